Source: an optimization exercise on an open RTL-to-GDS flow (aim: small area, a short achievable clock period and few clock cycles per item). Production flows keep margins and buffers that such runs may drop.
At most, simulation tests tie the RTL to the original design; equivalence was not proved.
Runs are listed by start time; runs that overlapped did not see each other's results, and the first one shown may already differ from the original design.
Some runs may be left out. An edit can pass the tests and still lose a function that they never use.
Function not checked in run 5: the RTL went through the layout flow alone.
Power figures rest on the tool's default switching activity, not on a simulated workload.

**flow/run.sh**
```bash
#!/bin/bash
# synth_recipe.tcl (not shown) runs the flow's synth.tcl, then flattens the netlist and writes it again
# the make line also repeats each setting of config.mk as NAME=value (left out here)
make -C /OpenROAD-flow-scripts/flow DESIGN_CONFIG=/design/flow/config.mk WORK_HOME=/design/flow/orfs CLKGATE_MAP_FILE= SYNTH_SCRIPT=/design/flow/synth_recipe.tcl finish
```
**flow/config.mk**
```make
export PLATFORM = sky130hd
export DESIGN_NAME = flume_limit
export DESIGN_NICKNAME = flume_limit
export VERILOG_FILES = /design/flow/design.v
export SDC_FILE = /design/flow/constraint.sdc
export NUM_CORES = 4
export LEC_CHECK = 0
export CAP_MARGIN = 20
export CORE_MARGIN = 2
export CORE_UTILIZATION = 40
export SLEW_MARGIN = 20
```
**flow/constraint.sdc**
```tcl
create_clock -name core_clock -period 13.0 [get_ports {clk}]
set_input_delay 2.6000 -clock core_clock [delete_from_list [all_inputs] [get_ports {clk}]]
set_output_delay 2.6000 -clock core_clock [all_outputs]
set_load 0.01 [all_outputs]
```
**flow/design.v**
```verilog
module flume_limit (
    input  wire        clk,
    input  wire        rst,             
    input  wire        in_valid,
    output wire        in_ready,
    input  wire [19:0] in_v_r,          
    input  wire [19:0] in_v_g,
    input  wire [19:0] in_v_b,
    input  wire [3:0]  in_tag,
    input  wire [15:0] in_master,       
    input  wire [19:0] in_ceil,         
    input  wire [19:0] in_fs,           
    input  wire [19:0] in_fg,           
    input  wire        in_emerg,        
    input  wire [19:0] in_elvl,         
    input  wire [19:0] in_pk,           
    input  wire [1:0]  in_sigma,        
    input  wire [15:0] in_d16,          
    output reg         out_valid,
    input  wire        out_ready,
    output reg  [19:0] out_v_r,         
    output reg  [19:0] out_v_g,
    output reg  [19:0] out_v_b,
    output reg  [19:0] out_fs,          
    output reg         out_yield,       
    output reg  [19:0] out_m0,          
    output reg  [15:0] out_dpx          
);
    localparam [19:0] FULL = 20'hFFFFF;
    reg         div_start;
    reg  [39:0] div_num;
    reg  [19:0] div_den;
    wire [39:0] div_q;
    wire        div_done;
    flume_divu #(.NW(40), .DW(20)) u_div (
        .clk(clk), .rst(rst), .start(div_start), .num(div_num), .den(div_den),
        .quo(div_q), .done(div_done)
    );
    localparam [3:0] S_IDLE  = 4'd0,
                     S_PREP  = 4'd1,
                     S_CEIL  = 4'd2,
                     S_CWAIT = 4'd3,
                     S_FLOOR = 4'd4,
                     S_UP    = 4'd5,
                     S_UWAIT = 4'd6,
                     S_DN    = 4'd7,
                     S_DWAIT = 4'd8,
                     S_SWING = 4'd9,
                     S_CMP   = 4'd10,
                     S_KF    = 4'd11,
                     S_MAX0  = 4'd12;
    reg [3:0]  state;
    reg [1:0]  ch;
    reg [59:0] v;          
    reg [3:0]  tag;
    reg [15:0] mst;
    reg [19:0] c, fs, fg, elvl, pk;
    reg        emerg;
    reg [1:0]  sigma;
    reg [15:0] d16;
    reg [19:0] m;          
    reg        yld;
    reg [15:0] up, dn;
    reg [15:0] dpx_r;
    reg [16:0] kfac_r;
    assign in_ready = (state == S_IDLE) && !out_valid;
    wire [16:0] mfac = {1'b0, mst} + {16'd0, mst[15]};
    function [19:0] master;
        input [19:0] x;
        input [16:0] f;
        reg   [36:0] p;
        begin
            p = x * f;
            master = (p + 37'h8000) >> 16;
        end
    endfunction
    function [19:0] max3;
        input [19:0] a, b, e;
        begin
            max3 = a;
            if (b > max3) max3 = b;
            if (e > max3) max3 = e;
        end
    endfunction
    reg [59:0] p_v;
    reg [19:0] p_fs, p_c, p_fg;
    integer i;
    always @(*) begin
        for (i = 0; i < 3; i = i + 1)
            p_v[20*i +: 20] = (tag <= 4'd8) ? master(v[20*i +: 20], mfac) : v[20*i +: 20];
        p_fs = fs;
        if (emerg) begin
            if (tag != 4'hF)
                for (i = 0; i < 3; i = i + 1) p_v[20*i +: 20] = 20'd0;
            if (elvl > p_fs) p_fs = elvl;
        end
        p_c  = (p_fs > c) ? p_fs : c;
        p_fg = (fg < p_c) ? fg : p_c;
    end
    wire [15:0] lim   = (up < dn) ? up : dn;
    wire [15:0] dpx   = (d16 < lim) ? d16 : lim;
    wire        neg   = sigma[1];
    wire [16:0] kfac  = neg ? 17'h10000 - dpx : 17'h10000 + dpx;
    function [19:0] swing;
        input [19:0] x;
        input [16:0] k;
        reg   [37:0] p;
        reg   [21:0] r;
        begin
            p = x * k;
            r = (p + 38'h8000) >> 16;
            swing = (r > {2'b0, FULL}) ? FULL : r[19:0];
        end
    endfunction
    wire [19:0] u = (c < pk) ? c : pk;      
    always @(posedge clk) begin
        div_start <= 1'b0;
        if (rst) begin
            state     <= S_IDLE;
            out_valid <= 1'b0;
        end else begin
            if (out_valid && out_ready)
                out_valid <= 1'b0;
            case (state)
                S_IDLE: if (in_valid && in_ready) begin
                    v[19:0] <= in_v_r; v[39:20] <= in_v_g; v[59:40] <= in_v_b;
                    tag <= in_tag; mst <= in_master;
                    c <= in_ceil; fs <= in_fs; fg <= in_fg;
                    emerg <= in_emerg; elvl <= in_elvl; pk <= in_pk;
                    sigma <= in_sigma; d16 <= in_d16;
                    state <= S_PREP;
                end
                S_PREP: begin
                    for (i = 0; i < 3; i = i + 1) v[20*i +: 20] <= p_v[20*i +: 20];
                    fs  <= p_fs;
                    c   <= p_c;
                    fg  <= p_fg;
                    yld <= (p_fs > c);
                    state <= S_CMP;
                end
                S_CMP: begin
                    m   <= max3(v[19:0], v[39:20], v[59:40]);
                    ch  <= 2'd0;
                    if (max3(v[19:0], v[39:20], v[59:40]) > c) state <= S_CEIL;
                    else state <= S_FLOOR;
                end
                S_CEIL: begin                
                    div_num   <= v[20*ch +: 20] * c;
                    div_den   <= m;
                    div_start <= 1'b1;
                    state     <= S_CWAIT;
                end
                S_CWAIT: if (div_done && !div_start) begin
                    v[20*ch +: 20] <= div_q[19:0];
                    if (ch == 2'd2) state <= S_FLOOR;
                    else begin
                        ch    <= ch + 2'd1;
                        state <= S_CEIL;
                    end
                end
                S_FLOOR: begin
                    for (i = 0; i < 3; i = i + 1)
                        v[20*i +: 20] <= max3(v[20*i +: 20], fs, fg);
                    up <= 16'd0;
                    dn <= 16'd0;
                    state <= S_MAX0;
                end
                S_MAX0: begin
                    m     <= max3(v[19:0], v[39:20], v[59:40]);
                    state <= S_UP;
                end
                S_UP: begin
                    if (sigma[0] == 1'b0 || m == 20'd0) begin
                        state <= S_KF;                
                    end else if (u > m) begin
                        div_num   <= {4'd0, u - m, 16'd0};
                        div_den   <= m;
                        div_start <= 1'b1;
                        state     <= S_UWAIT;
                    end else begin
                        state <= S_DN;
                    end
                end
                S_UWAIT: if (div_done && !div_start) begin
                    up    <= (div_q > 40'hFFFF) ? 16'hFFFF : div_q[15:0];
                    state <= S_DN;
                end
                S_DN: begin
                    if (m > fs) begin
                        div_num   <= {4'd0, m - fs, 16'd0};
                        div_den   <= m;
                        div_start <= 1'b1;
                        state     <= S_DWAIT;
                    end else begin
                        state <= S_KF;
                    end
                end
                S_DWAIT: if (div_done && !div_start) begin
                    dn    <= (div_q > 40'hFFFF) ? 16'hFFFF : div_q[15:0];
                    state <= S_KF;
                end
                S_KF: begin
                    dpx_r  <= dpx;
                    kfac_r <= kfac;
                    state  <= S_SWING;
                end
                S_SWING: begin
                    out_v_r   <= swing(v[19:0], kfac_r);
                    out_v_g   <= swing(v[39:20], kfac_r);
                    out_v_b   <= swing(v[59:40], kfac_r);
                    out_fs    <= fs;
                    out_yield <= yld;
                    out_m0    <= m;
                    out_dpx   <= dpx_r;
                    out_valid <= 1'b1;
                    state     <= S_IDLE;
                end
                default: state <= S_IDLE;
            endcase
        end
    end
endmodule
module flume_divu #(
    parameter NW = 40,
    parameter DW = 20
) (
    input  wire          clk,
    input  wire          rst,
    input  wire          start,
    input  wire [NW-1:0] num,
    input  wire [DW-1:0] den,
    output reg  [NW-1:0] quo,
    output reg           done
);
    reg [DW:0]    rem;
    reg [NW-1:0]  n;
    reg [DW-1:0]  d;
    reg [6:0]     cnt;
    reg           busy;
    wire [DW:0] trial = {rem[DW-1:0], n[NW-1]};
    wire        ge    = trial >= {1'b0, d};
    always @(posedge clk) begin
        if (rst) begin
            busy <= 1'b0;
            done <= 1'b0;
        end else if (start) begin
            rem  <= {(DW+1){1'b0}};
            n    <= num;
            d    <= den;
            quo  <= {NW{1'b0}};
            cnt  <= NW[6:0];
            busy <= 1'b1;
            done <= 1'b0;
        end else if (busy) begin
            rem  <= ge ? trial - {1'b0, d} : trial;
            n    <= {n[NW-2:0], 1'b0};
            quo  <= {quo[NW-2:0], ge};
            cnt  <= cnt - 7'd1;
            if (cnt == 7'd1) begin
                busy <= 1'b0;
                done <= 1'b1;
            end
        end
    end
endmodule
```
==> notes.md, run 1 <==
fin crit share=73.2%; number of DRC markers in iteration 0=7622; clock-pin slew of the registers on the worst-case setup and hold paths=0.06 ns; unrepaired setup endpoints after global routing=no; Final Max Tran Viols=0; synth warn=2; CP max-delay cell=xor2_4; routed vias/inst=5.40; Fin. Hold Viols=0; Clock Tree Buf Depth=4; FP Rows=196; CTS root buf=clkbuf_16; total clock buffers created by CTS=81; die area=292000 um^2; Antenna Nets Post-Route=0; vias after detailed routing=88600; Crit. End Element=flop; # port buffers=321; TNS Setup=0 ns; crit path launch type=flop; initial antenna violation count=23; status=timing/DRC/antenna clean; DRT Wirelength=388000 um; Unique masters post-synth=80; H-tree depth=3; Worst Skew=0.0895 ns; Net Count, Synth=16000; final setup vio count=0; P&R area growth vs syn=8.96%; Syn Area/Cell=9.13 um^2; Post-Synthesis Cells=12600; CTS tree=done; Syn Std Cell Area=115000 um^2; Post-synth EDFFs=590; drt first pass iters=9; crit path max fanout=33; Num Clock Sinks=598; core region area=285000 um^2; ys async rst share=0%; post-DP HPWL=293000 um; GP Congestion=1.02; FF+latch count, synth=598; total track usage=26.9%; Initial Util=40.3%; Required @ worst endpoint=13.52 ns; Die Ht=540 um; CTS Hold Bufs=0; cts repair resizes=0; WL per Instance=23.7 um; leading area contributor after synthesis=fa_1; Worst Hold Class=flop to flop; CP max stage delay=0.90 ns; largest net degree at the start of global routing=109; Main synth FF type=edfxtp_1; Max Cap Viol=0; DRC=0; Top Ports=322; die width=540 um; share of cells above drive strength 1=4.02%; number of global-route vias before repair=91300; Final min period=9.52 ns; Worst Path Arrival=10.04 ns; Clk Latency, worst-skew pair=0.84 ns; Worst Path Class, Setup=flop to flop; Post CTS Setup Buffer Count=0; Synth area leaders=fa_1, edfxtp_1, ha_1; Most common cell on crit path=fa_1; Max Freq=0.105 GHz; # nets final=15900; sequential share of the synthesized area=15.5%; Worst Max-Slew Pin Slew=1.21 ns; Synth top area share=33.7%; first-pass GRT wire length=588000 um; Slew HR=19.2%; Overflow after GRT=0
stage by stage:
step                std cells  worst slack, ns  hold slack [ns]  util [%]  cell area (um^2)
global route            16400             3.02            0.421      43.9            125000
floorplan               12600             3.18            0.400         -            115000
detailed placement      16200             3.56            0.405      43.0            123000
CTS                     16400             3.61            0.412      43.9            125000
finish                  16400             3.48            0.403      43.9            125000
global placement        16200             3.64            0.403      43.0            123000
worst paths after layout:
| check | from | endpoint | slack (ns) | cells past startpoint |
|---|---|---|---|---|
| hold / removal | div_den[2] | u_div.d[2] | 0.40 | 0 |
| setup / recovery | mst[2] | v[38] | 3.48 | 28 |
| hold reg to reg | div_den[2] | u_div.d[2] | 0.40 | 0 |
| setup reg to reg | mst[2] | v[38] | 3.48 | 28 |
placed cells by master, fill, tap and decap left out, types with 115 or more instances in the layout:
| master | n |
|---|---|
| nor2b_1 | 115 |
| and2_1 | 967 |
| mux2i_1 | 164 |
| a21oi_1 | 390 |
| fa_1 | 1937 |
| o21ai_0 | 337 |
| clkdlybuf4s50_1 | 321 |
| edfxtp_1 | 590 |
| buf_4 | 252 |
| xnor2_1 | 125 |
| a21o_1 | 131 |
| nand2_1 | 1770 |
| ha_1 | 1240 |
| inv_1 | 2549 |
| nor2_1 | 444 |
registers in the layout, summed over array words and instances (netlist names), 40 cells and up:
register,flops
v,60
u_div.n,40
div_num,40
u_div.quo,40
kinds of logic (layout without fill, tap and decap cells):
kind of cell / after synthesis / after routing / share of synthesized area, %
DFF: 598 / 598 / 15.5
and+or+nand+nor: 3773 / 3773 / 15.6
buffers and inverters: 3249 / 3274 / 10.6
AOI/OAI and AO/OA: 1357 / 1357 / 7.43
adders and majority gates: 3178 / 3178 / 47.2
muxes: 216 / 216 / 1.94
other: 0 / 18 / 0
xor gates and xnor gates: 217 / 217 / 1.66
cell usage after synthesis (50+ instances only):
cell type / instances
a21o_1: 131
a21oi_1: 393
and2_1: 968
clkbuf_1: 675
edfxtp_1: 590
fa_1: 1937
ha_1: 1241
inv_1: 2549
mux2_2: 51
mux2i_1: 165
nand2_1: 1771
nand2b_1: 50
nand3_1: 82
nand4_1: 85
nor2_1: 447
nor2b_1: 115
nor3_1: 86
nor4_1: 60
o21a_1: 61
o21ai_0: 358
xnor2_1: 132
xor2_1: 84
cell type report:
| cell class | count | area [um^2] |
|---|---|---|
| fill | 28000 | 160000 |
| clock inverter | 50 | 460 |
| sequential | 598 | 17900 |
| inverter | 2549 | 9570 |
| clock buffer | 94 | 2100 |
| timing repair buffer | 581 | 5260 |
| multi-input combinational | 8741 | 85300 |
| tap | 3762 | 4710 |
| antenna | 18 | 45.0 |
per-layer routing:
| metal | vias up | routed length (um) | global-route usage (%) |
|---|---|---|---|
| met1 | 44800 | 160000 | 35.3 |
| met2 | 3688 | 172000 | 42.1 |
| met4 | 12 | 23900 | 13.7 |
| li1 | 39200 | - | - |
| met3 | 888 | 31700 | 5.25 |
| met5 | - | 85 | 0 |
worst max-delay path: cells and delay by family, from the launching register on:
kind | cells | cell delay [ns]
fa+ha+maj | 7 | 3.23
compound gates | 5 | 1.47
buf+inv | 6 | 0.79
xor+xnor | 2 | 1.08
flops | 1 | 0.56
simple gates | 8 | 2.07
Testbench counts, summed over its fixed seeds: cycles 548,115, pixels 9,000.
Power of run 1 is left out: the tool's default activity adds up to more than one toggle a clock period on the data nets, which glitch-free logic cannot reach.
==> run 2: changes to the inputs <==
==> flow/design.v (replaced) <==
module flume_limit (
    input  wire        clk,
    input  wire        rst,             
    input  wire        in_valid,
    output wire        in_ready,
    input  wire [19:0] in_v_r,          
    input  wire [19:0] in_v_g,
    input  wire [19:0] in_v_b,
    input  wire [3:0]  in_tag,
    input  wire [15:0] in_master,       
    input  wire [19:0] in_ceil,         
    input  wire [19:0] in_fs,           
    input  wire [19:0] in_fg,           
    input  wire        in_emerg,        
    input  wire [19:0] in_elvl,         
    input  wire [19:0] in_pk,           
    input  wire [1:0]  in_sigma,        
    input  wire [15:0] in_d16,          
    output reg         out_valid,
    input  wire        out_ready,
    output wire [19:0] out_v_r,         
    output wire [19:0] out_v_g,
    output wire [19:0] out_v_b,
    output reg  [19:0] out_fs,          
    output reg         out_yield,       
    output reg  [19:0] out_m0,          
    output reg  [15:0] out_dpx          
);
    localparam [19:0] FULL = 20'hFFFFF;
    localparam [3:0] S_IDLE  = 4'd0,    
                     S_MUL   = 4'd1,    
                     S_MAX   = 4'd2,    
                     S_CDIV  = 4'd3,    
                     S_FLOOR = 4'd4,    
                     S_SW0   = 4'd5,    
                     S_SDIV  = 4'd6,    
                     S_SK    = 4'd7;    
    localparam [1:0] MD_MST = 2'd0, MD_CEIL = 2'd1, MD_SW = 2'd2;
    reg [3:0]  st;
    reg [3:0]  cnt;
    reg [1:0]  mode;
    reg        cflag;           
    reg        nosw;            
    reg        lt;              
    reg [19:0] xr;              
    reg [19:0] ov [0:2];        
    reg [20:0] rh [0:2];        
    assign out_v_r = ov[0];
    assign out_v_g = ov[1];
    assign out_v_b = ov[2];
    wire [19:0] in_v [0:2];
    assign in_v[0] = in_v_r;
    assign in_v[1] = in_v_g;
    assign in_v[2] = in_v_b;
    wire        start    = in_valid && (!out_valid || out_ready);
    wire [19:0] fs_e     = (in_emerg && in_elvl > in_fs) ? in_elvl : in_fs;
    wire        vz       = in_emerg && (in_tag != 4'hF);
    wire        domaster = (in_tag <= 4'd8) && !vz && (in_master != 16'hFFFF);
    wire        sneg     = in_sigma[1];
    wire [19:0] m01  = (ov[1] > ov[0]) ? ov[1] : ov[0];
    wire [19:0] mx   = (ov[2] > m01) ? ov[2] : m01;
    wire        yld  = out_fs > in_ceil;
    wire [19:0] cpr  = out_yield ? out_fs : in_ceil;       
    wire [19:0] cmx  = yld ? out_fs : in_ceil;             
    wire        hit  = (mx > out_fs) && (mx > in_ceil);    
    wire [19:0] cfg  = (in_ceil < in_fg) ? in_ceil : in_fg;
    wire [19:0] flr  = (out_fs > rh[2][19:0]) ? out_fs : rh[2][19:0];
    wire [19:0] mfl  = (out_m0 > flr) ? out_m0 : flr;
    wire [19:0] upk  = (cpr < in_pk) ? cpr : in_pk;        
    wire [19:0] sa   = rh[0][19:0] - out_m0;               
    wire [19:0] sb   = out_m0 - out_fs;                    
    wire        pos  = (rh[0][19:0] > out_m0) && (out_m0 > out_fs);
    wire        sat  = ({1'b0, rh[0][19:0]} >= {out_m0, 1'b0}) && (out_fs == 20'd0);
    wire [19:0] dnum = (sa < sb) ? sa : sb;
    function [16:0] kfac;
        input        neg;
        input [15:0] d;
        kfac = neg ? (17'h10000 - {1'b0, d}) : (17'h10000 + {1'b0, d});
    endfunction
    wire [24:0] mt [0:2];
    wire [20:0] dr1 [0:2];
    wire [20:0] dr2 [0:2];
    wire        dq1 [0:2];
    wire        dq2 [0:2];
    genvar g;
    generate for (g = 0; g < 3; g = g + 1) begin : ch
        assign mt[g] = {4'd0, rh[g]} + xr * ov[g][3:0];
        wire        nb1 = (st == S_SDIV) ? 1'b0 : ov[g][19];
        wire        nb2 = (st == S_SDIV) ? 1'b0 : ov[g][18];
        wire [20:0] t1  = {rh[g][19:0], nb1};
        assign dq1[g]   = t1 >= {1'b0, out_m0};
        wire [19:0] r1  = dq1[g] ? (t1 - {1'b0, out_m0}) : t1;
        wire [20:0] t2  = {r1, nb2};
        assign dq2[g]   = t2 >= {1'b0, out_m0};
        assign dr2[g]   = dq2[g] ? (t2 - {1'b0, out_m0}) : t2;
        assign dr1[g]   = {1'b0, r1};
    end endgenerate
    wire [1:0]  qb    = {dq1[0], dq2[0]};
    wire [1:0]  db    = in_d16[5'd15 - {cnt[2:0], 1'b0} -: 2];
    wire        mlast = (cnt == 4'd4);
    assign in_ready = (st == S_FLOOR && nosw) ||
                      (st == S_SW0 && !pos) ||
                      (st == S_MUL && mode == MD_SW && mlast);
    integer i;
    always @(posedge clk) begin
        if (rst) begin
            st        <= S_IDLE;
            out_valid <= 1'b0;
        end else begin
            if (out_valid && out_ready)
                out_valid <= 1'b0;
            if (in_ready)
                out_valid <= 1'b1;
            case (st)
                S_IDLE: if (start) begin
                    out_fs <= fs_e;
                    for (i = 0; i < 3; i = i + 1) begin
                        ov[i] <= vz ? 20'd0 : in_v[i];
                        rh[i] <= 21'h8000 + (in_master[15] ? {1'b0, in_v[i]} : 21'd0);
                    end
                    xr   <= {4'd0, in_master};
                    nosw <= !in_sigma[0] || (in_d16 == 16'd0);
                    mode <= MD_MST;
                    cnt  <= 4'd0;
                    st   <= domaster ? S_MUL : S_MAX;
                end
                S_MUL: begin
                    cnt <= cnt + 4'd1;
                    for (i = 0; i < 3; i = i + 1) begin
                        rh[i] <= mt[i][24:4];
                        ov[i] <= {mt[i][3:0], ov[i][19:4]};
                    end
                    if (mlast) begin
                        cnt <= 4'd0;
                        case (mode)
                            MD_MST: begin
                                for (i = 0; i < 3; i = i + 1) ov[i] <= mt[i][19:0];
                                st <= S_MAX;
                            end
                            MD_CEIL: st <= S_CDIV;
                            default: begin
                                for (i = 0; i < 3; i = i + 1)
                                    ov[i] <= mt[i][20] ? FULL : mt[i][19:0];
                                st <= S_IDLE;
                            end
                        endcase
                    end
                end
                S_MAX: begin
                    out_m0    <= mx;
                    out_yield <= yld;
                    rh[2]     <= {1'b0, cfg};
                    cflag     <= hit;
                    if (hit) begin
                        xr <= cmx;
                        for (i = 0; i < 3; i = i + 1) rh[i] <= 21'd0;
                        mode <= MD_CEIL;
                        cnt  <= 4'd0;
                        st   <= S_MUL;
                    end else begin
                        st <= S_FLOOR;
                    end
                end
                S_CDIV: begin
                    cnt <= cnt + 4'd1;
                    for (i = 0; i < 3; i = i + 1) begin
                        rh[i] <= dr2[i];
                        ov[i] <= {ov[i][17:0], dq1[i], dq2[i]};
                    end
                    if (cnt == 4'd9) begin
                        rh[2] <= {1'b0, cfg};
                        st    <= S_FLOOR;
                    end
                end
                S_FLOOR: begin
                    for (i = 0; i < 3; i = i + 1)
                        ov[i] <= (ov[i] > flr) ? ov[i] : flr;
                    out_m0 <= cflag ? cpr : mfl;
                    rh[0]  <= {1'b0, upk};
                    if (nosw) begin
                        out_dpx <= 16'd0;
                        st      <= S_IDLE;
                    end else begin
                        st <= S_SW0;
                    end
                end
                S_SW0: begin
                    cnt <= 4'd0;
                    lt  <= 1'b0;
                    if (!pos) begin
                        out_dpx <= 16'd0;
                        st      <= S_IDLE;
                    end else if (sat) begin
                        out_dpx <= in_d16;
                        xr      <= {3'd0, kfac(sneg, in_d16)};
                        for (i = 0; i < 3; i = i + 1) rh[i] <= 21'h8000;
                        mode <= MD_SW;
                        st   <= S_MUL;
                    end else begin
                        rh[0]   <= {1'b0, dnum};
                        out_dpx <= 16'd0;
                        st      <= S_SDIV;
                    end
                end
                S_SDIV: begin
                    cnt     <= cnt + 4'd1;
                    rh[0]   <= dr2[0];
                    out_dpx <= {out_dpx[13:0], qb};
                    if (!lt && qb > db) begin
                        out_dpx <= in_d16;
                        xr      <= {3'd0, kfac(sneg, in_d16)};
                        for (i = 0; i < 3; i = i + 1) rh[i] <= 21'h8000;
                        mode <= MD_SW;
                        cnt  <= 4'd0;
                        st   <= S_MUL;
                    end else begin
                        if (qb < db) lt <= 1'b1;
                        if (cnt == 4'd7) st <= S_SK;
                    end
                end
                S_SK: begin
                    xr <= {3'd0, kfac(sneg, out_dpx)};
                    for (i = 0; i < 3; i = i + 1) rh[i] <= 21'h8000;
                    mode <= MD_SW;
                    cnt  <= 4'd0;
                    st   <= S_MUL;
                end
                default: st <= S_IDLE;
            endcase
        end
    end
endmodule
==> notes.md, run 2 <==
clock-pin slew of the registers on the worst-case setup and hold paths=0.07 ns (about the same); share of cells above drive strength 1=6.36% (+2.3 points); Max Cap Viol=0 (unchanged); Clock Tree Buf Depth=3 (-1); Worst Path Arrival=8.83 ns (-1.21 ns); final setup vio count=0 (unchanged); post-DP HPWL=159000 um (-46%); Crit. End Element=flop; total track usage=39.0% (+12 points); biggest registers after layout=rh x63, ov x60; TNS Setup=0 ns (unchanged); CTS root buf=clkbuf_16; Synth area leaders=ha_1, edfxtp_1, fa_1; drt first pass iters=12 (+3); most common cell in the synthesized netlist=ha_1; CP max-delay cell=edfxtp_1; P&R area growth vs syn=15.7%; FF+latch count, synth=213 (-64%); CP max stage delay=0.67 ns (-0.23 ns); first-pass GRT wire length=278000 um (-53%); multi-input combinational cell area=30300 um^2 (-65%); Slew HR=14.3% (-4.9 points); Fin. Hold Viols=0 (unchanged); Overflow after GRT=0 (unchanged); die width=315 um (-42%); layout filler cell count=9601 (-66%); Final min period=8.57 ns (-0.954 ns); crit path launch type=flop; Syn Std Cell Area=38800 um^2 (-66%); DRC=0 (unchanged); unrepaired setup endpoints after global routing=no; Worst Max-Slew Pin Slew=1.28 ns (+0.0645 ns); WL per Instance=31.9 um (+35%); most frequent cells in the layout=ha_1, inv_1, nand2_1; Final Max Tran Viols=0 (unchanged); Unique masters post-synth=90 (+13%); Worst Skew=0.0559 ns (-0.0336 ns); cts repair resizes=0 (unchanged); synth warn=3 (+1); Reg with most FFs=rh; Worst Path Class, Setup=flop to flop; Post CTS Setup Buffer Count=0 (unchanged); number of DRC markers in iteration 0=5354 (-30%); status=timing/DRC/antenna clean; H-tree depth=1 (-2); routed vias/inst=6.41 (+19%); Top Ports=322 (unchanged); Net Count, Synth=5583 (-65%); Main synth FF type=edfxtp_1; ys async rst share=0% (unchanged); FP Rows=114 (-42%); Synth top area share=18.3% (-15 points); Syn Area/Cell=8.36 um^2 (-8.4%); GP Congestion=1.04 (+1.8%); Post-synth EDFFs=209 (-65%); core region area=96400 um^2 (-66%); Required @ worst endpoint=13.26 ns (-0.26 ns); commonest non-fill, non-tap cell in the layout=ha_1; Max Freq=0.117 GHz (+11%); leading area contributor after synthesis=ha_1; vias after detailed routing=39900 (-55%); Initial Util=40.2% (-0.074 points); die area=99400 um^2 (-66%); CTS tree=done; sequential share of the synthesized area=16.4% (+0.85 points); Worst Hold Class=flop to flop; Commonest cells post-synth=ha_1, nand2_1, inv_1, a21oi_1, nor2_1; largest net degree at the start of global routing=64 (-41%); Largest register FFs=63 (+5.0%); DRT Wirelength=199000 um (-49%); Clk Latency, worst-skew pair=0.65 ns (-0.19 ns); fin crit share=65.9% (-7.3 points); register area=6360 um^2 (-64%); Num Clock Sinks=213 (-64%); # port buffers=321 (unchanged); crit path max fanout=23 (-30%); initial antenna violation count=9 (-61%); Post-Synthesis Cells=4636 (-63%); # nets final=5863 (-63%); CTS Hold Bufs=0 (unchanged); number of global-route vias before repair=38100 (-58%); Antenna Nets Post-Route=0 (unchanged); Die Ht=315 um (-42%); total clock buffers created by CTS=30 (-63%)
run 2: final cells by class:
type,count,share of cell area (%)
antenna,5,0.0279
clock buffer,37,1.82
clock inverter,19,0.391
inverter,404,3.38
multi-input combinational,3826,67.5
sequential,213,14.2
tap,1276,3.56
timing repair buffer,441,9.18
run 2: logic make-up (layout without fill, tap and decap cells):
group | Yosys count | after routing | share of synthesized area [%]
AO/OA/AOI/OAI | 1359 | 1359 | 23.5
AND/OR/NAND/NOR | 1298 | 1298 | 16.1
adder cells (fa/ha/maj) | 744 | 744 | 27.4
buffers and inverters | 597 | 901 | 5.86
XOR/XNOR | 220 | 220 | 4.97
flip-flops | 213 | 213 | 16.4
multiplexers | 205 | 205 | 5.70
other | 0 | 5 | 0
run 2: path summary, 6_finish.rpt:
check / from / slack (ns) / cells after the start / to
worst max register to register: ov[1][0] / 4.43 / 32 / rh[1][12]
worst min-delay path: cnt[3] / 0.67 / 2 / cnt[3]
worst max-delay path: ov[1][0] / 4.43 / 32 / rh[1][12]
worst min register to register: cnt[3] / 0.67 / 2 / cnt[3]
run 2: worst max-delay path, delay by kind of cell (launching register included):
| kind | cells | cell delay [ns] |
|---|---|---|
| flip-flops | 1 | 0.67 |
| buffers and inverters | 4 | 1.39 |
| multiplexers | 1 | 0.52 |
| adder cells (fa/ha/maj) | 3 | 0.76 |
| AO/OA/AOI/OAI | 13 | 2.78 |
| AND/OR/NAND/NOR | 11 | 2.02 |
run 2: routing by layer:
metal	vias up	routed length (um)	part of all wire, %	GRT usage, %
li1	17700	-	-	-
met1	19300	80000	40	52.1
met2	2425	79800	40	55.7
met3	475	24200	12	11.0
met4	6	14500	7.3	23.1
met5	-	34	0.017	0
run 2: metrics by stage:
stage	hold WS (ns)	instance area, um^2	worst slack [ns]	utilization, %	cells
global placement	0.636	43800	4.74	45.5	6159
global route	0.707	44800	3.94	46.5	6216
CTS	0.668	44800	4.68	46.5	6216
finish	0.671	44900	4.43	46.5	6221
detailed placement	0.651	43800	4.69	45.5	6160
floorplan	0.542	38800	4.41	-	4636
Testbench counts for the RTL of run 2, summed over its fixed seeds: cycles 90,005, pixels 9,000.
Power of run 2 is left out for the same reason.
==> run 3: changes to the inputs <==
==> flow/design.v (replaced) <==
module flume_limit (
    input  wire        clk,
    input  wire        rst,             
    input  wire        in_valid,
    output wire        in_ready,
    input  wire [19:0] in_v_r,          
    input  wire [19:0] in_v_g,
    input  wire [19:0] in_v_b,
    input  wire [3:0]  in_tag,
    input  wire [15:0] in_master,       
    input  wire [19:0] in_ceil,         
    input  wire [19:0] in_fs,           
    input  wire [19:0] in_fg,           
    input  wire        in_emerg,        
    input  wire [19:0] in_elvl,         
    input  wire [19:0] in_pk,           
    input  wire [1:0]  in_sigma,        
    input  wire [15:0] in_d16,          
    output reg         out_valid,
    input  wire        out_ready,
    output wire [19:0] out_v_r,         
    output wire [19:0] out_v_g,
    output wire [19:0] out_v_b,
    output reg  [19:0] out_fs,          
    output reg         out_yield,       
    output reg  [19:0] out_m0,          
    output reg  [15:0] out_dpx          
);
    localparam [19:0] FULL = 20'hFFFFF;
    localparam S_IDLE = 0;
    localparam S_MUL = 1;
    localparam S_MAX = 2;
    localparam S_CDIV = 3;
    localparam S_FLOOR = 4;
    localparam S_SW0 = 5;
    localparam S_SDIV = 6;
    localparam S_SK = 7;
    localparam [1:0] MD_MST = 2'd0, MD_CEIL = 2'd1, MD_SW = 2'd2;
    reg [7:0]  st;
    reg [3:0]  cnt;
    reg [1:0]  mode;
    reg        cflag;           
    reg        nosw;            
    reg        lt;              
    reg [19:0] xr;              
    reg [19:0] ov [0:2];        
    reg [20:0] rh [0:2];        
    assign out_v_r = ov[0];
    assign out_v_g = ov[1];
    assign out_v_b = ov[2];
    wire [19:0] in_v [0:2];
    assign in_v[0] = in_v_r;
    assign in_v[1] = in_v_g;
    assign in_v[2] = in_v_b;
    wire        start    = in_valid && (!out_valid || out_ready);
    wire [19:0] fs_e     = (in_emerg && in_elvl > in_fs) ? in_elvl : in_fs;
    wire        vz       = in_emerg && (in_tag != 4'hF);
    wire        domaster = (in_tag <= 4'd8) && !vz && (in_master != 16'hFFFF);
    wire        sneg     = in_sigma[1];
    wire [15:0] mfac     = in_master + {15'd0, in_master[15]};    
    wire [19:0] m01  = (ov[1] > ov[0]) ? ov[1] : ov[0];
    wire [19:0] mx   = (ov[2] > m01) ? ov[2] : m01;
    wire        yld  = out_fs > in_ceil;
    wire [19:0] cpr  = xr;                                 
    wire [19:0] cmx  = yld ? out_fs : in_ceil;
    wire        hit  = !cflag && (out_m0 > cpr);           
    wire [19:0] cfg  = (in_ceil < in_fg) ? in_ceil : in_fg;
    wire [19:0] flr  = (out_fs > rh[2][19:0]) ? out_fs : rh[2][19:0];
    wire [19:0] mfl  = (out_m0 > flr) ? out_m0 : flr;
    wire [19:0] upk  = (cpr < in_pk) ? cpr : in_pk;        
    wire [20:0] sa   = {1'b0, rh[0][19:0]} - {1'b0, out_m0};    
    wire [20:0] sb   = {1'b0, out_m0} - {1'b0, out_fs};         
    wire        pos  = !sa[20] && (sa[19:0] != 20'd0) && !sb[20] && (sb[19:0] != 20'd0);
    wire [19:0] dnum = (sa[19:0] < sb[19:0]) ? sa[19:0] : sb[19:0];
    wire [16:0] kfac = sneg ? (17'h10000 - {1'b0, out_dpx}) : (17'h10000 + {1'b0, out_dpx});
    wire [24:0] mt [0:2];
    wire [20:0] dr1 [0:2];
    wire [20:0] dr2 [0:2];
    wire        dq1 [0:2];
    wire        dq2 [0:2];
    genvar g;
    generate for (g = 0; g < 3; g = g + 1) begin : ch
        assign mt[g] = {4'd0, rh[g]} + xr * ov[g][3:0];
        wire        nb1 = (st[S_SDIV]) ? 1'b0 : ov[g][19];
        wire        nb2 = (st[S_SDIV]) ? 1'b0 : ov[g][18];
        wire [20:0] t1  = {rh[g][19:0], nb1};
        wire [21:0] s1  = {1'b0, t1} - {2'b0, out_m0};
        assign dq1[g]   = !s1[21];
        wire [19:0] r1  = dq1[g] ? s1[19:0] : t1[19:0];
        wire [20:0] t2  = {r1, nb2};
        wire [21:0] s2  = {1'b0, t2} - {2'b0, out_m0};
        assign dq2[g]   = !s2[21];
        assign dr2[g]   = {1'b0, dq2[g] ? s2[19:0] : t2[19:0]};
        assign dr1[g]   = {1'b0, r1};
    end endgenerate
    wire [1:0]  qb    = {dq1[0], dq2[0]};
    wire [1:0]  db    = in_d16[5'd15 - {cnt[2:0], 1'b0} -: 2];
    wire        mlast = (cnt == 4'd4);
    assign in_ready = (st[S_FLOOR] && nosw && !hit) ||
                      (st[S_SW0] && !pos) ||
                      (st[S_MUL] && mode == MD_SW && mlast);
    integer i;
    always @(posedge clk) begin
        if (rst) begin
            st <= 8'd1 << S_IDLE;
            out_valid <= 1'b0;
        end else begin
            if (out_valid && out_ready)
                out_valid <= 1'b0;
            if (in_ready)
                out_valid <= 1'b1;
            case (1'b1)
                st[S_IDLE]: if (start) begin
                    out_fs <= fs_e;
                    for (i = 0; i < 3; i = i + 1) begin
                        ov[i] <= vz ? 20'd0 : in_v[i];
                        rh[i] <= 21'h8000;
                    end
                    xr   <= {4'd0, mfac};
                    nosw <= !in_sigma[0] || (in_d16 == 16'd0);
                    mode <= MD_MST;
                    cnt  <= 4'd0;
                    st <= domaster ? (8'd1 << S_MUL) : (8'd1 << S_MAX);
                end
                st[S_MUL]: begin
                    cnt <= cnt + 4'd1;
                    for (i = 0; i < 3; i = i + 1) begin
                        rh[i] <= mt[i][24:4];
                        ov[i] <= {mt[i][3:0], ov[i][19:4]};
                    end
                    if (mlast) begin
                        cnt <= 4'd0;
                        case (mode)
                            MD_MST: begin
                                for (i = 0; i < 3; i = i + 1) ov[i] <= mt[i][19:0];
                                st <= 8'd1 << S_MAX;
                            end
                            MD_CEIL: st <= 8'd1 << S_CDIV;
                            default: begin
                                for (i = 0; i < 3; i = i + 1)
                                    ov[i] <= mt[i][20] ? FULL : mt[i][19:0];
                                st <= 8'd1 << S_IDLE;
                            end
                        endcase
                    end
                end
                st[S_MAX]: begin
                    out_m0    <= mx;
                    out_yield <= yld;
                    rh[2]     <= {1'b0, cfg};
                    cflag     <= 1'b0;
                    xr        <= cmx;
                    st <= 8'd1 << S_FLOOR;
                end
                st[S_CDIV]: begin
                    cnt <= cnt + 4'd1;
                    for (i = 0; i < 3; i = i + 1) begin
                        rh[i] <= dr2[i];
                        ov[i] <= {ov[i][17:0], dq1[i], dq2[i]};
                    end
                    if (cnt == 4'd9) begin
                        rh[2] <= {1'b0, cfg};
                        st <= 8'd1 << S_FLOOR;
                    end
                end
                st[S_FLOOR]: if (hit) begin
                    cflag <= 1'b1;
                    for (i = 0; i < 3; i = i + 1) rh[i] <= 21'd0;
                    mode  <= MD_CEIL;
                    cnt   <= 4'd0;
                    st <= 8'd1 << S_MUL;
                end else begin
                    for (i = 0; i < 3; i = i + 1)
                        ov[i] <= (ov[i] > flr) ? ov[i] : flr;
                    out_m0 <= cflag ? cpr : mfl;
                    rh[0]  <= {1'b0, upk};
                    if (nosw) begin
                        out_dpx <= 16'd0;
                        st <= 8'd1 << S_IDLE;
                    end else begin
                        st <= 8'd1 << S_SW0;
                    end
                end
                st[S_SW0]: begin
                    cnt <= 4'd0;
                    lt  <= 1'b0;
                    if (!pos) begin
                        out_dpx <= 16'd0;
                        st <= 8'd1 << S_IDLE;
                    end else begin
                        rh[0]   <= {1'b0, dnum};
                        out_dpx <= 16'd0;
                        st <= 8'd1 << S_SDIV;
                    end
                end
                st[S_SDIV]: begin
                    cnt     <= cnt + 4'd1;
                    rh[0]   <= dr2[0];
                    out_dpx <= {out_dpx[13:0], qb};
                    if (!lt && qb > db) begin
                        out_dpx <= in_d16;
                        st <= 8'd1 << S_SK;
                    end else begin
                        if (qb < db) lt <= 1'b1;
                        if (cnt == 4'd7) st <= 8'd1 << S_SK;
                    end
                end
                st[S_SK]: begin
                    xr <= {3'd0, kfac};
                    for (i = 0; i < 3; i = i + 1) rh[i] <= 21'h8000;
                    mode <= MD_SW;
                    cnt  <= 4'd0;
                    st <= 8'd1 << S_MUL;
                end
                default: ;
            endcase
        end
    end
endmodule
==> notes.md, run 3 <==
Top Ports=322 (unchanged); static leakage=19.1 nW; P&R area growth vs syn=16.9%; number of DRC markers in iteration 0=4077 (-24%); Syn Std Cell Area=36300 um^2 (-6.3%); H-tree depth=2 (+1); Fin. Hold Viols=0 (unchanged); internal reg-to-reg setup slack=4.78 ns (+0.35 ns); routed wl met2=74000 um (-7.3%); Main synth FF type=edfxtp_1; CTS root buf=clkbuf_16; Final min period=8.47 ns (-0.0976 ns); vias after detailed routing=36400 (-8.7%); Syn Area/Cell=8.33 um^2 (-0.37%); crit path launch type=flop; Hold Path Origin=st[7]; reg2reg end=st[6]; Antenna Nets Post-Route=0 (unchanged); total track usage=35.6% (-3.3 points); Initial Util=40.4% (+0.16 points); Worst Path Arrival=5.87 ns (-2.96 ns); Final Max Tran Viols=0 (unchanged); unrepaired setup endpoints after global routing=no; hold path cells=2 (unchanged); Clk Latency, worst-skew pair=0.59 ns (-0.06 ns); clock-pin slew of the registers on the worst-case setup and hold paths=0.06 ns (about the same); CTS Hold Bufs=0 (unchanged); hold endpoint=st[7]; total clock buffers created by CTS=34 (+13%); CP max stage delay=0.67 ns (about the same); die width=305 um (-3.2%); CP max-delay cell=edfxtp_1; routed vias/inst=6.23 (-2.8%); post-DP HPWL=139000 um (-13%); Post-synth EDFFs=209 (unchanged); Reg with most FFs=rh; Layout Utilization=47.2% (+0.69 points); Worst Hold Class=flop to flop; largest net degree at the start of global routing=69 (+7.8%); core region area=90000 um^2 (-6.6%); Critical Path, Cell by Cell=inv_1 -> ha_1 -> inv_1 -> fa_1 -> a211oi_1 -> o211ai_1 -> and2_1 -> xor2_1 -> or3_1 -> or4_1 -> nor4_1 -> nand4_1 -> a31oi_1 -> or2_1 -> clkdlybuf4s50_1; crit path max fanout=9 (-61%); Die Ht=305 um (-3.2%); Required @ worst endpoint=10.40 ns (-2.86 ns); drt first pass iters=6 (-6); Clock Tree Buf Depth=3 (unchanged); FP Rows=110 (-3.5%); fin crit share=65.1% (-0.75 points); Commonest cells post-synth=ha_1, nand2_1, inv_1, nor2_1, a21oi_1; Max Cap Viol=0 (unchanged); # port buffers=321 (unchanged); Routed met3 length=16600 um (-32%); commonest non-fill, non-tap cell in the layout=ha_1; Worst Path Class, Setup=flop to primary output; Largest register FFs=63 (unchanged); initial antenna violation count=7 (-2); Worst Skew=0.0526 ns (-0.00333 ns); Overflow after GRT=0 (unchanged); # nets final=5553 (-5.3%); number of global-route vias before repair=35500 (-6.8%); VDD IR max=0.0000888 V; reg2reg path depth=29 (-9.4%); FF+latch count, synth=218 (+2.3%); WL per Instance=29.2 um (-8.5%); biggest registers after layout=rh x63, ov x60; pwr/cell area=126 nW/um^2; Most common cell on crit path=inv_1; share of cells above drive strength 1=5.89% (-0.47 points); ys async rst share=0% (unchanged); Unique masters post-synth=83 (-7.8%); leading area contributor after synthesis=ha_1; Worst Max-Slew Pin Slew=1.18 ns (-0.101 ns); Synth top area share=18.1% (-0.18 points); Post CTS Setup Buffer Count=0 (unchanged); Post-Synthesis Cells=4361 (-5.9%); final setup vio count=0 (unchanged); R2R Path Start=out_m0[1]; most frequent cells in the layout=ha_1, nand2_1, inv_1; CTS tree=done; DRT Wirelength=171000 um (-14%); Net Count, Synth=5267 (-5.7%); DRC=0 (unchanged); Slew HR=20.1% (+5.8 points); die area=93300 um^2 (-6.2%); TNS Setup=0 ns (unchanged); GP Congestion=1.06 (+2.4%); Num Clock Sinks=218 (+2.3%); cts repair resizes=0 (unchanged); top routing layer used=met5; Crit. End Element=primary output; synth warn=3 (unchanged); first-pass GRT wire length=242000 um (-13%); Max Freq=0.118 GHz (+1.2%); status=timing/DRC/antenna clean; most common cell in the synthesized netlist=ha_1; Met1 Wirelength=63600 um (-21%); Synth area leaders=ha_1, edfxtp_1, fa_1; sequential share of the synthesized area=17.8% (+1.4 points)
==> run 3: changes by cell type after synthesis, moves of 26 or more <==
cell	change
a221oi_1	+31
ha_1	-41
a222oi_1	-55
mux2i_1	+39
a21o_1	-26
clkbuf_1	-29
nand2_1	+43
nor2_1	+74
a21oi_1	-52
and2_1	-105
mux2_2	-31
nand3_1	-71
==> run 3: metrics by stage <==
step | total power (W) | cells | area [um^2] | hold WS [ns] | setup WS (ns)
after floorplan | 0.00297 | 4361 | 36300 | 0.508 | 6.82
after global placement | 0.00421 | 5786 | 41300 | 0.547 | 5.18
after detailed placement | 0.00422 | 5787 | 41300 | 0.543 | 5.07
after CTS | 0.00525 | 5845 | 42500 | 0.554 | 4.59
after global routing | 0.00558 | 5845 | 42500 | 0.578 | 4.26
final | 0.00535 | 5847 | 42500 | 0.570 | 4.53
==> run 3: critical path, delay by kind of cell, from the launching register on <==
kind | cells | cell delay (ns)
and+or+nand+nor | 6 | 1.87
xor gates and xnor gates | 1 | 0.15
AOI/OAI and AO/OA | 3 | 1.16
buffers and inverters | 3 | 0.85
adders and majority gates | 2 | 0.61
DFF | 1 | 0.67
==> run 3: report_power, final <==
part | internal (W) | switching (W) | leakage, nW
sequential | 0.000838 | 0.000114 | 2.04
clock | 0.000630 | 0.000399 | 0.570
combinational | 0.00121 | 0.00216 | 16.5
==> run 3: layer usage <==
layer | track usage (%) | vias to the layer above
li1 | - | 16400
met1 | 42.5 | 17500
met2 | 55.7 | 1991
met3 | 7.47 | 526
met4 | 28.6 | 2
met5 | 0 | -
==> run 3: final cells by class <==
class	instances	area, um^2
antenna	2	5.00
clock buffer	39	890
clock inverter	19	294
fill	8890	47500
inverter	418	1570
multi-input combinational	3560	27900
sequential	218	6460
tap	1176	1470
timing repair buffer	415	3920
==> run 3: worst max path at each step <==
stage	end	slack (ns)	depth (start not counted)	from
final	in_ready	4.53	15	out_m0[0]
after global routing	in_ready	4.26	13	out_m0[1]
after CTS	in_ready	4.59	15	out_m0[0]
after detailed placement	st[6]	5.07	29	out_m0[1]
after global placement	in_ready	5.18	15	out_m0[0]
after floorplan	in_ready	6.82	14	out_m0[0]
==> run 3: cell families (layout without fill, tap and decap cells) <==
| logic type | after synthesis | count (layout) | share of synthesized area (%) |
|---|---|---|---|
| adder cells (fa/ha/maj) | 703 | 703 | 27.8 |
| AO/OA/AOI/OAI | 1219 | 1219 | 22.0 |
| multiplexers | 212 | 212 | 6.16 |
| other | 0 | 2 | 0 |
| buffers and inverters | 583 | 891 | 6.11 |
| XOR/XNOR | 199 | 199 | 4.80 |
| AND/OR/NAND/NOR | 1227 | 1227 | 15.4 |
| flip-flops | 218 | 218 | 17.8 |
Testbench counts for the RTL of run 3, summed over its fixed seeds: cycles 94,225, pixels 9,000.
==> run 4: changes to the inputs <==
--- a/flow/design.v
+++ b/flow/design.v
@@ -41,8 +41,10 @@
     reg [1:0]  mode;
     reg        cflag;           
     reg        nosw;            
+    reg        gtf;             
     reg        lt;              
     reg [19:0] xr;              
+    reg [19:0] hr;              
     reg [19:0] ov [0:2];        
     reg [20:0] rh [0:2];        
     assign out_v_r = ov[0];
@@ -56,7 +58,6 @@
     wire [19:0] fs_e     = (in_emerg && in_elvl > in_fs) ? in_elvl : in_fs;
     wire        vz       = in_emerg && (in_tag != 4'hF);
     wire        domaster = (in_tag <= 4'd8) && !vz && (in_master != 16'hFFFF);
-    wire        sneg     = in_sigma[1];
     wire [15:0] mfac     = in_master + {15'd0, in_master[15]};    
     wire [19:0] m01  = (ov[1] > ov[0]) ? ov[1] : ov[0];
     wire [19:0] mx   = (ov[2] > m01) ? ov[2] : m01;
@@ -65,14 +66,19 @@
     wire [19:0] cmx  = yld ? out_fs : in_ceil;
     wire        hit  = !cflag && (out_m0 > cpr);           
     wire [19:0] cfg  = (in_ceil < in_fg) ? in_ceil : in_fg;
-    wire [19:0] flr  = (out_fs > rh[2][19:0]) ? out_fs : rh[2][19:0];
-    wire [19:0] mfl  = (out_m0 > flr) ? out_m0 : flr;
+    wire [19:0] flc  = (out_fs > rh[2][19:0]) ? out_fs : rh[2][19:0];
+    wire [19:0] flr  = cflag ? hr : flc;                   
+    wire        gt0  = ov[0] > flr;
+    wire        gt1  = ov[1] > flr;
+    wire        gt2  = ov[2] > flr;
+    wire [19:0] mfl  = (gt0 || gt1 || gt2) ? out_m0 : flr;    
     wire [19:0] upk  = (cpr < in_pk) ? cpr : in_pk;        
     wire [20:0] sa   = {1'b0, rh[0][19:0]} - {1'b0, out_m0};    
     wire [20:0] sb   = {1'b0, out_m0} - {1'b0, out_fs};         
     wire        pos  = !sa[20] && (sa[19:0] != 20'd0) && !sb[20] && (sb[19:0] != 20'd0);
     wire [19:0] dnum = (sa[19:0] < sb[19:0]) ? sa[19:0] : sb[19:0];
-    wire [16:0] kfac = sneg ? (17'h10000 - {1'b0, out_dpx}) : (17'h10000 + {1'b0, out_dpx});
+    wire [15:0] dsel = gtf ? hr[15:0] : out_dpx;              
+    wire [16:0] kfac = hr[16] ? (17'h10000 - {1'b0, dsel}) : (17'h10000 + {1'b0, dsel});
     wire [24:0] mt [0:2];
     wire [20:0] dr1 [0:2];
     wire [20:0] dr2 [0:2];
@@ -94,9 +100,10 @@
         assign dr1[g]   = {1'b0, r1};
     end endgenerate
     wire [1:0]  qb    = {dq1[0], dq2[0]};
-    wire [1:0]  db    = in_d16[5'd15 - {cnt[2:0], 1'b0} -: 2];
+    wire [1:0]  db    = hr[5'd15 - {cnt[2:0], 1'b0} -: 2];
     wire        mlast = (cnt == 4'd4);
-    assign in_ready = (st[S_FLOOR] && nosw && !hit) ||
+    assign in_ready = (st[S_FLOOR] && nosw && !cflag) || st[S_SW0];
+    wire   done     = (st[S_FLOOR] && nosw && !hit) ||
                       (st[S_SW0] && !pos) ||
                       (st[S_MUL] && mode == MD_SW && mlast);
     integer i;
@@ -107,7 +114,7 @@
         end else begin
             if (out_valid && out_ready)
                 out_valid <= 1'b0;
-            if (in_ready)
+            if (done)
                 out_valid <= 1'b1;
             case (1'b1)
                 st[S_IDLE]: if (start) begin
@@ -159,19 +166,20 @@
                         ov[i] <= {ov[i][17:0], dq1[i], dq2[i]};
                     end
                     if (cnt == 4'd9) begin
-                        rh[2] <= {1'b0, cfg};
                         st <= 8'd1 << S_FLOOR;
                     end
                 end
                 st[S_FLOOR]: if (hit) begin
                     cflag <= 1'b1;
+                    hr    <= flc;
                     for (i = 0; i < 3; i = i + 1) rh[i] <= 21'd0;
                     mode  <= MD_CEIL;
                     cnt   <= 4'd0;
                     st <= 8'd1 << S_MUL;
                 end else begin
-                    for (i = 0; i < 3; i = i + 1)
-                        ov[i] <= (ov[i] > flr) ? ov[i] : flr;
+                    ov[0]  <= gt0 ? ov[0] : flr;
+                    ov[1]  <= gt1 ? ov[1] : flr;
+                    ov[2]  <= gt2 ? ov[2] : flr;
                     out_m0 <= cflag ? cpr : mfl;
                     rh[0]  <= {1'b0, upk};
                     if (nosw) begin
@@ -184,6 +192,8 @@
                 st[S_SW0]: begin
                     cnt <= 4'd0;
                     lt  <= 1'b0;
+                    gtf <= 1'b0;
+                    hr  <= {3'd0, in_sigma[1], in_d16};
                     if (!pos) begin
                         out_dpx <= 16'd0;
                         st <= 8'd1 << S_IDLE;
@@ -198,14 +208,15 @@
                     rh[0]   <= dr2[0];
                     out_dpx <= {out_dpx[13:0], qb};
                     if (!lt && qb > db) begin
-                        out_dpx <= in_d16;
-                        st <= 8'd1 << S_SK;
+                        gtf <= 1'b1;
+                        st  <= 8'd1 << S_SK;
                     end else begin
                         if (qb < db) lt <= 1'b1;
                         if (cnt == 4'd7) st <= 8'd1 << S_SK;
                     end
                 end
                 st[S_SK]: begin
+                    out_dpx <= dsel;
                     xr <= {3'd0, kfac};
                     for (i = 0; i < 3; i = i + 1) rh[i] <= 21'h8000;
                     mode <= MD_SW;
==> notes.md, run 4 <==
Worst Skew=0.0426 ns (-0.0101 ns); internal reg-to-reg setup slack=5.49 ns (+0.71 ns); Synth top area share=18.5% (+0.36 points); ys async rst share=0% (unchanged); DRT Wirelength=183000 um (+7.0%); Antenna Nets Post-Route=0 (unchanged); number of global-route vias before repair=36400 (+2.3%); P&R area growth vs syn=16.5%; share of cells above drive strength 1=5.88% (about the same); pre-CTS WS=5.54 ns (+0.468 ns); largest net degree at the start of global routing=63 (-8.7%); FF+latch count, synth=239 (+9.6%); synth warn=3 (unchanged); Post CTS Setup Buffer Count=0 (unchanged); first-pass GRT wire length=256000 um (+5.8%); Simple-Gate Fraction of Synth Area=15.6% (+0.27 points); Setup crit start=out_m0[1]; CTS tree=done; CP max stage delay=0.67 ns (about the same); TNS Setup=0 ns (unchanged); unrepaired setup endpoints after global routing=no; Overflow after GRT=0 (unchanged); Max Freq=0.133 GHz (+13%); biggest registers after layout=rh x63, ov x60; Required @ worst endpoint=13.30 ns (+2.90 ns); VDD IR max=0.000134 V (+51%); leading area contributor after synthesis=edfxtp_1; CP max-delay cell=inv_1; final setup vio count=0 (unchanged); post-DP HPWL=147000 um (+5.8%); Post-synth EDFFs=230 (+10%); core region area=92900 um^2 (+3.2%); Commonest cells post-synth=ha_1, nand2_1, inv_1, nor2_1, a21oi_1; routed vias/inst=6.21 (-0.41%); hold endpoint=st[7]; Top Ports=322 (unchanged); post-route cell area=43500 um^2 (+2.3%); Placed Instance Area=42300 um^2 (+2.5%); status=timing/DRC/antenna clean; cts repair resizes=0 (unchanged); Clock Tree Buf Depth=3 (unchanged); Reg with most FFs=rh; sequential share of the synthesized area=19.0% (+1.2 points); Slew HR=11.6% (-8.5 points); pwr/cell area=182 nW/um^2 (+45%); fin crit share=57.8% (-7.4 points); Num Clock Sinks=239 (+9.6%); Largest register FFs=63 (unchanged); Worst Hold Class=flop to flop; reg2reg path depth=23 (-21%); crit path max fanout=33 (+24); die area=95800 um^2 (+2.7%); worst setup margin=5.49 ns (+0.956 ns); Clk Latency, worst-skew pair=0.61 ns (+0.02 ns); hold path cells=2 (unchanged); Net Count, Synth=5324 (+1.1%); Post-Synthesis Cells=4438 (+1.8%); clock-pin slew of the registers on the worst-case setup and hold paths=0.06 ns (about the same); Hold Path Origin=st[7]; Die Ht=309 um (+1.3%); DRC=0 (unchanged); die width=309 um (+1.3%); # port buffers=321 (unchanged); drt first pass iters=14 (+8); CTS Hold Bufs=0 (unchanged); Critical Path, Cell by Cell=inv_1 -> ha_1 -> nand2b_1 -> a21oi_1 -> o22ai_1 -> a21oi_1 -> a211oi_1 -> o21a_1 -> buf_4 -> mux2i_1 -> ha_1 -> nor2b_1 -> o31a_1 -> o311ai_1 -> or4b_1 -> o21a_1 -> nor3_2 -> o31ai_1 -> a21boi_4 -> buf_4 -> ha_1 -> a211o_1 -> a21oi_1; largest family of logic cells by synthesized area=adder cells; vias after detailed routing=37200 (+2.1%); Worst Path Arrival=7.81 ns (+1.94 ns); post-synthesis xor/xnor area fraction=4.98% (+0.18 points); total clock buffers created by CTS=35 (+2.9%); Final min period=7.51 ns (-0.956 ns); mux contribution to synthesized area=7.24% (+1.1 points); crit path launch type=flop; initial antenna violation count=17 (+10); Adder-Cell Fraction of Synth Area=26.4% (-1.4 points); GP Congestion=1.03 (-2.5%); Syn Std Cell Area=37300 um^2 (+2.7%); static leakage=19.4 nW (+1.5%); Max Cap Viol=0 (unchanged); Syn Area/Cell=8.41 um^2 (+0.93%); # nets final=5601 (+0.86%); reg2reg end=gtf; FP Rows=112 (+1.8%); Synth area leaders=edfxtp_1, ha_1, fa_1; Initial Util=40.2% (-0.20 points); commonest non-fill, non-tap cell in the layout=ha_1; total power=0.00791 W (+48%); Worst Path Class, Setup=flop to flop; WL per Instance=30.5 um (+4.3%); most common cell in the synthesized netlist=ha_1; Worst Max-Slew Pin Slew=1.32 ns (+0.142 ns); total track usage=37.4% (+1.8 points); Unique masters post-synth=92 (+11%); R2R Path Start=out_m0[1]; most frequent cells in the layout=ha_1, nand2_1, inv_1; Crit. End Element=flop; number of DRC markers in iteration 0=4603 (+13%); Main synth FF type=edfxtp_1; CTS root buf=clkbuf_16; Final Max Tran Viols=0 (unchanged); compound-cell area share of the yosys netlist=20.7% (-1.3 points); Fin. Hold Viols=0 (unchanged); layout filler cell count=9216 (+3.7%); H-tree depth=2 (unchanged)
-- run 4: area by class of cell --
cell class              instances  area, um^2  share of cell area (%)
diodes                          2        5.00                  0.0115
flip-flops and latches        239        7090                    16.3
clock inverters                22         278                   0.639
clock buffers                  41         898                    2.07
inverters                     413        1550                    3.56
multi-input cells            3605       28100                    64.7
well taps                    1254        1570                    3.61
repair buffers                421        3960                    9.12
-- run 4: report_power, final --
group	total (W)	leakage, nW	internal, W	switching [W]
registers	0.00116	2.22	0.000981	0.000181
logic	0.00571	16.6	0.00198	0.00373
clock network	0.00104	0.569	0.000599	0.000439
-- run 4: cells by family after synthesis --
| logic type | count (synthesis) |
|---|---|
| AO/OA/AOI/OAI | 1187 |
| XOR/XNOR | 212 |
| adder cells (fa/ha/maj) | 683 |
| buffers and inverters | 594 |
| flip-flops | 239 |
| multiplexers | 258 |
| AND/OR/NAND/NOR | 1265 |
-- run 4: worst max path at each step --
stage	slack [ns]	cells after the start	endpoint
after floorplan	6.63	24	gtf
after global placement	5.63	23	gtf
after detailed placement	5.54	23	gtf
after CTS	5.53	23	gtf
after global routing	5.07	27	st[6]
final	5.49	23	gtf
-- run 4: through the flow --
step | instances | utilization [%] | hold slack, ns
floorplan | 4438 | - | 0.496
global placement | 5932 | 45.5 | 0.525
detailed placement | 5932 | 45.5 | 0.530
CTS | 5995 | 46.8 | 0.538
global route | 5995 | 46.8 | 0.598
finish | 5997 | 46.8 | 0.548
-- run 4: critical path: cells and delay by family, from the launching register on --
family	cells	cell delay, ns
AOI/OAI and AO/OA	12	2.94
and+or+nand+nor	4	0.98
muxes	1	0.37
adders and majority gates	3	0.97
DFF	1	0.47
buffers and inverters	3	1.43
-- run 4: routing by layer --
metal	vias to the layer above	global-route usage (%)	wire length, um
li1	16600	-	-
met1	17900	46.2	69200
met2	2195	56.3	76400
met3	546	10.9	21900
met4	12	25.4	15000
met5	-	0	90
Testbench counts for the RTL of run 4, summed over its fixed seeds: cycles 94,225, pixels 9,000.
==> run 5: changes to the inputs <==
--- a/flow/design.v
+++ b/flow/design.v
@@ -46,7 +46,7 @@
     reg [19:0] xr;              
     reg [19:0] hr;              
     reg [19:0] ov [0:2];        
-    reg [20:0] rh [0:2];        
+    reg [19:0] rh [0:2];        
     assign out_v_r = ov[0];
     assign out_v_g = ov[1];
     assign out_v_b = ov[2];
@@ -77,9 +77,10 @@
     wire [20:0] sb   = {1'b0, out_m0} - {1'b0, out_fs};         
     wire        pos  = !sa[20] && (sa[19:0] != 20'd0) && !sb[20] && (sb[19:0] != 20'd0);
     wire [19:0] dnum = (sa[19:0] < sb[19:0]) ? sa[19:0] : sb[19:0];
-    wire [15:0] dsel = gtf ? hr[15:0] : out_dpx;              
+    wire        gtl  = gtf || (!lt && out_dpx[1:0] > hr[1:0]);  
+    wire [15:0] dsel = gtl ? hr[15:0] : out_dpx;              
     wire [16:0] kfac = hr[16] ? (17'h10000 - {1'b0, dsel}) : (17'h10000 + {1'b0, dsel});
-    wire [24:0] mt [0:2];
+    wire [23:0] mt [0:2];
     wire [20:0] dr1 [0:2];
     wire [20:0] dr2 [0:2];
     wire        dq1 [0:2];
@@ -100,7 +101,8 @@
         assign dr1[g]   = {1'b0, r1};
     end endgenerate
     wire [1:0]  qb    = {dq1[0], dq2[0]};
-    wire [1:0]  db    = hr[5'd15 - {cnt[2:0], 1'b0} -: 2];
+    wire [1:0]  pb    = out_dpx[1:0];
+    wire [1:0]  db    = hr[5'd17 - {cnt[2:0], 1'b0} -: 2];
     wire        mlast = (cnt == 4'd4);
     assign in_ready = (st[S_FLOOR] && nosw && !cflag) || st[S_SW0];
     wire   done     = (st[S_FLOOR] && nosw && !hit) ||
@@ -121,7 +123,7 @@
                     out_fs <= fs_e;
                     for (i = 0; i < 3; i = i + 1) begin
                         ov[i] <= vz ? 20'd0 : in_v[i];
-                        rh[i] <= 21'h8000;
+                        rh[i] <= 20'h8000;
                     end
                     xr   <= {4'd0, mfac};
                     nosw <= !in_sigma[0] || (in_d16 == 16'd0);
@@ -132,7 +134,7 @@
                 st[S_MUL]: begin
                     cnt <= cnt + 4'd1;
                     for (i = 0; i < 3; i = i + 1) begin
-                        rh[i] <= mt[i][24:4];
+                        rh[i] <= mt[i][23:4];
                         ov[i] <= {mt[i][3:0], ov[i][19:4]};
                     end
                     if (mlast) begin
@@ -154,7 +156,7 @@
                 st[S_MAX]: begin
                     out_m0    <= mx;
                     out_yield <= yld;
-                    rh[2]     <= {1'b0, cfg};
+                    rh[2]     <= cfg;
                     cflag     <= 1'b0;
                     xr        <= cmx;
                     st <= 8'd1 << S_FLOOR;
@@ -162,7 +164,7 @@
                 st[S_CDIV]: begin
                     cnt <= cnt + 4'd1;
                     for (i = 0; i < 3; i = i + 1) begin
-                        rh[i] <= dr2[i];
+                        rh[i] <= dr2[i][19:0];
                         ov[i] <= {ov[i][17:0], dq1[i], dq2[i]};
                     end
                     if (cnt == 4'd9) begin
@@ -172,7 +174,7 @@
                 st[S_FLOOR]: if (hit) begin
                     cflag <= 1'b1;
                     hr    <= flc;
-                    for (i = 0; i < 3; i = i + 1) rh[i] <= 21'd0;
+                    for (i = 0; i < 3; i = i + 1) rh[i] <= 20'd0;
                     mode  <= MD_CEIL;
                     cnt   <= 4'd0;
                     st <= 8'd1 << S_MUL;
@@ -181,7 +183,7 @@
                     ov[1]  <= gt1 ? ov[1] : flr;
                     ov[2]  <= gt2 ? ov[2] : flr;
                     out_m0 <= cflag ? cpr : mfl;
-                    rh[0]  <= {1'b0, upk};
+                    rh[0]  <= upk;
                     if (nosw) begin
                         out_dpx <= 16'd0;
                         st <= 8'd1 << S_IDLE;
@@ -198,27 +200,27 @@
                         out_dpx <= 16'd0;
                         st <= 8'd1 << S_IDLE;
                     end else begin
-                        rh[0]   <= {1'b0, dnum};
+                        rh[0]   <= dnum;
                         out_dpx <= 16'd0;
                         st <= 8'd1 << S_SDIV;
                     end
                 end
                 st[S_SDIV]: begin
                     cnt     <= cnt + 4'd1;
-                    rh[0]   <= dr2[0];
+                    rh[0]   <= dr2[0][19:0];
                     out_dpx <= {out_dpx[13:0], qb};
-                    if (!lt && qb > db) begin
+                    if (cnt != 4'd0 && !lt && pb > db) begin
                         gtf <= 1'b1;
                         st  <= 8'd1 << S_SK;
                     end else begin
-                        if (qb < db) lt <= 1'b1;
+                        if (cnt != 4'd0 && pb < db) lt <= 1'b1;
                         if (cnt == 4'd7) st <= 8'd1 << S_SK;
                     end
                 end
                 st[S_SK]: begin
                     out_dpx <= dsel;
                     xr <= {3'd0, kfac};
-                    for (i = 0; i < 3; i = i + 1) rh[i] <= 21'h8000;
+                    for (i = 0; i < 3; i = i + 1) rh[i] <= 20'h8000;
                     mode <= MD_SW;
                     cnt  <= 4'd0;
                     st <= 8'd1 << S_MUL;
==> flow/flow/run.sh (new file) <==
#!/bin/bash
# Standard synthesis and layout; the only change is that the port buffers
# that global placement inserts are the smallest buffer cell.
set -euo pipefail
bash standard.sh synth > synth.log 2>&1
export BUFFER_PORTS_ARGS="-buffer_cell sky130_fd_sc_hd__buf_1"
bash standard.sh finish > layout.log 2>&1
==> flow/standard.sh (new file) <==
#!/bin/bash
# synth_recipe.tcl (not shown) runs the flow's synth.tcl, then flattens the netlist and writes it again
# the make line also repeats each setting of config.mk as NAME=value (left out here)
make -C /OpenROAD-flow-scripts/flow DESIGN_CONFIG=/design/flow/config.mk WORK_HOME=/design/flow/orfs CLKGATE_MAP_FILE= SYNTH_SCRIPT=/design/flow/synth_recipe.tcl "${@:-finish}"
removed: flow/run.sh
==> notes.md, run 5 <==
largest net degree at the start of global routing=73 (+16%); reg2reg path depth=21 (-8.7%); FP Rows=112 (unchanged); Synth top area share=18.2% (-0.34 points); share of cells above drive strength 1=5.53% (-0.36 points); static leakage=18.3 nW (-5.5%); hold path cells=2 (unchanged); Overflow after GRT=0 (unchanged); number of cells after detailed placement=5974 (+0.71%); multi-input combinational cell area=28400 um^2 (+1.1%); Crit. End Element=flop; routed vias/inst=6.34 (+2.2%); vias after detailed routing=38300 (+2.8%); first-pass GRT wire length=250000 um (-2.3%); Layout Utilization=44.5% (-2.4 points); Final min period=7.50 ns (-0.0161 ns); Post-Synthesis Cells=4474 (+0.81%); drt first pass iters=9 (-5); total track usage=35.9% (-1.6 points); Worst Hold Class=flop to flop; Top Ports=322 (unchanged); Antenna Nets Post-Route=0 (unchanged); H-tree depth=1 (-1); crit path max fanout=26 (-21%); CTS Hold Bufs=0 (unchanged); Num Clock Sinks=236 (-1.3%); DRC=0 (unchanged); Syn Area/Cell=8.39 um^2 (-0.27%); post-DP HPWL=143000 um (-2.5%); # port buffers=321 (unchanged); Die Ht=310 um (+0.27%); Max Cap Viol=0 (unchanged); CTS tree=done; sequential share of the synthesized area=18.6% (-0.34 points); Net Count, Synth=5347 (+0.43%); Post-synth EDFFs=227 (-1.3%); pwr/cell area=220 nW/um^2 (+21%); Commonest cells post-synth=ha_1, nor2_1, inv_1, nand2_1, a21oi_1; VDD IR max=0.000214 V (+59%); Initial Util=40.3% (+0.097 points); initial antenna violation count=7 (-10); leading area contributor after synthesis=edfxtp_1; Layout Cells excl Fill=6033 (+0.60%); clock-pin slew of the registers on the worst-case setup and hold paths=0.06 ns (about the same); ys async rst share=0% (unchanged); most common cell in the synthesized netlist=ha_1; DRT Wirelength=177000 um (-3.2%); Required @ worst endpoint=13.43 ns (+0.13 ns); WL per Instance=29.3 um (-3.8%); P&R area growth vs syn=10.4%; TNS Setup=0 ns (unchanged); cts repair resizes=0 (unchanged); Worst Skew=0.0247 ns (-0.0179 ns); Final Max Tran Viols=0 (unchanged); die width=310 um (+0.27%); Fin. Hold Viols=0 (unchanged); Worst Max-Slew Pin Slew=1.28 ns (-0.0349 ns); Unique masters post-synth=100 (+8.7%); Main synth FF type=edfxtp_1; Slew HR=13.4% (+1.7 points); Syn Std Cell Area=37500 um^2 (+0.54%); number of DRC markers in iteration 0=5144 (+12%); layout filler cell count=9443 (+2.5%); most frequent cells in the layout=ha_1, nor2_1, inv_1; CTS root buf=clkbuf_16; Synth area leaders=edfxtp_1, ha_1, fa_1; Clk Latency, worst-skew pair=0.64 ns (+0.03 ns); fin crit share=57.7% (-0.12 points); Worst Path Class, Setup=flop to flop; total power=0.00911 W (+15%); synth warn=3 (unchanged); register area=7000 um^2 (-1.3%); GP Congestion=1.06 (+2.2%); core region area=93200 um^2 (+0.30%); unrepaired setup endpoints after global routing=no; crit path launch type=flop; number of global-route vias before repair=36500 (+0.31%); die area=96300 um^2 (+0.53%); Worst Path Arrival=7.93 ns (+0.12 ns); Max Freq=0.133 GHz (+0.22%); total clock buffers created by CTS=31 (-11%); biggest registers after layout=ov x60, rh x60; # nets final=5626 (+0.45%); Post CTS Setup Buffer Count=0 (unchanged); Clock Tree Buf Depth=3 (unchanged); commonest non-fill, non-tap cell in the layout=ha_1; status=timing/DRC/antenna clean; final setup vio count=0 (unchanged); FF+latch count, synth=236 (-1.3%)
[run 5: power by group]
group | total, W | internal, W | switching [W]
combinational | 0.00695 | 0.00239 | 0.00457
sequential | 0.00125 | 0.00100 | 0.000250
clock | 0.000901 | 0.000497 | 0.000404
total | 0.00911 | 0.00389 | 0.00522
[run 5: critical path: stages, from the launching register on]
cell	delay, ns
edfxtp_1	0.47
inv_1	0.65
ha_1	0.35
nor2b_1	0.15
o31a_1	0.30
o21ai_1	0.28
o211ai_1	0.19
a211o_1	0.34
a21boi_2	0.14
buf_4	0.33
mux2i_1	0.41
ha_1	0.30
nor2b_1	0.15
o31a_1	0.29
o31a_1	0.33
or3_1	0.36
a221o_1	0.38
a41oi_2	0.23
a21boi_4	0.91
mux2i_1	0.29
o21ai_0	0.10
a221oi_1	0.33
[run 5: cell families (layout without fill, tap and decap cells)]
| family | Yosys count | after routing | share of synthesized area [%] |
|---|---|---|---|
| multiplexers | 220 | 220 | 6.19 |
| AO/OA/AOI/OAI | 1267 | 1267 | 22.3 |
| adder cells (fa/ha/maj) | 671 | 671 | 25.8 |
| buffers and inverters | 567 | 869 | 5.79 |
| XOR/XNOR | 198 | 198 | 4.62 |
| other | 0 | 3 | 0 |
| AND/OR/NAND/NOR | 1315 | 1315 | 16.6 |
| flip-flops | 236 | 236 | 18.6 |
[run 5: path summary, 6_finish.rpt]
check	startpoint	to	slack, ns
min	out_dpx[4]	out_dpx[6]	0.60
max reg2reg	out_m0[1]	rh[0][17]	5.50
min reg2reg	out_dpx[4]	out_dpx[6]	0.60
max	out_m0[1]	rh[0][17]	5.50
[run 5: layout make-up]
type,count,area share [%]
antenna,3,0.0181
clock buffer,34,1.90
clock inverter,22,0.529
inverter,398,3.61
multi-input combinational,3671,68.7
sequential,236,16.9
tap,1254,3.79
timing repair buffer,415,4.61
[run 5: metal layers]
metal	global-route usage, %	part of all wire (%)	vias up
li1	-	-	16900
met1	45.0	38	18400
met2	54.9	43	2358
met3	8.78	11	575
met4	23.5	8.3	6
met5	0	0.021	-
[run 5: through the flow]
stage               instance area [um^2]  worst slack (ns)  hold slack (ns)
CTS                                41400              5.54            0.605
detailed placement                 40400              5.54            0.581
finish                             41400              5.50            0.601
global route                       41400              5.03            0.633
floorplan                          37500              6.81            0.533
global placement                   40400              5.69            0.579
==> run 6: changes to the inputs <==
--- a/flow/design.v
+++ b/flow/design.v
@@ -41,7 +41,6 @@
     reg [1:0]  mode;
     reg        cflag;           
     reg        nosw;            
-    reg        gtf;             
     reg        lt;              
     reg [19:0] xr;              
     reg [19:0] hr;              
@@ -77,9 +76,11 @@
     wire [20:0] sb   = {1'b0, out_m0} - {1'b0, out_fs};         
     wire        pos  = !sa[20] && (sa[19:0] != 20'd0) && !sb[20] && (sb[19:0] != 20'd0);
     wire [19:0] dnum = (sa[19:0] < sb[19:0]) ? sa[19:0] : sb[19:0];
-    wire        gtl  = gtf || (!lt && out_dpx[1:0] > hr[1:0]);  
+    wire        gtl  = !lt && out_dpx[1:0] > hr[1:0];        
     wire [15:0] dsel = gtl ? hr[15:0] : out_dpx;              
-    wire [16:0] kfac = hr[16] ? (17'h10000 - {1'b0, dsel}) : (17'h10000 + {1'b0, dsel});
+    wire [15:0] ksrc = st[S_SW0] ? in_d16 : dsel;
+    wire        kneg = st[S_SW0] ? in_sigma[1] : hr[16];
+    wire [16:0] kfac = kneg ? (17'h10000 - {1'b0, ksrc}) : (17'h10000 + {1'b0, ksrc});
     wire [23:0] mt [0:2];
     wire [20:0] dr1 [0:2];
     wire [20:0] dr2 [0:2];
@@ -194,13 +195,15 @@
                 st[S_SW0]: begin
                     cnt <= 4'd0;
                     lt  <= 1'b0;
-                    gtf <= 1'b0;
                     hr  <= {3'd0, in_sigma[1], in_d16};
                     if (!pos) begin
                         out_dpx <= 16'd0;
                         st <= 8'd1 << S_IDLE;
                     end else begin
                         rh[0]   <= dnum;
+                        rh[1]   <= 20'h8000;
+                        rh[2]   <= 20'h8000;
+                        xr      <= {3'd0, kfac};
                         out_dpx <= 16'd0;
                         st <= 8'd1 << S_SDIV;
                     end
@@ -210,8 +213,11 @@
                     rh[0]   <= dr2[0][19:0];
                     out_dpx <= {out_dpx[13:0], qb};
                     if (cnt != 4'd0 && !lt && pb > db) begin
-                        gtf <= 1'b1;
-                        st  <= 8'd1 << S_SK;
+                        out_dpx <= hr[15:0];
+                        rh[0]   <= 20'h8000;
+                        mode    <= MD_SW;
+                        cnt     <= 4'd0;
+                        st      <= 8'd1 << S_MUL;
                     end else begin
                         if (cnt != 4'd0 && pb < db) lt <= 1'b1;
                         if (cnt == 4'd7) st <= 8'd1 << S_SK;
==> flow/run.sh (new file) <==
#!/bin/bash
# synth_recipe.tcl (not shown) runs the flow's synth.tcl, then flattens the netlist and writes it again
# the make line also repeats each setting of config.mk as NAME=value (left out here)
make -C /OpenROAD-flow-scripts/flow DESIGN_CONFIG=/design/flow/config.mk WORK_HOME=/design/flow/orfs CLKGATE_MAP_FILE= SYNTH_SCRIPT=/design/flow/synth_recipe.tcl finish
--- a/flow/config.mk
+++ b/flow/config.mk
@@ -5,6 +5,7 @@
 export SDC_FILE = /design/flow/constraint.sdc
 export NUM_CORES = 4
 export LEC_CHECK = 0
+export ABC_AREA = 1
 export CAP_MARGIN = 20
 export CORE_MARGIN = 2
 export CORE_UTILIZATION = 40
removed: flow/flow/run.sh
removed: flow/standard.sh
==> notes.md, run 6 <==
CP delay by family, top=simple AND/OR/NAND/NOR gates; hold endpoint=st[7]; Fin. Hold Viols=0 (unchanged); Die Ht=317 um (+2.1%); largest family of logic cells by synthesized area=adder cells; WP buf/inv=1 (-1); Final min period=6.58 ns (-0.919 ns); WP depth=24 (+14%); vias after detailed routing=42700 (+11%); FP Rows=114 (+1.8%); core region area=96900 um^2 (+3.9%); Net Count, Synth=6409 (+20%); total track usage=37.1% (+1.3 points); most frequent cells in the layout=nand2_1, inv_1, a21oi_1; Worst Max-Slew Pin Slew=1.18 ns (-0.0994 ns); GP Congestion=1.06 (+0.41%); R2R Path Start=out_fs[17]; TNS Setup=0 ns (unchanged); final setup vio count=0 (unchanged); Clock Power Share=18.8% (+8.9 points); internal reg-to-reg setup slack=6.42 ns (+0.92 ns); CP max-delay cell=o21ai_0; Post CTS Setup Buffer Count=0 (unchanged); Int Power=0.00261 W (-33%); pre-CTS WS=6.55 ns (+1.01 ns); share of cells above drive strength 1=5.12% (-0.41 points); most common cell in the synthesized netlist=nand2_1; Post-Synthesis Cells=5536 (+24%); Syn Std Cell Area=39200 um^2 (+4.4%); pwr/cell area=124 nW/um^2 (-44%); static leakage=21.5 nW (+18%); Top Ports=322 (unchanged); Post-synth EDFFs=226 (-0.44%); FF+latch count, synth=235 (-0.42%); number of cells after detailed placement=7016 (+17%); Adder-Cell Fraction of Synth Area=24.7% (-1.1 points); Most common cell on crit path=nand2_1; Commonest cells post-synth=nand2_1, inv_1, a21oi_1, ha_1, o21ai_0; Hold Path Origin=st[7]; Num Clock Sinks=235 (-0.42%); drt first pass iters=7 (-2); mux contribution to synthesized area=0.0575% (-6.1 points); layout filler cell count=9997 (+5.9%); Worst Path Class, Setup=flop to flop; number of DRC markers in iteration 0=5297 (+3.0%); Overflow after GRT=0 (unchanged); routed vias/inst=6.03 (-5.0%); # nets final=6650 (+18%); Flop pwr share=18.1% (+4.3 points); total clock buffers created by CTS=34 (+9.7%); register area=6970 um^2 (-0.45%); die width=317 um (+2.1%); number of global-route vias before repair=40400 (+11%); die area=100000 um^2 (+4.3%); compound-cell area share of the yosys netlist=21.7% (-0.59 points); CTS tree=done; P&R area growth vs syn=14.8%; post-synthesis xor/xnor area fraction=4.17% (-0.45 points); VDD IR max=0.000116 V (-46%); Clock Tree Buf Depth=3 (unchanged); Switch Pwr=0.00297 W (-43%); H-tree depth=2 (+1); CTS Hold Bufs=0 (unchanged); commonest non-fill, non-tap cell in the layout=nand2_1; multi-input combinational cell area=28200 um^2 (-0.67%); DRT Wirelength=191000 um (+8.0%); Initial Util=40.4% (+0.18 points); largest net degree at the start of global routing=61 (-16%); Max Freq=0.152 GHz (+14%); unrepaired setup endpoints after global routing=no; Required @ worst endpoint=13.20 ns (-0.23 ns); cts repair resizes=0 (unchanged); hold path cells=1 (-1); post-DP HPWL=154000 um (+7.3%); combinational share of power=63.1% (-13 points); status=timing/DRC/antenna clean; Synth area leaders=edfxtp_1, ha_1, nand2_1; reg2reg end=out_m0[1]; reg2reg path depth=24 (+14%); Final Max Tran Viols=0 (unchanged); Unique masters post-synth=80 (-20%); initial antenna violation count=4 (-3); fin crit share=50.6% (-7.1 points); worst setup margin=6.42 ns (+0.919 ns); Worst Path Arrival=6.77 ns (-1.16 ns); ys async rst share=0% (unchanged); Synth top area share=17.3% (-0.84 points); Crit. End Element=flop; Simple-Gate Fraction of Synth Area=21.2% (+4.6 points); # port buffers=321 (unchanged); CTS root buf=clkbuf_16; WL per Instance=27.0 um (-8.0%); Worst Skew=0.0400 ns (+0.0153 ns); CP max stage delay=1.03 ns (+0.12 ns); crit path launch type=flop; synth warn=3 (unchanged); first-pass GRT wire length=272000 um (+8.6%); biggest registers after layout=ov x60, rh x60; Main synth FF type=edfxtp_1; Critical Path, Cell by Cell=ha_1 -> nand2_1 -> nor2_1 -> nand2_1 -> nor2_2 -> nand2_1 -> nand3_2 -> nand2_2 -> o21ai_0 -> nand2_1 -> o21ai_1 -> ha_1 -> inv_1 -> nor4_1 -> nand4_1 -> nor2_1 -> nand2_1 -> nor2_1 -> nand3_1 -> nand2_1 -> nand2_1 -> nor2_1 -> nand2_1 -> a21oi_4; Worst Hold Class=flop to flop; clock-pin slew of the registers on the worst-case setup and hold paths=0.07 ns (about the same); leading area contributor after synthesis=edfxtp_1; Antenna Nets Post-Route=0 (unchanged); sequential share of the synthesized area=17.8% (-0.86 points); DRC=0 (unchanged); crit path max fanout=40 (+54%); Layout Cells excl Fill=7079 (+17%); switch share=53.2% (-4.1 points); Clk Latency, worst-skew pair=0.60 ns (-0.04 ns); Slew HR=20.6% (+7.2 points); Syn Area/Cell=7.08 um^2 (-16%); Max Cap Viol=0 (unchanged)
==> run 6: cell types whose count changed after synthesis, moves of 110 or more <==
cell,change
a21oi_1,+189
mux2i_1,-159
a21o_1,-110
nand3_1,+115
inv_1,+441
nand2_1,+863
o21ai_0,+163
==> run 6: cell type report <==
| type | count | area share, % |
|---|---|---|
| well taps | 1276 | 3.55 |
| multi-input cells | 4258 | 62.8 |
| clock buffers | 38 | 1.97 |
| diodes | 1 | 0.00556 |
| clock inverters | 23 | 0.640 |
| inverters | 850 | 7.10 |
| flip-flops and latches | 235 | 15.5 |
| repair buffers | 398 | 8.43 |
==> run 6: power groups by stage <==
stage | Sequential [W] | Combinational, W | Clock, W
final | 0.00101 | 0.00352 | 0.00105
after global routing | 0.00101 | 0.00378 | 0.00107
after CTS | 0.00101 | 0.00340 | 0.00104
after detailed placement | 0.00102 | 0.00338 | 0
after global placement | 0.00102 | 0.00337 | 0
after floorplan | 0.000971 | 0.00216 | 0
==> run 6: logic make-up (layout without fill, tap and decap cells) <==
logic type	after synthesis	count (layout)
compound gates	1427	1427
xor+xnor	183	183
fa+ha+maj	670	670
buf+inv	1043	1309
flops	235	235
mux	1	1
other cells	0	1
simple gates	1977	1977
==> run 6: per-stage QoR <==
step / cell area (um^2) / power (W) / hold WS (ns) / util [%]
floorplan: 39200 / 0.00313 / 0.531 / -
global placement: 43800 / 0.00440 / 0.586 / 45.2
detailed placement: 43800 / 0.00440 / 0.589 / 45.2
CTS: 45000 / 0.00545 / 0.607 / 46.4
global route: 45000 / 0.00585 / 0.645 / 46.4
finish: 45000 / 0.00558 / 0.629 / 46.4
==> run 6: layer usage <==
metal	vias to the layer above	track usage [%]	part of all wire, %
met5	-	0.616	0.060
met2	2545	55.6	42
met4	6	26.4	8.7
met3	654	9.21	12
li1	19300	-	-
met1	20200	46.6	38
==> run 6: worst max-delay path by stage <==
| stage | start | slack, ns | to |
|---|---|---|---|
| after global routing | out_m0[15] | 6.06 | rh[2][1] |
| final | out_fs[17] | 6.42 | out_m0[1] |
| after floorplan | out_fs[19] | 7.98 | out_m0[0] |
| after detailed placement | in_fg[14] | 6.55 | rh[2][13] |
| after global placement | rh[2][5] | 6.46 | out_m0[10] |
| after CTS | ov[2][3] | 6.68 | ov[2][1] |
Testbench counts for the RTL of run 6, summed over its fixed seeds: cycles 94,225, pixels 9,000.
==> run 7: changes to the inputs <==
==> flow/flow/run.sh (new file) <==
#!/bin/bash
# Standard synthesis and layout; the only change is that the port buffers
# that global placement inserts are the smallest buffer cell.
set -euo pipefail
bash standard.sh synth > synth.log 2>&1
export BUFFER_PORTS_ARGS="-buffer_cell sky130_fd_sc_hd__buf_1"
bash standard.sh finish > layout.log 2>&1
==> flow/standard.sh (new file) <==
#!/bin/bash
# synth_recipe.tcl (not shown) runs the flow's synth.tcl, then flattens the netlist and writes it again
# the make line also repeats each setting of config.mk as NAME=value (left out here)
make -C /OpenROAD-flow-scripts/flow DESIGN_CONFIG=/design/flow/config.mk WORK_HOME=/design/flow/orfs CLKGATE_MAP_FILE= SYNTH_SCRIPT=/design/flow/synth_recipe.tcl "${@:-finish}"
removed: flow/run.sh
==> notes.md, run 7 <==
Max Freq=0.151 GHz (-0.69%); # nets final=6662 (+0.18%); TNS Setup=0 ns (unchanged); Clk Latency, worst-skew pair=0.59 ns (about the same); Worst Hold Class=flop to flop; die width=317 um (unchanged); core region area=96900 um^2 (unchanged); DRC=0 (unchanged); CTS Hold Bufs=0 (unchanged); FF+latch count, synth=235 (unchanged); first-pass GRT wire length=272000 um (about the same); CTS tree=done; most common cell in the synthesized netlist=nand2_1; post-route cell area=43000 um^2 (-4.4%); status=timing/DRC/antenna clean; Main synth FF type=edfxtp_1; Slew HR=20.0% (-0.53 points); share of cells above drive strength 1=5.26% (+0.14 points); Commonest cells post-synth=nand2_1, inv_1, a21oi_1, ha_1, o21ai_0; Synth area leaders=edfxtp_1, ha_1, nand2_1; CTS root buf=clkbuf_16; Unique masters post-synth=80 (unchanged); Post CTS Setup Buffer Count=0 (unchanged); Most common cell on crit path=nand2_1; Initial Util=40.4% (unchanged); GP Congestion=1.07 (+0.45%); Syn Area/Cell=7.08 um^2 (unchanged); Syn Std Cell Area=39200 um^2 (unchanged); unrepaired setup endpoints after global routing=no; fin crit share=50.9% (+0.35 points); post-DP HPWL=155000 um (+0.56%); CP max-delay cell=o21ai_0; Worst Skew=0.0362 ns (-0.00376 ns); Top Ports=322 (unchanged); # port buffers=321 (unchanged); most frequent cells in the layout=nand2_1, inv_1, a21oi_1; Placed Instance Area=41800 um^2 (-4.4%); Synth top area share=17.3% (unchanged); Num Clock Sinks=235 (unchanged); number of DRC markers in iteration 0=5130 (-3.2%); largest net degree at the start of global routing=61 (unchanged); clock-pin slew of the registers on the worst-case setup and hold paths=0.06 ns (about the same); DRT Wirelength=190000 um (-0.30%); sequential share of the synthesized area=17.8% (unchanged); Final min period=6.62 ns (+0.0457 ns); initial antenna violation count=4 (unchanged); total power=0.00557 W (-0.16%); CP delay by family, top=simple AND/OR/NAND/NOR gates; routed vias/inst=5.99 (-0.72%); die area=100000 um^2 (unchanged); synth warn=3 (unchanged); crit path launch type=flop; Die Ht=317 um (unchanged); P&R area growth vs syn=9.81%; ys async rst share=0% (unchanged); VDD IR max=0.0000958 V (-17%); Post-Synthesis Cells=5536 (unchanged); crit path max fanout=40 (unchanged); biggest registers after layout=ov x60, rh x60; pwr/cell area=130 nW/um^2 (+4.4%); Crit. End Element=flop; final setup vio count=0 (unchanged); Antenna Nets Post-Route=0 (unchanged); Required @ worst endpoint=13.27 ns (+0.07 ns); H-tree depth=2 (unchanged); number of global-route vias before repair=40100 (-0.77%); Net Count, Synth=6409 (unchanged); drt first pass iters=6 (-1); WL per Instance=26.8 um (-0.51%); Post-synth EDFFs=226 (unchanged); total track usage=37.1% (about the same); vias after detailed routing=42500 (-0.51%); commonest non-fill, non-tap cell in the layout=nand2_1; Fin. Hold Viols=0 (unchanged); Clock Tree Buf Depth=3 (unchanged); Final Max Tran Viols=0 (unchanged); static leakage=20.7 nW (-3.9%); CP max stage delay=0.92 ns (-0.11 ns); WP buf/inv=3 (+2); leading area contributor after synthesis=edfxtp_1; total clock buffers created by CTS=36 (+5.9%); FP Rows=114 (unchanged); Worst Path Class, Setup=flop to flop; Worst Max-Slew Pin Slew=1.20 ns (+0.0124 ns); Worst Path Arrival=6.90 ns (+0.13 ns); Max Cap Viol=0 (unchanged); cts repair resizes=0 (unchanged); layout filler cell count=10300 (+2.7%); Overflow after GRT=0 (unchanged)
run 7: cell counts after synthesis:
Identical to the previous run, type by type.
run 7: logic make-up after synthesis:
logic type                 after synthesis  share of synthesized area [%]
xor gates and xnor gates               183                           4.17
AOI/OAI and AO/OA                     1427                           21.7
adders and majority gates              670                           24.7
and+or+nand+nor                       1977                           21.2
DFF                                    235                           17.8
buffers and inverters                 1043                           10.3
muxes                                    1                         0.0575
run 7: path summary, 6_finish.rpt:
check	from	to	slack, ns	cells after the start
worst min register to register	st[7]	st[7]	0.64	1
worst max-delay path	rh[2][6]	out_m0[11]	6.38	26
worst max register to register	rh[2][6]	out_m0[11]	6.38	26
worst min-delay path	st[7]	st[7]	0.64	1
run 7: worst reg2reg max path, cell delays in order, from the launching register on:
cell and delay, ns:
edfxtp_1 0.59, inv_1 0.17, ha_1 0.31, nand2_1 0.07
nor2_1 0.10, nand2_1 0.08, nor2_2 0.14, nand2_1 0.08
nand3_2 0.13, nand2_2 0.43, o21ai_0 0.94, nand2_1 0.29
o21ai_1 0.40, ha_1 0.22, inv_1 0.04, nor4_1 0.43
nand4_1 0.19, nor2_1 0.12, nand2_1 0.06, nor2_1 0.17
nand3_1 0.10, nand2_1 0.13, nand2_1 0.06, nor2_1 0.08
nand2_1 0.10, a21oi_2 0.60, buf_6 0.25
run 7: layout make-up:
class / count / area (um^2) / area share (%)
flip-flops and latches: 235 / 6970 / 16.2
clock buffers: 44 / 941 / 2.19
multi-input cells: 4258 / 28200 / 65.6
inverters: 850 / 3190 / 7.42
diodes: 3 / 7.51 / 0.0175
repair buffers: 408 / 1860 / 4.33
well taps: 1276 / 1600 / 3.71
clock inverters: 20 / 218 / 0.506
run 7: power by group:
| part | total [W] | internal (W) | switching, W |
|---|---|---|---|
| clock network | 0.00101 | 0.000580 | 0.000434 |
| logic | 0.00355 | 0.00105 | 0.00250 |
| registers | 0.00101 | 0.000901 | 0.000106 |
run 7: metal layers:
| layer | GRT usage (%) | share of wire, % |
|---|---|---|
| met5 | 0 | 0.013 |
| met4 | 23.4 | 7.5 |
| met3 | 8.65 | 11 |
| met2 | 56.0 | 42 |
| met1 | 47.8 | 39 |
run 7: per-stage QoR:
stage                     utilization [%]  instances  hold slack [ns]  setup WS, ns
after floorplan                         -       5536            0.531          7.98
after global placement               43.2       7026            0.620          6.37
after detailed placement             43.2       7027            0.609          6.50
after CTS                            44.4       7091            0.624          6.44
after global routing                 44.4       7091            0.648          5.85
final                                44.4       7094            0.643          6.38
==> run 8: changes to the inputs <==
--- a/flow/design.v
+++ b/flow/design.v
@@ -64,9 +64,10 @@
     wire [19:0] cpr  = xr;                                 
     wire [19:0] cmx  = yld ? out_fs : in_ceil;
     wire        hit  = !cflag && (out_m0 > cpr);           
-    wire [19:0] cfg  = (in_ceil < in_fg) ? in_ceil : in_fg;
-    wire [19:0] flc  = (out_fs > rh[2][19:0]) ? out_fs : rh[2][19:0];
-    wire [19:0] flr  = cflag ? hr : flc;                   
+    wire        cf   = in_ceil < in_fg;
+    wire        fsgt = cf ? yld : (out_fs > in_fg);        
+    wire [19:0] flm  = fsgt ? out_fs : (cf ? in_ceil : in_fg);
+    wire [19:0] flr  = hr;
     wire        gt0  = ov[0] > flr;
     wire        gt1  = ov[1] > flr;
     wire        gt2  = ov[2] > flr;
@@ -157,7 +158,7 @@
                 st[S_MAX]: begin
                     out_m0    <= mx;
                     out_yield <= yld;
-                    rh[2]     <= cfg;
+                    hr        <= flm;
                     cflag     <= 1'b0;
                     xr        <= cmx;
                     st <= 8'd1 << S_FLOOR;
@@ -174,7 +175,6 @@
                 end
                 st[S_FLOOR]: if (hit) begin
                     cflag <= 1'b1;
-                    hr    <= flc;
                     for (i = 0; i < 3; i = i + 1) rh[i] <= 20'd0;
                     mode  <= MD_CEIL;
                     cnt   <= 4'd0;
==> notes.md, run 8 <==
Antenna Nets Post-Route=0 (unchanged); die area=103000 um^2 (+2.8%); post-DP HPWL=162000 um (+4.9%); most common cell in the synthesized netlist=nand2_1; leading area contributor after synthesis=edfxtp_1; core region area=100000 um^2 (+3.3%); sequential share of the synthesized area=17.3% (-0.49 points); Commonest cells post-synth=nand2_1, inv_1, ha_1, a21oi_1, o21ai_0; Post-synth EDFFs=226 (unchanged); Final min period=6.77 ns (+0.149 ns); number of global-route vias before repair=41800 (+4.3%); VDD IR max=0.0000944 V (-1.5%); clock-pin slew of the registers on the worst-case setup and hold paths=0.07 ns (about the same); total track usage=37.7% (+0.52 points); Num Clock Sinks=235 (unchanged); vias after detailed routing=44200 (+4.0%); total clock buffers created by CTS=35 (-2.8%); Clock Tree Buf Depth=3 (unchanged); crit path max fanout=32 (-20%); routed vias/inst=5.83 (-2.5%); Main synth FF type=edfxtp_1; Layout Utilization=44.2% (-0.21 points); TNS Setup=0 ns (unchanged); number of DRC markers in iteration 0=5109 (-0.41%); Crit. End Element=flop; Synth top area share=16.8% (-0.48 points); DRC=0 (unchanged); H-tree depth=2 (unchanged); # port buffers=321 (unchanged); Post CTS Setup Buffer Count=0 (unchanged); WL per Instance=26.2 um (-2.3%); first-pass GRT wire length=284000 um (+4.4%); biggest registers after layout=ov x60, rh x60; Synth area leaders=edfxtp_1, ha_1, nand2_1; CTS tree=done; Clk Latency, worst-skew pair=0.60 ns (about the same); Fin. Hold Viols=0 (unchanged); initial antenna violation count=6 (+2); Worst Hold Class=flop to flop; Unique masters post-synth=79 (-1.3%); Initial Util=40.3% (-0.16 points); post-route cell area=44200 um^2 (+2.8%); number of cells after detailed placement=7502 (+6.8%); crit path launch type=flop; status=timing/DRC/antenna clean; GP Congestion=1.06 (-1.0%); CTS Hold Bufs=0 (unchanged); # nets final=7122 (+6.9%); final setup vio count=0 (unchanged); pwr/cell area=128 nW/um^2 (-1.0%); Worst Max-Slew Pin Slew=1.06 ns (-0.139 ns); cts repair resizes=0 (unchanged); ys async rst share=0% (unchanged); DRT Wirelength=198000 um (+4.2%); Post-Synthesis Cells=5980 (+8.0%); layout filler cell count=10700 (+4.1%); static leakage=22.3 nW (+7.8%); Final Max Tran Viols=0 (unchanged); Syn Area/Cell=6.74 um^2 (-4.8%); Die Ht=321 um (+1.4%); total power=0.00566 W (+1.7%); Placed Instance Area=43000 um^2 (+2.8%); Worst Path Arrival=7.09 ns (+0.19 ns); Net Count, Synth=6859 (+7.0%); most frequent cells in the layout=nand2_1, inv_1, ha_1; Worst Path Class, Setup=flop to flop; drt first pass iters=6 (unchanged); FP Rows=116 (+1.8%); Slew HR=29.5% (+9.5 points); share of cells above drive strength 1=4.37% (-0.89 points); CTS root buf=clkbuf_16; Top Ports=322 (unchanged); Required @ worst endpoint=13.32 ns (+0.05 ns); Syn Std Cell Area=40300 um^2 (+2.8%); Worst Skew=0.0435 ns (+0.00725 ns); Overflow after GRT=0 (unchanged); unrepaired setup endpoints after global routing=no; synth warn=3 (unchanged); FF+latch count, synth=235 (unchanged); fin crit share=52.1% (+1.1 points); Max Cap Viol=0 (unchanged); largest net degree at the start of global routing=76 (+25%); Max Freq=0.148 GHz (-2.2%); P&R area growth vs syn=9.72% (about the same); commonest non-fill, non-tap cell in the layout=nand2_1; Layout Cells excl Fill=7569 (+6.7%); die width=321 um (+1.4%)
==> run 8: cell type report <==
type | count | area (um^2) | area share [%]
Tap cell | 1298 | 1620 | 3.67
Antenna cell | 1 | 2.50 | 0.00566
Sequential cell | 235 | 6970 | 15.8
Multi-Input combinational cell | 4545 | 28800 | 65.1
Timing Repair Buffer | 406 | 1850 | 4.18
Clock inverter | 24 | 233 | 0.527
Clock buffer | 40 | 937 | 2.12
Inverter | 1020 | 3830 | 8.67
==> run 8: per-stage QoR <==
stage / hold slack [ns] / setup slack [ns]
floorplan: 0.464 / 8.25
global placement: 0.539 / 6.64
detailed placement: 0.536 / 6.47
CTS: 0.553 / 6.43
global route: 0.582 / 5.76
finish: 0.559 / 6.23
==> run 8: report_power, final <==
group | internal (W) | total [W] | switching [W]
registers | 0.000908 | 0.00101 | 0.000104
clock network | 0.000586 | 0.00104 | 0.000450
logic | 0.00113 | 0.00362 | 0.00248
==> run 8: final timing paths <==
| check | start | end | slack (ns) | depth (start not counted) |
|---|---|---|---|---|
| setup / recovery | st[6] | rh[0][10] | 6.23 | 24 |
| hold / removal | st[7] | st[7] | 0.56 | 1 |
| setup reg to reg | st[6] | rh[0][10] | 6.23 | 24 |
| hold reg to reg | st[7] | st[7] | 0.56 | 1 |
==> run 8: cells by family after synthesis <==
group           synth area share [%]
buf+inv                         11.5
xor+xnor                        3.11
mux                           0.0249
fa+ha+maj                       24.2
flops                           17.3
compound gates                  18.9
simple gates                    24.9
==> run 8: critical path: stages, from the launching register on <==
cell	delay (ns)
dfxtp_1	0.82
inv_1	0.24
buf_4	0.29
nand2_1	0.10
ha_1	0.15
inv_1	0.07
nand3_1	0.07
nand2_1	0.14
nand3_1	0.11
nand2_1	0.09
nand3_1	0.10
nand3_2	0.59
inv_1	0.65
o21ai_0	0.24
ha_1	0.39
a21o_1	0.19
a21oi_1	0.14
nand2_1	0.10
nand2_1	0.07
nand3_1	0.09
a21oi_1	0.28
nand3_1	0.66
buf_4	0.48
o211ai_1	0.31
nand3_1	0.10
==> run 8: per-layer routing <==
layer	global-route usage, %	vias to the layer above	share of wire, %
met4	24.6	0	7.8
met3	7.79	627	10
met2	59.3	2392	44
li1	-	20400	-
met5	0	-	0
met1	46.7	20700	39
Testbench counts for the RTL of run 8, summed over its fixed seeds: cycles 94,225, pixels 9,000.
==> run 9: changes to the inputs <==
--- a/flow/design.v
+++ b/flow/design.v
@@ -82,14 +82,14 @@
     wire [15:0] ksrc = st[S_SW0] ? in_d16 : dsel;
     wire        kneg = st[S_SW0] ? in_sigma[1] : hr[16];
     wire [16:0] kfac = kneg ? (17'h10000 - {1'b0, ksrc}) : (17'h10000 + {1'b0, ksrc});
-    wire [23:0] mt [0:2];
+    wire [24:0] mt [0:2];
     wire [20:0] dr1 [0:2];
     wire [20:0] dr2 [0:2];
     wire        dq1 [0:2];
     wire        dq2 [0:2];
     genvar g;
     generate for (g = 0; g < 3; g = g + 1) begin : ch
-        assign mt[g] = {4'd0, rh[g]} + xr * ov[g][3:0];
+        assign mt[g] = {5'd0, rh[g]} + xr * ov[g][4:0];
         wire        nb1 = (st[S_SDIV]) ? 1'b0 : ov[g][19];
         wire        nb2 = (st[S_SDIV]) ? 1'b0 : ov[g][18];
         wire [20:0] t1  = {rh[g][19:0], nb1};
@@ -105,7 +105,7 @@
     wire [1:0]  qb    = {dq1[0], dq2[0]};
     wire [1:0]  pb    = out_dpx[1:0];
     wire [1:0]  db    = hr[5'd17 - {cnt[2:0], 1'b0} -: 2];
-    wire        mlast = (cnt == 4'd4);
+    wire        mlast = (cnt == 4'd3);
     assign in_ready = (st[S_FLOOR] && nosw && !cflag) || st[S_SW0];
     wire   done     = (st[S_FLOOR] && nosw && !hit) ||
                       (st[S_SW0] && !pos) ||
@@ -136,20 +136,20 @@
                 st[S_MUL]: begin
                     cnt <= cnt + 4'd1;
                     for (i = 0; i < 3; i = i + 1) begin
-                        rh[i] <= mt[i][23:4];
-                        ov[i] <= {mt[i][3:0], ov[i][19:4]};
+                        rh[i] <= mt[i][24:5];
+                        ov[i] <= {mt[i][4:0], ov[i][19:5]};
                     end
                     if (mlast) begin
                         cnt <= 4'd0;
                         case (mode)
                             MD_MST: begin
-                                for (i = 0; i < 3; i = i + 1) ov[i] <= mt[i][19:0];
+                                for (i = 0; i < 3; i = i + 1) ov[i] <= mt[i][20:1];
                                 st <= 8'd1 << S_MAX;
                             end
                             MD_CEIL: st <= 8'd1 << S_CDIV;
                             default: begin
                                 for (i = 0; i < 3; i = i + 1)
-                                    ov[i] <= mt[i][20] ? FULL : mt[i][19:0];
+                                    ov[i] <= mt[i][21] ? FULL : mt[i][20:1];
                                 st <= 8'd1 << S_IDLE;
                             end
                         endcase
--- a/flow/config.mk
+++ b/flow/config.mk
@@ -9,4 +9,5 @@
 export CAP_MARGIN = 20
 export CORE_MARGIN = 2
 export CORE_UTILIZATION = 40
+export CTS_BUF_LIST = sky130_fd_sc_hd__clkbuf_4 sky130_fd_sc_hd__clkbuf_8
 export SLEW_MARGIN = 20
==> notes.md, run 9 <==
die width=328 um (+2.1%); static leakage=23.3 nW (+4.2%); Net Count, Synth=7110 (+3.7%); Worst Skew=0.0781 ns (+0.0346 ns); first-pass GRT wire length=294000 um (+3.5%); total track usage=37.4% (-0.28 points); Num Clock Sinks=235 (unchanged); fin crit share=45.8% (-6.3 points); largest net degree at the start of global routing=70 (-7.9%); Syn Area/Cell=6.81 um^2 (+1.1%); share of cells above drive strength 1=4.79% (+0.42 points); CP max-delay cell=dfxtp_1; DRC=0 (unchanged); pwr/cell area=142 nW/um^2 (+11%); sequential share of the synthesized area=16.6% (-0.71 points); Max Freq=0.168 GHz (+14%); Clock Tree Buf Depth=3 (unchanged); final setup vio count=0 (unchanged); Most common cell on crit path=nand2_1; Fin. Hold Viols=0 (unchanged); WL per Instance=26.2 um (+0.11%); Antenna Nets Post-Route=0 (unchanged); Die Ht=328 um (+2.1%); clock-pin slew of the registers on the worst-case setup and hold paths=0.07 ns (about the same); unrepaired setup endpoints after global routing=no; Post-synth EDFFs=226 (unchanged); Worst Max-Slew Pin Slew=1.15 ns (+0.0945 ns); vias after detailed routing=45800 (+3.8%); # port buffers=321 (unchanged); Synth top area share=16.2% (-0.69 points); leading area contributor after synthesis=edfxtp_1; number of global-route vias before repair=43100 (+3.0%); CTS tree=done; status=timing/DRC/antenna clean; crit path launch type=flop; Post-Synthesis Cells=6171 (+3.2%); Max Cap Viol=0 (unchanged); cts repair resizes=0 (unchanged); commonest non-fill, non-tap cell in the layout=nand2_1; Crit. End Element=flop; routed vias/inst=5.83 (about the same); total clock buffers created by CTS=49 (+40%); drt first pass iters=9 (+3); Final min period=5.95 ns (-0.822 ns); Unique masters post-synth=75 (-5.1%); Clk Latency, worst-skew pair=0.72 ns (+0.12 ns); Worst Hold Class=flop to flop; FP Rows=118 (+1.7%); Final Max Tran Viols=0 (unchanged); # nets final=7367 (+3.4%); Commonest cells post-synth=nand2_1, inv_1, a21oi_1, ha_1, o21ai_0; crit path max fanout=29 (-9.4%); initial antenna violation count=20 (+14); Final Hold Slack=0.562 ns (+0.00324 ns); TNS Setup=0 ns (unchanged); Synth area leaders=edfxtp_1, ha_1, nand2_1; CP max stage delay=0.85 ns (+0.03 ns); Slew HR=22.5% (-6.9 points); Worst Path Arrival=6.34 ns (-0.75 ns); CTS root buf=clkbuf_8; most frequent cells in the layout=nand2_1, inv_1, a21oi_1; number of DRC markers in iteration 0=5342 (+4.6%); biggest registers after layout=ov x60, rh x60; Top Ports=322 (unchanged); synth warn=3 (unchanged); FF+latch count, synth=235 (unchanged); Main synth FF type=edfxtp_1; Post CTS Setup Buffer Count=0 (unchanged); P&R area growth vs syn=9.47%; Overflow after GRT=0 (unchanged); Initial Util=40.5% (+0.19 points); Required @ worst endpoint=13.39 ns (+0.07 ns); CTS Hold Bufs=0 (unchanged); core region area=104000 um^2 (+3.8%); total power=0.00654 W (+15%); Syn Std Cell Area=42000 um^2 (+4.3%); ys async rst share=0% (unchanged); VDD IR max=0.000122 V (+30%); die area=108000 um^2 (+4.2%); most common cell in the synthesized netlist=nand2_1; DRT Wirelength=206000 um (+3.9%); H-tree depth=2 (unchanged); Worst Path Class, Setup=flop to flop; post-DP HPWL=162000 um (-0.28%); GP Congestion=1.04 (-1.8%)
==> run 9: cells by family after synthesis <==
logic type	after synthesis	share of synthesized area [%]
fa+ha+maj	736	26.0
xor+xnor	142	2.96
compound gates	1365	18.8
simple gates	2391	23.7
buf+inv	1302	12.0
flops	235	16.6
==> run 9: per-stage QoR <==
stage          instances  area (um^2)  worst slack [ns]  util [%]
3_3_place_gp        7757        44800              6.76      43.2
3_5_place_dp        7757        44800              6.78      43.2
2_1_floorplan       6171        42000              8.14         -
5_1_grt             7850        46000              6.73      44.3
6_report            7857        46000              7.05      44.3
4_1_cts             7846        45900              6.69      44.3
==> run 9: path summary, 6_finish.rpt <==
check                           startpoint  depth (start not counted)  slack (ns)         to
worst max-delay path                 st[6]                         30        7.05  rh[2][17]
worst max register to register       st[6]                         30        7.05  rh[2][17]
worst min register to register       st[7]                          2        0.56      st[7]
worst min-delay path                 st[7]                          2        0.56      st[7]
==> run 9: where the power goes <==
| group | internal [W] | total [W] | switching [W] |
|---|---|---|---|
| registers | 0.000910 | 0.00103 | 0.000119 |
| logic | 0.00134 | 0.00453 | 0.00320 |
| clock network | 0.000543 | 0.000978 | 0.000434 |
==> run 9: routing by layer <==
| metal | part of all wire [%] | wire length [um] | GRT usage, % | vias to the layer above |
|---|---|---|---|---|
| li1 | - | - | - | 20900 |
| met1 | 41 | 83600 | 49.5 | 21900 |
| met2 | 42 | 87400 | 56.8 | 2548 |
| met3 | 11 | 22900 | 9.08 | 525 |
| met5 | 0.070 | 145 | 0.488 | - |
| met4 | 5.8 | 12000 | 18.5 | 12 |
==> run 9: critical path, delay by kind of cell (launching register included) <==
family	cells	cell delay, ns
simple gates	16	1.93
buf+inv	8	1.61
flops	1	0.85
compound gates	4	0.67
fa+ha+maj	2	0.54
==> run 9: cell type report <==
class,count,area [um^2]
Fill cell,11100,57800
Clock buffer,62,791
Antenna cell,11,27.5
Multi-Input combinational cell,4634,30100
Tap cell,1380,1730
Clock inverter,27,335
Timing Repair Buffer,417,1930
Inverter,1091,4100
Sequential cell,235,6970
Testbench counts for the RTL of run 9, summed over its fixed seeds: cycles 86,586, pixels 9,000.
==> run 10: changes to the inputs <==
--- a/flow/design.v
+++ b/flow/design.v
@@ -27,21 +27,21 @@
     output reg  [15:0] out_dpx          
 );
     localparam [19:0] FULL = 20'hFFFFF;
-    localparam S_IDLE = 0;
-    localparam S_MUL = 1;
-    localparam S_MAX = 2;
-    localparam S_CDIV = 3;
-    localparam S_FLOOR = 4;
-    localparam S_SW0 = 5;
-    localparam S_SDIV = 6;
-    localparam S_SK = 7;
+    localparam S_IDLE  = 0;     
+    localparam S_MUL   = 1;     
+    localparam S_CDIV  = 2;     
+    localparam S_FLOOR = 3;     
+    localparam S_SW0   = 4;     
+    localparam S_SDIV  = 5;     
+    localparam S_SK    = 6;     
     localparam [1:0] MD_MST = 2'd0, MD_CEIL = 2'd1, MD_SW = 2'd2;
-    reg [7:0]  st;
+    reg [6:0]  st;
     reg [3:0]  cnt;
     reg [1:0]  mode;
     reg        cflag;           
     reg        nosw;            
     reg        lt;              
+    wire       sdv = st[S_SDIV];
     reg [19:0] xr;              
     reg [19:0] hr;              
     reg [19:0] ov [0:2];        
@@ -54,24 +54,26 @@
     assign in_v[1] = in_v_g;
     assign in_v[2] = in_v_b;
     wire        start    = in_valid && (!out_valid || out_ready);
-    wire [19:0] fs_e     = (in_emerg && in_elvl > in_fs) ? in_elvl : in_fs;
+    wire        eraise   = in_emerg && (in_elvl > in_fs);
+    wire [19:0] fs_e     = eraise ? in_elvl : in_fs;                   
+    wire        yld      = eraise ? (in_elvl > in_ceil) : (in_fs > in_ceil);
+    wire [19:0] cpi      = yld ? fs_e : in_ceil;                       
+    wire        cf       = in_ceil < in_fg;
+    wire        fsgfg    = eraise ? (in_elvl > in_fg) : (in_fs > in_fg);
+    wire        fsgt     = cf ? yld : fsgfg;                           
+    wire [19:0] flm      = fsgt ? fs_e : (cf ? in_ceil : in_fg);
     wire        vz       = in_emerg && (in_tag != 4'hF);
     wire        domaster = (in_tag <= 4'd8) && !vz && (in_master != 16'hFFFF);
     wire [15:0] mfac     = in_master + {15'd0, in_master[15]};    
     wire [19:0] m01  = (ov[1] > ov[0]) ? ov[1] : ov[0];
     wire [19:0] mx   = (ov[2] > m01) ? ov[2] : m01;
-    wire        yld  = out_fs > in_ceil;
     wire [19:0] cpr  = xr;                                 
-    wire [19:0] cmx  = yld ? out_fs : in_ceil;
-    wire        hit  = !cflag && (out_m0 > cpr);           
-    wire        cf   = in_ceil < in_fg;
-    wire        fsgt = cf ? yld : (out_fs > in_fg);        
-    wire [19:0] flm  = fsgt ? out_fs : (cf ? in_ceil : in_fg);
+    wire        hit  = !cflag && ((ov[0] > cpr) || (ov[1] > cpr) || (ov[2] > cpr));   
     wire [19:0] flr  = hr;
     wire        gt0  = ov[0] > flr;
     wire        gt1  = ov[1] > flr;
     wire        gt2  = ov[2] > flr;
-    wire [19:0] mfl  = (gt0 || gt1 || gt2) ? out_m0 : flr;    
+    wire [19:0] mfl  = (gt0 || gt1 || gt2) ? mx : flr;        
     wire [19:0] upk  = (cpr < in_pk) ? cpr : in_pk;        
     wire [20:0] sa   = {1'b0, rh[0][19:0]} - {1'b0, out_m0};    
     wire [20:0] sb   = {1'b0, out_m0} - {1'b0, out_fs};         
@@ -90,8 +92,9 @@
     genvar g;
     generate for (g = 0; g < 3; g = g + 1) begin : ch
         assign mt[g] = {5'd0, rh[g]} + xr * ov[g][4:0];
-        wire        nb1 = (st[S_SDIV]) ? 1'b0 : ov[g][19];
-        wire        nb2 = (st[S_SDIV]) ? 1'b0 : ov[g][18];
+        wire        zsh = (g == 0) && sdv;
+        wire        nb1 = zsh ? 1'b0 : ov[g][19];
+        wire        nb2 = zsh ? 1'b0 : ov[g][18];
         wire [20:0] t1  = {rh[g][19:0], nb1};
         wire [21:0] s1  = {1'b0, t1} - {2'b0, out_m0};
         assign dq1[g]   = !s1[21];
@@ -113,7 +116,7 @@
     integer i;
     always @(posedge clk) begin
         if (rst) begin
-            st <= 8'd1 << S_IDLE;
+            st <= 7'd1 << S_IDLE;
             out_valid <= 1'b0;
         end else begin
             if (out_valid && out_ready)
@@ -122,16 +125,25 @@
                 out_valid <= 1'b1;
             case (1'b1)
                 st[S_IDLE]: if (start) begin
-                    out_fs <= fs_e;
+                    out_fs    <= fs_e;
+                    out_yield <= yld;
+                    hr        <= flm;
+                    cflag     <= 1'b0;
                     for (i = 0; i < 3; i = i + 1) begin
                         ov[i] <= vz ? 20'd0 : in_v[i];
                         rh[i] <= 20'h8000;
                     end
-                    xr   <= {4'd0, mfac};
                     nosw <= !in_sigma[0] || (in_d16 == 16'd0);
                     mode <= MD_MST;
                     cnt  <= 4'd0;
-                    st <= domaster ? (8'd1 << S_MUL) : (8'd1 << S_MAX);
+                    if (domaster) begin
+                        xr     <= {4'd0, mfac};
+                        out_m0 <= cpi;
+                        st     <= 7'd1 << S_MUL;
+                    end else begin
+                        xr     <= cpi;
+                        st     <= 7'd1 << S_FLOOR;
+                    end
                 end
                 st[S_MUL]: begin
                     cnt <= cnt + 4'd1;
@@ -144,24 +156,17 @@
                         case (mode)
                             MD_MST: begin
                                 for (i = 0; i < 3; i = i + 1) ov[i] <= mt[i][20:1];
-                                st <= 8'd1 << S_MAX;
+                                xr <= out_m0;      
+                                st <= 7'd1 << S_FLOOR;
                             end
-                            MD_CEIL: st <= 8'd1 << S_CDIV;
+                            MD_CEIL: st <= 7'd1 << S_CDIV;
                             default: begin
                                 for (i = 0; i < 3; i = i + 1)
                                     ov[i] <= mt[i][21] ? FULL : mt[i][20:1];
-                                st <= 8'd1 << S_IDLE;
+                                st <= 7'd1 << S_IDLE;
                             end
                         endcase
                     end
-                end
-                st[S_MAX]: begin
-                    out_m0    <= mx;
-                    out_yield <= yld;
-                    hr        <= flm;
-                    cflag     <= 1'b0;
-                    xr        <= cmx;
-                    st <= 8'd1 << S_FLOOR;
                 end
                 st[S_CDIV]: begin
                     cnt <= cnt + 4'd1;
@@ -170,15 +175,16 @@
                         ov[i] <= {ov[i][17:0], dq1[i], dq2[i]};
                     end
                     if (cnt == 4'd9) begin
-                        st <= 8'd1 << S_FLOOR;
+                        st <= 7'd1 << S_FLOOR;
                     end
                 end
                 st[S_FLOOR]: if (hit) begin
-                    cflag <= 1'b1;
+                    cflag  <= 1'b1;
+                    out_m0 <= mx;                  
                     for (i = 0; i < 3; i = i + 1) rh[i] <= 20'd0;
                     mode  <= MD_CEIL;
                     cnt   <= 4'd0;
-                    st <= 8'd1 << S_MUL;
+                    st <= 7'd1 << S_MUL;
                 end else begin
                     ov[0]  <= gt0 ? ov[0] : flr;
                     ov[1]  <= gt1 ? ov[1] : flr;
@@ -187,9 +193,9 @@
                     rh[0]  <= upk;
                     if (nosw) begin
                         out_dpx <= 16'd0;
-                        st <= 8'd1 << S_IDLE;
-                    end else begin
-                        st <= 8'd1 << S_SW0;
+                        st <= 7'd1 << S_IDLE;
+                    end else begin
+                        st <= 7'd1 << S_SW0;
                     end
                 end
                 st[S_SW0]: begin
@@ -198,14 +204,14 @@
                     hr  <= {3'd0, in_sigma[1], in_d16};
                     if (!pos) begin
                         out_dpx <= 16'd0;
-                        st <= 8'd1 << S_IDLE;
+                        st <= 7'd1 << S_IDLE;
                     end else begin
                         rh[0]   <= dnum;
                         rh[1]   <= 20'h8000;
                         rh[2]   <= 20'h8000;
                         xr      <= {3'd0, kfac};
                         out_dpx <= 16'd0;
-                        st <= 8'd1 << S_SDIV;
+                        st <= 7'd1 << S_SDIV;
                     end
                 end
                 st[S_SDIV]: begin
@@ -217,10 +223,10 @@
                         rh[0]   <= 20'h8000;
                         mode    <= MD_SW;
                         cnt     <= 4'd0;
-                        st      <= 8'd1 << S_MUL;
+                        st      <= 7'd1 << S_MUL;
                     end else begin
                         if (cnt != 4'd0 && pb < db) lt <= 1'b1;
-                        if (cnt == 4'd7) st <= 8'd1 << S_SK;
+                        if (cnt == 4'd7) st <= 7'd1 << S_SK;
                     end
                 end
                 st[S_SK]: begin
@@ -229,7 +235,7 @@
                     for (i = 0; i < 3; i = i + 1) rh[i] <= 20'h8000;
                     mode <= MD_SW;
                     cnt  <= 4'd0;
-                    st <= 8'd1 << S_MUL;
+                    st <= 7'd1 << S_MUL;
                 end
                 default: ;
             endcase
==> notes.md, run 10 <==
unrepaired setup endpoints after global routing=no; drt first pass iters=7 (-2); Post CTS Setup Buffer Count=0 (unchanged); Slew HR=21.3% (-1.3 points); crit path max fanout=40 (+38%); cts repair resizes=0 (unchanged); post-DP HPWL=176000 um (+8.7%); DRC=0 (unchanged); Overflow after GRT=0 (unchanged); FP Rows=122 (+3.4%); Crit. End Element=flop; largest net degree at the start of global routing=68 (-2.9%); GRT Max-Usage Layer=met2; sequential share of the synthesized area=15.5% (-1.1 points); initial antenna violation count=22 (+10%); Syn Area/Cell=6.77 um^2 (-0.60%); Die Ht=339 um (+3.3%); Required @ worst endpoint=13.42 ns (+0.03 ns); Final min period=6.32 ns (+0.371 ns); switch share=57.6% (+0.22 points); GP Congestion=1.03 (-0.89%); TNS Setup=0 ns (unchanged); static leakage=24.7 nW (+6.3%); GR Layer Usage met1=50.1% (+0.69 points); Top Ports=322 (unchanged); hold path cells=2 (unchanged); reg2reg path depth=23 (-23%); Int Power=0.00313 W (+12%); CTS tree=done; Clk Latency, worst-skew pair=0.71 ns (about the same); # port buffers=321 (unchanged); post-route cell area=48900 um^2 (+6.3%); Net Count, Synth=7659 (+7.7%); CTS Hold Bufs=0 (unchanged); Syn Std Cell Area=44800 um^2 (+6.7%); clock-pin slew of the registers on the worst-case setup and hold paths=0.07 ns (about the same); total clock buffers created by CTS=49 (unchanged); Max Freq=0.158 GHz (-5.9%); Synth top area share=16.8% (+0.62 points); Clock Tree Buf Depth=3 (unchanged); fin crit share=48.6% (+2.9 points); CTS root buf=clkbuf_8; pwr/cell area=151 nW/um^2 (+6.1%); crit path launch type=flop; Hold Path Origin=nosw; Max Cap Viol=0 (unchanged); WL per Instance=26.2 um (-0.20%); most common cell in the synthesized netlist=nand2_1; FF+latch count, synth=234 (-0.43%); GR Util met3=9.08% (about the same); met2 usage=55.8% (-0.95 points); Antenna Nets Post-Route=0 (unchanged); # nets final=7912 (+7.4%); commonest non-fill, non-tap cell in the layout=nand2_1; internal reg-to-reg setup slack=6.68 ns (-0.37 ns); R2R Path Start=ov[0][19]; leading area contributor after synthesis=ha_1; Flop pwr share=14.5% (-1.2 points); Final Max Tran Viols=0 (unchanged); Unique masters post-synth=74 (-1.3%); combinational share of power=72.8% (+3.5 points); core region area=111000 um^2 (+6.9%); number of DRC markers in iteration 0=6192 (+16%); Worst Path Arrival=6.74 ns (+0.40 ns); hold endpoint=st[0]; H-tree depth=2 (unchanged); Worst Path Class, Setup=flop to flop; DRT Wirelength=220000 um (+6.9%); Main synth FF type=edfxtp_1; share of cells above drive strength 1=4.16% (-0.63 points); Synth area leaders=ha_1, edfxtp_1, nand2_1; Worst Skew=0.0518 ns (-0.0262 ns); die area=115000 um^2 (+6.6%); vias after detailed routing=49300 (+7.5%); VDD IR max=0.0000976 V (-20%); number of global-route vias before repair=46500 (+8.0%); status=timing/DRC/antenna clean; die width=339 um (+3.3%); Initial Util=40.4% (-0.078 points); Clock Power Share=12.7% (-2.2 points); ys async rst share=0% (unchanged); Post-synth EDFFs=226 (unchanged); total track usage=37.3% (-0.078 points); Fin. Hold Viols=0 (unchanged); Num Clock Sinks=234 (-0.43%); Worst Hold Class=flop to flop; Commonest cells post-synth=nand2_1, inv_1, ha_1, a21oi_1, o21ai_0; Placed Instance Area=47800 um^2 (+6.6%); Switch Pwr=0.00425 W (+13%); reg2reg end=out_m0[1]; final setup vio count=0 (unchanged); Post-Synthesis Cells=6625 (+7.4%); synth warn=3 (unchanged); biggest registers after layout=ov x60, rh x60; first-pass GRT wire length=316000 um (+7.5%); routed vias/inst=5.85 (+0.32%); P&R area growth vs syn=9.05%; most frequent cells in the layout=nand2_1, inv_1, ha_1; Worst Max-Slew Pin Slew=1.17 ns (+0.0173 ns)
run 10: changes by cell type after synthesis, moves of 18 or more:
cell / before / now
a21oi_1: 508 / 489
and2_1: 8 / 29
ha_1: 506 / 601
inv_1: 1079 / 1100
nand2_1: 1565 / 1688
nand3_1: 246 / 359
nand4_1: 83 / 112
nor2_1: 337 / 368
o2111ai_1: 10 / 32
xor2_1: 70 / 88
run 10: cell families (layout without fill, tap and decap cells):
kind of cell	Yosys count	after routing	share of synthesized area, %
and+or+nand+nor	2699	2699	25.4
adders and majority gates	831	831	27.0
muxes	1	1	0.0502
other	0	12	0
xor gates and xnor gates	153	153	2.99
DFF	234	234	15.5
buffers and inverters	1339	1630	11.6
AOI/OAI and AO/OA	1368	1368	17.4
run 10: power groups by stage:
stage,combinational [W],sequential (W),clock (W)
floorplan,0.00361,0.00101,0
CTS,0.00525,0.00106,0.000927
global route,0.00593,0.00106,0.000958
detailed placement,0.00521,0.00107,0
finish,0.00537,0.00107,0.000937
global placement,0.00519,0.00108,0
run 10: per-stage QoR:
| step | util [%] | std cells | setup WS (ns) | hold WS (ns) | total power, W |
|---|---|---|---|---|---|
| 6_report | 44.1 | 8416 | 6.68 | 0.576 | 0.00738 |
| 5_1_grt | 44.0 | 8411 | 6.38 | 0.595 | 0.00795 |
| 4_1_cts | 44.0 | 8404 | 6.53 | 0.559 | 0.00724 |
| 3_5_place_dp | 43.0 | 8315 | 6.60 | 0.550 | 0.00628 |
| 3_3_place_gp | 43.0 | 8314 | 6.49 | 0.554 | 0.00627 |
| 2_1_floorplan | - | 6625 | 7.87 | 0.492 | 0.00462 |
run 10: cell type report:
cell class	instances	area (um^2)
Fill cell	11800	62100
Multi-Input combinational cell	5052	32800
Sequential cell	234	6950
Inverter	1115	4190
Timing Repair Buffer	426	2000
Tap cell	1488	1860
Clock buffer	67	828
Clock inverter	22	260
Antenna cell	12	30.0
run 10: worst max path at each step:
| stage | from | slack [ns] | end | cells after the start |
|---|---|---|---|---|
| after CTS | ov[0][19] | 6.53 | out_m0[2] | 23 |
| after global placement | ov[0][19] | 6.49 | out_m0[6] | 23 |
| after global routing | ov[0][19] | 6.38 | out_m0[2] | 21 |
| after floorplan | in_tag[3] | 7.87 | out_m0[0] | 8 |
| final | ov[0][19] | 6.68 | out_m0[1] | 23 |
| after detailed placement | ov[0][19] | 6.60 | out_m0[2] | 23 |
run 10: critical path: stages, from the launching register on:
cell	delay, ns
edfxtp_1	0.85
inv_1	0.17
ha_1	0.34
nand2_1	0.06
nor2_1	0.16
inv_1	0.07
nor4_1	0.37
nand3b_1	0.15
buf_4	0.25
nand2_1	0.71
nand2_1	0.14
and2_1	0.19
ha_1	0.29
nand2_1	0.05
inv_1	0.09
nand3_1	0.18
nor4_1	0.42
nand2_1	0.14
nand4_1	0.13
nand2_2	0.40
o21ai_0	0.56
nand3_1	0.13
nand2_1	0.10
nand2_1	0.08
run 10: routing by layer:
metal | wire (um) | vias to the layer above | share of wire, %
met5 | 74 | - | 0.034
met1 | 89600 | 23300 | 41
li1 | - | 22500 | -
met4 | 12800 | 10 | 5.8
met3 | 26000 | 496 | 12
met2 | 91900 | 2905 | 42
Testbench counts for the RTL of run 10, summed over its fixed seeds: cycles 77,586, pixels 9,000.
==> run 11: changes to the inputs <==
==> flow/design.v: back to that of run 9 <==
==> flow/flow/run.sh (replaced) <==
#!/bin/bash
# Standard synthesis and layout. Changes: the port buffers that global
# placement inserts are the smallest buffer cell, and timing repair aims for
# setup slack of 7.2 ns (the clock period is unchanged).
set -euo pipefail
bash standard.sh synth > synth.log 2>&1
export BUFFER_PORTS_ARGS="-buffer_cell sky130_fd_sc_hd__buf_1"
export SETUP_SLACK_MARGIN=7.2
bash standard.sh finish > layout.log 2>&1
==> notes.md, run 11 <==
status=timing/DRC/antenna clean; Critical Path, Cell by Cell=inv_1 -> ha_1 -> nand2_1 -> inv_1 -> nand3_1 -> nor2_1 -> nor4b_2 -> nand2_1 -> nand3_1 -> nand2_4 -> o21ai_0 -> ha_1 -> nand4_1 -> nor3_1 -> nor4b_1 -> nand2_1 -> nand3_1 -> nand2_2 -> o211ai_1 -> nand2_1; Worst Path Arrival=6.00 ns (-0.74 ns); total track usage=37.4% (+0.081 points); Most common cell on crit path=nand2_1; die area=108000 um^2 (-6.2%); Final min period=5.61 ns (-0.715 ns); CP max stage delay=0.63 ns (-0.22 ns); Num Clock Sinks=235 (+0.43%); number of cells after detailed placement=7757 (-6.7%); Commonest cells post-synth=nand2_1, inv_1, a21oi_1, ha_1, o21ai_0; Post-synth EDFFs=226 (unchanged); Worst Hold Class=flop to flop; CP max-delay cell=o21ai_0; top routing layer used=met5; biggest registers after layout=ov x60, rh x60; # nets final=7384 (-6.7%); Met1 Wirelength=84200 um (-6.0%); Max Freq=0.178 GHz (+13%); # port buffers=321 (unchanged); routed wl met2=87300 um (-5.0%); Routed met3 length=22600 um (-13%); leading area contributor after synthesis=edfxtp_1; total clock buffers created by CTS=49 (unchanged); Unique masters post-synth=75 (+1.4%); drt first pass iters=8 (+1); Net Count, Synth=7110 (-7.2%); Initial Util=40.5% (+0.078 points); H-tree depth=2 (unchanged); layout filler cell count=11100 (-6.1%); Antenna Nets Post-Route=0 (unchanged); GP Congestion=1.04 (+0.90%); WL per Instance=26.3 um (+0.30%); Max Cap Viol=0 (unchanged); crit path launch type=flop; Main synth FF type=edfxtp_1; synth warn=3 (unchanged); TNS Setup=0 ns (unchanged); CTS root buf=clkbuf_8; Top Ports=322 (unchanged); multi-input combinational cell area=30200 um^2 (-8.0%); VDD IR max=0.000126 V (+30%); Synth top area share=16.2% (-0.62 points); crit path max fanout=40 (unchanged); die width=328 um (-3.2%); DRC=0 (unchanged); Syn Std Cell Area=42000 um^2 (-6.3%); CTS tree=done; Fin. Hold Viols=0 (unchanged); Worst Max-Slew Pin Slew=1.15 ns (-0.0161 ns); sequential share of the synthesized area=16.6% (+1.1 points); static leakage=23.3 nW (-5.6%); initial antenna violation count=20 (-9.1%); post-route cell area=46200 um^2 (-5.5%); Clock Tree Buf Depth=3 (unchanged); routed vias/inst=5.84 (-0.28%); Layout Cells excl Fill=7871 (-6.5%); Overflow after GRT=0 (unchanged); number of DRC markers in iteration 0=5404 (-13%); Worst Path Class, Setup=flop to flop; Final Max Tran Viols=0 (unchanged); FF+latch count, synth=235 (+0.43%); post-DP HPWL=162000 um (-8.0%); CTS Hold Bufs=0 (unchanged); largest net degree at the start of global routing=70 (+2.9%); fin crit share=43.1% (-5.5 points); most common cell in the synthesized netlist=nand2_1; P&R area growth vs syn=10.0%; final setup vio count=0 (unchanged); Required @ worst endpoint=13.39 ns (-0.03 ns); Synth area leaders=edfxtp_1, ha_1, nand2_1; Syn Area/Cell=6.81 um^2 (+0.60%); Crit. End Element=flop; pwr/cell area=142 nW/um^2 (-5.8%); vias after detailed routing=45900 (-6.7%); FP Rows=118 (-3.3%); Die Ht=328 um (-3.2%); share of cells above drive strength 1=5.24% (+1.1 points); clock-pin slew of the registers on the worst-case setup and hold paths=0.07 ns (about the same); Clk Latency, worst-skew pair=0.72 ns (about the same); Placed Instance Area=44800 um^2 (-6.2%); DRT Wirelength=207000 um (-6.2%); core region area=104000 um^2 (-6.5%); Post-Synthesis Cells=6171 (-6.9%); Final Hold Slack=0.556 ns (-0.0197 ns); first-pass GRT wire length=294000 um (-7.0%); most frequent cells in the layout=nand2_1, inv_1, a21oi_1; ys async rst share=0% (unchanged); number of global-route vias before repair=43100 (-7.4%); commonest non-fill, non-tap cell in the layout=nand2_1; unrepaired setup endpoints after global routing=no; Worst Skew=0.0714 ns (+0.0196 ns); Slew HR=22.5% (+1.2 points); register area=6970 um^2 (+0.31%)
-- run 11: changes by cell type after synthesis, moves of 22 or more --
cell | before | now
nor2_1 | 368 | 337
nand3_1 | 359 | 246
o2111ai_1 | 32 | 10
nand4_1 | 112 | 83
nand2_1 | 1688 | 1565
ha_1 | 601 | 506
-- run 11: final timing paths --
check	startpoint	to	slack, ns	cells after the start
worst max-delay path	ov[0][15]	out_m0[16]	7.39	20
worst min-delay path	st[7]	st[7]	0.56	2
worst max register to register	ov[0][15]	out_m0[16]	7.39	20
worst min register to register	st[7]	st[7]	0.56	2
-- run 11: kinds of logic (layout without fill, tap and decap cells) --
family / count (synthesis) / after routing / synth area share (%)
other cells: 0 / 8 / 0
flops: 235 / 235 / 16.6
xor+xnor: 142 / 142 / 2.96
fa+ha+maj: 736 / 736 / 26.0
compound gates: 1365 / 1365 / 18.8
simple gates: 2391 / 2391 / 23.7
buf+inv: 1302 / 1614 / 12.0
-- run 11: critical path, delay by kind of cell (launching register included) --
kind | cells | cell delay (ns)
AOI/OAI and AO/OA | 2 | 1.08
adders and majority gates | 2 | 0.60
buffers and inverters | 2 | 0.30
DFF | 1 | 0.51
and+or+nand+nor | 14 | 2.78
-- run 11: where the power goes --
part	leakage (nW)	total (W)	internal (W)	switching [W]
combinational	20.5	0.00456	0.00135	0.00321
sequential	2.19	0.00103	0.000910	0.000118
clock	0.576	0.000976	0.000543	0.000433
total	23.3	0.00656	0.00280	0.00376
-- run 11: metal layers --
metal,up-vias,global-route usage [%]
met5,-,0.488
met4,14,18.5
met3,537,9.08
met2,2522,56.8
met1,21900,49.5
li1,20900,-
-- run 11: layout make-up --
cell class / instances / share of cell area (%)
antenna: 8 / 0.0433
tap: 1380 / 3.74
timing repair inverter: 2 / 0.0325
clock inverter: 27 / 0.726
clock buffer: 62 / 1.71
inverter: 1091 / 8.92
multi-input combinational: 4634 / 65.3
timing repair buffer: 432 / 4.50
sequential: 235 / 15.1
-- run 11: metrics by stage --
step                setup WS (ns)  util, %  total power, W
floorplan                    8.14        -         0.00385
global placement             6.76     43.2         0.00540
detailed placement           6.78     43.2         0.00541
CTS                          7.24     44.3         0.00641
global route                 7.18     44.5         0.00699
finish                       7.39     44.5         0.00656
-- run 11: repair_timing --
| item | CTS | global route |
|---|---|---|
| gates resized for setup | 6 | 24 |
| setup endpoints to repair | 20 | 89 |
| pin swaps | 0 | 1 |
| gates cloned | 0 | 2 |
| setup buffers | 0 | 15 |
Testbench counts for the RTL of run 11, summed over its fixed seeds: cycles 86,586, pixels 9,000.
==> run 12: changes to the inputs <==
==> flow/design.v: back to that of run 10 <==
==> flow/flow/run.sh (replaced) <==
#!/bin/bash
# Standard synthesis and layout. Changes: the port buffers that global
# placement inserts are the smallest buffer cell, and timing repair aims for
# setup slack of 7.9 ns (the clock period is unchanged).
set -euo pipefail
bash standard.sh synth > synth.log 2>&1
export BUFFER_PORTS_ARGS="-buffer_cell sky130_fd_sc_hd__buf_1"
export SETUP_SLACK_MARGIN=7.9
bash standard.sh finish > layout.log 2>&1
==> notes.md, run 12 <==
status=timing/DRC/antenna clean; Die Ht=339 um (+3.3%); TNS Setup=0 ns (unchanged); H-tree depth=2 (unchanged); post-DP HPWL=178000 um (+9.9%); crit path max fanout=12 (-70%); pwr/cell area=154 nW/um^2 (+8.4%); Layout Cells excl Fill=8530 (+8.4%); synth warn=3 (unchanged); number of global-route vias before repair=46400 (+7.8%); total clock buffers created by CTS=50 (+2.0%); CTS Hold Bufs=0 (unchanged); Overflow after GRT=0 (unchanged); first-pass GRT wire length=322000 um (+9.5%); WL per Instance=26.7 um (+1.6%); most common cell in the synthesized netlist=nand2_1; drt first pass iters=6 (-2); Synth top area share=16.8% (+0.62 points); layout filler cell count=11700 (+5.6%); CTS root buf=clkbuf_8; Simple-Gate Fraction of Synth Area=25.4% (+1.7 points); GP Congestion=1.06 (+2.6%); Initial Util=40.4% (-0.078 points); Required @ worst endpoint=10.40 ns (-2.99 ns); # nets final=8030 (+8.7%); Crit. End Element=primary output; Clk Latency, worst-skew pair=0.75 ns (+0.03 ns); unrepaired setup endpoints after global routing=yes; Unique masters post-synth=74 (-1.3%); pre-CTS WS=6.73 ns (-0.0523 ns); die area=115000 um^2 (+6.6%); die width=339 um (+3.3%); Worst Skew=0.0496 ns (-0.0218 ns); static leakage=25.5 nW (+9.4%); Worst Hold Class=flop to flop; commonest non-fill, non-tap cell in the layout=nand2_1; sequential share of the synthesized area=15.5% (-1.1 points); final setup vio count=0 (unchanged); Top Ports=322 (unchanged); Max Freq=0.194 GHz (+8.9%); # port buffers=321 (unchanged); Syn Area/Cell=6.77 um^2 (-0.60%); Adder-Cell Fraction of Synth Area=27.0% (+1.0 points); largest net degree at the start of global routing=67 (-4.3%); Num Clock Sinks=234 (-0.43%); Clock Tree Buf Depth=3 (unchanged); Main synth FF type=edfxtp_1; number of DRC markers in iteration 0=6581 (+22%); compound-cell area share of the yosys netlist=17.4% (-1.4 points); post-synthesis xor/xnor area fraction=2.99% (+0.029 points); Fin. Hold Viols=0 (unchanged); Synth area leaders=ha_1, edfxtp_1, nand2_1; internal reg-to-reg setup slack=8.02 ns (+0.63 ns); total track usage=38.2% (+0.84 points); routed vias/inst=5.87 (+0.61%); Worst Max-Slew Pin Slew=0.982 ns (-0.171 ns); VDD IR max=0.000114 V (-9.6%); Max Cap Viol=0 (unchanged); Slew HR=34.3% (+12 points); number of cells after detailed placement=8315 (+7.2%); P&R area growth vs syn=13.7%; crit path launch type=flop; ys async rst share=0% (unchanged); fin crit share=39.6% (-3.5 points); initial antenna violation count=19 (-5.0%); leading area contributor after synthesis=ha_1; Post-Synthesis Cells=6625 (+7.4%); clock-pin slew of the registers on the worst-case setup and hold paths=0.07 ns (about the same); Syn Std Cell Area=44800 um^2 (+6.7%); share of cells above drive strength 1=7.64% (+2.4 points); vias after detailed routing=50100 (+9.0%); most frequent cells in the layout=nand2_1, inv_1, ha_1; Final Hold Slack=0.613 ns (+0.0567 ns); total power=0.00785 W (+20%); Antenna Nets Post-Route=0 (unchanged); DRT Wirelength=228000 um (+10%); DRC=0 (unchanged); Worst Path Arrival=2.55 ns (-3.45 ns); Net Count, Synth=7659 (+7.7%); Worst Path Class, Setup=flop to primary output; Final Max Tran Viols=0 (unchanged); core region area=111000 um^2 (+6.9%); FF+latch count, synth=234 (-0.43%); Final min period=5.15 ns (-0.459 ns); biggest registers after layout=ov x60, rh x60; Commonest cells post-synth=nand2_1, inv_1, ha_1, a21oi_1, o21ai_0; FP Rows=122 (+3.4%); CTS tree=done; worst setup margin=7.85 ns (+0.459 ns); largest family of logic cells by synthesized area=adder cells; mux contribution to synthesized area=0.0502% (+0.050 points); Post-synth EDFFs=226 (unchanged)
run 12: cell count changes in the layout (fill, tap and decap cells not counted), sizes merged, moves of 22 or more:
cell / before / now
nand3: 249 / 377
ha: 506 / 601
nand4: 83 / 112
buf: 432 / 517
inv: 1079 / 1102
o2111ai: 10 / 32
nand2: 1576 / 1701
run 12: cell families after synthesis:
logic type / Yosys count
mux: 1
flops: 234
xor+xnor: 153
buf+inv: 1339
compound gates: 1368
fa+ha+maj: 831
simple gates: 2699
run 12: per-stage QoR:
step	area, um^2	util (%)
5_1_grt	50900	45.9
6_report	51000	45.9
2_1_floorplan	44800	-
3_3_place_gp	47700	43.0
3_5_place_dp	47800	43.0
4_1_cts	49600	44.7
run 12: where the power goes:
| group | total (W) | internal (W) | leakage [nW] | switching (W) |
|---|---|---|---|---|
| clock network | 0.000899 | 0.000465 | 0.524 | 0.000433 |
| logic | 0.00590 | 0.00198 | 22.8 | 0.00392 |
| registers | 0.00104 | 0.000927 | 2.20 | 0.000116 |
| total | 0.00785 | 0.00338 | 25.5 | 0.00447 |
run 12: layout make-up:
cell class,instances,area [um^2],share of cell area [%]
Antenna cell,9,22.5,0.0442
Clock buffer,58,748,1.47
Clock inverter,31,264,0.518
Inverter,1115,4250,8.35
Multi-Input combinational cell,5065,33600,66.0
Sequential cell,234,6950,13.6
Tap cell,1488,1860,3.65
Timing Repair Buffer,529,3200,6.29
Timing Repair inverter,1,5.00,0.00982
run 12: what timing repair did:
| item | in CTS | in global routing |
|---|---|---|
| setup buffers | 54 | 44 |
| endpoints found under the setup margin | 237 | 232 |
| resized for setup | 84 | 222 |
| pin swaps | 5 | 34 |
| cloned | 9 | 8 |
run 12: final timing paths:
check,end,depth (start not counted),start
hold / removal,st[0],2,nosw
setup / recovery,in_ready,3,st[3]
hold reg to reg,st[0],2,nosw
setup reg to reg,ov[0][10],17,xr[3]
run 12: routing by layer:
layer | vias up | GRT usage [%] | routed length [um]
li1 | 22800 | - | -
met1 | 23700 | 50.9 | 91600
met2 | 2984 | 55.8 | 92300
met3 | 619 | 11.6 | 29100
met4 | 14 | 19.2 | 14400
met5 | - | 0 | 73
run 12: critical path, cell delays in order, from the launching register on:
cell and delay, ns:
dfxtp_1 0.64, inv_1 0.25, o31ai_1 0.66, buf_1 0.27
Testbench counts for the RTL of run 12, summed over its fixed seeds: cycles 77,586, pixels 9,000.
==> run 13: changes to the inputs <==
--- a/flow/design.v
+++ b/flow/design.v
@@ -27,15 +27,16 @@
     output reg  [15:0] out_dpx          
 );
     localparam [19:0] FULL = 20'hFFFFF;
-    localparam S_IDLE  = 0;     
-    localparam S_MUL   = 1;     
-    localparam S_CDIV  = 2;     
-    localparam S_FLOOR = 3;     
-    localparam S_SW0   = 4;     
-    localparam S_SDIV  = 5;     
-    localparam S_SK    = 6;     
+    localparam S_IDLE = 0;
+    localparam S_MUL = 1;
+    localparam S_MAX = 2;
+    localparam S_CDIV = 3;
+    localparam S_FLOOR = 4;
+    localparam S_SW0 = 5;
+    localparam S_SDIV = 6;
+    localparam S_SK = 7;
     localparam [1:0] MD_MST = 2'd0, MD_CEIL = 2'd1, MD_SW = 2'd2;
-    reg [6:0]  st;
+    reg [7:0]  st;
     reg [3:0]  cnt;
     reg [1:0]  mode;
     reg        cflag;           
@@ -54,26 +55,24 @@
     assign in_v[1] = in_v_g;
     assign in_v[2] = in_v_b;
     wire        start    = in_valid && (!out_valid || out_ready);
-    wire        eraise   = in_emerg && (in_elvl > in_fs);
-    wire [19:0] fs_e     = eraise ? in_elvl : in_fs;                   
-    wire        yld      = eraise ? (in_elvl > in_ceil) : (in_fs > in_ceil);
-    wire [19:0] cpi      = yld ? fs_e : in_ceil;                       
-    wire        cf       = in_ceil < in_fg;
-    wire        fsgfg    = eraise ? (in_elvl > in_fg) : (in_fs > in_fg);
-    wire        fsgt     = cf ? yld : fsgfg;                           
-    wire [19:0] flm      = fsgt ? fs_e : (cf ? in_ceil : in_fg);
+    wire [19:0] fs_e     = (in_emerg && in_elvl > in_fs) ? in_elvl : in_fs;
     wire        vz       = in_emerg && (in_tag != 4'hF);
     wire        domaster = (in_tag <= 4'd8) && !vz && (in_master != 16'hFFFF);
     wire [15:0] mfac     = in_master + {15'd0, in_master[15]};    
     wire [19:0] m01  = (ov[1] > ov[0]) ? ov[1] : ov[0];
     wire [19:0] mx   = (ov[2] > m01) ? ov[2] : m01;
+    wire        yld  = out_fs > in_ceil;
     wire [19:0] cpr  = xr;                                 
-    wire        hit  = !cflag && ((ov[0] > cpr) || (ov[1] > cpr) || (ov[2] > cpr));   
+    wire [19:0] cmx  = yld ? out_fs : in_ceil;
+    wire        hit  = !cflag && (out_m0 > cpr);           
+    wire        cf   = in_ceil < in_fg;
+    wire        fsgt = cf ? yld : (out_fs > in_fg);        
+    wire [19:0] flm  = fsgt ? out_fs : (cf ? in_ceil : in_fg);
     wire [19:0] flr  = hr;
     wire        gt0  = ov[0] > flr;
     wire        gt1  = ov[1] > flr;
     wire        gt2  = ov[2] > flr;
-    wire [19:0] mfl  = (gt0 || gt1 || gt2) ? mx : flr;        
+    wire [19:0] mfl  = (gt0 || gt1 || gt2) ? out_m0 : flr;    
     wire [19:0] upk  = (cpr < in_pk) ? cpr : in_pk;        
     wire [20:0] sa   = {1'b0, rh[0][19:0]} - {1'b0, out_m0};    
     wire [20:0] sb   = {1'b0, out_m0} - {1'b0, out_fs};         
@@ -116,7 +115,7 @@
     integer i;
     always @(posedge clk) begin
         if (rst) begin
-            st <= 7'd1 << S_IDLE;
+            st <= 8'd1 << S_IDLE;
             out_valid <= 1'b0;
         end else begin
             if (out_valid && out_ready)
@@ -125,25 +124,16 @@
                 out_valid <= 1'b1;
             case (1'b1)
                 st[S_IDLE]: if (start) begin
-                    out_fs    <= fs_e;
-                    out_yield <= yld;
-                    hr        <= flm;
-                    cflag     <= 1'b0;
+                    out_fs <= fs_e;
                     for (i = 0; i < 3; i = i + 1) begin
                         ov[i] <= vz ? 20'd0 : in_v[i];
                         rh[i] <= 20'h8000;
                     end
+                    xr   <= {4'd0, mfac};
                     nosw <= !in_sigma[0] || (in_d16 == 16'd0);
                     mode <= MD_MST;
                     cnt  <= 4'd0;
-                    if (domaster) begin
-                        xr     <= {4'd0, mfac};
-                        out_m0 <= cpi;
-                        st     <= 7'd1 << S_MUL;
-                    end else begin
-                        xr     <= cpi;
-                        st     <= 7'd1 << S_FLOOR;
-                    end
+                    st <= domaster ? (8'd1 << S_MUL) : (8'd1 << S_MAX);
                 end
                 st[S_MUL]: begin
                     cnt <= cnt + 4'd1;
@@ -156,17 +146,24 @@
                         case (mode)
                             MD_MST: begin
                                 for (i = 0; i < 3; i = i + 1) ov[i] <= mt[i][20:1];
-                                xr <= out_m0;      
-                                st <= 7'd1 << S_FLOOR;
+                                st <= 8'd1 << S_MAX;
                             end
-                            MD_CEIL: st <= 7'd1 << S_CDIV;
+                            MD_CEIL: st <= 8'd1 << S_CDIV;
                             default: begin
                                 for (i = 0; i < 3; i = i + 1)
                                     ov[i] <= mt[i][21] ? FULL : mt[i][20:1];
-                                st <= 7'd1 << S_IDLE;
+                                st <= 8'd1 << S_IDLE;
                             end
                         endcase
                     end
+                end
+                st[S_MAX]: begin
+                    out_m0    <= mx;
+                    out_yield <= yld;
+                    hr        <= flm;
+                    cflag     <= 1'b0;
+                    xr        <= cmx;
+                    st <= 8'd1 << S_FLOOR;
                 end
                 st[S_CDIV]: begin
                     cnt <= cnt + 4'd1;
@@ -175,16 +172,15 @@
                         ov[i] <= {ov[i][17:0], dq1[i], dq2[i]};
                     end
                     if (cnt == 4'd9) begin
-                        st <= 7'd1 << S_FLOOR;
+                        st <= 8'd1 << S_FLOOR;
                     end
                 end
                 st[S_FLOOR]: if (hit) begin
-                    cflag  <= 1'b1;
-                    out_m0 <= mx;                  
+                    cflag <= 1'b1;
                     for (i = 0; i < 3; i = i + 1) rh[i] <= 20'd0;
                     mode  <= MD_CEIL;
                     cnt   <= 4'd0;
-                    st <= 7'd1 << S_MUL;
+                    st <= 8'd1 << S_MUL;
                 end else begin
                     ov[0]  <= gt0 ? ov[0] : flr;
                     ov[1]  <= gt1 ? ov[1] : flr;
@@ -193,9 +189,9 @@
                     rh[0]  <= upk;
                     if (nosw) begin
                         out_dpx <= 16'd0;
-                        st <= 7'd1 << S_IDLE;
+                        st <= 8'd1 << S_IDLE;
                     end else begin
-                        st <= 7'd1 << S_SW0;
+                        st <= 8'd1 << S_SW0;
                     end
                 end
                 st[S_SW0]: begin
@@ -204,14 +200,14 @@
                     hr  <= {3'd0, in_sigma[1], in_d16};
                     if (!pos) begin
                         out_dpx <= 16'd0;
-                        st <= 7'd1 << S_IDLE;
+                        st <= 8'd1 << S_IDLE;
                     end else begin
                         rh[0]   <= dnum;
                         rh[1]   <= 20'h8000;
                         rh[2]   <= 20'h8000;
                         xr      <= {3'd0, kfac};
                         out_dpx <= 16'd0;
-                        st <= 7'd1 << S_SDIV;
+                        st <= 8'd1 << S_SDIV;
                     end
                 end
                 st[S_SDIV]: begin
@@ -223,10 +219,10 @@
                         rh[0]   <= 20'h8000;
                         mode    <= MD_SW;
                         cnt     <= 4'd0;
-                        st      <= 7'd1 << S_MUL;
+                        st      <= 8'd1 << S_MUL;
                     end else begin
                         if (cnt != 4'd0 && pb < db) lt <= 1'b1;
-                        if (cnt == 4'd7) st <= 7'd1 << S_SK;
+                        if (cnt == 4'd7) st <= 8'd1 << S_SK;
                     end
                 end
                 st[S_SK]: begin
@@ -235,7 +231,7 @@
                     for (i = 0; i < 3; i = i + 1) rh[i] <= 20'h8000;
                     mode <= MD_SW;
                     cnt  <= 4'd0;
-                    st <= 7'd1 << S_MUL;
+                    st <= 8'd1 << S_MUL;
                 end
                 default: ;
             endcase
==> notes.md, run 13 <==
Slew HR=25.0% (-9.3 points); share of cells above drive strength 1=7.58% (-0.059 points); Required @ worst endpoint=13.44 ns (+3.04 ns); crit path launch type=flop; Critical Path, Cell by Cell=ha_1 -> nand4_1 -> nor2_1 -> nor4b_4 -> nand2_1 -> nand3_2 -> nand2_4 -> o21ai_1 -> inv_1 -> ha_1 -> nand4_1 -> nor3_1 -> inv_1 -> o21ai_0 -> nand2_4 -> clkinvlp_4 -> nor2_1 -> o21ai_0; Num Clock Sinks=235 (+0.43%); Hold Path Origin=st[7]; reg2reg end=out_m0[11]; # nets final=7476 (-6.9%); clock-pin slew of the registers on the worst-case setup and hold paths=0.06 ns (about the same); drt first pass iters=8 (+2); post-DP HPWL=157000 um (-11%); total clock buffers created by CTS=50 (unchanged); TNS Setup=0 ns (unchanged); GP Congestion=1.07 (+0.94%); Clock Tree Buf Depth=3 (unchanged); Worst Hold Class=flop to flop; CP max stage delay=0.61 ns (-0.05 ns); status=timing/DRC/antenna clean; Post-Synthesis Cells=6187 (-6.6%); CP max-delay cell=edfxtp_1; Max Freq=0.197 GHz (+1.1%); R2R Path Start=ov[1][17]; Main synth FF type=edfxtp_1; # port buffers=321 (unchanged); Worst Skew=0.0720 ns (+0.0224 ns); fin crit share=39.1% (-0.45 points); H-tree depth=2 (unchanged); most common cell in the synthesized netlist=nand2_1; unrepaired setup endpoints after global routing=yes; CTS tree=done; first-pass GRT wire length=292000 um (-9.3%); biggest registers after layout=ov x60, rh x60; number of DRC markers in iteration 0=6199 (-5.8%); Die Ht=328 um (-3.1%); Initial Util=40.5% (+0.072 points); DRC=0 (unchanged); Final Max Tran Viols=0 (unchanged); synth warn=3 (unchanged); Worst Path Class, Setup=flop to flop; Clk Latency, worst-skew pair=0.73 ns (-0.02 ns); Synth area leaders=edfxtp_1, ha_1, nand2_1; largest net degree at the start of global routing=85 (+27%); Layout Utilization=45.8% (-0.076 points); core region area=104000 um^2 (-6.3%); sequential share of the synthesized area=16.6% (+1.1 points); Net Count, Synth=7126 (-7.0%); Final min period=5.09 ns (-0.0583 ns); VDD IR max=0.000131 V (+14%); Antenna Nets Post-Route=0 (unchanged); hold path cells=2 (unchanged); Worst Max-Slew Pin Slew=1.12 ns (+0.135 ns); vias after detailed routing=46500 (-7.2%); Unique masters post-synth=74 (unchanged); internal reg-to-reg setup slack=7.91 ns (-0.11 ns); leading area contributor after synthesis=edfxtp_1; number of global-route vias before repair=43300 (-6.7%); die area=108000 um^2 (-6.1%); Fin. Hold Viols=0 (unchanged); P&R area growth vs syn=13.3%; commonest non-fill, non-tap cell in the layout=nand2_1; Top Ports=322 (unchanged); Syn Std Cell Area=42100 um^2 (-6.2%); reg2reg path depth=18 (+1); static leakage=23.8 nW (-6.7%); FF+latch count, synth=235 (+0.43%); DRT Wirelength=205000 um (-10%); pwr/cell area=136 nW/um^2 (-11%); FP Rows=118 (-3.3%); Commonest cells post-synth=nand2_1, inv_1, a21oi_1, o21ai_0, ha_1; initial antenna violation count=20 (+1); routed vias/inst=5.83 (-0.71%); WL per Instance=25.7 um (-3.7%); Crit. End Element=flop; Max Cap Viol=0 (unchanged); final setup vio count=0 (unchanged); most frequent cells in the layout=nand2_1, inv_1, ha_1; crit path max fanout=22 (+10); die width=328 um (-3.1%); Synth top area share=16.1% (-0.64 points); Post-synth EDFFs=226 (unchanged); total track usage=36.9% (-1.4 points); ys async rst share=0% (unchanged); Overflow after GRT=0 (unchanged); hold endpoint=st[7]; Syn Area/Cell=6.80 um^2 (+0.47%); CTS root buf=clkbuf_8; Worst Path Arrival=5.53 ns (+2.98 ns)
## run 13: how the worst max path moves through the flow
stage,start,end,slack (ns),cells past startpoint
finish,ov[1][17],out_m0[11],7.91,18
global route,out_m0[3],rh[2][16],7.85,26
CTS,out_m0[8],rh[0][19],7.91,27
detailed placement,out_m0[1],rh[1][13],6.51,24
global placement,out_m0[1],rh[1][13],6.57,24
floorplan,out_ready,xr[0],8.05,8
## run 13: report_power, final
part | switching [W] | internal [W] | total (W)
Combinational | 0.00314 | 0.00147 | 0.00461
Clock | 0.000414 | 0.000459 | 0.000874
Sequential | 0.000109 | 0.000906 | 0.00102
Total | 0.00366 | 0.00283 | 0.00650
## run 13: critical path: cells and delay by family (launching register included)
kind                       cells  cell delay (ns)
and+or+nand+nor               10             1.93
AOI/OAI and AO/OA              3             1.11
adders and majority gates      2             0.73
DFF                            1             0.61
buffers and inverters          3             0.41
## run 13: kinds of logic (layout without fill, tap and decap cells)
logic type,after synthesis,after routing,share of synthesized area [%]
AND/OR/NAND/NOR,2328,2336,23.3
AO/OA/AOI/OAI,1424,1424,19.2
adder cells (fa/ha/maj),736,736,26.0
buffers and inverters,1328,1706,12.1
flip-flops,235,235,16.6
XOR/XNOR,136,136,2.83
other,0,17,0
## run 13: layer usage
| metal | GRT usage (%) | vias up | wire length, um |
|---|---|---|---|
| met4 | 20.7 | 12 | 13900 |
| met3 | 8.97 | 549 | 24800 |
| met5 | 0 | - | 65 |
| li1 | - | 21200 | - |
| met2 | 54.4 | 2771 | 84800 |
| met1 | 49.2 | 22000 | 81100 |
## run 13: layout make-up
class / count / area [um^2]
Timing Repair Buffer: 500 / 2890
Multi-Input combinational cell: 4632 / 30700
Timing Repair inverter: 3 / 20.0
Antenna cell: 17 / 42.5
Inverter: 1115 / 4280
Sequential cell: 235 / 6970
Clock buffer: 68 / 842
Fill cell: 11000 / 56300
Tap cell: 1380 / 1730
Clock inverter: 20 / 155
## run 13: what timing repair did
| item | 4_1_cts | 5_1_grt |
|---|---|---|
| setup buffers | 62 | 51 |
| cloned | 5 | 6 |
| hold buffers | 0 | 0 |
| endpoints found under the setup margin | 210 | 152 |
| pin swaps | 5 | 15 |
| gates resized for setup | 93 | 128 |
## run 13: metrics by stage
stage	cells	area (um^2)	hold slack (ns)	total power, W	setup slack [ns]
after floorplan	6187	42100	0.511	0.00373	8.05
after global placement	7740	44600	0.532	0.00516	6.57
after detailed placement	7740	44600	0.545	0.00516	6.51
after CTS	7895	46700	0.551	0.00615	7.91
after global routing	7964	47600	0.588	0.00692	7.85
final	7970	47600	0.558	0.00650	7.91
Testbench counts for the RTL of run 13, summed over its fixed seeds: cycles 86,586, pixels 9,000.
==> run 14: changes to the inputs <==
==> flow/design.v: back to that of run 10 <==
==> flow/flow/run.sh (replaced) <==
#!/bin/bash
# Standard synthesis and layout. Changes: the port buffers that global
# placement inserts are the smallest buffer cell, and timing repair aims for
# setup slack of 8.5 ns (the clock period is unchanged).
set -euo pipefail
bash standard.sh synth > synth.log 2>&1
export BUFFER_PORTS_ARGS="-buffer_cell sky130_fd_sc_hd__buf_1"
export SETUP_SLACK_MARGIN=8.5
bash standard.sh finish > layout.log 2>&1
==> notes.md, run 14 <==
post-DP HPWL=183000 um (+16%); # nets final=8569 (+15%); Net Count, Synth=7659 (+7.5%); number of global-route vias before repair=49700 (+15%); register area=6960 um^2 (-0.20%); Most common cell on crit path=nand2_1; final setup vio count=0 (unchanged); Required @ worst endpoint=13.44 ns (about the same); synth warn=3 (unchanged); Main synth FF type=edfxtp_1; Die Ht=339 um (+3.2%); ys async rst share=0% (unchanged); combinational share of power=82.8% (+12 points); Syn Area/Cell=6.77 um^2 (-0.47%); Clock Power Share=8.1% (-5.4 points); Final min period=4.79 ns (-0.294 ns); drt first pass iters=7 (-1); pwr/cell area=182 nW/um^2 (+33%); H-tree depth=2 (unchanged); Worst Hold Class=flop to flop; Max Cap Viol=0 (unchanged); most frequent cells in the layout=nand2_1, inv_1, buf_4; R2R Path Start=out_m0[4]; Overflow after GRT=0 (unchanged); number of DRC markers in iteration 0=7515 (+21%); TNS Setup=0 ns (unchanged); CP delay by family, top=simple AND/OR/NAND/NOR gates; Worst Max-Slew Pin Slew=1.24 ns (+0.126 ns); core region area=111000 um^2 (+6.8%); largest net degree at the start of global routing=64 (-25%); fin crit share=36.9% (-2.3 points); DRT Wirelength=256000 um (+25%); Flop pwr share=9.1% (-6.5 points); Max Freq=0.209 GHz (+6.1%); CP max stage delay=0.44 ns (-0.17 ns); DRC=0 (unchanged); die width=339 um (+3.2%); WP depth=31 (+13); die area=115000 um^2 (+6.5%); CTS root buf=clkbuf_8; hold path cells=2 (unchanged); Worst Skew=0.0575 ns (-0.0145 ns); sequential share of the synthesized area=15.5% (-1.1 points); unrepaired setup endpoints after global routing=yes; vias after detailed routing=55200 (+19%); most common cell in the synthesized netlist=nand2_1; # port buffers=321 (unchanged); Layout Cells excl Fill=9072 (+14%); layout filler cell count=10400 (-5.4%); Commonest cells post-synth=nand2_1, inv_1, ha_1, a21oi_1, o21ai_0; Slew HR=17.0% (-8.1 points); first-pass GRT wire length=344000 um (+18%); static leakage=29.6 nW (+24%); Fin. Hold Viols=0 (unchanged); Antenna Nets Post-Route=0 (unchanged); Post-Synthesis Cells=6625 (+7.1%); Unique masters post-synth=74 (unchanged); Syn Std Cell Area=44800 um^2 (+6.6%); share of cells above drive strength 1=26.6% (+19 points); CTS tree=done; Top Ports=322 (unchanged); total track usage=40.9% (+4.0 points); CTS Hold Bufs=0 (unchanged); multi-input combinational cell area=39600 um^2 (+29%); total clock buffers created by CTS=49 (-2.0%); status=timing/DRC/antenna clean; FF+latch count, synth=234 (-0.43%); FP Rows=122 (+3.4%); Synth area leaders=ha_1, edfxtp_1, nand2_1; Worst Path Arrival=5.23 ns (-0.30 ns); internal reg-to-reg setup slack=8.21 ns (+0.29 ns); P&R area growth vs syn=38.9%; number of cells after detailed placement=8308 (+7.3%); Setup crit end=rh[2][10]; Final Max Tran Viols=0 (unchanged); reg2reg path depth=31 (+13); VDD IR max=0.000160 V (+22%); commonest non-fill, non-tap cell in the layout=nand2_1; routed vias/inst=6.08 (+4.3%); crit path launch type=flop; Setup crit start=out_m0[4]; CP max-delay cell=edfxtp_1; Post-synth EDFFs=226 (unchanged); leading area contributor after synthesis=ha_1; GP Congestion=1.06 (-1.6%); Clock Tree Buf Depth=3 (unchanged); Switch Pwr=0.00620 W (+69%); reg2reg end=rh[2][10]; initial antenna violation count=22 (+10%); Clk Latency, worst-skew pair=0.75 ns (+0.02 ns); Initial Util=40.4% (-0.072 points); Num Clock Sinks=234 (-0.43%); clock-pin slew of the registers on the worst-case setup and hold paths=0.06 ns (about the same); crit path max fanout=6 (-73%); Crit. End Element=flop; WL per Instance=28.3 um (+10%); Synth top area share=16.8% (+0.64 points); Worst Path Class, Setup=flop to flop; WP buf/inv=6 (+3); Final Hold Slack=0.625 ns (+0.0669 ns); Int Power=0.00512 W (+81%); biggest registers after layout=ov x60, rh x60; Layout Utilization=56.1% (+10 points); switch share=54.8% (-1.6 points)
==> run 14: cell types whose count changed in the layout (fill, tap and decap cells not counted), sizes merged, moves of 21 or more <==
| cell | delta |
|---|---|
| xor2 | +25 |
| and2 | +23 |
| nand2 | +215 |
| o2111ai | +22 |
| buf | +500 |
| ha | +95 |
| nand3 | +127 |
| nand4 | +22 |
| a21oi | -25 |
| clkbuf | +30 |
| nor2 | +36 |
| o21ai | -56 |
| o211ai | +21 |
==> run 14: area by class of cell <==
type	instances	area share [%]
Antenna cell	10	0.0402
Multi-Input combinational cell	5086	63.6
Sequential cell	234	11.2
Inverter	1115	6.99
Clock inverter	33	0.444
Timing Repair inverter	7	0.0824
Tap cell	1488	2.99
Clock buffer	57	1.23
Timing Repair Buffer	1042	13.5
==> run 14: logic make-up after synthesis <==
| family | count (synthesis) | synth area share (%) |
|---|---|---|
| and+or+nand+nor | 2699 | 25.4 |
| buffers and inverters | 1339 | 11.6 |
| adders and majority gates | 831 | 27.0 |
| AOI/OAI and AO/OA | 1368 | 17.4 |
| muxes | 1 | 0.0502 |
| xor gates and xnor gates | 153 | 2.99 |
| DFF | 234 | 15.5 |
==> run 14: worst min-delay path by stage <==
| stage | startpoint | endpoint | slack (ns) |
|---|---|---|---|
| floorplan | nosw | st[0] | 0.49 |
| global placement | nosw | st[0] | 0.59 |
| detailed placement | nosw | st[0] | 0.59 |
| CTS | nosw | st[0] | 0.61 |
| global route | nosw | st[0] | 0.61 |
| finish | nosw | st[0] | 0.63 |
==> run 14: power groups by stage <==
stage / sequential (W) / clock [W] / combinational, W
4_1_cts: 0.00103 / 0.000904 / 0.00716
6_report: 0.00103 / 0.000914 / 0.00938
3_5_place_dp: 0.00110 / 0 / 0.00527
2_1_floorplan: 0.00101 / 0 / 0.00362
3_3_place_gp: 0.00110 / 0 / 0.00527
5_1_grt: 0.00103 / 0.000931 / 0.00986
==> run 14: tightest hold or removal path, cell delays in order, from the launching register on <==
cell      delay (ns)
edfxtp_1        0.41
nand2_1         0.09
nand4_1         0.09
==> run 14: metal layers <==
| metal | global-route usage [%] | share of wire [%] |
|---|---|---|
| met1 | 54.3 | 38 |
| met2 | 57.2 | 40 |
| met3 | 13.8 | 15 |
| met4 | 23.6 | 7.5 |
| met5 | 0 | 0.063 |
==> run 14: timing repair <==
| item | 4_1_cts | 5_1_grt |
|---|---|---|
| hold endpoints to repair | 0 | 0 |
| pin swaps | 202 | 415 |
| cloned | 37 | 22 |
| resized for setup | 821 | 1010 |
| setup buffers | 305 | 300 |
| setup endpoints to repair | 373 | 349 |
==> run 14: stage by stage <==
stage	worst slack [ns]	total power, W	instance area, um^2
finish	8.21	0.0113	62300
global route	8.14	0.0118	62300
CTS	8.35	0.00909	55500
detailed placement	6.51	0.00636	47800
global placement	6.59	0.00637	47800
floorplan	8.23	0.00464	45000
Testbench counts for the RTL of run 14, summed over its fixed seeds: cycles 77,586, pixels 9,000.

## what the ideal ports hide
The flow's constraints put no driver on any port. The routed layouts listed below were extracted and timed again, unchanged, in two steps.
Step 1 assumes that a clkbuf_16 drives the clock port and a buf_2 every other input.
Step 2 times the ports against the registers' clock, not the clock port: input delays grow and output delays shrink by t, the midpoint of the rising clock arrivals with the driver on.
a / b / c = ideal ports / drivers / drivers and shift; a / b = the first two.
run | t (ns) | setup slack, ns | worst slew at a driven data input, ns
run 1 | 0.906 | 3.480 / 3.480 / 3.480 | 0.09
run 2 | 0.689 | 4.433 / 4.433 / 4.433 | 0.09
run 3 | 0.639 | 4.531 / 4.458 / 4.785 | 0.07
run 4 | 0.656 | 5.487 / 5.487 / 5.487 | 0.06
run 5 | 0.700 | 5.503 / 5.503 / 5.503 | 0.07
run 6 | 0.646 | 6.423 / 6.423 / 6.286 | 0.07
run 7 | 0.641 | 6.377 / 6.377 / 6.377 | 0.07
run 8 | 0.653 | 6.228 / 6.228 / 6.228 | 0.07
run 9 | 0.752 | 7.050 / 7.050 / 7.036 | 0.09
run 10 | 0.751 | 6.679 / 6.679 / 6.569 | 0.11
run 11 | 0.750 | 7.394 / 7.394 / 7.050 | 0.09
run 12 | 0.805 | 7.853 / 7.777 / 7.221 | 0.12
run 13 | 0.769 | 7.912 / 7.912 / 7.254 | 0.13
run 14 | 0.795 | 8.205 / 8.205 / 7.742 | 0.13
After both steps every run listed still meets setup and hold. The setup slack of run 13, which loses most, moves by 0.000 ns with the drivers and by -0.658 ns with both steps.
